This design comes from an exercise in tuning for small area, a short achievable clock period and few clock cycles per item on the open sky130 flow, not from production work.
Function was checked by simulation only, so behaviour that the tests miss may differ from the original.
Runs are listed by start time; runs that overlapped did not see each other's results, and the first one shown may already differ from the original design.
Not every run is shown, and edits may drop behaviour that the tests do not exercise.
Power and IR drop assume default switching activity.

==> design/flow/design.v <==
module ct128_sine_rom (
    input  wire [10:0] idx,
    output wire [22:0] val
);
    reg [22:0] tab;
    always @(*) begin
        case (idx[9:0])
            10'd0: tab = 23'd0;
            10'd1: tab = 23'd12868;
            10'd2: tab = 23'd25736;
            10'd3: tab = 23'd38604;
            10'd4: tab = 23'd51472;
            10'd5: tab = 23'd64339;
            10'd6: tab = 23'd77207;
            10'd7: tab = 23'd90074;
            10'd8: tab = 23'd102941;
            10'd9: tab = 23'd115808;
            10'd10: tab = 23'd128675;
            10'd11: tab = 23'd141541;
            10'd12: tab = 23'd154407;
            10'd13: tab = 23'd167272;
            10'd14: tab = 23'd180138;
            10'd15: tab = 23'd193002;
            10'd16: tab = 23'd205867;
            10'd17: tab = 23'd218731;
            10'd18: tab = 23'd231594;
            10'd19: tab = 23'd244457;
            10'd20: tab = 23'd257319;
            10'd21: tab = 23'd270180;
            10'd22: tab = 23'd283041;
            10'd23: tab = 23'd295902;
            10'd24: tab = 23'd308761;
            10'd25: tab = 23'd321620;
            10'd26: tab = 23'd334478;
            10'd27: tab = 23'd347336;
            10'd28: tab = 23'd360192;
            10'd29: tab = 23'd373048;
            10'd30: tab = 23'd385903;
            10'd31: tab = 23'd398756;
            10'd32: tab = 23'd411609;
            10'd33: tab = 23'd424461;
            10'd34: tab = 23'd437312;
            10'd35: tab = 23'd450162;
            10'd36: tab = 23'd463011;
            10'd37: tab = 23'd475859;
            10'd38: tab = 23'd488706;
            10'd39: tab = 23'd501551;
            10'd40: tab = 23'd514396;
            10'd41: tab = 23'd527239;
            10'd42: tab = 23'd540081;
            10'd43: tab = 23'd552921;
            10'd44: tab = 23'd565761;
            10'd45: tab = 23'd578599;
            10'd46: tab = 23'd591435;
            10'd47: tab = 23'd604270;
            10'd48: tab = 23'd617104;
            10'd49: tab = 23'd629937;
            10'd50: tab = 23'd642767;
            10'd51: tab = 23'd655597;
            10'd52: tab = 23'd668425;
            10'd53: tab = 23'd681251;
            10'd54: tab = 23'd694076;
            10'd55: tab = 23'd706899;
            10'd56: tab = 23'd719720;
            10'd57: tab = 23'd732540;
            10'd58: tab = 23'd745358;
            10'd59: tab = 23'd758174;
            10'd60: tab = 23'd770988;
            10'd61: tab = 23'd783801;
            10'd62: tab = 23'd796611;
            10'd63: tab = 23'd809420;
            10'd64: tab = 23'd822227;
            10'd65: tab = 23'd835032;
            10'd66: tab = 23'd847835;
            10'd67: tab = 23'd860636;
            10'd68: tab = 23'd873435;
            10'd69: tab = 23'd886232;
            10'd70: tab = 23'd899027;
            10'd71: tab = 23'd911820;
            10'd72: tab = 23'd924611;
            10'd73: tab = 23'd937399;
            10'd74: tab = 23'd950186;
            10'd75: tab = 23'd962970;
            10'd76: tab = 23'd975751;
            10'd77: tab = 23'd988531;
            10'd78: tab = 23'd1001308;
            10'd79: tab = 23'd1014083;
            10'd80: tab = 23'd1026855;
            10'd81: tab = 23'd1039625;
            10'd82: tab = 23'd1052393;
            10'd83: tab = 23'd1065158;
            10'd84: tab = 23'd1077920;
            10'd85: tab = 23'd1090680;
            10'd86: tab = 23'd1103438;
            10'd87: tab = 23'd1116192;
            10'd88: tab = 23'd1128945;
            10'd89: tab = 23'd1141694;
            10'd90: tab = 23'd1154441;
            10'd91: tab = 23'd1167185;
            10'd92: tab = 23'd1179927;
            10'd93: tab = 23'd1192665;
            10'd94: tab = 23'd1205401;
            10'd95: tab = 23'd1218134;
            10'd96: tab = 23'd1230864;
            10'd97: tab = 23'd1243592;
            10'd98: tab = 23'd1256316;
            10'd99: tab = 23'd1269037;
            10'd100: tab = 23'd1281756;
            10'd101: tab = 23'd1294471;
            10'd102: tab = 23'd1307183;
            10'd103: tab = 23'd1319892;
            10'd104: tab = 23'd1332599;
            10'd105: tab = 23'd1345302;
            10'd106: tab = 23'd1358001;
            10'd107: tab = 23'd1370698;
            10'd108: tab = 23'd1383391;
            10'd109: tab = 23'd1396081;
            10'd110: tab = 23'd1408768;
            10'd111: tab = 23'd1421452;
            10'd112: tab = 23'd1434132;
            10'd113: tab = 23'd1446809;
            10'd114: tab = 23'd1459482;
            10'd115: tab = 23'd1472152;
            10'd116: tab = 23'd1484819;
            10'd117: tab = 23'd1497482;
            10'd118: tab = 23'd1510141;
            10'd119: tab = 23'd1522797;
            10'd120: tab = 23'd1535450;
            10'd121: tab = 23'd1548098;
            10'd122: tab = 23'd1560744;
            10'd123: tab = 23'd1573385;
            10'd124: tab = 23'd1586023;
            10'd125: tab = 23'd1598657;
            10'd126: tab = 23'd1611287;
            10'd127: tab = 23'd1623913;
            10'd128: tab = 23'd1636536;
            10'd129: tab = 23'd1649155;
            10'd130: tab = 23'd1661770;
            10'd131: tab = 23'd1674381;
            10'd132: tab = 23'd1686988;
            10'd133: tab = 23'd1699591;
            10'd134: tab = 23'd1712190;
            10'd135: tab = 23'd1724785;
            10'd136: tab = 23'd1737376;
            10'd137: tab = 23'd1749963;
            10'd138: tab = 23'd1762546;
            10'd139: tab = 23'd1775124;
            10'd140: tab = 23'd1787699;
            10'd141: tab = 23'd1800269;
            10'd142: tab = 23'd1812835;
            10'd143: tab = 23'd1825397;
            10'd144: tab = 23'd1837954;
            10'd145: tab = 23'd1850507;
            10'd146: tab = 23'd1863056;
            10'd147: tab = 23'd1875600;
            10'd148: tab = 23'd1888140;
            10'd149: tab = 23'd1900676;
            10'd150: tab = 23'd1913207;
            10'd151: tab = 23'd1925734;
            10'd152: tab = 23'd1938256;
            10'd153: tab = 23'd1950773;
            10'd154: tab = 23'd1963286;
            10'd155: tab = 23'd1975794;
            10'd156: tab = 23'd1988298;
            10'd157: tab = 23'd2000797;
            10'd158: tab = 23'd2013291;
            10'd159: tab = 23'd2025781;
            10'd160: tab = 23'd2038265;
            10'd161: tab = 23'd2050745;
            10'd162: tab = 23'd2063220;
            10'd163: tab = 23'd2075690;
            10'd164: tab = 23'd2088156;
            10'd165: tab = 23'd2100616;
            10'd166: tab = 23'd2113072;
            10'd167: tab = 23'd2125522;
            10'd168: tab = 23'd2137968;
            10'd169: tab = 23'd2150408;
            10'd170: tab = 23'd2162844;
            10'd171: tab = 23'd2175274;
            10'd172: tab = 23'd2187699;
            10'd173: tab = 23'd2200119;
            10'd174: tab = 23'd2212534;
            10'd175: tab = 23'd2224944;
            10'd176: tab = 23'd2237349;
            10'd177: tab = 23'd2249748;
            10'd178: tab = 23'd2262142;
            10'd179: tab = 23'd2274530;
            10'd180: tab = 23'd2286913;
            10'd181: tab = 23'd2299291;
            10'd182: tab = 23'd2311664;
            10'd183: tab = 23'd2324031;
            10'd184: tab = 23'd2336392;
            10'd185: tab = 23'd2348748;
            10'd186: tab = 23'd2361099;
            10'd187: tab = 23'd2373444;
            10'd188: tab = 23'd2385783;
            10'd189: tab = 23'd2398117;
            10'd190: tab = 23'd2410445;
            10'd191: tab = 23'd2422767;
            10'd192: tab = 23'd2435084;
            10'd193: tab = 23'd2447395;
            10'd194: tab = 23'd2459700;
            10'd195: tab = 23'd2472000;
            10'd196: tab = 23'd2484293;
            10'd197: tab = 23'd2496581;
            10'd198: tab = 23'd2508863;
            10'd199: tab = 23'd2521139;
            10'd200: tab = 23'd2533409;
            10'd201: tab = 23'd2545673;
            10'd202: tab = 23'd2557931;
            10'd203: tab = 23'd2570184;
            10'd204: tab = 23'd2582430;
            10'd205: tab = 23'd2594670;
            10'd206: tab = 23'd2606904;
            10'd207: tab = 23'd2619131;
            10'd208: tab = 23'd2631353;
            10'd209: tab = 23'd2643568;
            10'd210: tab = 23'd2655777;
            10'd211: tab = 23'd2667980;
            10'd212: tab = 23'd2680177;
            10'd213: tab = 23'd2692367;
            10'd214: tab = 23'd2704551;
            10'd215: tab = 23'd2716729;
            10'd216: tab = 23'd2728900;
            10'd217: tab = 23'd2741065;
            10'd218: tab = 23'd2753223;
            10'd219: tab = 23'd2765375;
            10'd220: tab = 23'd2777521;
            10'd221: tab = 23'd2789660;
            10'd222: tab = 23'd2801792;
            10'd223: tab = 23'd2813918;
            10'd224: tab = 23'd2826037;
            10'd225: tab = 23'd2838149;
            10'd226: tab = 23'd2850255;
            10'd227: tab = 23'd2862354;
            10'd228: tab = 23'd2874446;
            10'd229: tab = 23'd2886532;
            10'd230: tab = 23'd2898610;
            10'd231: tab = 23'd2910682;
            10'd232: tab = 23'd2922747;
            10'd233: tab = 23'd2934806;
            10'd234: tab = 23'd2946857;
            10'd235: tab = 23'd2958901;
            10'd236: tab = 23'd2970939;
            10'd237: tab = 23'd2982969;
            10'd238: tab = 23'd2994992;
            10'd239: tab = 23'd3007009;
            10'd240: tab = 23'd3019018;
            10'd241: tab = 23'd3031020;
            10'd242: tab = 23'd3043015;
            10'd243: tab = 23'd3055003;
            10'd244: tab = 23'd3066984;
            10'd245: tab = 23'd3078957;
            10'd246: tab = 23'd3090923;
            10'd247: tab = 23'd3102882;
            10'd248: tab = 23'd3114834;
            10'd249: tab = 23'd3126778;
            10'd250: tab = 23'd3138715;
            10'd251: tab = 23'd3150645;
            10'd252: tab = 23'd3162567;
            10'd253: tab = 23'd3174482;
            10'd254: tab = 23'd3186389;
            10'd255: tab = 23'd3198289;
            10'd256: tab = 23'd3210181;
            10'd257: tab = 23'd3222066;
            10'd258: tab = 23'd3233943;
            10'd259: tab = 23'd3245812;
            10'd260: tab = 23'd3257674;
            10'd261: tab = 23'd3269528;
            10'd262: tab = 23'd3281375;
            10'd263: tab = 23'd3293213;
            10'd264: tab = 23'd3305044;
            10'd265: tab = 23'd3316868;
            10'd266: tab = 23'd3328683;
            10'd267: tab = 23'd3340491;
            10'd268: tab = 23'd3352290;
            10'd269: tab = 23'd3364082;
            10'd270: tab = 23'd3375866;
            10'd271: tab = 23'd3387642;
            10'd272: tab = 23'd3399410;
            10'd273: tab = 23'd3411170;
            10'd274: tab = 23'd3422922;
            10'd275: tab = 23'd3434666;
            10'd276: tab = 23'd3446402;
            10'd277: tab = 23'd3458130;
            10'd278: tab = 23'd3469849;
            10'd279: tab = 23'd3481561;
            10'd280: tab = 23'd3493264;
            10'd281: tab = 23'd3504959;
            10'd282: tab = 23'd3516646;
            10'd283: tab = 23'd3528324;
            10'd284: tab = 23'd3539994;
            10'd285: tab = 23'd3551656;
            10'd286: tab = 23'd3563310;
            10'd287: tab = 23'd3574955;
            10'd288: tab = 23'd3586592;
            10'd289: tab = 23'd3598220;
            10'd290: tab = 23'd3609840;
            10'd291: tab = 23'd3621451;
            10'd292: tab = 23'd3633054;
            10'd293: tab = 23'd3644648;
            10'd294: tab = 23'd3656234;
            10'd295: tab = 23'd3667811;
            10'd296: tab = 23'd3679379;
            10'd297: tab = 23'd3690939;
            10'd298: tab = 23'd3702490;
            10'd299: tab = 23'd3714032;
            10'd300: tab = 23'd3725566;
            10'd301: tab = 23'd3737091;
            10'd302: tab = 23'd3748607;
            10'd303: tab = 23'd3760114;
            10'd304: tab = 23'd3771613;
            10'd305: tab = 23'd3783102;
            10'd306: tab = 23'd3794583;
            10'd307: tab = 23'd3806055;
            10'd308: tab = 23'd3817517;
            10'd309: tab = 23'd3828971;
            10'd310: tab = 23'd3840416;
            10'd311: tab = 23'd3851852;
            10'd312: tab = 23'd3863278;
            10'd313: tab = 23'd3874696;
            10'd314: tab = 23'd3886104;
            10'd315: tab = 23'd3897504;
            10'd316: tab = 23'd3908894;
            10'd317: tab = 23'd3920275;
            10'd318: tab = 23'd3931646;
            10'd319: tab = 23'd3943009;
            10'd320: tab = 23'd3954362;
            10'd321: tab = 23'd3965706;
            10'd322: tab = 23'd3977040;
            10'd323: tab = 23'd3988366;
            10'd324: tab = 23'd3999681;
            10'd325: tab = 23'd4010988;
            10'd326: tab = 23'd4022285;
            10'd327: tab = 23'd4033572;
            10'd328: tab = 23'd4044850;
            10'd329: tab = 23'd4056119;
            10'd330: tab = 23'd4067378;
            10'd331: tab = 23'd4078627;
            10'd332: tab = 23'd4089867;
            10'd333: tab = 23'd4101097;
            10'd334: tab = 23'd4112317;
            10'd335: tab = 23'd4123528;
            10'd336: tab = 23'd4134729;
            10'd337: tab = 23'd4145921;
            10'd338: tab = 23'd4157102;
            10'd339: tab = 23'd4168274;
            10'd340: tab = 23'd4179436;
            10'd341: tab = 23'd4190588;
            10'd342: tab = 23'd4201731;
            10'd343: tab = 23'd4212863;
            10'd344: tab = 23'd4223986;
            10'd345: tab = 23'd4235098;
            10'd346: tab = 23'd4246201;
            10'd347: tab = 23'd4257293;
            10'd348: tab = 23'd4268376;
            10'd349: tab = 23'd4279449;
            10'd350: tab = 23'd4290511;
            10'd351: tab = 23'd4301564;
            10'd352: tab = 23'd4312606;
            10'd353: tab = 23'd4323638;
            10'd354: tab = 23'd4334660;
            10'd355: tab = 23'd4345672;
            10'd356: tab = 23'd4356673;
            10'd357: tab = 23'd4367665;
            10'd358: tab = 23'd4378646;
            10'd359: tab = 23'd4389616;
            10'd360: tab = 23'd4400577;
            10'd361: tab = 23'd4411527;
            10'd362: tab = 23'd4422466;
            10'd363: tab = 23'd4433396;
            10'd364: tab = 23'd4444314;
            10'd365: tab = 23'd4455223;
            10'd366: tab = 23'd4466121;
            10'd367: tab = 23'd4477008;
            10'd368: tab = 23'd4487885;
            10'd369: tab = 23'd4498751;
            10'd370: tab = 23'd4509607;
            10'd371: tab = 23'd4520452;
            10'd372: tab = 23'd4531286;
            10'd373: tab = 23'd4542110;
            10'd374: tab = 23'd4552923;
            10'd375: tab = 23'd4563725;
            10'd376: tab = 23'd4574517;
            10'd377: tab = 23'd4585298;
            10'd378: tab = 23'd4596068;
            10'd379: tab = 23'd4606827;
            10'd380: tab = 23'd4617576;
            10'd381: tab = 23'd4628313;
            10'd382: tab = 23'd4639040;
            10'd383: tab = 23'd4649756;
            10'd384: tab = 23'd4660460;
            10'd385: tab = 23'd4671154;
            10'd386: tab = 23'd4681837;
            10'd387: tab = 23'd4692509;
            10'd388: tab = 23'd4703170;
            10'd389: tab = 23'd4713819;
            10'd390: tab = 23'd4724458;
            10'd391: tab = 23'd4735085;
            10'd392: tab = 23'd4745702;
            10'd393: tab = 23'd4756307;
            10'd394: tab = 23'd4766901;
            10'd395: tab = 23'd4777484;
            10'd396: tab = 23'd4788055;
            10'd397: tab = 23'd4798616;
            10'd398: tab = 23'd4809165;
            10'd399: tab = 23'd4819702;
            10'd400: tab = 23'd4830229;
            10'd401: tab = 23'd4840744;
            10'd402: tab = 23'd4851247;
            10'd403: tab = 23'd4861739;
            10'd404: tab = 23'd4872220;
            10'd405: tab = 23'd4882689;
            10'd406: tab = 23'd4893147;
            10'd407: tab = 23'd4903593;
            10'd408: tab = 23'd4914028;
            10'd409: tab = 23'd4924451;
            10'd410: tab = 23'd4934863;
            10'd411: tab = 23'd4945263;
            10'd412: tab = 23'd4955651;
            10'd413: tab = 23'd4966028;
            10'd414: tab = 23'd4976393;
            10'd415: tab = 23'd4986746;
            10'd416: tab = 23'd4997087;
            10'd417: tab = 23'd5007417;
            10'd418: tab = 23'd5017735;
            10'd419: tab = 23'd5028041;
            10'd420: tab = 23'd5038336;
            10'd421: tab = 23'd5048618;
            10'd422: tab = 23'd5058889;
            10'd423: tab = 23'd5069147;
            10'd424: tab = 23'd5079394;
            10'd425: tab = 23'd5089629;
            10'd426: tab = 23'd5099852;
            10'd427: tab = 23'd5110063;
            10'd428: tab = 23'd5120261;
            10'd429: tab = 23'd5130448;
            10'd430: tab = 23'd5140623;
            10'd431: tab = 23'd5150786;
            10'd432: tab = 23'd5160936;
            10'd433: tab = 23'd5171074;
            10'd434: tab = 23'd5181201;
            10'd435: tab = 23'd5191315;
            10'd436: tab = 23'd5201416;
            10'd437: tab = 23'd5211506;
            10'd438: tab = 23'd5221583;
            10'd439: tab = 23'd5231648;
            10'd440: tab = 23'd5241701;
            10'd441: tab = 23'd5251741;
            10'd442: tab = 23'd5261769;
            10'd443: tab = 23'd5271785;
            10'd444: tab = 23'd5281788;
            10'd445: tab = 23'd5291778;
            10'd446: tab = 23'd5301757;
            10'd447: tab = 23'd5311723;
            10'd448: tab = 23'd5321676;
            10'd449: tab = 23'd5331617;
            10'd450: tab = 23'd5341545;
            10'd451: tab = 23'd5351461;
            10'd452: tab = 23'd5361364;
            10'd453: tab = 23'd5371254;
            10'd454: tab = 23'd5381132;
            10'd455: tab = 23'd5390997;
            10'd456: tab = 23'd5400850;
            10'd457: tab = 23'd5410690;
            10'd458: tab = 23'd5420517;
            10'd459: tab = 23'd5430331;
            10'd460: tab = 23'd5440132;
            10'd461: tab = 23'd5449921;
            10'd462: tab = 23'd5459697;
            10'd463: tab = 23'd5469460;
            10'd464: tab = 23'd5479210;
            10'd465: tab = 23'd5488948;
            10'd466: tab = 23'd5498672;
            10'd467: tab = 23'd5508383;
            10'd468: tab = 23'd5518082;
            10'd469: tab = 23'd5527767;
            10'd470: tab = 23'd5537440;
            10'd471: tab = 23'd5547099;
            10'd472: tab = 23'd5556746;
            10'd473: tab = 23'd5566379;
            10'd474: tab = 23'd5575999;
            10'd475: tab = 23'd5585606;
            10'd476: tab = 23'd5595200;
            10'd477: tab = 23'd5604781;
            10'd478: tab = 23'd5614349;
            10'd479: tab = 23'd5623903;
            10'd480: tab = 23'd5633444;
            10'd481: tab = 23'd5642972;
            10'd482: tab = 23'd5652487;
            10'd483: tab = 23'd5661988;
            10'd484: tab = 23'd5671476;
            10'd485: tab = 23'd5680951;
            10'd486: tab = 23'd5690412;
            10'd487: tab = 23'd5699860;
            10'd488: tab = 23'd5709294;
            10'd489: tab = 23'd5718715;
            10'd490: tab = 23'd5728123;
            10'd491: tab = 23'd5737517;
            10'd492: tab = 23'd5746898;
            10'd493: tab = 23'd5756265;
            10'd494: tab = 23'd5765618;
            10'd495: tab = 23'd5774958;
            10'd496: tab = 23'd5784285;
            10'd497: tab = 23'd5793597;
            10'd498: tab = 23'd5802897;
            10'd499: tab = 23'd5812182;
            10'd500: tab = 23'd5821454;
            10'd501: tab = 23'd5830712;
            10'd502: tab = 23'd5839956;
            10'd503: tab = 23'd5849187;
            10'd504: tab = 23'd5858404;
            10'd505: tab = 23'd5867607;
            10'd506: tab = 23'd5876796;
            10'd507: tab = 23'd5885972;
            10'd508: tab = 23'd5895133;
            10'd509: tab = 23'd5904281;
            10'd510: tab = 23'd5913415;
            10'd511: tab = 23'd5922535;
            10'd512: tab = 23'd5931641;
            10'd513: tab = 23'd5940733;
            10'd514: tab = 23'd5949811;
            10'd515: tab = 23'd5958875;
            10'd516: tab = 23'd5967925;
            10'd517: tab = 23'd5976961;
            10'd518: tab = 23'd5985983;
            10'd519: tab = 23'd5994991;
            10'd520: tab = 23'd6003985;
            10'd521: tab = 23'd6012964;
            10'd522: tab = 23'd6021930;
            10'd523: tab = 23'd6030881;
            10'd524: tab = 23'd6039818;
            10'd525: tab = 23'd6048741;
            10'd526: tab = 23'd6057650;
            10'd527: tab = 23'd6066544;
            10'd528: tab = 23'd6075424;
            10'd529: tab = 23'd6084290;
            10'd530: tab = 23'd6093141;
            10'd531: tab = 23'd6101979;
            10'd532: tab = 23'd6110801;
            10'd533: tab = 23'd6119610;
            10'd534: tab = 23'd6128404;
            10'd535: tab = 23'd6137184;
            10'd536: tab = 23'd6145949;
            10'd537: tab = 23'd6154699;
            10'd538: tab = 23'd6163436;
            10'd539: tab = 23'd6172157;
            10'd540: tab = 23'd6180865;
            10'd541: tab = 23'd6189557;
            10'd542: tab = 23'd6198235;
            10'd543: tab = 23'd6206899;
            10'd544: tab = 23'd6215548;
            10'd545: tab = 23'd6224182;
            10'd546: tab = 23'd6232802;
            10'd547: tab = 23'd6241407;
            10'd548: tab = 23'd6249997;
            10'd549: tab = 23'd6258573;
            10'd550: tab = 23'd6267133;
            10'd551: tab = 23'd6275679;
            10'd552: tab = 23'd6284211;
            10'd553: tab = 23'd6292727;
            10'd554: tab = 23'd6301229;
            10'd555: tab = 23'd6309716;
            10'd556: tab = 23'd6318188;
            10'd557: tab = 23'd6326645;
            10'd558: tab = 23'd6335088;
            10'd559: tab = 23'd6343515;
            10'd560: tab = 23'd6351927;
            10'd561: tab = 23'd6360325;
            10'd562: tab = 23'd6368708;
            10'd563: tab = 23'd6377075;
            10'd564: tab = 23'd6385428;
            10'd565: tab = 23'd6393765;
            10'd566: tab = 23'd6402088;
            10'd567: tab = 23'd6410395;
            10'd568: tab = 23'd6418687;
            10'd569: tab = 23'd6426965;
            10'd570: tab = 23'd6435227;
            10'd571: tab = 23'd6443474;
            10'd572: tab = 23'd6451706;
            10'd573: tab = 23'd6459922;
            10'd574: tab = 23'd6468124;
            10'd575: tab = 23'd6476310;
            10'd576: tab = 23'd6484481;
            10'd577: tab = 23'd6492637;
            10'd578: tab = 23'd6500777;
            10'd579: tab = 23'd6508902;
            10'd580: tab = 23'd6517012;
            10'd581: tab = 23'd6525107;
            10'd582: tab = 23'd6533186;
            10'd583: tab = 23'd6541249;
            10'd584: tab = 23'd6549298;
            10'd585: tab = 23'd6557331;
            10'd586: tab = 23'd6565348;
            10'd587: tab = 23'd6573350;
            10'd588: tab = 23'd6581337;
            10'd589: tab = 23'd6589308;
            10'd590: tab = 23'd6597264;
            10'd591: tab = 23'd6605204;
            10'd592: tab = 23'd6613128;
            10'd593: tab = 23'd6621037;
            10'd594: tab = 23'd6628931;
            10'd595: tab = 23'd6636809;
            10'd596: tab = 23'd6644671;
            10'd597: tab = 23'd6652517;
            10'd598: tab = 23'd6660348;
            10'd599: tab = 23'd6668163;
            10'd600: tab = 23'd6675963;
            10'd601: tab = 23'd6683747;
            10'd602: tab = 23'd6691515;
            10'd603: tab = 23'd6699267;
            10'd604: tab = 23'd6707004;
            10'd605: tab = 23'd6714725;
            10'd606: tab = 23'd6722430;
            10'd607: tab = 23'd6730119;
            10'd608: tab = 23'd6737792;
            10'd609: tab = 23'd6745450;
            10'd610: tab = 23'd6753091;
            10'd611: tab = 23'd6760717;
            10'd612: tab = 23'd6768327;
            10'd613: tab = 23'd6775921;
            10'd614: tab = 23'd6783499;
            10'd615: tab = 23'd6791061;
            10'd616: tab = 23'd6798607;
            10'd617: tab = 23'd6806137;
            10'd618: tab = 23'd6813651;
            10'd619: tab = 23'd6821149;
            10'd620: tab = 23'd6828631;
            10'd621: tab = 23'd6836097;
            10'd622: tab = 23'd6843546;
            10'd623: tab = 23'd6850980;
            10'd624: tab = 23'd6858398;
            10'd625: tab = 23'd6865799;
            10'd626: tab = 23'd6873184;
            10'd627: tab = 23'd6880553;
            10'd628: tab = 23'd6887906;
            10'd629: tab = 23'd6895243;
            10'd630: tab = 23'd6902563;
            10'd631: tab = 23'd6909868;
            10'd632: tab = 23'd6917156;
            10'd633: tab = 23'd6924427;
            10'd634: tab = 23'd6931683;
            10'd635: tab = 23'd6938922;
            10'd636: tab = 23'd6946144;
            10'd637: tab = 23'd6953351;
            10'd638: tab = 23'd6960541;
            10'd639: tab = 23'd6967715;
            10'd640: tab = 23'd6974872;
            10'd641: tab = 23'd6982013;
            10'd642: tab = 23'd6989137;
            10'd643: tab = 23'd6996245;
            10'd644: tab = 23'd7003337;
            10'd645: tab = 23'd7010412;
            10'd646: tab = 23'd7017470;
            10'd647: tab = 23'd7024512;
            10'd648: tab = 23'd7031538;
            10'd649: tab = 23'd7038547;
            10'd650: tab = 23'd7045539;
            10'd651: tab = 23'd7052515;
            10'd652: tab = 23'd7059474;
            10'd653: tab = 23'd7066417;
            10'd654: tab = 23'd7073343;
            10'd655: tab = 23'd7080252;
            10'd656: tab = 23'd7087145;
            10'd657: tab = 23'd7094021;
            10'd658: tab = 23'd7100880;
            10'd659: tab = 23'd7107722;
            10'd660: tab = 23'd7114548;
            10'd661: tab = 23'd7121357;
            10'd662: tab = 23'd7128150;
            10'd663: tab = 23'd7134925;
            10'd664: tab = 23'd7141684;
            10'd665: tab = 23'd7148426;
            10'd666: tab = 23'd7155151;
            10'd667: tab = 23'd7161860;
            10'd668: tab = 23'd7168551;
            10'd669: tab = 23'd7175226;
            10'd670: tab = 23'd7181883;
            10'd671: tab = 23'd7188524;
            10'd672: tab = 23'd7195148;
            10'd673: tab = 23'd7201755;
            10'd674: tab = 23'd7208345;
            10'd675: tab = 23'd7214918;
            10'd676: tab = 23'd7221474;
            10'd677: tab = 23'd7228014;
            10'd678: tab = 23'd7234536;
            10'd679: tab = 23'd7241041;
            10'd680: tab = 23'd7247529;
            10'd681: tab = 23'd7254000;
            10'd682: tab = 23'd7260454;
            10'd683: tab = 23'd7266890;
            10'd684: tab = 23'd7273310;
            10'd685: tab = 23'd7279713;
            10'd686: tab = 23'd7286098;
            10'd687: tab = 23'd7292467;
            10'd688: tab = 23'd7298818;
            10'd689: tab = 23'd7305152;
            10'd690: tab = 23'd7311469;
            10'd691: tab = 23'd7317768;
            10'd692: tab = 23'd7324051;
            10'd693: tab = 23'd7330316;
            10'd694: tab = 23'd7336564;
            10'd695: tab = 23'd7342794;
            10'd696: tab = 23'd7349008;
            10'd697: tab = 23'd7355204;
            10'd698: tab = 23'd7361383;
            10'd699: tab = 23'd7367544;
            10'd700: tab = 23'd7373688;
            10'd701: tab = 23'd7379815;
            10'd702: tab = 23'd7385924;
            10'd703: tab = 23'd7392016;
            10'd704: tab = 23'd7398091;
            10'd705: tab = 23'd7404148;
            10'd706: tab = 23'd7410188;
            10'd707: tab = 23'd7416210;
            10'd708: tab = 23'd7422215;
            10'd709: tab = 23'd7428203;
            10'd710: tab = 23'd7434173;
            10'd711: tab = 23'd7440125;
            10'd712: tab = 23'd7446060;
            10'd713: tab = 23'd7451977;
            10'd714: tab = 23'd7457877;
            10'd715: tab = 23'd7463760;
            10'd716: tab = 23'd7469624;
            10'd717: tab = 23'd7475472;
            10'd718: tab = 23'd7481301;
            10'd719: tab = 23'd7487113;
            10'd720: tab = 23'd7492908;
            10'd721: tab = 23'd7498684;
            10'd722: tab = 23'd7504444;
            10'd723: tab = 23'd7510185;
            10'd724: tab = 23'd7515909;
            10'd725: tab = 23'd7521615;
            10'd726: tab = 23'd7527303;
            10'd727: tab = 23'd7532974;
            10'd728: tab = 23'd7538627;
            10'd729: tab = 23'd7544262;
            10'd730: tab = 23'd7549880;
            10'd731: tab = 23'd7555479;
            10'd732: tab = 23'd7561061;
            10'd733: tab = 23'd7566625;
            10'd734: tab = 23'd7572172;
            10'd735: tab = 23'd7577700;
            10'd736: tab = 23'd7583211;
            10'd737: tab = 23'd7588704;
            10'd738: tab = 23'd7594179;
            10'd739: tab = 23'd7599636;
            10'd740: tab = 23'd7605075;
            10'd741: tab = 23'd7610496;
            10'd742: tab = 23'd7615900;
            10'd743: tab = 23'd7621285;
            10'd744: tab = 23'd7626653;
            10'd745: tab = 23'd7632003;
            10'd746: tab = 23'd7637334;
            10'd747: tab = 23'd7642648;
            10'd748: tab = 23'd7647944;
            10'd749: tab = 23'd7653221;
            10'd750: tab = 23'd7658481;
            10'd751: tab = 23'd7663723;
            10'd752: tab = 23'd7668946;
            10'd753: tab = 23'd7674152;
            10'd754: tab = 23'd7679340;
            10'd755: tab = 23'd7684509;
            10'd756: tab = 23'd7689660;
            10'd757: tab = 23'd7694794;
            10'd758: tab = 23'd7699909;
            10'd759: tab = 23'd7705006;
            10'd760: tab = 23'd7710085;
            10'd761: tab = 23'd7715146;
            10'd762: tab = 23'd7720188;
            10'd763: tab = 23'd7725213;
            10'd764: tab = 23'd7730219;
            10'd765: tab = 23'd7735207;
            10'd766: tab = 23'd7740177;
            10'd767: tab = 23'd7745129;
            10'd768: tab = 23'd7750062;
            10'd769: tab = 23'd7754978;
            10'd770: tab = 23'd7759875;
            10'd771: tab = 23'd7764753;
            10'd772: tab = 23'd7769614;
            10'd773: tab = 23'd7774456;
            10'd774: tab = 23'd7779280;
            10'd775: tab = 23'd7784085;
            10'd776: tab = 23'd7788873;
            10'd777: tab = 23'd7793642;
            10'd778: tab = 23'd7798392;
            10'd779: tab = 23'd7803124;
            10'd780: tab = 23'd7807838;
            10'd781: tab = 23'd7812534;
            10'd782: tab = 23'd7817211;
            10'd783: tab = 23'd7821870;
            10'd784: tab = 23'd7826510;
            10'd785: tab = 23'd7831132;
            10'd786: tab = 23'd7835735;
            10'd787: tab = 23'd7840320;
            10'd788: tab = 23'd7844887;
            10'd789: tab = 23'd7849435;
            10'd790: tab = 23'd7853965;
            10'd791: tab = 23'd7858476;
            10'd792: tab = 23'd7862969;
            10'd793: tab = 23'd7867443;
            10'd794: tab = 23'd7871898;
            10'd795: tab = 23'd7876336;
            10'd796: tab = 23'd7880754;
            10'd797: tab = 23'd7885154;
            10'd798: tab = 23'd7889536;
            10'd799: tab = 23'd7893899;
            10'd800: tab = 23'd7898243;
            10'd801: tab = 23'd7902569;
            10'd802: tab = 23'd7906876;
            10'd803: tab = 23'd7911165;
            10'd804: tab = 23'd7915435;
            10'd805: tab = 23'd7919686;
            10'd806: tab = 23'd7923919;
            10'd807: tab = 23'd7928133;
            10'd808: tab = 23'd7932328;
            10'd809: tab = 23'd7936505;
            10'd810: tab = 23'd7940663;
            10'd811: tab = 23'd7944802;
            10'd812: tab = 23'd7948923;
            10'd813: tab = 23'd7953025;
            10'd814: tab = 23'd7957108;
            10'd815: tab = 23'd7961173;
            10'd816: tab = 23'd7965219;
            10'd817: tab = 23'd7969246;
            10'd818: tab = 23'd7973254;
            10'd819: tab = 23'd7977244;
            10'd820: tab = 23'd7981214;
            10'd821: tab = 23'd7985166;
            10'd822: tab = 23'd7989100;
            10'd823: tab = 23'd7993014;
            10'd824: tab = 23'd7996910;
            10'd825: tab = 23'd8000787;
            10'd826: tab = 23'd8004644;
            10'd827: tab = 23'd8008484;
            10'd828: tab = 23'd8012304;
            10'd829: tab = 23'd8016105;
            10'd830: tab = 23'd8019888;
            10'd831: tab = 23'd8023652;
            10'd832: tab = 23'd8027396;
            10'd833: tab = 23'd8031122;
            10'd834: tab = 23'd8034829;
            10'd835: tab = 23'd8038517;
            10'd836: tab = 23'd8042187;
            10'd837: tab = 23'd8045837;
            10'd838: tab = 23'd8049468;
            10'd839: tab = 23'd8053081;
            10'd840: tab = 23'd8056674;
            10'd841: tab = 23'd8060249;
            10'd842: tab = 23'd8063804;
            10'd843: tab = 23'd8067341;
            10'd844: tab = 23'd8070858;
            10'd845: tab = 23'd8074357;
            10'd846: tab = 23'd8077837;
            10'd847: tab = 23'd8081297;
            10'd848: tab = 23'd8084739;
            10'd849: tab = 23'd8088161;
            10'd850: tab = 23'd8091565;
            10'd851: tab = 23'd8094949;
            10'd852: tab = 23'd8098315;
            10'd853: tab = 23'd8101661;
            10'd854: tab = 23'd8104988;
            10'd855: tab = 23'd8108296;
            10'd856: tab = 23'd8111586;
            10'd857: tab = 23'd8114856;
            10'd858: tab = 23'd8118107;
            10'd859: tab = 23'd8121338;
            10'd860: tab = 23'd8124551;
            10'd861: tab = 23'd8127745;
            10'd862: tab = 23'd8130919;
            10'd863: tab = 23'd8134075;
            10'd864: tab = 23'd8137211;
            10'd865: tab = 23'd8140328;
            10'd866: tab = 23'd8143426;
            10'd867: tab = 23'd8146505;
            10'd868: tab = 23'd8149564;
            10'd869: tab = 23'd8152605;
            10'd870: tab = 23'd8155626;
            10'd871: tab = 23'd8158628;
            10'd872: tab = 23'd8161611;
            10'd873: tab = 23'd8164575;
            10'd874: tab = 23'd8167519;
            10'd875: tab = 23'd8170444;
            10'd876: tab = 23'd8173350;
            10'd877: tab = 23'd8176237;
            10'd878: tab = 23'd8179104;
            10'd879: tab = 23'd8181953;
            10'd880: tab = 23'd8184782;
            10'd881: tab = 23'd8187591;
            10'd882: tab = 23'd8190382;
            10'd883: tab = 23'd8193153;
            10'd884: tab = 23'd8195905;
            10'd885: tab = 23'd8198638;
            10'd886: tab = 23'd8201351;
            10'd887: tab = 23'd8204045;
            10'd888: tab = 23'd8206720;
            10'd889: tab = 23'd8209375;
            10'd890: tab = 23'd8212012;
            10'd891: tab = 23'd8214628;
            10'd892: tab = 23'd8217226;
            10'd893: tab = 23'd8219804;
            10'd894: tab = 23'd8222363;
            10'd895: tab = 23'd8224902;
            10'd896: tab = 23'd8227422;
            10'd897: tab = 23'd8229923;
            10'd898: tab = 23'd8232404;
            10'd899: tab = 23'd8234866;
            10'd900: tab = 23'd8237309;
            10'd901: tab = 23'd8239732;
            10'd902: tab = 23'd8242136;
            10'd903: tab = 23'd8244521;
            10'd904: tab = 23'd8246886;
            10'd905: tab = 23'd8249231;
            10'd906: tab = 23'd8251557;
            10'd907: tab = 23'd8253864;
            10'd908: tab = 23'd8256152;
            10'd909: tab = 23'd8258420;
            10'd910: tab = 23'd8260668;
            10'd911: tab = 23'd8262897;
            10'd912: tab = 23'd8265107;
            10'd913: tab = 23'd8267297;
            10'd914: tab = 23'd8269468;
            10'd915: tab = 23'd8271619;
            10'd916: tab = 23'd8273751;
            10'd917: tab = 23'd8275863;
            10'd918: tab = 23'd8277956;
            10'd919: tab = 23'd8280030;
            10'd920: tab = 23'd8282084;
            10'd921: tab = 23'd8284118;
            10'd922: tab = 23'd8286133;
            10'd923: tab = 23'd8288128;
            10'd924: tab = 23'd8290104;
            10'd925: tab = 23'd8292061;
            10'd926: tab = 23'd8293998;
            10'd927: tab = 23'd8295915;
            10'd928: tab = 23'd8297813;
            10'd929: tab = 23'd8299691;
            10'd930: tab = 23'd8301550;
            10'd931: tab = 23'd8303389;
            10'd932: tab = 23'd8305209;
            10'd933: tab = 23'd8307009;
            10'd934: tab = 23'd8308790;
            10'd935: tab = 23'd8310551;
            10'd936: tab = 23'd8312293;
            10'd937: tab = 23'd8314015;
            10'd938: tab = 23'd8315717;
            10'd939: tab = 23'd8317400;
            10'd940: tab = 23'd8319063;
            10'd941: tab = 23'd8320707;
            10'd942: tab = 23'd8322331;
            10'd943: tab = 23'd8323936;
            10'd944: tab = 23'd8325521;
            10'd945: tab = 23'd8327086;
            10'd946: tab = 23'd8328632;
            10'd947: tab = 23'd8330158;
            10'd948: tab = 23'd8331665;
            10'd949: tab = 23'd8333152;
            10'd950: tab = 23'd8334619;
            10'd951: tab = 23'd8336067;
            10'd952: tab = 23'd8337495;
            10'd953: tab = 23'd8338903;
            10'd954: tab = 23'd8340292;
            10'd955: tab = 23'd8341662;
            10'd956: tab = 23'd8343011;
            10'd957: tab = 23'd8344341;
            10'd958: tab = 23'd8345652;
            10'd959: tab = 23'd8346942;
            10'd960: tab = 23'd8348214;
            10'd961: tab = 23'd8349465;
            10'd962: tab = 23'd8350697;
            10'd963: tab = 23'd8351909;
            10'd964: tab = 23'd8353102;
            10'd965: tab = 23'd8354274;
            10'd966: tab = 23'd8355428;
            10'd967: tab = 23'd8356561;
            10'd968: tab = 23'd8357675;
            10'd969: tab = 23'd8358769;
            10'd970: tab = 23'd8359844;
            10'd971: tab = 23'd8360899;
            10'd972: tab = 23'd8361934;
            10'd973: tab = 23'd8362949;
            10'd974: tab = 23'd8363945;
            10'd975: tab = 23'd8364921;
            10'd976: tab = 23'd8365878;
            10'd977: tab = 23'd8366814;
            10'd978: tab = 23'd8367732;
            10'd979: tab = 23'd8368629;
            10'd980: tab = 23'd8369507;
            10'd981: tab = 23'd8370365;
            10'd982: tab = 23'd8371203;
            10'd983: tab = 23'd8372022;
            10'd984: tab = 23'd8372821;
            10'd985: tab = 23'd8373600;
            10'd986: tab = 23'd8374359;
            10'd987: tab = 23'd8375099;
            10'd988: tab = 23'd8375819;
            10'd989: tab = 23'd8376520;
            10'd990: tab = 23'd8377200;
            10'd991: tab = 23'd8377861;
            10'd992: tab = 23'd8378503;
            10'd993: tab = 23'd8379124;
            10'd994: tab = 23'd8379726;
            10'd995: tab = 23'd8380308;
            10'd996: tab = 23'd8380870;
            10'd997: tab = 23'd8381413;
            10'd998: tab = 23'd8381936;
            10'd999: tab = 23'd8382439;
            10'd1000: tab = 23'd8382923;
            10'd1001: tab = 23'd8383387;
            10'd1002: tab = 23'd8383831;
            10'd1003: tab = 23'd8384255;
            10'd1004: tab = 23'd8384659;
            10'd1005: tab = 23'd8385044;
            10'd1006: tab = 23'd8385409;
            10'd1007: tab = 23'd8385755;
            10'd1008: tab = 23'd8386081;
            10'd1009: tab = 23'd8386386;
            10'd1010: tab = 23'd8386673;
            10'd1011: tab = 23'd8386939;
            10'd1012: tab = 23'd8387186;
            10'd1013: tab = 23'd8387413;
            10'd1014: tab = 23'd8387620;
            10'd1015: tab = 23'd8387808;
            10'd1016: tab = 23'd8387975;
            10'd1017: tab = 23'd8388123;
            10'd1018: tab = 23'd8388252;
            10'd1019: tab = 23'd8388360;
            10'd1020: tab = 23'd8388449;
            10'd1021: tab = 23'd8388518;
            10'd1022: tab = 23'd8388568;
            10'd1023: tab = 23'd8388597;
        endcase
    end
    assign val = idx[10] ? 23'd8388607 : tab;
endmodule
module ct128_osc (
    input  wire        clk,
    input  wire        rst,
    input  wire        in_valid,
    output wire        in_ready,
    input  wire [1:0]  in_mode,    
    input  wire [47:0] in_phi,     
    input  wire [47:0] in_pm,      
    input  wire [46:0] in_inc,     
    input  wire [15:0] in_pw,      
    output wire        out_valid,
    input  wire        out_ready,
    output wire [23:0] out_y       
);
    localparam [4:0] S_IDLE = 5'd0,
                     S_SN0  = 5'd1,    
                     S_SN1  = 5'd2,    
                     S_SN2  = 5'd3,    
                     S_SN3  = 5'd4,    
                     S_SN4  = 5'd5,    
                     S_SW0  = 5'd6,    
                     S_SW1  = 5'd7,    
                     S_SW2  = 5'd8,    
                     S_SWE  = 5'd9,    
                     S_TR0  = 5'd10,   
                     S_TC   = 5'd11,   
                     S_TC1  = 5'd12,   
                     S_TC2  = 5'd13,   
                     S_TC3  = 5'd14,   
                     S_TC4  = 5'd15,   
                     S_TC5  = 5'd16,   
                     S_TNX  = 5'd17,   
                     S_DIV  = 5'd18,   
                     S_DONE = 5'd19;
    localparam [23:0] H23 = 24'h80_0000;
    function [23:0] sat24;
        input signed [31:0] v;
        begin
            if (v > 32'sd8388607)
                sat24 = 24'h7F_FFFF;
            else if (v < -32'sd8388608)
                sat24 = 24'h80_0000;
            else
                sat24 = v[23:0];
        end
    endfunction
    reg  [4:0]  state;
    reg  [4:0]  ret_state;
    reg  [1:0]  mode_r;
    reg  [23:0] t_r;            
    reg  [22:0] dt_r;           
    reg  [15:0] pw_r;
    reg  [23:0] cur;            
    reg         second;         
    reg         neg;            
    reg  signed [31:0] saw1;    
    reg  signed [31:0] sawv;
    reg  signed [31:0] v_r;     
    reg         corner;         
    reg  [23:0] y_r;            
    reg  [23:0] out_r;
    reg  [10:0] sidx;
    reg  [11:0] sf;
    reg         sneg;
    reg  [22:0] sa;
    reg  [22:0] sd;
    wire [22:0] rom_val;
    ct128_sine_rom u_rom (.idx(sidx), .val(rom_val));
    reg  [71:0] prod;
    reg  [47:0] mul_a;
    reg  [23:0] mul_b;
    reg  [47:0] num_r;
    reg  [22:0] den_r;
    reg  [23:0] rem_r;
    reg  [23:0] quo;
    reg  [4:0]  cnt;
    wire [24:0] rem2 = {rem_r, num_r[47]};
    always @(*) begin
        mul_a = 48'd0;
        mul_b = 24'd0;
        case (state)
            S_SN3: begin mul_a = {25'd0, sd};   mul_b = {12'd0, sf}; end
            S_SW1: begin mul_a = {24'd0, quo};  mul_b = quo; end
            S_TC1: begin mul_a = {24'd0, H23 - quo}; mul_b = H23 - quo; end
            S_TC2: begin mul_a = prod[47:0];    mul_b = y_r; end
            S_TC4: begin mul_a = {25'd0, dt_r}; mul_b = quo; end
            default: ;
        endcase
    end
    wire [23:0] tc_c  = corner ? H23 : 24'd0;
    wire [23:0] d_fw  = t_r - tc_c;
    wire [23:0] d_bw  = tc_c - t_r;
    wire [23:0] delta = (d_fw < d_bw) ? d_fw : d_bw;
    wire [47:0] psi = in_phi + in_pm;
    wire [23:0] t_pw = t_r + {pw_r, 8'd0};
    wire [47:0] div_a = {1'b0, cur, 23'd0};
    wire [47:0] div_b = {1'b0, 24'd0 - cur, 23'd0};
    wire [47:0] div_t = {1'b0, delta, 23'd0};
    wire signed [31:0] q_s  = {8'd0, quo};
    wire signed [31:0] sq_s = {8'd0, prod[46:23]};
    wire signed [31:0] rr   = neg ? (sq_s - 2 * q_s + 32'sd8388608)
                                  : (2 * q_s - sq_s - 32'sd8388608);
    wire [22:0] sx = t_r[22] ? (23'h40_0000 - {1'b0, t_r[21:0]}) : {1'b0, t_r[21:0]};
    always @(posedge clk) begin
        if (rst) begin
            state <= S_IDLE;
        end else begin
            case (state)
                S_IDLE: if (in_valid) begin
                    mode_r <= in_mode;
                    t_r    <= psi[47:24];
                    dt_r   <= in_inc[46:24];
                    pw_r   <= in_pw;
                    cur    <= psi[47:24];
                    second <= 1'b0;
                    corner <= 1'b0;
                    case (in_mode)
                        2'd0: state <= S_SN0;
                        2'd3: state <= S_TR0;
                        default: state <= S_SW0;
                    endcase
                end
                S_SN0: begin
                    sidx  <= sx[22:12];
                    sf    <= sx[11:0];
                    sneg  <= t_r[23];
                    state <= S_SN1;
                end
                S_SN1: begin
                    sa    <= rom_val;
                    sidx  <= sidx + 11'd1;
                    state <= S_SN2;
                end
                S_SN2: begin
                    sd    <= rom_val - sa;
                    state <= S_SN3;
                end
                S_SN3: begin
                    prod  <= mul_a * mul_b;
                    state <= S_SN4;
                end
                S_SN4: begin
                    if (sneg)
                        out_r <= 24'd0 - ({1'b0, sa} + prod[34:12]);
                    else
                        out_r <= {1'b0, sa} + prod[34:12];
                    state <= S_DONE;
                end
                S_SW0: begin
                    if (dt_r != 23'd0 && cur < {1'b0, dt_r}) begin
                        neg       <= 1'b0;
                        rem_r     <= div_a[47:24];                 
                        num_r     <= {div_a[23:0], 24'd0};
                        den_r     <= dt_r;
                        cnt       <= 5'd0;
                        ret_state <= S_SW1;
                        state     <= S_DIV;
                    end else if (dt_r != 23'd0 && cur >= 24'd0 - {1'b0, dt_r}) begin
                        neg       <= 1'b1;
                        rem_r     <= div_b[47:24];                 
                        num_r     <= {div_b[23:0], 24'd0};
                        den_r     <= dt_r;
                        cnt       <= 5'd0;
                        ret_state <= S_SW1;
                        state     <= S_DIV;
                    end else begin
                        sawv  <= $signed({8'd0, cur}) - 32'sd8388608;
                        state <= S_SWE;
                    end
                end
                S_SW1: begin
                    prod  <= mul_a * mul_b;
                    state <= S_SW2;
                end
                S_SW2: begin
                    sawv  <= $signed({8'd0, cur}) - 32'sd8388608 - rr;
                    state <= S_SWE;
                end
                S_SWE: begin
                    if (mode_r == 2'd2 && !second) begin
                        saw1   <= sawv;
                        cur    <= t_pw;
                        second <= 1'b1;
                        state  <= S_SW0;
                    end else begin
                        if (mode_r == 2'd2)
                            out_r <= sat24(saw1 - sawv);
                        else
                            out_r <= sat24(sawv);
                        state <= S_DONE;
                    end
                end
                S_TR0: begin
                    if (t_r[23])
                        v_r <= $signed({7'd0, t_r[22:0], 1'b0}) - 32'sd8388608;
                    else
                        v_r <= $signed({7'd0, H23 - t_r, 1'b0}) - 32'sd8388608;
                    state <= S_TC;
                end
                S_TC: begin
                    if (dt_r != 23'd0 && delta < {1'b0, dt_r}) begin
                        rem_r     <= div_t[47:24];                 
                        num_r     <= {div_t[23:0], 24'd0};
                        den_r     <= dt_r;
                        cnt       <= 5'd0;
                        ret_state <= S_TC1;
                        state     <= S_DIV;
                    end else begin
                        state <= S_TNX;
                    end
                end
                S_TC1: begin
                    y_r   <= H23 - quo;
                    prod  <= mul_a * mul_b;
                    state <= S_TC2;
                end
                S_TC2: begin
                    prod  <= mul_a * mul_b;
                    state <= S_TC3;
                end
                S_TC3: begin
                    rem_r     <= 24'd0;                        
                    num_r     <= {prod[69:46], 24'd0};
                    den_r     <= 23'd3;
                    cnt       <= 5'd0;
                    ret_state <= S_TC4;
                    state     <= S_DIV;
                end
                S_TC4: begin
                    prod  <= mul_a * mul_b;
                    state <= S_TC5;
                end
                S_TC5: begin
                    if (corner)
                        v_r <= v_r + $signed({8'd0, prod[44:21]});
                    else
                        v_r <= v_r - $signed({8'd0, prod[44:21]});
                    state <= S_TNX;
                end
                S_TNX: begin
                    if (!corner) begin
                        corner <= 1'b1;
                        state  <= S_TC;
                    end else begin
                        out_r <= sat24(v_r);
                        state <= S_DONE;
                    end
                end
                S_DIV: begin
                    if (rem2 >= {2'd0, den_r}) begin
                        rem_r <= rem2[23:0] - {1'b0, den_r};
                        quo   <= {quo[22:0], 1'b1};
                    end else begin
                        rem_r <= rem2[23:0];
                        quo   <= {quo[22:0], 1'b0};
                    end
                    num_r <= {num_r[46:0], 1'b0};
                    cnt   <= cnt + 5'd1;
                    if (cnt == 5'd23)
                        state <= ret_state;
                end
                S_DONE: if (out_ready) begin
                    state <= S_IDLE;
                end
                default: state <= S_IDLE;
            endcase
        end
    end
    assign in_ready  = (state == S_IDLE);
    assign out_valid = (state == S_DONE);
    assign out_y     = out_r;
endmodule
==> design/flow/run.sh <==
#!/bin/bash
# synth_recipe.tcl (not shown) runs the flow's synth.tcl, then flattens the netlist and writes it again
# the make line also repeats each setting of config.mk as NAME=value (left out here)
make -C /OpenROAD-flow-scripts/flow DESIGN_CONFIG=/design/flow/config.mk WORK_HOME=/design/flow/orfs CLKGATE_MAP_FILE= SYNTH_SCRIPT=/design/flow/synth_recipe.tcl finish
==> design/flow/config.mk <==
export PLATFORM = sky130hd
export DESIGN_NAME = ct128_osc
export DESIGN_NICKNAME = ct128_osc
export VERILOG_FILES = /design/flow/design.v
export SDC_FILE = /design/flow/constraint.sdc
export NUM_CORES = 4
export LEC_CHECK = 0
export CAP_MARGIN = 20
export CORE_MARGIN = 2
export CORE_UTILIZATION = 25
export PLACE_DENSITY = 0.45
export SLEW_MARGIN = 20
export SYNTH_MEMORY_MAX_BITS = 65536
==> design/flow/constraint.sdc <==
create_clock -name core_clock -period 12.0 [get_ports {clk}]
set_input_delay 2.4000 -clock core_clock [delete_from_list [all_inputs] [get_ports {clk}]]
set_output_delay 2.4000 -clock core_clock [all_outputs]
set_load 0.01 [all_outputs]
==> results.sh, run 1 <==
export IMPL_root_buffer="sky130_fd_sc_hd__clkbuf_16"
export IMPL_avgSynthCellArea_um2=8.08
export IMPL_final_setup_tns_ns=0
export IMPL_worst_path_max_fanout=10
export IMPL_reg2reg_depth=37
export IMPL_ff2ff_setup_slack_ns=0.47
export IMPL_timing_critical_path_from="quo[1]$_DFFE_PP_"
export IMPL_critPathArrivalTime_ns=11.94
export IMPL_routed_wire_length_per_instance_um=36.5
export IMPL_fin_cells=16011
export IMPL_fin_total_pwr_w=0.0262
export IMPL_cp_start_kind="register"
export IMPL_placedCellCount=15808
export IMPL_vias_post_dr=93493
export IMPL_hp_class="reg -> reg"
export IMPL_num_fill_cells=38955
export IMPL_seq_area_frac_synth_pct=16.7
export IMPL_critical_path_class="reg -> reg"
export IMPL_grt_start_max_net_pins=108
export IMPL_synthesized_net_count=12810
export IMPL_fmaxAchievable_ghz=0.0867
export IMPL_critical_path_slowest_cell="sky130_fd_sc_hd__fa_1"
export IMPL_drt_antenna_violating_nets=0
export IMPL_synthFlopType="sky130_fd_sc_hd__edfxtp_1"
export IMPL_floorplan_initialDensity_pct=25.1
export IMPL_irDropWorstVdd_mv=0.213
export IMPL_finalCritPeriodShare_pct=96.1
export IMPL_pwr_density_cell_nw_per_um2=256
export IMPL_holdCritStartpoint="sawv[26]$_DFFE_PP_"
export IMPL_layout_common_cells="1449 x sky130_fd_sc_hd__nand2_1, 1310 x sky130_fd_sc_hd__inv_1, 1018 x sky130_fd_sc_hd__fa_1"
export IMPL_crit_reg2reg_launch="quo[1]$_DFFE_PP_"
export IMPL_fp_dieH_um=602
export IMPL_grt_overflow_total=0
export IMPL_cp_common_cell="sky130_fd_sc_hd__fa_1"
export IMPL_fp_coreArea_um2=356000
export IMPL_die_width_um=602
export IMPL_timing_rr_end="prod[68]$_DFFE_PP_"
export IMPL_synth_cell_area_um2=89300
export IMPL_final_layout_size_suffix_gt1_share_pct=8.83
export IMPL_layout_commonest_cell="sky130_fd_sc_hd__nand2_1"
export IMPL_synth_distinct_cells=109
export IMPL_route_final_wire_length_um=584000
export IMPL_insertion_delay_of_the_later_clocked_pin_in_the_worst_skew_pair_ns=0.70
export IMPL_ys_warn_count=2
export IMPL_io_pin_count=191
export IMPL_drt_initial_drc_count=11885
export IMPL_fin_skew_ns=0.0556
export IMPL_shortest_clock_period_the_worst_path_allows_after_layout_ns=11.53
export IMPL_max_cap_violations=0
export IMPL_gp_routability_congestion=1.12
export IMPL_io_buffers=166
export IMPL_leakagePower_nw=42.1
export IMPL_clock_tree_htree_level_count=3
export IMPL_std_cell_rows=219
export IMPL_cts_reportedPaths_clkPinSlew_ns=0.06
export IMPL_drc=0
export IMPL_slew_violations=0
export IMPL_grt_pass1_wl_um=793000
export IMPL_cts_hold_buf=0
export IMPL_ys_ff_latch=506
export IMPL_measured_slew_at_the_worst_slew_check_pin_ns=1.40
export IMPL_synth_enable_flop_cells=478
export IMPL_post_drt_via_cell_ratio=5.84
export IMPL_cp_capture_type="register"
export IMPL_syn2layout_area_growth_pct=14.4
export IMPL_cts_num_sinks=506
export IMPL_setup_violations=0
export IMPL_dpl_hpwl_um=445000
export IMPL_final_nets=12898
export IMPL_cts_buffers_inserted=71
export IMPL_timing_critical_path_required_ns=12.41
export IMPL_globalRouteTotalUtil_pct=31.5
export IMPL_grt_antenna_before_repair=86
export IMPL_cts_tree="built"
export IMPL_detailedRoute_firstPassIterationCount=19
export IMPL_cts_root_to_sink_buffers=3
export IMPL_mapped_cells=11050
export IMPL_run_status="complete, no violations"
export IMPL_die_area_um2=362000
export IMPL_cp_slowest_stage_delay_ns=0.58
export IMPL_final_hold_viol_count=0
export IMPL_holdWs_ns=0.479
export IMPL_slew_limit_headroom_pct=5.68
export IMPL_worst_setup_path_endpoint="prod[68]$_DFFE_PP_"
export IMPL_first_global_vias=89877
export IMPL_async_flop_share_pct=0
[stage by stage]
stage	setup WS (ns)	util [%]	cell area, µm²
CTS	0.170	28.6	102000
global placement	0.274	27.9	99400
floorplan	2.18	-	89300
detailed placement	0.251	28.0	99400
global route	-0.0449	28.7	102000
finish	0.467	28.7	102000
[state kept, by name, summed over array words and instances (netlist names), 5 cells and up]
signal,cells
prod,70
out_r,24
v_r,32
sf,12
sa,23
sawv,32
sd,23
saw1,32
dt_r,23
pw_r,16
t_r,24
cur,24
quo,24
rem_r,24
u_rom.tab,23
num_r,24
cnt,5
den_r,23
y_r,24
state,5
sidx,11
[synth_stat cells (33+ instances only)]
cell / number / area [µm²]
sky130_fd_sc_hd__a2111oi_0: 43 / 377
sky130_fd_sc_hd__a211oi_1: 106 / 796
sky130_fd_sc_hd__a21o_1: 193 / 1450
sky130_fd_sc_hd__a21oi_1: 817 / 4090
sky130_fd_sc_hd__a221oi_1: 66 / 578
sky130_fd_sc_hd__a22oi_1: 79 / 593
sky130_fd_sc_hd__a311oi_1: 58 / 508
sky130_fd_sc_hd__a31oi_1: 143 / 895
sky130_fd_sc_hd__and2_1: 92 / 576
sky130_fd_sc_hd__and3_1: 43 / 269
sky130_fd_sc_hd__buf_1: 61 / 229
sky130_fd_sc_hd__buf_2: 149 / 746
sky130_fd_sc_hd__clkbuf_1: 497 / 1870
sky130_fd_sc_hd__edfxtp_1: 478 / 14400
sky130_fd_sc_hd__fa_1: 1018 / 20400
sky130_fd_sc_hd__ha_1: 577 / 7220
sky130_fd_sc_hd__inv_1: 1311 / 4920
sky130_fd_sc_hd__mux2i_1: 33 / 330
sky130_fd_sc_hd__nand2_1: 1461 / 5480
sky130_fd_sc_hd__nand2b_1: 68 / 425
sky130_fd_sc_hd__nand3_1: 227 / 1140
sky130_fd_sc_hd__nand4_1: 83 / 519
sky130_fd_sc_hd__nor2_1: 884 / 3320
sky130_fd_sc_hd__nor2b_1: 53 / 332
sky130_fd_sc_hd__nor3_1: 226 / 1130
sky130_fd_sc_hd__nor4_1: 91 / 569
sky130_fd_sc_hd__o2111ai_1: 33 / 289
sky130_fd_sc_hd__o211ai_1: 105 / 788
sky130_fd_sc_hd__o21a_1: 40 / 300
sky130_fd_sc_hd__o21ai_0: 683 / 3420
sky130_fd_sc_hd__o21ai_1: 43 / 215
sky130_fd_sc_hd__o21bai_1: 47 / 353
sky130_fd_sc_hd__o221ai_1: 56 / 490
sky130_fd_sc_hd__o22ai_1: 81 / 507
sky130_fd_sc_hd__o311ai_0: 59 / 517
sky130_fd_sc_hd__o31ai_1: 58 / 435
sky130_fd_sc_hd__or2_2: 43 / 269
sky130_fd_sc_hd__or3_1: 52 / 325
sky130_fd_sc_hd__xnor2_1: 285 / 2500
sky130_fd_sc_hd__xor2_1: 123 / 1080
[worst min-delay path by stage]
stage	slack [ns]	depth (start not counted)	end
final	0.48	0	saw1[26]$_DFFE_PP_
after global routing	0.49	0	saw1[26]$_DFFE_PP_
after CTS	0.48	0	saw1[26]$_DFFE_PP_
after detailed placement	0.46	0	saw1[26]$_DFFE_PP_
after global placement	0.46	0	saw1[21]$_DFFE_PP_
after floorplan	0.42	0	sneg$_DFFE_PP_
[critical path: cells and delay by family, from the launching register on]
family	cells	cell delay, ns
fa+ha+maj	9	4.27
buf+inv	8	1.28
compound gates	7	2.04
flops	1	0.54
xor+xnor	2	0.32
simple gates	11	2.73
[metal layers]
layer | GRT usage, % | vias up | part of all wire, %
met5 | 0 | - | 0.093
li1 | - | 38436 | -
met2 | 46.4 | 5931 | 42
met4 | 20.6 | 56 | 7.8
met1 | 39.8 | 47225 | 40
met3 | 9.62 | 1845 | 9.9
[layout make-up]
cell class / count / area [µm²] / area share [%]
Tap cell: 4751 / 5940 / 5.82
Sequential cell: 506 / 14900 / 14.6
Timing Repair Buffer: 749 / 6390 / 6.25
Antenna cell: 67 / 168 / 0.164
Clock inverter: 40 / 479 / 0.469
Multi-Input combinational cell: 8485 / 67400 / 65.9
Inverter: 1325 / 5000 / 4.89
Clock buffer: 88 / 1910 / 1.87
[where the power goes]
| part | leakage [nW] | internal (W) | switching (W) | total [W] |
|---|---|---|---|---|
| combinational | 36.4 | 0.00480 | 0.0165 | 0.0213 |
| sequential | 4.59 | 0.00230 | 0.000299 | 0.00260 |
| clock | 1.16 | 0.00132 | 0.000926 | 0.00224 |
[cell families after synthesis]
kind of cell,Yosys count,share of synthesized area [%]
simple gates,3410,16.9
compound gates,3013,21.7
buf+inv,2059,9.03
xor+xnor,408,4.00
flops,506,16.7
fa+ha+maj,1595,30.9
mux,59,0.698
[repair_timing]
action,4_1_cts,5_1_grt
resized for setup,0,6
setup buffers,0,0
endpoints found under the setup margin,0,7
endpoints found under the hold margin,0,0
Testbench counts, summed over its fixed seeds: cycles 61,156, items 9,600.
==> run 2: changes to the inputs <==
==> design/flow/design.v (replaced) <==
module ct128_sine_rom_e (
    input  wire [9:0]  idx,
    output wire [22:0] val
);
    reg [22:0] tab;
    always @(*) begin
        case (idx[8:0])
            9'd0: tab = 23'd0;
            9'd1: tab = 23'd25736;
            9'd2: tab = 23'd51472;
            9'd3: tab = 23'd77207;
            9'd4: tab = 23'd102941;
            9'd5: tab = 23'd128675;
            9'd6: tab = 23'd154407;
            9'd7: tab = 23'd180138;
            9'd8: tab = 23'd205867;
            9'd9: tab = 23'd231594;
            9'd10: tab = 23'd257319;
            9'd11: tab = 23'd283041;
            9'd12: tab = 23'd308761;
            9'd13: tab = 23'd334478;
            9'd14: tab = 23'd360192;
            9'd15: tab = 23'd385903;
            9'd16: tab = 23'd411609;
            9'd17: tab = 23'd437312;
            9'd18: tab = 23'd463011;
            9'd19: tab = 23'd488706;
            9'd20: tab = 23'd514396;
            9'd21: tab = 23'd540081;
            9'd22: tab = 23'd565761;
            9'd23: tab = 23'd591435;
            9'd24: tab = 23'd617104;
            9'd25: tab = 23'd642767;
            9'd26: tab = 23'd668425;
            9'd27: tab = 23'd694076;
            9'd28: tab = 23'd719720;
            9'd29: tab = 23'd745358;
            9'd30: tab = 23'd770988;
            9'd31: tab = 23'd796611;
            9'd32: tab = 23'd822227;
            9'd33: tab = 23'd847835;
            9'd34: tab = 23'd873435;
            9'd35: tab = 23'd899027;
            9'd36: tab = 23'd924611;
            9'd37: tab = 23'd950186;
            9'd38: tab = 23'd975751;
            9'd39: tab = 23'd1001308;
            9'd40: tab = 23'd1026855;
            9'd41: tab = 23'd1052393;
            9'd42: tab = 23'd1077920;
            9'd43: tab = 23'd1103438;
            9'd44: tab = 23'd1128945;
            9'd45: tab = 23'd1154441;
            9'd46: tab = 23'd1179927;
            9'd47: tab = 23'd1205401;
            9'd48: tab = 23'd1230864;
            9'd49: tab = 23'd1256316;
            9'd50: tab = 23'd1281756;
            9'd51: tab = 23'd1307183;
            9'd52: tab = 23'd1332599;
            9'd53: tab = 23'd1358001;
            9'd54: tab = 23'd1383391;
            9'd55: tab = 23'd1408768;
            9'd56: tab = 23'd1434132;
            9'd57: tab = 23'd1459482;
            9'd58: tab = 23'd1484819;
            9'd59: tab = 23'd1510141;
            9'd60: tab = 23'd1535450;
            9'd61: tab = 23'd1560744;
            9'd62: tab = 23'd1586023;
            9'd63: tab = 23'd1611287;
            9'd64: tab = 23'd1636536;
            9'd65: tab = 23'd1661770;
            9'd66: tab = 23'd1686988;
            9'd67: tab = 23'd1712190;
            9'd68: tab = 23'd1737376;
            9'd69: tab = 23'd1762546;
            9'd70: tab = 23'd1787699;
            9'd71: tab = 23'd1812835;
            9'd72: tab = 23'd1837954;
            9'd73: tab = 23'd1863056;
            9'd74: tab = 23'd1888140;
            9'd75: tab = 23'd1913207;
            9'd76: tab = 23'd1938256;
            9'd77: tab = 23'd1963286;
            9'd78: tab = 23'd1988298;
            9'd79: tab = 23'd2013291;
            9'd80: tab = 23'd2038265;
            9'd81: tab = 23'd2063220;
            9'd82: tab = 23'd2088156;
            9'd83: tab = 23'd2113072;
            9'd84: tab = 23'd2137968;
            9'd85: tab = 23'd2162844;
            9'd86: tab = 23'd2187699;
            9'd87: tab = 23'd2212534;
            9'd88: tab = 23'd2237349;
            9'd89: tab = 23'd2262142;
            9'd90: tab = 23'd2286913;
            9'd91: tab = 23'd2311664;
            9'd92: tab = 23'd2336392;
            9'd93: tab = 23'd2361099;
            9'd94: tab = 23'd2385783;
            9'd95: tab = 23'd2410445;
            9'd96: tab = 23'd2435084;
            9'd97: tab = 23'd2459700;
            9'd98: tab = 23'd2484293;
            9'd99: tab = 23'd2508863;
            9'd100: tab = 23'd2533409;
            9'd101: tab = 23'd2557931;
            9'd102: tab = 23'd2582430;
            9'd103: tab = 23'd2606904;
            9'd104: tab = 23'd2631353;
            9'd105: tab = 23'd2655777;
            9'd106: tab = 23'd2680177;
            9'd107: tab = 23'd2704551;
            9'd108: tab = 23'd2728900;
            9'd109: tab = 23'd2753223;
            9'd110: tab = 23'd2777521;
            9'd111: tab = 23'd2801792;
            9'd112: tab = 23'd2826037;
            9'd113: tab = 23'd2850255;
            9'd114: tab = 23'd2874446;
            9'd115: tab = 23'd2898610;
            9'd116: tab = 23'd2922747;
            9'd117: tab = 23'd2946857;
            9'd118: tab = 23'd2970939;
            9'd119: tab = 23'd2994992;
            9'd120: tab = 23'd3019018;
            9'd121: tab = 23'd3043015;
            9'd122: tab = 23'd3066984;
            9'd123: tab = 23'd3090923;
            9'd124: tab = 23'd3114834;
            9'd125: tab = 23'd3138715;
            9'd126: tab = 23'd3162567;
            9'd127: tab = 23'd3186389;
            9'd128: tab = 23'd3210181;
            9'd129: tab = 23'd3233943;
            9'd130: tab = 23'd3257674;
            9'd131: tab = 23'd3281375;
            9'd132: tab = 23'd3305044;
            9'd133: tab = 23'd3328683;
            9'd134: tab = 23'd3352290;
            9'd135: tab = 23'd3375866;
            9'd136: tab = 23'd3399410;
            9'd137: tab = 23'd3422922;
            9'd138: tab = 23'd3446402;
            9'd139: tab = 23'd3469849;
            9'd140: tab = 23'd3493264;
            9'd141: tab = 23'd3516646;
            9'd142: tab = 23'd3539994;
            9'd143: tab = 23'd3563310;
            9'd144: tab = 23'd3586592;
            9'd145: tab = 23'd3609840;
            9'd146: tab = 23'd3633054;
            9'd147: tab = 23'd3656234;
            9'd148: tab = 23'd3679379;
            9'd149: tab = 23'd3702490;
            9'd150: tab = 23'd3725566;
            9'd151: tab = 23'd3748607;
            9'd152: tab = 23'd3771613;
            9'd153: tab = 23'd3794583;
            9'd154: tab = 23'd3817517;
            9'd155: tab = 23'd3840416;
            9'd156: tab = 23'd3863278;
            9'd157: tab = 23'd3886104;
            9'd158: tab = 23'd3908894;
            9'd159: tab = 23'd3931646;
            9'd160: tab = 23'd3954362;
            9'd161: tab = 23'd3977040;
            9'd162: tab = 23'd3999681;
            9'd163: tab = 23'd4022285;
            9'd164: tab = 23'd4044850;
            9'd165: tab = 23'd4067378;
            9'd166: tab = 23'd4089867;
            9'd167: tab = 23'd4112317;
            9'd168: tab = 23'd4134729;
            9'd169: tab = 23'd4157102;
            9'd170: tab = 23'd4179436;
            9'd171: tab = 23'd4201731;
            9'd172: tab = 23'd4223986;
            9'd173: tab = 23'd4246201;
            9'd174: tab = 23'd4268376;
            9'd175: tab = 23'd4290511;
            9'd176: tab = 23'd4312606;
            9'd177: tab = 23'd4334660;
            9'd178: tab = 23'd4356673;
            9'd179: tab = 23'd4378646;
            9'd180: tab = 23'd4400577;
            9'd181: tab = 23'd4422466;
            9'd182: tab = 23'd4444314;
            9'd183: tab = 23'd4466121;
            9'd184: tab = 23'd4487885;
            9'd185: tab = 23'd4509607;
            9'd186: tab = 23'd4531286;
            9'd187: tab = 23'd4552923;
            9'd188: tab = 23'd4574517;
            9'd189: tab = 23'd4596068;
            9'd190: tab = 23'd4617576;
            9'd191: tab = 23'd4639040;
            9'd192: tab = 23'd4660460;
            9'd193: tab = 23'd4681837;
            9'd194: tab = 23'd4703170;
            9'd195: tab = 23'd4724458;
            9'd196: tab = 23'd4745702;
            9'd197: tab = 23'd4766901;
            9'd198: tab = 23'd4788055;
            9'd199: tab = 23'd4809165;
            9'd200: tab = 23'd4830229;
            9'd201: tab = 23'd4851247;
            9'd202: tab = 23'd4872220;
            9'd203: tab = 23'd4893147;
            9'd204: tab = 23'd4914028;
            9'd205: tab = 23'd4934863;
            9'd206: tab = 23'd4955651;
            9'd207: tab = 23'd4976393;
            9'd208: tab = 23'd4997087;
            9'd209: tab = 23'd5017735;
            9'd210: tab = 23'd5038336;
            9'd211: tab = 23'd5058889;
            9'd212: tab = 23'd5079394;
            9'd213: tab = 23'd5099852;
            9'd214: tab = 23'd5120261;
            9'd215: tab = 23'd5140623;
            9'd216: tab = 23'd5160936;
            9'd217: tab = 23'd5181201;
            9'd218: tab = 23'd5201416;
            9'd219: tab = 23'd5221583;
            9'd220: tab = 23'd5241701;
            9'd221: tab = 23'd5261769;
            9'd222: tab = 23'd5281788;
            9'd223: tab = 23'd5301757;
            9'd224: tab = 23'd5321676;
            9'd225: tab = 23'd5341545;
            9'd226: tab = 23'd5361364;
            9'd227: tab = 23'd5381132;
            9'd228: tab = 23'd5400850;
            9'd229: tab = 23'd5420517;
            9'd230: tab = 23'd5440132;
            9'd231: tab = 23'd5459697;
            9'd232: tab = 23'd5479210;
            9'd233: tab = 23'd5498672;
            9'd234: tab = 23'd5518082;
            9'd235: tab = 23'd5537440;
            9'd236: tab = 23'd5556746;
            9'd237: tab = 23'd5575999;
            9'd238: tab = 23'd5595200;
            9'd239: tab = 23'd5614349;
            9'd240: tab = 23'd5633444;
            9'd241: tab = 23'd5652487;
            9'd242: tab = 23'd5671476;
            9'd243: tab = 23'd5690412;
            9'd244: tab = 23'd5709294;
            9'd245: tab = 23'd5728123;
            9'd246: tab = 23'd5746898;
            9'd247: tab = 23'd5765618;
            9'd248: tab = 23'd5784285;
            9'd249: tab = 23'd5802897;
            9'd250: tab = 23'd5821454;
            9'd251: tab = 23'd5839956;
            9'd252: tab = 23'd5858404;
            9'd253: tab = 23'd5876796;
            9'd254: tab = 23'd5895133;
            9'd255: tab = 23'd5913415;
            9'd256: tab = 23'd5931641;
            9'd257: tab = 23'd5949811;
            9'd258: tab = 23'd5967925;
            9'd259: tab = 23'd5985983;
            9'd260: tab = 23'd6003985;
            9'd261: tab = 23'd6021930;
            9'd262: tab = 23'd6039818;
            9'd263: tab = 23'd6057650;
            9'd264: tab = 23'd6075424;
            9'd265: tab = 23'd6093141;
            9'd266: tab = 23'd6110801;
            9'd267: tab = 23'd6128404;
            9'd268: tab = 23'd6145949;
            9'd269: tab = 23'd6163436;
            9'd270: tab = 23'd6180865;
            9'd271: tab = 23'd6198235;
            9'd272: tab = 23'd6215548;
            9'd273: tab = 23'd6232802;
            9'd274: tab = 23'd6249997;
            9'd275: tab = 23'd6267133;
            9'd276: tab = 23'd6284211;
            9'd277: tab = 23'd6301229;
            9'd278: tab = 23'd6318188;
            9'd279: tab = 23'd6335088;
            9'd280: tab = 23'd6351927;
            9'd281: tab = 23'd6368708;
            9'd282: tab = 23'd6385428;
            9'd283: tab = 23'd6402088;
            9'd284: tab = 23'd6418687;
            9'd285: tab = 23'd6435227;
            9'd286: tab = 23'd6451706;
            9'd287: tab = 23'd6468124;
            9'd288: tab = 23'd6484481;
            9'd289: tab = 23'd6500777;
            9'd290: tab = 23'd6517012;
            9'd291: tab = 23'd6533186;
            9'd292: tab = 23'd6549298;
            9'd293: tab = 23'd6565348;
            9'd294: tab = 23'd6581337;
            9'd295: tab = 23'd6597264;
            9'd296: tab = 23'd6613128;
            9'd297: tab = 23'd6628931;
            9'd298: tab = 23'd6644671;
            9'd299: tab = 23'd6660348;
            9'd300: tab = 23'd6675963;
            9'd301: tab = 23'd6691515;
            9'd302: tab = 23'd6707004;
            9'd303: tab = 23'd6722430;
            9'd304: tab = 23'd6737792;
            9'd305: tab = 23'd6753091;
            9'd306: tab = 23'd6768327;
            9'd307: tab = 23'd6783499;
            9'd308: tab = 23'd6798607;
            9'd309: tab = 23'd6813651;
            9'd310: tab = 23'd6828631;
            9'd311: tab = 23'd6843546;
            9'd312: tab = 23'd6858398;
            9'd313: tab = 23'd6873184;
            9'd314: tab = 23'd6887906;
            9'd315: tab = 23'd6902563;
            9'd316: tab = 23'd6917156;
            9'd317: tab = 23'd6931683;
            9'd318: tab = 23'd6946144;
            9'd319: tab = 23'd6960541;
            9'd320: tab = 23'd6974872;
            9'd321: tab = 23'd6989137;
            9'd322: tab = 23'd7003337;
            9'd323: tab = 23'd7017470;
            9'd324: tab = 23'd7031538;
            9'd325: tab = 23'd7045539;
            9'd326: tab = 23'd7059474;
            9'd327: tab = 23'd7073343;
            9'd328: tab = 23'd7087145;
            9'd329: tab = 23'd7100880;
            9'd330: tab = 23'd7114548;
            9'd331: tab = 23'd7128150;
            9'd332: tab = 23'd7141684;
            9'd333: tab = 23'd7155151;
            9'd334: tab = 23'd7168551;
            9'd335: tab = 23'd7181883;
            9'd336: tab = 23'd7195148;
            9'd337: tab = 23'd7208345;
            9'd338: tab = 23'd7221474;
            9'd339: tab = 23'd7234536;
            9'd340: tab = 23'd7247529;
            9'd341: tab = 23'd7260454;
            9'd342: tab = 23'd7273310;
            9'd343: tab = 23'd7286098;
            9'd344: tab = 23'd7298818;
            9'd345: tab = 23'd7311469;
            9'd346: tab = 23'd7324051;
            9'd347: tab = 23'd7336564;
            9'd348: tab = 23'd7349008;
            9'd349: tab = 23'd7361383;
            9'd350: tab = 23'd7373688;
            9'd351: tab = 23'd7385924;
            9'd352: tab = 23'd7398091;
            9'd353: tab = 23'd7410188;
            9'd354: tab = 23'd7422215;
            9'd355: tab = 23'd7434173;
            9'd356: tab = 23'd7446060;
            9'd357: tab = 23'd7457877;
            9'd358: tab = 23'd7469624;
            9'd359: tab = 23'd7481301;
            9'd360: tab = 23'd7492908;
            9'd361: tab = 23'd7504444;
            9'd362: tab = 23'd7515909;
            9'd363: tab = 23'd7527303;
            9'd364: tab = 23'd7538627;
            9'd365: tab = 23'd7549880;
            9'd366: tab = 23'd7561061;
            9'd367: tab = 23'd7572172;
            9'd368: tab = 23'd7583211;
            9'd369: tab = 23'd7594179;
            9'd370: tab = 23'd7605075;
            9'd371: tab = 23'd7615900;
            9'd372: tab = 23'd7626653;
            9'd373: tab = 23'd7637334;
            9'd374: tab = 23'd7647944;
            9'd375: tab = 23'd7658481;
            9'd376: tab = 23'd7668946;
            9'd377: tab = 23'd7679340;
            9'd378: tab = 23'd7689660;
            9'd379: tab = 23'd7699909;
            9'd380: tab = 23'd7710085;
            9'd381: tab = 23'd7720188;
            9'd382: tab = 23'd7730219;
            9'd383: tab = 23'd7740177;
            9'd384: tab = 23'd7750062;
            9'd385: tab = 23'd7759875;
            9'd386: tab = 23'd7769614;
            9'd387: tab = 23'd7779280;
            9'd388: tab = 23'd7788873;
            9'd389: tab = 23'd7798392;
            9'd390: tab = 23'd7807838;
            9'd391: tab = 23'd7817211;
            9'd392: tab = 23'd7826510;
            9'd393: tab = 23'd7835735;
            9'd394: tab = 23'd7844887;
            9'd395: tab = 23'd7853965;
            9'd396: tab = 23'd7862969;
            9'd397: tab = 23'd7871898;
            9'd398: tab = 23'd7880754;
            9'd399: tab = 23'd7889536;
            9'd400: tab = 23'd7898243;
            9'd401: tab = 23'd7906876;
            9'd402: tab = 23'd7915435;
            9'd403: tab = 23'd7923919;
            9'd404: tab = 23'd7932328;
            9'd405: tab = 23'd7940663;
            9'd406: tab = 23'd7948923;
            9'd407: tab = 23'd7957108;
            9'd408: tab = 23'd7965219;
            9'd409: tab = 23'd7973254;
            9'd410: tab = 23'd7981214;
            9'd411: tab = 23'd7989100;
            9'd412: tab = 23'd7996910;
            9'd413: tab = 23'd8004644;
            9'd414: tab = 23'd8012304;
            9'd415: tab = 23'd8019888;
            9'd416: tab = 23'd8027396;
            9'd417: tab = 23'd8034829;
            9'd418: tab = 23'd8042187;
            9'd419: tab = 23'd8049468;
            9'd420: tab = 23'd8056674;
            9'd421: tab = 23'd8063804;
            9'd422: tab = 23'd8070858;
            9'd423: tab = 23'd8077837;
            9'd424: tab = 23'd8084739;
            9'd425: tab = 23'd8091565;
            9'd426: tab = 23'd8098315;
            9'd427: tab = 23'd8104988;
            9'd428: tab = 23'd8111586;
            9'd429: tab = 23'd8118107;
            9'd430: tab = 23'd8124551;
            9'd431: tab = 23'd8130919;
            9'd432: tab = 23'd8137211;
            9'd433: tab = 23'd8143426;
            9'd434: tab = 23'd8149564;
            9'd435: tab = 23'd8155626;
            9'd436: tab = 23'd8161611;
            9'd437: tab = 23'd8167519;
            9'd438: tab = 23'd8173350;
            9'd439: tab = 23'd8179104;
            9'd440: tab = 23'd8184782;
            9'd441: tab = 23'd8190382;
            9'd442: tab = 23'd8195905;
            9'd443: tab = 23'd8201351;
            9'd444: tab = 23'd8206720;
            9'd445: tab = 23'd8212012;
            9'd446: tab = 23'd8217226;
            9'd447: tab = 23'd8222363;
            9'd448: tab = 23'd8227422;
            9'd449: tab = 23'd8232404;
            9'd450: tab = 23'd8237309;
            9'd451: tab = 23'd8242136;
            9'd452: tab = 23'd8246886;
            9'd453: tab = 23'd8251557;
            9'd454: tab = 23'd8256152;
            9'd455: tab = 23'd8260668;
            9'd456: tab = 23'd8265107;
            9'd457: tab = 23'd8269468;
            9'd458: tab = 23'd8273751;
            9'd459: tab = 23'd8277956;
            9'd460: tab = 23'd8282084;
            9'd461: tab = 23'd8286133;
            9'd462: tab = 23'd8290104;
            9'd463: tab = 23'd8293998;
            9'd464: tab = 23'd8297813;
            9'd465: tab = 23'd8301550;
            9'd466: tab = 23'd8305209;
            9'd467: tab = 23'd8308790;
            9'd468: tab = 23'd8312293;
            9'd469: tab = 23'd8315717;
            9'd470: tab = 23'd8319063;
            9'd471: tab = 23'd8322331;
            9'd472: tab = 23'd8325521;
            9'd473: tab = 23'd8328632;
            9'd474: tab = 23'd8331665;
            9'd475: tab = 23'd8334619;
            9'd476: tab = 23'd8337495;
            9'd477: tab = 23'd8340292;
            9'd478: tab = 23'd8343011;
            9'd479: tab = 23'd8345652;
            9'd480: tab = 23'd8348214;
            9'd481: tab = 23'd8350697;
            9'd482: tab = 23'd8353102;
            9'd483: tab = 23'd8355428;
            9'd484: tab = 23'd8357675;
            9'd485: tab = 23'd8359844;
            9'd486: tab = 23'd8361934;
            9'd487: tab = 23'd8363945;
            9'd488: tab = 23'd8365878;
            9'd489: tab = 23'd8367732;
            9'd490: tab = 23'd8369507;
            9'd491: tab = 23'd8371203;
            9'd492: tab = 23'd8372821;
            9'd493: tab = 23'd8374359;
            9'd494: tab = 23'd8375819;
            9'd495: tab = 23'd8377200;
            9'd496: tab = 23'd8378503;
            9'd497: tab = 23'd8379726;
            9'd498: tab = 23'd8380870;
            9'd499: tab = 23'd8381936;
            9'd500: tab = 23'd8382923;
            9'd501: tab = 23'd8383831;
            9'd502: tab = 23'd8384659;
            9'd503: tab = 23'd8385409;
            9'd504: tab = 23'd8386081;
            9'd505: tab = 23'd8386673;
            9'd506: tab = 23'd8387186;
            9'd507: tab = 23'd8387620;
            9'd508: tab = 23'd8387975;
            9'd509: tab = 23'd8388252;
            9'd510: tab = 23'd8388449;
            9'd511: tab = 23'd8388568;
        endcase
    end
    assign val = idx[9] ? 23'd8388607 : tab;    
endmodule
module ct128_sine_rom_o (
    input  wire [9:0]  idx,
    output wire [22:0] val
);
    reg [22:0] tab;
    always @(*) begin
        case (idx[8:0])
            9'd0: tab = 23'd12868;
            9'd1: tab = 23'd38604;
            9'd2: tab = 23'd64339;
            9'd3: tab = 23'd90074;
            9'd4: tab = 23'd115808;
            9'd5: tab = 23'd141541;
            9'd6: tab = 23'd167272;
            9'd7: tab = 23'd193002;
            9'd8: tab = 23'd218731;
            9'd9: tab = 23'd244457;
            9'd10: tab = 23'd270180;
            9'd11: tab = 23'd295902;
            9'd12: tab = 23'd321620;
            9'd13: tab = 23'd347336;
            9'd14: tab = 23'd373048;
            9'd15: tab = 23'd398756;
            9'd16: tab = 23'd424461;
            9'd17: tab = 23'd450162;
            9'd18: tab = 23'd475859;
            9'd19: tab = 23'd501551;
            9'd20: tab = 23'd527239;
            9'd21: tab = 23'd552921;
            9'd22: tab = 23'd578599;
            9'd23: tab = 23'd604270;
            9'd24: tab = 23'd629937;
            9'd25: tab = 23'd655597;
            9'd26: tab = 23'd681251;
            9'd27: tab = 23'd706899;
            9'd28: tab = 23'd732540;
            9'd29: tab = 23'd758174;
            9'd30: tab = 23'd783801;
            9'd31: tab = 23'd809420;
            9'd32: tab = 23'd835032;
            9'd33: tab = 23'd860636;
            9'd34: tab = 23'd886232;
            9'd35: tab = 23'd911820;
            9'd36: tab = 23'd937399;
            9'd37: tab = 23'd962970;
            9'd38: tab = 23'd988531;
            9'd39: tab = 23'd1014083;
            9'd40: tab = 23'd1039625;
            9'd41: tab = 23'd1065158;
            9'd42: tab = 23'd1090680;
            9'd43: tab = 23'd1116192;
            9'd44: tab = 23'd1141694;
            9'd45: tab = 23'd1167185;
            9'd46: tab = 23'd1192665;
            9'd47: tab = 23'd1218134;
            9'd48: tab = 23'd1243592;
            9'd49: tab = 23'd1269037;
            9'd50: tab = 23'd1294471;
            9'd51: tab = 23'd1319892;
            9'd52: tab = 23'd1345302;
            9'd53: tab = 23'd1370698;
            9'd54: tab = 23'd1396081;
            9'd55: tab = 23'd1421452;
            9'd56: tab = 23'd1446809;
            9'd57: tab = 23'd1472152;
            9'd58: tab = 23'd1497482;
            9'd59: tab = 23'd1522797;
            9'd60: tab = 23'd1548098;
            9'd61: tab = 23'd1573385;
            9'd62: tab = 23'd1598657;
            9'd63: tab = 23'd1623913;
            9'd64: tab = 23'd1649155;
            9'd65: tab = 23'd1674381;
            9'd66: tab = 23'd1699591;
            9'd67: tab = 23'd1724785;
            9'd68: tab = 23'd1749963;
            9'd69: tab = 23'd1775124;
            9'd70: tab = 23'd1800269;
            9'd71: tab = 23'd1825397;
            9'd72: tab = 23'd1850507;
            9'd73: tab = 23'd1875600;
            9'd74: tab = 23'd1900676;
            9'd75: tab = 23'd1925734;
            9'd76: tab = 23'd1950773;
            9'd77: tab = 23'd1975794;
            9'd78: tab = 23'd2000797;
            9'd79: tab = 23'd2025781;
            9'd80: tab = 23'd2050745;
            9'd81: tab = 23'd2075690;
            9'd82: tab = 23'd2100616;
            9'd83: tab = 23'd2125522;
            9'd84: tab = 23'd2150408;
            9'd85: tab = 23'd2175274;
            9'd86: tab = 23'd2200119;
            9'd87: tab = 23'd2224944;
            9'd88: tab = 23'd2249748;
            9'd89: tab = 23'd2274530;
            9'd90: tab = 23'd2299291;
            9'd91: tab = 23'd2324031;
            9'd92: tab = 23'd2348748;
            9'd93: tab = 23'd2373444;
            9'd94: tab = 23'd2398117;
            9'd95: tab = 23'd2422767;
            9'd96: tab = 23'd2447395;
            9'd97: tab = 23'd2472000;
            9'd98: tab = 23'd2496581;
            9'd99: tab = 23'd2521139;
            9'd100: tab = 23'd2545673;
            9'd101: tab = 23'd2570184;
            9'd102: tab = 23'd2594670;
            9'd103: tab = 23'd2619131;
            9'd104: tab = 23'd2643568;
            9'd105: tab = 23'd2667980;
            9'd106: tab = 23'd2692367;
            9'd107: tab = 23'd2716729;
            9'd108: tab = 23'd2741065;
            9'd109: tab = 23'd2765375;
            9'd110: tab = 23'd2789660;
            9'd111: tab = 23'd2813918;
            9'd112: tab = 23'd2838149;
            9'd113: tab = 23'd2862354;
            9'd114: tab = 23'd2886532;
            9'd115: tab = 23'd2910682;
            9'd116: tab = 23'd2934806;
            9'd117: tab = 23'd2958901;
            9'd118: tab = 23'd2982969;
            9'd119: tab = 23'd3007009;
            9'd120: tab = 23'd3031020;
            9'd121: tab = 23'd3055003;
            9'd122: tab = 23'd3078957;
            9'd123: tab = 23'd3102882;
            9'd124: tab = 23'd3126778;
            9'd125: tab = 23'd3150645;
            9'd126: tab = 23'd3174482;
            9'd127: tab = 23'd3198289;
            9'd128: tab = 23'd3222066;
            9'd129: tab = 23'd3245812;
            9'd130: tab = 23'd3269528;
            9'd131: tab = 23'd3293213;
            9'd132: tab = 23'd3316868;
            9'd133: tab = 23'd3340491;
            9'd134: tab = 23'd3364082;
            9'd135: tab = 23'd3387642;
            9'd136: tab = 23'd3411170;
            9'd137: tab = 23'd3434666;
            9'd138: tab = 23'd3458130;
            9'd139: tab = 23'd3481561;
            9'd140: tab = 23'd3504959;
            9'd141: tab = 23'd3528324;
            9'd142: tab = 23'd3551656;
            9'd143: tab = 23'd3574955;
            9'd144: tab = 23'd3598220;
            9'd145: tab = 23'd3621451;
            9'd146: tab = 23'd3644648;
            9'd147: tab = 23'd3667811;
            9'd148: tab = 23'd3690939;
            9'd149: tab = 23'd3714032;
            9'd150: tab = 23'd3737091;
            9'd151: tab = 23'd3760114;
            9'd152: tab = 23'd3783102;
            9'd153: tab = 23'd3806055;
            9'd154: tab = 23'd3828971;
            9'd155: tab = 23'd3851852;
            9'd156: tab = 23'd3874696;
            9'd157: tab = 23'd3897504;
            9'd158: tab = 23'd3920275;
            9'd159: tab = 23'd3943009;
            9'd160: tab = 23'd3965706;
            9'd161: tab = 23'd3988366;
            9'd162: tab = 23'd4010988;
            9'd163: tab = 23'd4033572;
            9'd164: tab = 23'd4056119;
            9'd165: tab = 23'd4078627;
            9'd166: tab = 23'd4101097;
            9'd167: tab = 23'd4123528;
            9'd168: tab = 23'd4145921;
            9'd169: tab = 23'd4168274;
            9'd170: tab = 23'd4190588;
            9'd171: tab = 23'd4212863;
            9'd172: tab = 23'd4235098;
            9'd173: tab = 23'd4257293;
            9'd174: tab = 23'd4279449;
            9'd175: tab = 23'd4301564;
            9'd176: tab = 23'd4323638;
            9'd177: tab = 23'd4345672;
            9'd178: tab = 23'd4367665;
            9'd179: tab = 23'd4389616;
            9'd180: tab = 23'd4411527;
            9'd181: tab = 23'd4433396;
            9'd182: tab = 23'd4455223;
            9'd183: tab = 23'd4477008;
            9'd184: tab = 23'd4498751;
            9'd185: tab = 23'd4520452;
            9'd186: tab = 23'd4542110;
            9'd187: tab = 23'd4563725;
            9'd188: tab = 23'd4585298;
            9'd189: tab = 23'd4606827;
            9'd190: tab = 23'd4628313;
            9'd191: tab = 23'd4649756;
            9'd192: tab = 23'd4671154;
            9'd193: tab = 23'd4692509;
            9'd194: tab = 23'd4713819;
            9'd195: tab = 23'd4735085;
            9'd196: tab = 23'd4756307;
            9'd197: tab = 23'd4777484;
            9'd198: tab = 23'd4798616;
            9'd199: tab = 23'd4819702;
            9'd200: tab = 23'd4840744;
            9'd201: tab = 23'd4861739;
            9'd202: tab = 23'd4882689;
            9'd203: tab = 23'd4903593;
            9'd204: tab = 23'd4924451;
            9'd205: tab = 23'd4945263;
            9'd206: tab = 23'd4966028;
            9'd207: tab = 23'd4986746;
            9'd208: tab = 23'd5007417;
            9'd209: tab = 23'd5028041;
            9'd210: tab = 23'd5048618;
            9'd211: tab = 23'd5069147;
            9'd212: tab = 23'd5089629;
            9'd213: tab = 23'd5110063;
            9'd214: tab = 23'd5130448;
            9'd215: tab = 23'd5150786;
            9'd216: tab = 23'd5171074;
            9'd217: tab = 23'd5191315;
            9'd218: tab = 23'd5211506;
            9'd219: tab = 23'd5231648;
            9'd220: tab = 23'd5251741;
            9'd221: tab = 23'd5271785;
            9'd222: tab = 23'd5291778;
            9'd223: tab = 23'd5311723;
            9'd224: tab = 23'd5331617;
            9'd225: tab = 23'd5351461;
            9'd226: tab = 23'd5371254;
            9'd227: tab = 23'd5390997;
            9'd228: tab = 23'd5410690;
            9'd229: tab = 23'd5430331;
            9'd230: tab = 23'd5449921;
            9'd231: tab = 23'd5469460;
            9'd232: tab = 23'd5488948;
            9'd233: tab = 23'd5508383;
            9'd234: tab = 23'd5527767;
            9'd235: tab = 23'd5547099;
            9'd236: tab = 23'd5566379;
            9'd237: tab = 23'd5585606;
            9'd238: tab = 23'd5604781;
            9'd239: tab = 23'd5623903;
            9'd240: tab = 23'd5642972;
            9'd241: tab = 23'd5661988;
            9'd242: tab = 23'd5680951;
            9'd243: tab = 23'd5699860;
            9'd244: tab = 23'd5718715;
            9'd245: tab = 23'd5737517;
            9'd246: tab = 23'd5756265;
            9'd247: tab = 23'd5774958;
            9'd248: tab = 23'd5793597;
            9'd249: tab = 23'd5812182;
            9'd250: tab = 23'd5830712;
            9'd251: tab = 23'd5849187;
            9'd252: tab = 23'd5867607;
            9'd253: tab = 23'd5885972;
            9'd254: tab = 23'd5904281;
            9'd255: tab = 23'd5922535;
            9'd256: tab = 23'd5940733;
            9'd257: tab = 23'd5958875;
            9'd258: tab = 23'd5976961;
            9'd259: tab = 23'd5994991;
            9'd260: tab = 23'd6012964;
            9'd261: tab = 23'd6030881;
            9'd262: tab = 23'd6048741;
            9'd263: tab = 23'd6066544;
            9'd264: tab = 23'd6084290;
            9'd265: tab = 23'd6101979;
            9'd266: tab = 23'd6119610;
            9'd267: tab = 23'd6137184;
            9'd268: tab = 23'd6154699;
            9'd269: tab = 23'd6172157;
            9'd270: tab = 23'd6189557;
            9'd271: tab = 23'd6206899;
            9'd272: tab = 23'd6224182;
            9'd273: tab = 23'd6241407;
            9'd274: tab = 23'd6258573;
            9'd275: tab = 23'd6275679;
            9'd276: tab = 23'd6292727;
            9'd277: tab = 23'd6309716;
            9'd278: tab = 23'd6326645;
            9'd279: tab = 23'd6343515;
            9'd280: tab = 23'd6360325;
            9'd281: tab = 23'd6377075;
            9'd282: tab = 23'd6393765;
            9'd283: tab = 23'd6410395;
            9'd284: tab = 23'd6426965;
            9'd285: tab = 23'd6443474;
            9'd286: tab = 23'd6459922;
            9'd287: tab = 23'd6476310;
            9'd288: tab = 23'd6492637;
            9'd289: tab = 23'd6508902;
            9'd290: tab = 23'd6525107;
            9'd291: tab = 23'd6541249;
            9'd292: tab = 23'd6557331;
            9'd293: tab = 23'd6573350;
            9'd294: tab = 23'd6589308;
            9'd295: tab = 23'd6605204;
            9'd296: tab = 23'd6621037;
            9'd297: tab = 23'd6636809;
            9'd298: tab = 23'd6652517;
            9'd299: tab = 23'd6668163;
            9'd300: tab = 23'd6683747;
            9'd301: tab = 23'd6699267;
            9'd302: tab = 23'd6714725;
            9'd303: tab = 23'd6730119;
            9'd304: tab = 23'd6745450;
            9'd305: tab = 23'd6760717;
            9'd306: tab = 23'd6775921;
            9'd307: tab = 23'd6791061;
            9'd308: tab = 23'd6806137;
            9'd309: tab = 23'd6821149;
            9'd310: tab = 23'd6836097;
            9'd311: tab = 23'd6850980;
            9'd312: tab = 23'd6865799;
            9'd313: tab = 23'd6880553;
            9'd314: tab = 23'd6895243;
            9'd315: tab = 23'd6909868;
            9'd316: tab = 23'd6924427;
            9'd317: tab = 23'd6938922;
            9'd318: tab = 23'd6953351;
            9'd319: tab = 23'd6967715;
            9'd320: tab = 23'd6982013;
            9'd321: tab = 23'd6996245;
            9'd322: tab = 23'd7010412;
            9'd323: tab = 23'd7024512;
            9'd324: tab = 23'd7038547;
            9'd325: tab = 23'd7052515;
            9'd326: tab = 23'd7066417;
            9'd327: tab = 23'd7080252;
            9'd328: tab = 23'd7094021;
            9'd329: tab = 23'd7107722;
            9'd330: tab = 23'd7121357;
            9'd331: tab = 23'd7134925;
            9'd332: tab = 23'd7148426;
            9'd333: tab = 23'd7161860;
            9'd334: tab = 23'd7175226;
            9'd335: tab = 23'd7188524;
            9'd336: tab = 23'd7201755;
            9'd337: tab = 23'd7214918;
            9'd338: tab = 23'd7228014;
            9'd339: tab = 23'd7241041;
            9'd340: tab = 23'd7254000;
            9'd341: tab = 23'd7266890;
            9'd342: tab = 23'd7279713;
            9'd343: tab = 23'd7292467;
            9'd344: tab = 23'd7305152;
            9'd345: tab = 23'd7317768;
            9'd346: tab = 23'd7330316;
            9'd347: tab = 23'd7342794;
            9'd348: tab = 23'd7355204;
            9'd349: tab = 23'd7367544;
            9'd350: tab = 23'd7379815;
            9'd351: tab = 23'd7392016;
            9'd352: tab = 23'd7404148;
            9'd353: tab = 23'd7416210;
            9'd354: tab = 23'd7428203;
            9'd355: tab = 23'd7440125;
            9'd356: tab = 23'd7451977;
            9'd357: tab = 23'd7463760;
            9'd358: tab = 23'd7475472;
            9'd359: tab = 23'd7487113;
            9'd360: tab = 23'd7498684;
            9'd361: tab = 23'd7510185;
            9'd362: tab = 23'd7521615;
            9'd363: tab = 23'd7532974;
            9'd364: tab = 23'd7544262;
            9'd365: tab = 23'd7555479;
            9'd366: tab = 23'd7566625;
            9'd367: tab = 23'd7577700;
            9'd368: tab = 23'd7588704;
            9'd369: tab = 23'd7599636;
            9'd370: tab = 23'd7610496;
            9'd371: tab = 23'd7621285;
            9'd372: tab = 23'd7632003;
            9'd373: tab = 23'd7642648;
            9'd374: tab = 23'd7653221;
            9'd375: tab = 23'd7663723;
            9'd376: tab = 23'd7674152;
            9'd377: tab = 23'd7684509;
            9'd378: tab = 23'd7694794;
            9'd379: tab = 23'd7705006;
            9'd380: tab = 23'd7715146;
            9'd381: tab = 23'd7725213;
            9'd382: tab = 23'd7735207;
            9'd383: tab = 23'd7745129;
            9'd384: tab = 23'd7754978;
            9'd385: tab = 23'd7764753;
            9'd386: tab = 23'd7774456;
            9'd387: tab = 23'd7784085;
            9'd388: tab = 23'd7793642;
            9'd389: tab = 23'd7803124;
            9'd390: tab = 23'd7812534;
            9'd391: tab = 23'd7821870;
            9'd392: tab = 23'd7831132;
            9'd393: tab = 23'd7840320;
            9'd394: tab = 23'd7849435;
            9'd395: tab = 23'd7858476;
            9'd396: tab = 23'd7867443;
            9'd397: tab = 23'd7876336;
            9'd398: tab = 23'd7885154;
            9'd399: tab = 23'd7893899;
            9'd400: tab = 23'd7902569;
            9'd401: tab = 23'd7911165;
            9'd402: tab = 23'd7919686;
            9'd403: tab = 23'd7928133;
            9'd404: tab = 23'd7936505;
            9'd405: tab = 23'd7944802;
            9'd406: tab = 23'd7953025;
            9'd407: tab = 23'd7961173;
            9'd408: tab = 23'd7969246;
            9'd409: tab = 23'd7977244;
            9'd410: tab = 23'd7985166;
            9'd411: tab = 23'd7993014;
            9'd412: tab = 23'd8000787;
            9'd413: tab = 23'd8008484;
            9'd414: tab = 23'd8016105;
            9'd415: tab = 23'd8023652;
            9'd416: tab = 23'd8031122;
            9'd417: tab = 23'd8038517;
            9'd418: tab = 23'd8045837;
            9'd419: tab = 23'd8053081;
            9'd420: tab = 23'd8060249;
            9'd421: tab = 23'd8067341;
            9'd422: tab = 23'd8074357;
            9'd423: tab = 23'd8081297;
            9'd424: tab = 23'd8088161;
            9'd425: tab = 23'd8094949;
            9'd426: tab = 23'd8101661;
            9'd427: tab = 23'd8108296;
            9'd428: tab = 23'd8114856;
            9'd429: tab = 23'd8121338;
            9'd430: tab = 23'd8127745;
            9'd431: tab = 23'd8134075;
            9'd432: tab = 23'd8140328;
            9'd433: tab = 23'd8146505;
            9'd434: tab = 23'd8152605;
            9'd435: tab = 23'd8158628;
            9'd436: tab = 23'd8164575;
            9'd437: tab = 23'd8170444;
            9'd438: tab = 23'd8176237;
            9'd439: tab = 23'd8181953;
            9'd440: tab = 23'd8187591;
            9'd441: tab = 23'd8193153;
            9'd442: tab = 23'd8198638;
            9'd443: tab = 23'd8204045;
            9'd444: tab = 23'd8209375;
            9'd445: tab = 23'd8214628;
            9'd446: tab = 23'd8219804;
            9'd447: tab = 23'd8224902;
            9'd448: tab = 23'd8229923;
            9'd449: tab = 23'd8234866;
            9'd450: tab = 23'd8239732;
            9'd451: tab = 23'd8244521;
            9'd452: tab = 23'd8249231;
            9'd453: tab = 23'd8253864;
            9'd454: tab = 23'd8258420;
            9'd455: tab = 23'd8262897;
            9'd456: tab = 23'd8267297;
            9'd457: tab = 23'd8271619;
            9'd458: tab = 23'd8275863;
            9'd459: tab = 23'd8280030;
            9'd460: tab = 23'd8284118;
            9'd461: tab = 23'd8288128;
            9'd462: tab = 23'd8292061;
            9'd463: tab = 23'd8295915;
            9'd464: tab = 23'd8299691;
            9'd465: tab = 23'd8303389;
            9'd466: tab = 23'd8307009;
            9'd467: tab = 23'd8310551;
            9'd468: tab = 23'd8314015;
            9'd469: tab = 23'd8317400;
            9'd470: tab = 23'd8320707;
            9'd471: tab = 23'd8323936;
            9'd472: tab = 23'd8327086;
            9'd473: tab = 23'd8330158;
            9'd474: tab = 23'd8333152;
            9'd475: tab = 23'd8336067;
            9'd476: tab = 23'd8338903;
            9'd477: tab = 23'd8341662;
            9'd478: tab = 23'd8344341;
            9'd479: tab = 23'd8346942;
            9'd480: tab = 23'd8349465;
            9'd481: tab = 23'd8351909;
            9'd482: tab = 23'd8354274;
            9'd483: tab = 23'd8356561;
            9'd484: tab = 23'd8358769;
            9'd485: tab = 23'd8360899;
            9'd486: tab = 23'd8362949;
            9'd487: tab = 23'd8364921;
            9'd488: tab = 23'd8366814;
            9'd489: tab = 23'd8368629;
            9'd490: tab = 23'd8370365;
            9'd491: tab = 23'd8372022;
            9'd492: tab = 23'd8373600;
            9'd493: tab = 23'd8375099;
            9'd494: tab = 23'd8376520;
            9'd495: tab = 23'd8377861;
            9'd496: tab = 23'd8379124;
            9'd497: tab = 23'd8380308;
            9'd498: tab = 23'd8381413;
            9'd499: tab = 23'd8382439;
            9'd500: tab = 23'd8383387;
            9'd501: tab = 23'd8384255;
            9'd502: tab = 23'd8385044;
            9'd503: tab = 23'd8385755;
            9'd504: tab = 23'd8386386;
            9'd505: tab = 23'd8386939;
            9'd506: tab = 23'd8387413;
            9'd507: tab = 23'd8387808;
            9'd508: tab = 23'd8388123;
            9'd509: tab = 23'd8388360;
            9'd510: tab = 23'd8388518;
            9'd511: tab = 23'd8388597;
        endcase
    end
    assign val = tab;    
endmodule
module ct128_osc (
    input  wire        clk,
    input  wire        rst,
    input  wire        in_valid,
    output wire        in_ready,
    input  wire [1:0]  in_mode,    
    input  wire [47:0] in_phi,     
    input  wire [47:0] in_pm,      
    input  wire [46:0] in_inc,     
    input  wire [15:0] in_pw,      
    output wire        out_valid,
    input  wire        out_ready,
    output wire [23:0] out_y       
);
    localparam [23:0] H23 = 24'h80_0000;
    function [23:0] sat24;
        input signed [26:0] v;
        begin
            if (v > 27'sd8388607)
                sat24 = 24'h7F_FFFF;
            else if (v < -27'sd8388608)
                sat24 = 24'h80_0000;
            else
                sat24 = v[23:0];
        end
    endfunction
    function [23:0] cdist;
        input [23:0] s;
        begin
            cdist = s[23] ? (24'd0 - s) : s;
        end
    endfunction
    reg         v0;
    reg  [1:0]  mode0;
    reg  [23:0] t0;
    reg  [22:0] dt0;
    reg  [15:0] pw0;
    reg         v1;
    reg  [23:0] a1;       
    reg  [13:0] d1;       
    reg  [11:0] f1;       
    reg         n1;       
    reg         v2;
    reg  [23:0] y2;
    localparam [3:0] E_IDLE = 4'd0,
                     E_PT   = 4'd1,    
                     E_DIV  = 4'd2,    
                     E_Y    = 4'd3,    
                     E_SQ   = 4'd4,    
                     E_SAW  = 4'd5,    
                     E_T1   = 4'd6,    
                     E_LY   = 4'd7,    
                     E_T2   = 4'd8,    
                     E_HY   = 4'd9,    
                     E_T3   = 4'd10,   
                     E_D3   = 4'd11,   
                     E_T4   = 4'd12,
                     E_DTB  = 4'd13,   
                     E_TRI  = 4'd14,   
                     E_DONE = 4'd15;
    reg  [3:0]  est;
    reg         ept;       
    reg  [4:0]  ecnt;
    reg  [24:0] ea;        
    reg  [23:0] em;        
    reg  [23:0] eb;        
    reg  [23:0] eh;        
    reg  signed [26:0] ev;   
    wire [47:0] psi = in_phi + in_pm;
    wire [9:0]  rh = t0[21:12];
    wire [11:0] rl = t0[11:0];
    wire        rl0 = (rl == 12'd0);
    wire [10:0] si = !t0[22] ? {1'b0, rh}
                   : rl0     ? (11'd1024 - {1'b0, rh})
                   :           {1'b0, ~rh};
    wire [11:0] sf = t0[22] ? (12'd0 - rl) : rl;
    wire [9:0]  e_idx = (si + 11'd1) >> 1;
    wire [9:0]  o_idx = si[10:1];
    wire [22:0] e_val, o_val;
    ct128_sine_rom_e u_rom_e (.idx(e_idx), .val(e_val));
    ct128_sine_rom_o u_rom_o (.idx(o_idx), .val(o_val));
    wire [22:0] ti  = si[0] ? o_val : e_val;
    wire [22:0] ti1 = si[0] ? e_val : o_val;
    wire [13:0] sd  = ti1[13:0] - ti[13:0];    
    wire [23:0] pwo   = {pw0, 8'd0};
    wire [24:0] tp_s  = {1'b0, t0} + {1'b0, pwo};
    wire [23:0] tp    = tp_s[23:0];                  
    wire signed [26:0] base_saw = $signed({3'b000, t0}) - 27'sd8388608;
    wire signed [26:0] base_pul = $signed({3'b000, t0}) - $signed({3'b000, tp});
    wire signed [26:0] base_tri = t0[23] ? ($signed({3'b000, t0[22:0], 1'b0}) - 27'sd8388608)
                                         : (27'sd8388608 - $signed({3'b000, t0[22:0], 1'b0}));
    wire signed [26:0] base = (mode0 == 2'd1) ? base_saw
                            : (mode0 == 2'd2) ? base_pul
                            :                   base_tri;
    wire [23:0] pt0 = t0;
    wire [23:0] pt1 = (mode0 == 2'd3) ? (t0 ^ H23) : tp;
    wire [23:0] w0  = cdist(pt0);
    wire [23:0] w1  = cdist(pt1);
    wire        nr0 = (w0 < {1'b0, dt0});
    wire        nr1 = (w1 < {1'b0, dt0});
    wire        corner = (mode0 != 2'd0) && (nr0 || (mode0 != 2'd1 && nr1));
    wire        slow_done = (est == E_DONE);
    wire        en        = !v2 || out_ready;
    wire        r0_go     = !v0 || !corner || slow_done;
    assign in_ready  = en && r0_go;
    assign out_valid = v2;
    assign out_y     = y2;
    wire [25:0] sprod = d1 * f1;
    wire [23:0] sm    = a1 + {10'd0, sprod[25:12]};
    always @(posedge clk) begin
        if (rst) begin
            v0 <= 1'b0;
            v1 <= 1'b0;
            v2 <= 1'b0;
        end else begin
            if (in_ready)
                v0 <= in_valid;
            if (en) begin
                v1 <= v0 && r0_go;
                v2 <= v1;
            end
        end
    end
    always @(posedge clk) begin
        if (in_ready && in_valid) begin
            mode0 <= in_mode;
            t0    <= psi[47:24];
            dt0   <= in_inc[46:24];
            pw0   <= in_pw;
        end
        if (en) begin
            if (mode0 == 2'd0) begin
                a1 <= {1'b0, ti};
                f1 <= sf;
                n1 <= t0[23];
            end else begin
                a1 <= sat24(corner ? ev : base);
                f1 <= 12'd0;
                n1 <= 1'b0;
            end
            d1 <= sd;
            y2 <= n1 ? (24'd0 - sm) : sm;
        end
    end
    wire [23:0] ept_s = ept ? pt1 : pt0;
    wire [23:0] ew    = ept ? w1 : w0;
    wire        enr   = ept ? nr1 : nr0;
    wire [22:0] ediv  = (est == E_D3) ? 23'd3 : dt0;
    wire [24:0] ea2   = {ea[23:0], em[23]};
    wire [25:0] esub  = {1'b0, ea2} - {3'b000, ediv};
    wire        efit  = !esub[25];
    wire [23:0] emc   = (est == E_DTB) ? {1'b0, dt0} : eb;
    wire [25:0] eadd  = {1'b0, ea} + (em[0] ? {2'b00, emc} : 26'd0);
    wire [23:0] ehi   = {ea[22:0], em[23]};
    wire [23:0] ecc   = {ea[20:0], em[23:21]};
    wire        esneg = ept_s[23] ^ ept;
    always @(posedge clk) begin
        if (rst) begin
            est <= E_IDLE;
        end else begin
            case (est)
                E_IDLE: if (v0 && corner) begin
                    ev  <= base;
                    ept <= 1'b0;
                    est <= E_PT;
                end
                E_PT: begin
                    if (enr) begin
                        ea   <= {1'b0, ew};
                        em   <= 24'd0;
                        ecnt <= 5'd0;
                        est  <= E_DIV;
                    end else if (!ept && mode0 != 2'd1) begin
                        ept  <= 1'b1;
                    end else begin
                        est  <= E_DONE;
                    end
                end
                E_DIV, E_D3: begin
                    ea   <= efit ? esub[24:0] : ea2;
                    em   <= {em[22:0], efit};
                    ecnt <= ecnt + 5'd1;
                    if (est == E_DIV && ecnt == 5'd22)
                        est <= E_Y;
                    if (est == E_D3 && ecnt == 5'd23)
                        est <= E_T4;
                end
                E_Y: begin
                    eb   <= H23 - {1'b0, em[22:0]};
                    em   <= H23 - {1'b0, em[22:0]};
                    ea   <= 25'd0;
                    ecnt <= 5'd0;
                    est  <= E_SQ;
                end
                E_SQ, E_LY, E_HY, E_DTB: begin
                    ea   <= eadd[25:1];
                    em   <= {eadd[0], em[23:1]};
                    ecnt <= ecnt + 5'd1;
                    if (ecnt == 5'd23)
                        case (est)
                            E_SQ:    est <= (mode0 == 2'd3) ? E_T1 : E_SAW;
                            E_LY:    est <= E_T2;
                            E_HY:    est <= E_T3;
                            default: est <= E_TRI;
                        endcase
                end
                E_SAW: begin
                    ev  <= esneg ? (ev - $signed({3'b000, ehi})) : (ev + $signed({3'b000, ehi}));
                    est <= E_PT;
                    if (!ept && mode0 != 2'd1)
                        ept <= 1'b1;
                    else
                        est <= E_DONE;
                end
                E_T1: begin
                    eh   <= ehi;
                    em   <= {1'b0, em[22:0]};
                    ea   <= 25'd0;
                    ecnt <= 5'd0;
                    est  <= E_LY;
                end
                E_T2: begin
                    ea   <= {1'b0, ehi};
                    em   <= eh;
                    ecnt <= 5'd0;
                    est  <= E_HY;
                end
                E_T3: begin
                    ea   <= 25'd0;
                    em   <= ehi;
                    ecnt <= 5'd0;
                    est  <= E_D3;
                end
                E_T4: begin
                    ea   <= 25'd0;
                    ecnt <= 5'd0;
                    est  <= E_DTB;
                end
                E_TRI: begin
                    ev  <= ept ? (ev + $signed({3'b000, ecc})) : (ev - $signed({3'b000, ecc}));
                    est <= E_PT;
                    if (!ept)
                        ept <= 1'b1;
                    else
                        est <= E_DONE;
                end
                E_DONE: if (en)
                    est <= E_IDLE;
                default: est <= E_IDLE;
            endcase
        end
    end
endmodule
==> run 2 against run 1 <==
Compared with the run above:
- sequential power decreased by 15%
- final cell count decreased by 35%
- first-iteration DRC count decreased by 7.4%
- still clean
- clock skew decreased by 0.0012 ns
- fmax increased by 7.9%
- worst setup slack improved by 0.85 ns
- largest power group unchanged
- register-to-register slack improved by 0.85 ns
- count of clock-buffer cells in the layout decreased by 44
- global-route usage increased by 4.2 points
- via count decreased by 26%
==> results.sh, run 2 <==
export IMPL_cts_reportedPaths_clkPinSlew_ns=0.07
export IMPL_run_status="complete, no violations"
export IMPL_drc=0
export IMPL_ys_ff_latch=277
export IMPL_layout_core_utilization_pct=29.2
export IMPL_synthFlopType="sky130_fd_sc_hd__edfxtp_1"
export IMPL_cp_depth=36
export IMPL_hold_depth=2
export IMPL_cts_hold_buf=0
export IMPL_worst_path_max_fanout=27
export IMPL_routed_wire_length_per_instance_um=38.9
export IMPL_floorplan_initialDensity_pct=25.1
export IMPL_netlist_top_cells_count="847 x sky130_fd_sc_hd__nand2_1, 700 x sky130_fd_sc_hd__nor2_1, 583 x sky130_fd_sc_hd__o21ai_0"
export IMPL_avgSynthCellArea_um2=7.18
export IMPL_reg_largest_list="ev (27), ea (25)"
export IMPL_largest_register_ffs=27
export IMPL_fp_dieH_um=468
export IMPL_slew_violations=0
export IMPL_max_cap_violations=0
export IMPL_final_layout_size_suffix_gt1_share_pct=11.0
export IMPL_dpl_hpwl_um=302000
export IMPL_route_final_wire_length_um=408000
export IMPL_globalRouteTotalUtil_pct=35.7
export IMPL_final_setup_tns_ns=0
export IMPL_synth_cell_area_um2=53900
export IMPL_post_cts_repair_setup_buffers=0
export IMPL_synth_area_leaders="sky130_fd_sc_hd__edfxtp_1 15%, sky130_fd_sc_hd__ha_1 8.5%, sky130_fd_sc_hd__nand2_1 5.9%"
export IMPL_synthDominantCellAreaShare_pct=15.0
export IMPL_die_width_um=468
export IMPL_grt_setup_unrepaired="no"
export IMPL_layout_commonest_cell="sky130_fd_sc_hd__nand2_1"
export IMPL_irDropWorstVdd_mv=0.324
export IMPL_insertion_delay_of_the_later_clocked_pin_in_the_worst_skew_pair_ns=0.61
export IMPL_critical_path_slowest_cell="sky130_fd_sc_hd__ha_1"
export IMPL_async_flop_share_pct=0
export IMPL_vias_post_dr=69055
export IMPL_die_area_um2=219000
export IMPL_fp_coreArea_um2=214000
export IMPL_post_synth_top_area_cell="sky130_fd_sc_hd__edfxtp_1"
export IMPL_critPathTopFamily="compound AO/OA/AOI/OAI gates"
export IMPL_first_global_vias=64602
export IMPL_std_cell_rows=170
export IMPL_synth_enable_flop_cells=270
export IMPL_ys_warn_count=3
export IMPL_drt_antenna_violating_nets=0
export IMPL_grt_overflow_total=0
export IMPL_cts_tree="built"
export IMPL_grt_antenna_before_repair=37
export IMPL_grt_pass1_wl_um=553000
export IMPL_placed_cell_area_um2=61300
export IMPL_max_flop_register="ev"
export IMPL_critical_path_class="reg -> reg"
export IMPL_synth_distinct_cells=114
export IMPL_cts_num_sinks=277
export IMPL_reg2reg_depth=36
export IMPL_setup_violations=0
export IMPL_mapped_cells=7501
export IMPL_cp_num_buf_inv=7
export IMPL_io_buffers=166
export IMPL_fin_skew_ns=0.0544
export IMPL_layout_common_cells="845 x sky130_fd_sc_hd__nand2_1, 692 x sky130_fd_sc_hd__nor2_1, 577 x sky130_fd_sc_hd__o21ai_0"
export IMPL_syn2layout_area_growth_pct=16.1
export IMPL_post_drt_via_cell_ratio=6.60
export IMPL_io_pin_count=191
export IMPL_final_hold_viol_count=0
export IMPL_synthesized_net_count=8159
export IMPL_cp_start_kind="register"
export IMPL_cp_slowest_stage_delay_ns=0.96
export IMPL_pwr_density_cell_nw_per_um2=410
export IMPL_seq_area_frac_synth_pct=15.3
export IMPL_hp_class="reg -> reg"
export IMPL_finalCritPeriodShare_pct=89.1
export IMPL_slew_limit_headroom_pct=12.9
export IMPL_critPathArrivalTime_ns=11.00
export IMPL_cts_resized=0
export IMPL_cp_capture_type="register"
export IMPL_synth_most_common_cell="sky130_fd_sc_hd__nand2_1"
export IMPL_grt_start_max_net_pins=123
export IMPL_drt_initial_drc_count=11002
export IMPL_measured_slew_at_the_worst_slew_check_pin_ns=1.30
export IMPL_detailedRoute_firstPassIterationCount=7
export IMPL_clock_tree_htree_level_count=2
export IMPL_holdWs_ns=0.492
export IMPL_shortest_clock_period_the_worst_path_allows_after_layout_ns=10.69
export IMPL_timing_critical_path_required_ns=12.31
export IMPL_final_nets=8247
export IMPL_gp_routability_congestion=1.08
export IMPL_root_buffer="sky130_fd_sc_hd__clkbuf_16"
export IMPL_cts_buffers_inserted=34
export IMPL_leakagePower_nw=23.6
export IMPL_cts_root_to_sink_buffers=3
export IMPL_fmaxAchievable_ghz=0.0936
export IMPL_fin_area_um2=62500
==> run 2: cell types whose count changed after synthesis, sizes merged, moves of 46 or more <==
cell | before | now
inv | 1315 | 282
fa | 1018 | 129
nand2 | 1465 | 849
a21oi | 819 | 582
ha | 577 | 364
edfxtp | 478 | 270
nor2 | 890 | 704
o21ai | 731 | 606
a21o | 193 | 83
clkbuf | 497 | 428
nor3 | 241 | 306
a22oi | 79 | 29
a31oi | 143 | 190
xnor2 | 285 | 239
==> run 2: power breakdown <==
group	switching [W]	internal [W]	total [W]
registers	0.000532	0.00166	0.00220
clock network	0.000492	0.000620	0.00111
logic	0.0154	0.00692	0.0224
total	0.0165	0.00920	0.0257
==> run 2: cell families after synthesis <==
group / share of synthesized area [%]
buffers and inverters: 7.33
AND/OR/NAND/NOR: 21.6
AO/OA/AOI/OAI: 34.3
multiplexers: 2.37
XOR/XNOR: 5.84
adder cells (fa/ha/maj): 13.3
flip-flops: 15.3
==> run 2: through the flow <==
| step | setup WS [ns] | power [W] | std cells |
|---|---|---|---|
| 2_1_floorplan | 3.25 | 0.0137 | 7501 |
| 6_report | 1.31 | 0.0257 | 10465 |
| 3_3_place_gp | 1.82 | 0.0236 | 10386 |
| 3_5_place_dp | 1.77 | 0.0234 | 10386 |
| 5_1_grt | 0.874 | 0.0265 | 10453 |
| 4_1_cts | 1.70 | 0.0246 | 10446 |
==> run 2: worst reg2reg max path: cells and delay by family, from the launching register on <==
kind	cells	cell delay, ns
compound gates	14	3.33
mux	1	0.18
xor+xnor	2	0.32
simple gates	7	1.45
flops	1	0.53
fa+ha+maj	5	2.52
buf+inv	7	2.08
==> run 2: cell type report <==
type,count,area (µm²)
clock buffers,44,888
diodes,14,35.0
repair buffers,742,6250
well taps,2838,3550
clock inverters,16,234
fillers,23670,152000
multi-input cells,6248,42300
inverters,286,1090
flip-flops and latches,277,8250
==> run 2: final timing paths <==
path                        start                to  slack (ns)
setup / recovery  t0[0]$_DFFE_PP_  d1[12]$_DFFE_PP_        1.31
hold / removal    v1$_SDFFE_PP0P_   v2$_SDFFE_PP0P_        0.49
setup reg to reg  t0[0]$_DFFE_PP_  d1[12]$_DFFE_PP_        1.31
hold reg to reg   v1$_SDFFE_PP0P_   v2$_SDFFE_PP0P_        0.49
==> run 2: per-layer routing <==
metal | vias to the layer above | GRT usage [%] | part of all wire (%) | wire (µm)
li1 | 28479 | - | - | -
met1 | 33882 | 46.6 | 40 | 163000
met2 | 5234 | 50.0 | 39 | 160000
met3 | 1420 | 10.5 | 12 | 47800
met4 | 40 | 24.8 | 8.8 | 36000
met5 | - | 0 | 0.060 | 244
Testbench counts for the RTL of run 2, summed over its fixed seeds: cycles 9,928, items 9,600.
## Run 3: large edit since run 2, in outline
design/flow/design.v: 1299 -> 8925 lines; modules unchanged: 0
  ct128_sine_rom_e: edited, 523 -> 4299 lines, shown in part
  ct128_sine_rom_o: edited, 523 -> 4265 lines, not shown
  ct128_osc: edited, 253 -> 361 lines
==> module ct128_sine_rom_e as of run 3, first 118 of 4299 lines <==
module ct128_sine_rom_e(idx, val);
  input [9:0] idx;
  wire [9:0] idx;
  output [22:0] val;
  wire [22:0] val;
  wire _0_;
  wire _1000_;
  wire _1001_;
  wire _1002_;
  wire _1003_;
  wire _1004_;
  wire _1005_;
  wire _1006_;
  wire _1007_;
  wire _1008_;
  wire _1009_;
  wire _100_;
  wire _1010_;
  wire _1011_;
  wire _1012_;
  wire _1013_;
  wire _1014_;
  wire _1015_;
  wire _1016_;
  wire _1017_;
  wire _1018_;
  wire _1019_;
  wire _101_;
  wire _1020_;
  wire _1021_;
  wire _1022_;
  wire _1023_;
  wire _1024_;
  wire _1025_;
  wire _1026_;
  wire _1027_;
  wire _1028_;
  wire _1029_;
  wire _102_;
  wire _1030_;
  wire _1031_;
  wire _1032_;
  wire _1033_;
  wire _1034_;
  wire _1035_;
  wire _1036_;
  wire _1037_;
  wire _1038_;
  wire _1039_;
  wire _103_;
  wire _1040_;
  wire _1041_;
  wire _1042_;
  wire _1043_;
  wire _1044_;
  wire _1045_;
  wire _1046_;
  wire _1047_;
  wire _1048_;
  wire _1049_;
  wire _104_;
  wire _1050_;
  wire _1051_;
  wire _1052_;
  wire _1053_;
  wire _1054_;
  wire _1055_;
  wire _1056_;
  wire _1057_;
  wire _1058_;
  wire _1059_;
  wire _105_;
  wire _1060_;
  wire _1061_;
  wire _1062_;
  wire _1063_;
  wire _1064_;
  wire _1065_;
  wire _1066_;
  wire _1067_;
  wire _1068_;
  wire _1069_;
  wire _106_;
  wire _1070_;
  wire _1071_;
  wire _1072_;
  wire _1073_;
  wire _1074_;
  wire _1075_;
  wire _1076_;
  wire _1077_;
  wire _1078_;
  wire _1079_;
  wire _107_;
  wire _1080_;
  wire _1081_;
  wire _1082_;
  wire _1083_;
  wire _1084_;
  wire _1085_;
  wire _1086_;
  wire _1087_;
  wire _1088_;
  wire _1089_;
  wire _108_;
  wire _1090_;
  wire _1091_;
  wire _1092_;
  wire _1093_;
  wire _1094_;
  wire _1095_;
  wire _1096_;
  wire _1097_;
  wire _1098_;
  wire _1099_;
  wire _109_;
  wire _10_;
  wire _1100_;
==> module ct128_osc as of run 3 <==
module ct128_osc (
    input  wire        clk,
    input  wire        rst,
    input  wire        in_valid,
    output wire        in_ready,
    input  wire [1:0]  in_mode,    
    input  wire [47:0] in_phi,     
    input  wire [47:0] in_pm,      
    input  wire [46:0] in_inc,     
    input  wire [15:0] in_pw,      
    output wire        out_valid,
    input  wire        out_ready,
    output wire [23:0] out_y       
);
    localparam [23:0] H23 = 24'h80_0000;
    function [23:0] sat24;
        input signed [26:0] v;
        begin
            if (v > 27'sd8388607)
                sat24 = 24'h7F_FFFF;
            else if (v < -27'sd8388608)
                sat24 = 24'h80_0000;
            else
                sat24 = v[23:0];
        end
    endfunction
    function near;
        input       s23;
        input       lo;
        input       hi;
        begin
            near = s23 ? hi : lo;
        end
    endfunction
    reg         v0;
    reg  [1:0]  mode0;
    reg  [23:0] t0;
    reg  [22:0] dt0;
    reg  [15:0] pw0;
    reg         v1;
    reg  [1:0]  mode1;
    reg         nr0_1;     
    reg         nr1_1;     
    reg  [62:0] p1;        
    reg         v2;
    reg  [1:0]  mode2;
    reg         c2;        
    reg         nr0_2;     
    reg         nr1_2;     
    reg         pwrap2;    
    reg  [62:0] p2;        
    reg         v3;
    reg  [23:0] a3;        
    reg  [13:0] d3;        
    reg  [11:0] f3;        
    reg         n3;        
    reg         v4;
    reg  [13:0] p4;        
    reg  [23:0] a4;
    reg         n4;
    reg         ov;        
    reg  [23:0] oy;
    reg         sv;        
    reg  [23:0] sy;
    localparam [4:0] E_IDLE = 5'd0,
                     E_PS   = 5'd1,    
                     E_PD   = 5'd2,    
                     E_DIV  = 5'd3,    
                     E_Y    = 5'd4,    
                     E_SQ   = 5'd5,    
                     E_SAW  = 5'd6,    
                     E_T1   = 5'd7,    
                     E_LY   = 5'd8,    
                     E_T2   = 5'd9,    
                     E_HY   = 5'd10,   
                     E_T3   = 5'd11,   
                     E_D3   = 5'd12,   
                     E_DTB  = 5'd13,   
                     E_TRI  = 5'd14,   
                     E_NEXT = 5'd15,   
                     E_DONE = 5'd16;
    reg  [4:0]  est;
    reg         edone;     
    reg         ept;       
    reg         efl;       
    reg         esg;       
    reg  [4:0]  ecnt;
    reg  [24:0] ea;        
    reg  [23:0] em;        
    reg  [23:0] eb;        
    reg  [23:0] eh;        
    reg  signed [26:0] ev;   
    wire hold      = v2 && c2 && !edone;    
    wire en_back   = !sv;                   
    wire en_front  = !sv && !hold;          
    assign in_ready  = en_front;
    assign out_valid = ov;
    assign out_y     = oy;
    wire [47:0] psi = in_phi + in_pm;
    wire [9:0]  rh  = t0[21:12];
    wire [11:0] rl  = t0[11:0];
    wire        rl0 = (rl == 12'd0);
    wire [10:0] si  = !t0[22] ? {1'b0, rh}
                    : rl0     ? (11'd1024 - {1'b0, rh})
                    :           {1'b0, ~rh};
    wire [11:0] sf  = t0[22] ? (12'd0 - rl) : rl;
    wire [9:0]  e_idx = (si + 11'd1) >> 1;
    wire [9:0]  o_idx = si[10:1];
    wire [23:0] tlo_up = {1'b0, t0[22:0]} + {1'b0, dt0};
    wire        t_lo   = (t0[22:0] < dt0);
    wire        t_hi   = (tlo_up > 24'h80_0000);
    wire [22:0] e_val, o_val;
    ct128_sine_rom_e u_rom_e (.idx(p1[9:0]),   .val(e_val));
    ct128_sine_rom_o u_rom_o (.idx(p1[19:10]), .val(o_val));
    wire [23:0] x1  = p1[23:0];
    wire [22:0] dt1 = p1[46:24];
    wire [15:0] pw1 = p1[62:47];
    wire [24:0] tp1 = {1'b0, x1} + {1'b0, pw1, 8'd0};    
    wire [23:0] tp_up = {1'b0, tp1[22:0]} + {1'b0, dt1};
    wire        nrp = near(tp1[23], tp1[22:0] < dt1, tp_up > 24'h80_0000);
    wire        nr1_c = (mode1 == 2'd2) ? nrp : nr1_1;
    wire        corner1 = (mode1 != 2'd0) && (nr0_1 || (mode1 != 2'd1 && nr1_c));
    wire [23:0] x2  = p2[23:0];
    wire [22:0] dt2 = p2[46:24];
    wire [15:0] pw2 = p2[62:47];
    wire [22:0] ti  = p2[58] ? p2[45:23] : p2[22:0];
    wire [22:0] ti1 = p2[58] ? p2[22:0]  : p2[45:23];
    wire [13:0] sd  = ti1[13:0] - ti[13:0];    
    wire signed [26:0] base_saw = $signed({3'b000, x2}) - 27'sd8388608;
    wire signed [26:0] base_pul = $signed({2'b00, pwrap2, 24'd0}) - $signed({3'b000, pw2, 8'd0});
    wire signed [26:0] base_tri = x2[23] ? ($signed({3'b000, x2[22:0], 1'b0}) - 27'sd8388608)
                                         : (27'sd8388608 - $signed({3'b000, x2[22:0], 1'b0}));
    wire signed [26:0] base = (mode2 == 2'd1) ? base_saw
                            : (mode2 == 2'd2) ? base_pul
                            :                   base_tri;
    wire [25:0] sprod = d3 * f3;
    wire [23:0] y5   = (a4 + {10'd0, p4}) ^ {24{n4}};
    always @(posedge clk) begin
        if (rst) begin
            v0 <= 1'b0;
            v1 <= 1'b0;
            v2 <= 1'b0;
            v3 <= 1'b0;
            v4 <= 1'b0;
            ov <= 1'b0;
            sv <= 1'b0;
        end else begin
            if (en_front) begin
                v0 <= in_valid;
                v1 <= v0;
                v2 <= v1;
            end
            if (en_back) begin
                v3 <= v2 && !hold;
                v4 <= v3;
            end
            if (sv) begin
                if (out_ready)
                    sv <= 1'b0;
            end else if (!ov || out_ready) begin
                ov <= v4;
            end else if (v4) begin
                sv <= 1'b1;
            end
        end
    end
    always @(posedge clk) begin
        if (en_front && in_valid) begin
            mode0 <= in_mode;
            t0    <= psi[47:24];
            dt0   <= in_inc[46:24];
            pw0   <= in_pw;
        end
        if (en_front) begin
            mode1 <= mode0;
            nr0_1 <= near(t0[23], t_lo, t_hi);
            nr1_1 <= near(!t0[23], t_lo, t_hi);
            if (mode0 == 2'd0)
                p1 <= {29'd0, t0[23], si[0], sf, o_idx, e_idx};
            else
                p1 <= {pw0, dt0, t0};
            mode2 <= mode1;
            c2    <= corner1;
            nr0_2 <= nr0_1;
            nr1_2 <= nr1_c;
            pwrap2 <= tp1[24];
            if (mode1 == 2'd0)
                p2 <= {3'b000, p1[33:20], o_val, e_val};
            else
                p2 <= p1;
        end
        if (en_back) begin
            if (mode2 == 2'd0) begin
                a3 <= {1'b0, ti} - {23'd0, p2[59]};
                f3 <= p2[57:46];
                n3 <= p2[59];
            end else begin
                a3 <= sat24(c2 ? ev : base);
                f3 <= 12'd0;
                n3 <= 1'b0;
            end
            d3 <= sd;
            p4 <= sprod[25:12];
            a4 <= a3;
            n4 <= n3;
        end
        if (sv) begin
            if (out_ready)
                oy <= sy;
        end else if (!ov || out_ready) begin
            oy <= y5;
        end else begin
            sy <= y5;
        end
    end
    wire        ediv3 = (est == E_D3);
    wire [22:0] ediv  = ediv3 ? 23'd3 : dt2;
    wire [24:0] ea2   = {ea[23:0], em[23]};
    wire [23:0] emc   = (est == E_DTB) ? {1'b0, dt2} : eb;
    wire [23:0] ehi   = {ea[22:0], em[23]};
    wire [23:0] ecc   = {ea[20:0], em[23:21]};
    wire        esneg = esg ^ ept;
    reg  [26:0] opa, opb;
    reg         cin;
    always @(*) begin
        opa = {2'b00, ea};
        opb = 27'd0;
        cin = 1'b0;
        case (est)
            E_PS: begin
                opa = {3'b000, (ept && mode2 == 2'd3) ? (x2 ^ H23) : x2};
                opb = (ept && mode2 == 2'd2) ? {11'd0, pw2, 8'd0} : 27'd0;
            end
            E_PD: begin
                opa = {3'b000, ea[23] ? ~ea[23:0] : ea[23:0]};
                cin = ea[23];
            end
            E_DIV, E_D3: begin
                opa = {2'b00, ea2};
                opb = ~{4'd0, ediv};
                cin = 1'b1;
            end
            E_Y: begin
                opa = {3'b000, H23};
                opb = ~{4'd0, em[22:0]};
                cin = 1'b1;
            end
            E_SQ, E_LY, E_HY, E_DTB: begin
                opb = em[0] ? {3'b000, emc} : 27'd0;
            end
            E_SAW: begin
                opa = ev;
                opb = {3'b000, ehi} ^ {27{esneg}};
                cin = esneg;
            end
            E_TRI: begin
                opa = ev;
                opb = {3'b000, ecc} ^ {27{!ept}};
                cin = !ept;
            end
            default: ;
        endcase
    end
    wire [26:0] esum = opa + opb + {26'd0, cin};
    wire        efit = !esum[26];
    wire        more = !ept && mode2 != 2'd1;    
    always @(posedge clk) begin
        if (rst) begin
            est   <= E_IDLE;
            edone <= 1'b0;
        end else begin
            case (est)
                E_IDLE: if (v2 && c2) begin
                    ev  <= base;
                    ept <= 1'b0;
                    est <= E_PS;
                end
                E_PS: begin
                    ea  <= {1'b0, esum[23:0]};
                    efl <= ept ? nr1_2 : nr0_2;
                    est <= E_PD;
                end
                E_PD: begin
                    ea   <= {1'b0, esum[23:0]};
                    esg  <= ea[23];
                    em   <= 24'd0;
                    ecnt <= 5'd0;
                    est  <= efl ? E_DIV : E_NEXT;
                end
                E_DIV, E_D3: begin
                    ea   <= efit ? esum[24:0] : ea2;
                    em   <= {em[22:0], efit};
                    ecnt <= ecnt + 5'd1;
                    if (!ediv3 && ecnt == 5'd22)
                        est <= E_Y;
                    if (ediv3 && ecnt == 5'd23) begin
                        ea   <= 25'd0;       
                        ecnt <= 5'd0;
                        est  <= E_DTB;
                    end
                end
                E_Y: begin
                    eb   <= esum[23:0];
                    em   <= esum[23:0];
                    ea   <= 25'd0;
                    ecnt <= 5'd0;
                    est  <= E_SQ;
                end
                E_SQ, E_LY, E_HY, E_DTB: begin
                    ea   <= esum[25:1];
                    em   <= {esum[0], em[23:1]};
                    ecnt <= ecnt + 5'd1;
                    if (ecnt == 5'd23)
                        case (est)
                            E_SQ:    est <= (mode2 == 2'd3) ? E_T1 : E_SAW;
                            E_LY:    est <= E_T2;
                            E_HY:    est <= E_T3;
                            default: est <= E_TRI;
                        endcase
                end
                E_SAW, E_TRI: begin
                    ev  <= esum;
                    est <= E_NEXT;
                end
                E_T1: begin
                    eh   <= ehi;
                    em   <= {1'b0, em[22:0]};
                    ea   <= 25'd0;
                    ecnt <= 5'd0;
                    est  <= E_LY;
                end
                E_T2: begin
                    ea   <= {1'b0, ehi};
                    em   <= eh;
                    ecnt <= 5'd0;
                    est  <= E_HY;
                end
                E_T3: begin
                    ea   <= 25'd0;
                    em   <= ehi;
                    ecnt <= 5'd0;
                    est  <= E_D3;
                end
                E_NEXT: begin
                    if (more) begin
                        ept <= 1'b1;
                        est <= E_PS;
                    end else begin
                        est   <= E_DONE;
                        edone <= 1'b1;
                    end
                end
                E_DONE: if (en_back) begin
                    est   <= E_IDLE;
                    edone <= 1'b0;
                end
                default: est <= E_IDLE;
            endcase
        end
    end
endmodule
==> design/flow/config.mk (replaced) <==
export PLATFORM = sky130hd
export DESIGN_NAME = ct128_osc
export DESIGN_NICKNAME = ct128_osc
export VERILOG_FILES = /design/flow/design.v
export SDC_FILE = /design/flow/constraint.sdc
export NUM_CORES = 4
export LEC_CHECK = 0
export ABC_CLOCK_PERIOD_IN_PS = 4500
export CAP_MARGIN = 20
export CORE_MARGIN = 2
export CORE_UTILIZATION = 35
export PLACE_DENSITY = 0.55
export SETUP_SLACK_MARGIN = 5
export SLEW_MARGIN = 20
export SYNTH_MEMORY_MAX_BITS = 65536
==> run 3 against run 2 <==
Compared with the run above:
- design area is 1.4% lower
- sequential power is 35% higher
- worst setup slack better by 4.3 ns
- power is 44% lower
- synthesized cell count is 5.4% lower
- core utilization is 9.8 points higher
- critical path type unchanged
==> results.sh, run 3 <==
export IMPL_routed_wire_length_per_instance_um=36.4
export IMPL_sw_frac_of_total_pct=55.7
export IMPL_setup_violations=0
export IMPL_drt_initial_drc_count=9083
export IMPL_post_cts_repair_setup_buffers=0
export IMPL_finalCritPeriodShare_pct=53.5
export IMPL_cts_num_sinks=484
export IMPL_critPathArrivalTime_ns=6.88
export IMPL_floorplan_initialDensity_pct=35.2
export IMPL_first_global_vias=58092
export IMPL_io_pin_count=191
export IMPL_synthXorXnorAreaFrac_pct=4.29
export IMPL_final_hold_viol_count=0
export IMPL_critical_path_cell_chain="or2_2 > or3_1 > buf_4 > nand2_1 > buf_4 > a222oi_1 > o211ai_1 > fa_1 > a211o_1 > a2111oi_4 > nor3_2 > a31oi_1 > o311ai_1 > a211o_1 > o211ai_2 > buf_4 > o22ai_1 > a221o_1"
export IMPL_layout_core_utilization_pct=39.0
export IMPL_synth_enable_flop_cells=471
export IMPL_grt_pass1_wl_um=459000
export IMPL_final_nets=7547
export IMPL_globalRouteTotalUtil_pct=39.3
export IMPL_synth_cell_area_um2=55700
export IMPL_synth_comb_area_leader="compound AO/OA/AOI/OAI gates"
export IMPL_cp_start_kind="register"
export IMPL_timing_critical_path_required_ns=12.46
export IMPL_syn2layout_area_growth_pct=10.7
export IMPL_seq_area_frac_synth_pct=25.8
export IMPL_critical_path_slowest_cell="sky130_fd_sc_hd__dfxtp_1"
export IMPL_final_setup_tns_ns=0
export IMPL_hp_class="reg -> reg"
export IMPL_mapped_cells=7095
export IMPL_cts_root_to_sink_buffers=3
export IMPL_route_final_wire_length_um=331000
export IMPL_complex_gate_fraction_of_the_synthesized_area_pct=29.0
export IMPL_crit_reg2reg_launch="est[2]$_SDFFE_PP0P_"
export IMPL_cp_slowest_stage_delay_ns=0.89
export IMPL_clock_tree_htree_level_count=2
export IMPL_synthFlopType="sky130_fd_sc_hd__edfxtp_1"
export IMPL_cts_resized=0
export IMPL_final_layout_size_suffix_gt1_share_pct=7.36
export IMPL_drt_antenna_violating_nets=0
export IMPL_combinational_cell_fraction_of_total_power_pct=66.4
export IMPL_drc=0
export IMPL_fin_skew_ns=0.0886
export IMPL_netlist_top_cells_count="762 x sky130_fd_sc_hd__nand2_1, 718 x sky130_fd_sc_hd__nor2_1, 672 x sky130_fd_sc_hd__o21ai_0"
export IMPL_measured_slew_at_the_worst_slew_check_pin_ns=1.34
export IMPL_post_synth_fa_ha_maj_area_fraction_pct=11.7
export IMPL_cp_common_cell="sky130_fd_sc_hd__buf_4"
export IMPL_placedCellCount=8950
export IMPL_die_width_um=403
export IMPL_async_flop_share_pct=0
export IMPL_p_sw_w=0.00794
export IMPL_cp_capture_type="register"
export IMPL_fin_area_um2=61700
export IMPL_grt_overflow_total=0
export IMPL_post_synth_top_area_cell="sky130_fd_sc_hd__edfxtp_1"
export IMPL_synth_distinct_cells=94
export IMPL_num_fill_cells=16537
export IMPL_synth_most_common_cell="sky130_fd_sc_hd__nand2_1"
export IMPL_gp_routability_congestion=1.06
export IMPL_ys_warn_count=1
export IMPL_holdCritStartpoint="a3[20]$_DFFE_PN_"
export IMPL_pwr_share_seq_pct=20.9
export IMPL_layout_common_cells="762 x sky130_fd_sc_hd__nand2_1, 709 x sky130_fd_sc_hd__nor2_1, 663 x sky130_fd_sc_hd__o21ai_0"
export IMPL_cts_tree="built"
export IMPL_grt_setup_unrepaired="no"
export IMPL_fp_coreArea_um2=158000
export IMPL_fin_cells=9074
export IMPL_avgSynthCellArea_um2=7.85
export IMPL_root_buffer="sky130_fd_sc_hd__clkbuf_16"
export IMPL_timing_critical_path_from="est[2]$_SDFFE_PP0P_"
export IMPL_reg_largest_list="p1 (63), p2 (63), ev (27)"
export IMPL_shortest_clock_period_the_worst_path_allows_after_layout_ns=6.42
export IMPL_critical_path_class="reg -> reg"
export IMPL_power_share_clock_pct=12.7
export IMPL_pwr_density_cell_nw_per_um2=231
export IMPL_die_area_um2=162000
export IMPL_max_cap_violations=0
export IMPL_irDropWorstVdd_mv=0.174
export IMPL_slew_violations=0
export IMPL_grt_start_max_net_pins=160
export IMPL_placed_cell_area_um2=59700
export IMPL_insertion_delay_of_the_later_clocked_pin_in_the_worst_skew_pair_ns=0.71
export IMPL_layout_commonest_cell="sky130_fd_sc_hd__nand2_1"
export IMPL_cts_reportedPaths_clkPinSlew_ns=0.06
export IMPL_leakagePower_nw=23.3
export IMPL_synthMuxAreaShare_pct=4.28
export IMPL_grt_antenna_before_repair=26
export IMPL_synth_simple_area_share_pct=18.6
export IMPL_post_drt_via_cell_ratio=6.79
export IMPL_slew_limit_headroom_pct=10.2
export IMPL_synth_area_leaders="sky130_fd_sc_hd__edfxtp_1 25%, sky130_fd_sc_hd__ha_1 7.1%, sky130_fd_sc_hd__o21ai_0 6.0%"
export IMPL_synthDominantCellAreaShare_pct=25.4
export IMPL_run_status="complete, no violations"
export IMPL_std_cell_rows=146
export IMPL_holdWs_ns=0.394
export IMPL_synthesized_net_count=7704
export IMPL_ys_ff_latch=484
export IMPL_worst_path_max_fanout=50
export IMPL_vias_post_dr=61591
export IMPL_fp_dieH_um=403
export IMPL_io_buffers=166
export IMPL_cts_buffers_inserted=58
export IMPL_dpl_hpwl_um=243000
export IMPL_cell_internal_pwr_w=0.00631
export IMPL_cts_hold_buf=0
export IMPL_fmaxAchievable_ghz=0.156
export IMPL_detailedRoute_firstPassIterationCount=7
## run 3: changes by cell type after synthesis, sizes merged, moves of 47 or more
cell / previous run / this run
o21ai: 606 / 680
ha: 364 / 317
buf: 262 / 133
xnor2: 239 / 166
nor3: 306 / 203
edfxtp: 270 / 471
nand2: 849 / 762
clkbuf: 428 / 484
a311oi: 91 / 41
nand3: 228 / 130
a31oi: 190 / 87
## run 3: area by class of cell
class | instances | area [µm²] | share of cell area [%]
clock buffers | 60 | 1460 | 2.36
diodes | 17 | 42.5 | 0.0689
repair buffers | 400 | 3520 | 5.71
flip-flops and latches | 484 | 14400 | 23.3
well taps | 2072 | 2590 | 4.20
multi-input cells | 5679 | 38000 | 61.6
clock inverters | 47 | 498 | 0.807
inverters | 315 | 1190 | 1.92
## run 3: kinds of logic after synthesis
logic type                 Yosys count
and+or+nand+nor                   2297
xor gates and xnor gates           273
buffers and inverters              932
DFF                                484
adders and majority gates          444
muxes                              190
AOI/OAI and AO/OA                 2475
## run 3: metrics by stage
stage / total power [W] / setup WS (ns)
detailed placement: 0.0120 / 5.67
global route: 0.0147 / 5.12
global placement: 0.0121 / 5.73
CTS: 0.0138 / 5.67
finish: 0.0143 / 5.58
floorplan: 0.00807 / 6.38
## run 3: power by group through the flow
| stage | sequential [W] | combinational, W | clock, W |
|---|---|---|---|
| 3_3_place_gp | 0.00300 | 0.00906 | 0 |
| 6_report | 0.00298 | 0.00946 | 0.00181 |
| 3_5_place_dp | 0.00301 | 0.00898 | 0 |
| 2_1_floorplan | 0.00262 | 0.00545 | 0 |
| 5_1_grt | 0.00300 | 0.00982 | 0.00192 |
| 4_1_cts | 0.00297 | 0.00902 | 0.00185 |
## run 3: per-layer routing
metal | global-route usage, % | wire, µm | up-vias
li1 | - | - | 26059
met1 | 49.7 | 128000 | 30378
met2 | 59.1 | 142000 | 4122
met3 | 11.2 | 36100 | 1018
met4 | 24.4 | 24600 | 14
met5 | 0 | 93 | -
## run 3: worst max-delay path, delay by kind of cell, from the launching register on
| family | cells | cell delay (ns) |
|---|---|---|
| AOI/OAI and AO/OA | 10 | 2.97 |
| adders and majority gates | 1 | 0.51 |
| and+or+nand+nor | 4 | 0.71 |
| buffers and inverters | 3 | 1.08 |
| DFF | 1 | 0.89 |
## run 3: final timing paths
kind | endpoint | slack [ns] | cells past startpoint
min | a4[20]$_DFFE_PN_ | 0.39 | 0
max reg2reg | ea[23]$_DFFE_PP_ | 5.58 | 18
max | ea[23]$_DFFE_PP_ | 5.58 | 18
min reg2reg | a4[20]$_DFFE_PN_ | 0.39 | 0
Testbench counts for the RTL of run 3, summed over its fixed seeds: cycles 9,958, items 9,600.
==> run 4: changes to the inputs <==
--- a/design/flow/design.v
+++ b/design/flow/design.v
@@ -8562,6 +8562,444 @@
   assign val[0] = idx[8] ? _676_ : _631_;
   assign tab = val;
 endmodule
+module ct128_mul_hi (
+    input  wire [13:0] d,
+    input  wire [11:0] f,
+    output wire [13:0] p
+);
+    wire w0 = d[0] & f[0];
+    wire w1 = d[0] & f[1];
+    wire w2 = d[0] & f[2];
+    wire w3 = d[0] & f[3];
+    wire w4 = d[0] & f[4];
+    wire w5 = d[0] & f[5];
+    wire w6 = d[0] & f[6];
+    wire w7 = d[0] & f[7];
+    wire w8 = d[0] & f[8];
+    wire w9 = d[0] & f[9];
+    wire w10 = d[0] & f[10];
+    wire w11 = d[0] & f[11];
+    wire w12 = d[1] & f[0];
+    wire w13 = d[1] & f[1];
+    wire w14 = d[1] & f[2];
+    wire w15 = d[1] & f[3];
+    wire w16 = d[1] & f[4];
+    wire w17 = d[1] & f[5];
+    wire w18 = d[1] & f[6];
+    wire w19 = d[1] & f[7];
+    wire w20 = d[1] & f[8];
+    wire w21 = d[1] & f[9];
+    wire w22 = d[1] & f[10];
+    wire w23 = d[1] & f[11];
+    wire w24 = d[2] & f[0];
+    wire w25 = d[2] & f[1];
+    wire w26 = d[2] & f[2];
+    wire w27 = d[2] & f[3];
+    wire w28 = d[2] & f[4];
+    wire w29 = d[2] & f[5];
+    wire w30 = d[2] & f[6];
+    wire w31 = d[2] & f[7];
+    wire w32 = d[2] & f[8];
+    wire w33 = d[2] & f[9];
+    wire w34 = d[2] & f[10];
+    wire w35 = d[2] & f[11];
+    wire w36 = d[3] & f[0];
+    wire w37 = d[3] & f[1];
+    wire w38 = d[3] & f[2];
+    wire w39 = d[3] & f[3];
+    wire w40 = d[3] & f[4];
+    wire w41 = d[3] & f[5];
+    wire w42 = d[3] & f[6];
+    wire w43 = d[3] & f[7];
+    wire w44 = d[3] & f[8];
+    wire w45 = d[3] & f[9];
+    wire w46 = d[3] & f[10];
+    wire w47 = d[3] & f[11];
+    wire w48 = d[4] & f[0];
+    wire w49 = d[4] & f[1];
+    wire w50 = d[4] & f[2];
+    wire w51 = d[4] & f[3];
+    wire w52 = d[4] & f[4];
+    wire w53 = d[4] & f[5];
+    wire w54 = d[4] & f[6];
+    wire w55 = d[4] & f[7];
+    wire w56 = d[4] & f[8];
+    wire w57 = d[4] & f[9];
+    wire w58 = d[4] & f[10];
+    wire w59 = d[4] & f[11];
+    wire w60 = d[5] & f[0];
+    wire w61 = d[5] & f[1];
+    wire w62 = d[5] & f[2];
+    wire w63 = d[5] & f[3];
+    wire w64 = d[5] & f[4];
+    wire w65 = d[5] & f[5];
+    wire w66 = d[5] & f[6];
+    wire w67 = d[5] & f[7];
+    wire w68 = d[5] & f[8];
+    wire w69 = d[5] & f[9];
+    wire w70 = d[5] & f[10];
+    wire w71 = d[5] & f[11];
+    wire w72 = d[6] & f[0];
+    wire w73 = d[6] & f[1];
+    wire w74 = d[6] & f[2];
+    wire w75 = d[6] & f[3];
+    wire w76 = d[6] & f[4];
+    wire w77 = d[6] & f[5];
+    wire w78 = d[6] & f[6];
+    wire w79 = d[6] & f[7];
+    wire w80 = d[6] & f[8];
+    wire w81 = d[6] & f[9];
+    wire w82 = d[6] & f[10];
+    wire w83 = d[6] & f[11];
+    wire w84 = d[7] & f[0];
+    wire w85 = d[7] & f[1];
+    wire w86 = d[7] & f[2];
+    wire w87 = d[7] & f[3];
+    wire w88 = d[7] & f[4];
+    wire w89 = d[7] & f[5];
+    wire w90 = d[7] & f[6];
+    wire w91 = d[7] & f[7];
+    wire w92 = d[7] & f[8];
+    wire w93 = d[7] & f[9];
+    wire w94 = d[7] & f[10];
+    wire w95 = d[7] & f[11];
+    wire w96 = d[8] & f[0];
+    wire w97 = d[8] & f[1];
+    wire w98 = d[8] & f[2];
+    wire w99 = d[8] & f[3];
+    wire w100 = d[8] & f[4];
+    wire w101 = d[8] & f[5];
+    wire w102 = d[8] & f[6];
+    wire w103 = d[8] & f[7];
+    wire w104 = d[8] & f[8];
+    wire w105 = d[8] & f[9];
+    wire w106 = d[8] & f[10];
+    wire w107 = d[8] & f[11];
+    wire w108 = d[9] & f[0];
+    wire w109 = d[9] & f[1];
+    wire w110 = d[9] & f[2];
+    wire w111 = d[9] & f[3];
+    wire w112 = d[9] & f[4];
+    wire w113 = d[9] & f[5];
+    wire w114 = d[9] & f[6];
+    wire w115 = d[9] & f[7];
+    wire w116 = d[9] & f[8];
+    wire w117 = d[9] & f[9];
+    wire w118 = d[9] & f[10];
+    wire w119 = d[9] & f[11];
+    wire w120 = d[10] & f[0];
+    wire w121 = d[10] & f[1];
+    wire w122 = d[10] & f[2];
+    wire w123 = d[10] & f[3];
+    wire w124 = d[10] & f[4];
+    wire w125 = d[10] & f[5];
+    wire w126 = d[10] & f[6];
+    wire w127 = d[10] & f[7];
+    wire w128 = d[10] & f[8];
+    wire w129 = d[10] & f[9];
+    wire w130 = d[10] & f[10];
+    wire w131 = d[10] & f[11];
+    wire w132 = d[11] & f[0];
+    wire w133 = d[11] & f[1];
+    wire w134 = d[11] & f[2];
+    wire w135 = d[11] & f[3];
+    wire w136 = d[11] & f[4];
+    wire w137 = d[11] & f[5];
+    wire w138 = d[11] & f[6];
+    wire w139 = d[11] & f[7];
+    wire w140 = d[11] & f[8];
+    wire w141 = d[11] & f[9];
+    wire w142 = d[11] & f[10];
+    wire w143 = d[11] & f[11];
+    wire w144 = d[12] & f[0];
+    wire w145 = d[12] & f[1];
+    wire w146 = d[12] & f[2];
+    wire w147 = d[12] & f[3];
+    wire w148 = d[12] & f[4];
+    wire w149 = d[12] & f[5];
+    wire w150 = d[12] & f[6];
+    wire w151 = d[12] & f[7];
+    wire w152 = d[12] & f[8];
+    wire w153 = d[12] & f[9];
+    wire w154 = d[12] & f[10];
+    wire w155 = d[12] & f[11];
+    wire w156 = d[13] & f[0];
+    wire w157 = d[13] & f[1];
+    wire w158 = d[13] & f[2];
+    wire w159 = d[13] & f[3];
+    wire w160 = d[13] & f[4];
+    wire w161 = d[13] & f[5];
+    wire w162 = d[13] & f[6];
+    wire w163 = d[13] & f[7];
+    wire w164 = d[13] & f[8];
+    wire w165 = d[13] & f[9];
+    wire w166 = d[13] & f[10];
+    wire w167 = d[13] & f[11];
+    wire w168 = w9 ^ w20;
+    wire w169 = w9 & w20;
+    wire w170 = w10 ^ w21 ^ w32;
+    wire w171 = (w10 & w21) | (w10 & w32) | (w21 & w32);
+    wire w172 = w43 ^ w54;
+    wire w173 = w43 & w54;
+    wire w174 = w11 ^ w22 ^ w33;
+    wire w175 = (w11 & w22) | (w11 & w33) | (w22 & w33);
+    wire w176 = w44 ^ w55 ^ w66;
+    wire w177 = (w44 & w55) | (w44 & w66) | (w55 & w66);
+    wire w178 = w77 ^ w88;
+    wire w179 = w77 & w88;
+    wire w180 = w23 ^ w34 ^ w45;
+    wire w181 = (w23 & w34) | (w23 & w45) | (w34 & w45);
+    wire w182 = w56 ^ w67 ^ w78;
+    wire w183 = (w56 & w67) | (w56 & w78) | (w67 & w78);
+    wire w184 = w89 ^ w100 ^ w111;
+    wire w185 = (w89 & w100) | (w89 & w111) | (w100 & w111);
+    wire w186 = w35 ^ w46 ^ w57;
+    wire w187 = (w35 & w46) | (w35 & w57) | (w46 & w57);
+    wire w188 = w68 ^ w79 ^ w90;
+    wire w189 = (w68 & w79) | (w68 & w90) | (w79 & w90);
+    wire w190 = w101 ^ w112 ^ w123;
+    wire w191 = (w101 & w112) | (w101 & w123) | (w112 & w123);
+    wire w192 = w47 ^ w58 ^ w69;
+    wire w193 = (w47 & w58) | (w47 & w69) | (w58 & w69);
+    wire w194 = w80 ^ w91 ^ w102;
+    wire w195 = (w80 & w91) | (w80 & w102) | (w91 & w102);
+    wire w196 = w113 ^ w124;
+    wire w197 = w113 & w124;
+    wire w198 = w59 ^ w70 ^ w81;
+    wire w199 = (w59 & w70) | (w59 & w81) | (w70 & w81);
+    wire w200 = w92 ^ w103 ^ w114;
+    wire w201 = (w92 & w103) | (w92 & w114) | (w103 & w114);
+    wire w202 = w71 ^ w82 ^ w93;
+    wire w203 = (w71 & w82) | (w71 & w93) | (w82 & w93);
+    wire w204 = w6 ^ w17;
+    wire w205 = w6 & w17;
+    wire w206 = w7 ^ w18 ^ w29;
+    wire w207 = (w7 & w18) | (w7 & w29) | (w18 & w29);
+    wire w208 = w40 ^ w51;
+    wire w209 = w40 & w51;
+    wire w210 = w8 ^ w19 ^ w30;
+    wire w211 = (w8 & w19) | (w8 & w30) | (w19 & w30);
+    wire w212 = w41 ^ w52 ^ w63;
+    wire w213 = (w41 & w52) | (w41 & w63) | (w52 & w63);
+    wire w214 = w74 ^ w85;
+    wire w215 = w74 & w85;
+    wire w216 = w168 ^ w31 ^ w42;
+    wire w217 = (w168 & w31) | (w168 & w42) | (w31 & w42);
+    wire w218 = w53 ^ w64 ^ w75;
+    wire w219 = (w53 & w64) | (w53 & w75) | (w64 & w75);
+    wire w220 = w86 ^ w97 ^ w108;
+    wire w221 = (w86 & w97) | (w86 & w108) | (w97 & w108);
+    wire w222 = w169 ^ w170 ^ w172;
+    wire w223 = (w169 & w170) | (w169 & w172) | (w170 & w172);
+    wire w224 = w65 ^ w76 ^ w87;
+    wire w225 = (w65 & w76) | (w65 & w87) | (w76 & w87);
+    wire w226 = w98 ^ w109 ^ w120;
+    wire w227 = (w98 & w109) | (w98 & w120) | (w109 & w120);
+    wire w228 = w171 ^ w173 ^ w174;
+    wire w229 = (w171 & w173) | (w171 & w174) | (w173 & w174);
+    wire w230 = w176 ^ w178 ^ w99;
+    wire w231 = (w176 & w178) | (w176 & w99) | (w178 & w99);
+    wire w232 = w110 ^ w121 ^ w132;
+    wire w233 = (w110 & w121) | (w110 & w132) | (w121 & w132);
+    wire w234 = w175 ^ w177 ^ w179;
+    wire w235 = (w175 & w177) | (w175 & w179) | (w177 & w179);
+    wire w236 = w180 ^ w182 ^ w184;
+    wire w237 = (w180 & w182) | (w180 & w184) | (w182 & w184);
+    wire w238 = w122 ^ w133 ^ w144;
+    wire w239 = (w122 & w133) | (w122 & w144) | (w133 & w144);
+    wire w240 = w181 ^ w183 ^ w185;
+    wire w241 = (w181 & w183) | (w181 & w185) | (w183 & w185);
+    wire w242 = w186 ^ w188 ^ w190;
+    wire w243 = (w186 & w188) | (w186 & w190) | (w188 & w190);
+    wire w244 = w134 ^ w145 ^ w156;
+    wire w245 = (w134 & w145) | (w134 & w156) | (w145 & w156);
+    wire w246 = w187 ^ w189 ^ w191;
+    wire w247 = (w187 & w189) | (w187 & w191) | (w189 & w191);
+    wire w248 = w192 ^ w194 ^ w196;
+    wire w249 = (w192 & w194) | (w192 & w196) | (w194 & w196);
+    wire w250 = w135 ^ w146 ^ w157;
+    wire w251 = (w135 & w146) | (w135 & w157) | (w146 & w157);
+    wire w252 = w193 ^ w195 ^ w197;
+    wire w253 = (w193 & w195) | (w193 & w197) | (w195 & w197);
+    wire w254 = w198 ^ w200 ^ w125;
+    wire w255 = (w198 & w200) | (w198 & w125) | (w200 & w125);
+    wire w256 = w136 ^ w147 ^ w158;
+    wire w257 = (w136 & w147) | (w136 & w158) | (w147 & w158);
+    wire w258 = w199 ^ w201 ^ w202;
+    wire w259 = (w199 & w201) | (w199 & w202) | (w201 & w202);
+    wire w260 = w104 ^ w115 ^ w126;
+    wire w261 = (w104 & w115) | (w104 & w126) | (w115 & w126);
+    wire w262 = w137 ^ w148 ^ w159;
+    wire w263 = (w137 & w148) | (w137 & w159) | (w148 & w159);
+    wire w264 = w203 ^ w83 ^ w94;
+    wire w265 = (w203 & w83) | (w203 & w94) | (w83 & w94);
+    wire w266 = w105 ^ w116 ^ w127;
+    wire w267 = (w105 & w116) | (w105 & w127) | (w116 & w127);
+    wire w268 = w138 ^ w149 ^ w160;
+    wire w269 = (w138 & w149) | (w138 & w160) | (w149 & w160);
+    wire w270 = w95 ^ w106 ^ w117;
+    wire w271 = (w95 & w106) | (w95 & w117) | (w106 & w117);
+    wire w272 = w128 ^ w139 ^ w150;
+    wire w273 = (w128 & w139) | (w128 & w150) | (w139 & w150);
+    wire w274 = w107 ^ w118 ^ w129;
+    wire w275 = (w107 & w118) | (w107 & w129) | (w118 & w129);
+    wire w276 = w4 ^ w15;
+    wire w277 = w4 & w15;
+    wire w278 = w5 ^ w16 ^ w27;
+    wire w279 = (w5 & w16) | (w5 & w27) | (w16 & w27);
+    wire w280 = w38 ^ w49;
+    wire w281 = w38 & w49;
+    wire w282 = w204 ^ w28 ^ w39;
+    wire w283 = (w204 & w28) | (w204 & w39) | (w28 & w39);
+    wire w284 = w50 ^ w61 ^ w72;
+    wire w285 = (w50 & w61) | (w50 & w72) | (w61 & w72);
+    wire w286 = w205 ^ w206 ^ w208;
+    wire w287 = (w205 & w206) | (w205 & w208) | (w206 & w208);
+    wire w288 = w62 ^ w73 ^ w84;
+    wire w289 = (w62 & w73) | (w62 & w84) | (w73 & w84);
+    wire w290 = w207 ^ w209 ^ w210;
+    wire w291 = (w207 & w209) | (w207 & w210) | (w209 & w210);
+    wire w292 = w212 ^ w214 ^ w96;
+    wire w293 = (w212 & w214) | (w212 & w96) | (w214 & w96);
+    wire w294 = w211 ^ w213 ^ w215;
+    wire w295 = (w211 & w213) | (w211 & w215) | (w213 & w215);
+    wire w296 = w216 ^ w218 ^ w220;
+    wire w297 = (w216 & w218) | (w216 & w220) | (w218 & w220);
+    wire w298 = w217 ^ w219 ^ w221;
+    wire w299 = (w217 & w219) | (w217 & w221) | (w219 & w221);
+    wire w300 = w222 ^ w224 ^ w226;
+    wire w301 = (w222 & w224) | (w222 & w226) | (w224 & w226);
+    wire w302 = w223 ^ w225 ^ w227;
+    wire w303 = (w223 & w225) | (w223 & w227) | (w225 & w227);
+    wire w304 = w228 ^ w230 ^ w232;
+    wire w305 = (w228 & w230) | (w228 & w232) | (w230 & w232);
+    wire w306 = w229 ^ w231 ^ w233;
+    wire w307 = (w229 & w231) | (w229 & w233) | (w231 & w233);
+    wire w308 = w234 ^ w236 ^ w238;
+    wire w309 = (w234 & w236) | (w234 & w238) | (w236 & w238);
+    wire w310 = w235 ^ w237 ^ w239;
+    wire w311 = (w235 & w237) | (w235 & w239) | (w237 & w239);
+    wire w312 = w240 ^ w242 ^ w244;
+    wire w313 = (w240 & w242) | (w240 & w244) | (w242 & w244);
+    wire w314 = w241 ^ w243 ^ w245;
+    wire w315 = (w241 & w243) | (w241 & w245) | (w243 & w245);
+    wire w316 = w246 ^ w248 ^ w250;
+    wire w317 = (w246 & w248) | (w246 & w250) | (w248 & w250);
+    wire w318 = w247 ^ w249 ^ w251;
+    wire w319 = (w247 & w249) | (w247 & w251) | (w249 & w251);
+    wire w320 = w252 ^ w254 ^ w256;
+    wire w321 = (w252 & w254) | (w252 & w256) | (w254 & w256);
+    wire w322 = w253 ^ w255 ^ w257;
+    wire w323 = (w253 & w255) | (w253 & w257) | (w255 & w257);
+    wire w324 = w258 ^ w260 ^ w262;
+    wire w325 = (w258 & w260) | (w258 & w262) | (w260 & w262);
+    wire w326 = w259 ^ w261 ^ w263;
+    wire w327 = (w259 & w261) | (w259 & w263) | (w261 & w263);
+    wire w328 = w264 ^ w266 ^ w268;
+    wire w329 = (w264 & w266) | (w264 & w268) | (w266 & w268);
+    wire w330 = w265 ^ w267 ^ w269;
+    wire w331 = (w265 & w267) | (w265 & w269) | (w267 & w269);
+    wire w332 = w270 ^ w272 ^ w161;
+    wire w333 = (w270 & w272) | (w270 & w161) | (w272 & w161);
+    wire w334 = w271 ^ w273 ^ w274;
+    wire w335 = (w271 & w273) | (w271 & w274) | (w273 & w274);
+    wire w336 = w140 ^ w151 ^ w162;
+    wire w337 = (w140 & w151) | (w140 & w162) | (w151 & w162);
+    wire w338 = w275 ^ w119 ^ w130;
+    wire w339 = (w275 & w119) | (w275 & w130) | (w119 & w130);
+    wire w340 = w141 ^ w152 ^ w163;
+    wire w341 = (w141 & w152) | (w141 & w163) | (w152 & w163);
+    wire w342 = w131 ^ w142 ^ w153;
+    wire w343 = (w131 & w142) | (w131 & w153) | (w142 & w153);
+    wire w344 = w3 ^ w14;
+    wire w345 = w3 & w14;
+    wire w346 = w276 ^ w26 ^ w37;
+    wire w347 = (w276 & w26) | (w276 & w37) | (w26 & w37);
+    wire w348 = w277 ^ w278 ^ w280;
+    wire w349 = (w277 & w278) | (w277 & w280) | (w278 & w280);
+    wire w350 = w279 ^ w281 ^ w282;
+    wire w351 = (w279 & w281) | (w279 & w282) | (w281 & w282);
+    wire w352 = w283 ^ w285 ^ w286;
+    wire w353 = (w283 & w285) | (w283 & w286) | (w285 & w286);
+    wire w354 = w287 ^ w289 ^ w290;
+    wire w355 = (w287 & w289) | (w287 & w290) | (w289 & w290);
+    wire w356 = w291 ^ w293 ^ w294;
+    wire w357 = (w291 & w293) | (w291 & w294) | (w293 & w294);
+    wire w358 = w295 ^ w297 ^ w298;
+    wire w359 = (w295 & w297) | (w295 & w298) | (w297 & w298);
+    wire w360 = w299 ^ w301 ^ w302;
+    wire w361 = (w299 & w301) | (w299 & w302) | (w301 & w302);
+    wire w362 = w303 ^ w305 ^ w306;
+    wire w363 = (w303 & w305) | (w303 & w306) | (w305 & w306);
+    wire w364 = w307 ^ w309 ^ w310;
+    wire w365 = (w307 & w309) | (w307 & w310) | (w309 & w310);
+    wire w366 = w311 ^ w313 ^ w314;
+    wire w367 = (w311 & w313) | (w311 & w314) | (w313 & w314);
+    wire w368 = w315 ^ w317 ^ w318;
+    wire w369 = (w315 & w317) | (w315 & w318) | (w317 & w318);
+    wire w370 = w319 ^ w321 ^ w322;
+    wire w371 = (w319 & w321) | (w319 & w322) | (w321 & w322);
+    wire w372 = w323 ^ w325 ^ w326;
+    wire w373 = (w323 & w325) | (w323 & w326) | (w325 & w326);
+    wire w374 = w327 ^ w329 ^ w330;
+    wire w375 = (w327 & w329) | (w327 & w330) | (w329 & w330);
+    wire w376 = w331 ^ w333 ^ w334;
+    wire w377 = (w331 & w333) | (w331 & w334) | (w333 & w334);
+    wire w378 = w335 ^ w337 ^ w338;
+    wire w379 = (w335 & w337) | (w335 & w338) | (w337 & w338);
+    wire w380 = w339 ^ w341 ^ w342;
+    wire w381 = (w339 & w341) | (w339 & w342) | (w341 & w342);
+    wire w382 = w343 ^ w143 ^ w154;
+    wire w383 = (w343 & w143) | (w343 & w154) | (w143 & w154);
+    wire w384 = w2 ^ w13;
+    wire w385 = w2 & w13;
+    wire w386 = w344 ^ w25 ^ w36;
+    wire w387 = (w344 & w25) | (w344 & w36) | (w25 & w36);
+    wire w388 = w345 ^ w346 ^ w48;
+    wire w389 = (w345 & w346) | (w345 & w48) | (w346 & w48);
+    wire w390 = w347 ^ w348 ^ w60;
+    wire w391 = (w347 & w348) | (w347 & w60) | (w348 & w60);
+    wire w392 = w349 ^ w350 ^ w284;
+    wire w393 = (w349 & w350) | (w349 & w284) | (w350 & w284);
+    wire w394 = w351 ^ w352 ^ w288;
+    wire w395 = (w351 & w352) | (w351 & w288) | (w352 & w288);
+    wire w396 = w353 ^ w354 ^ w292;
+    wire w397 = (w353 & w354) | (w353 & w292) | (w354 & w292);
+    wire w398 = w355 ^ w356 ^ w296;
+    wire w399 = (w355 & w356) | (w355 & w296) | (w356 & w296);
+    wire w400 = w357 ^ w358 ^ w300;
+    wire w401 = (w357 & w358) | (w357 & w300) | (w358 & w300);
+    wire w402 = w359 ^ w360 ^ w304;
+    wire w403 = (w359 & w360) | (w359 & w304) | (w360 & w304);
+    wire w404 = w361 ^ w362 ^ w308;
+    wire w405 = (w361 & w362) | (w361 & w308) | (w362 & w308);
+    wire w406 = w363 ^ w364 ^ w312;
+    wire w407 = (w363 & w364) | (w363 & w312) | (w364 & w312);
+    wire w408 = w365 ^ w366 ^ w316;
+    wire w409 = (w365 & w366) | (w365 & w316) | (w366 & w316);
+    wire w410 = w367 ^ w368 ^ w320;
+    wire w411 = (w367 & w368) | (w367 & w320) | (w368 & w320);
+    wire w412 = w369 ^ w370 ^ w324;
+    wire w413 = (w369 & w370) | (w369 & w324) | (w370 & w324);
+    wire w414 = w371 ^ w372 ^ w328;
+    wire w415 = (w371 & w372) | (w371 & w328) | (w372 & w328);
+    wire w416 = w373 ^ w374 ^ w332;
+    wire w417 = (w373 & w374) | (w373 & w332) | (w374 & w332);
+    wire w418 = w375 ^ w376 ^ w336;
+    wire w419 = (w375 & w376) | (w375 & w336) | (w376 & w336);
+    wire w420 = w377 ^ w378 ^ w340;
+    wire w421 = (w377 & w378) | (w377 & w340) | (w378 & w340);
+    wire w422 = w379 ^ w380 ^ w164;
+    wire w423 = (w379 & w380) | (w379 & w164) | (w380 & w164);
+    wire w424 = w381 ^ w382 ^ w165;
+    wire w425 = (w381 & w382) | (w381 & w165) | (w382 & w165);
+    wire w426 = w383 ^ w155 ^ w166;
+    wire w427 = (w383 & w155) | (w383 & w166) | (w155 & w166);
+    wire [25:0] ra = {1'b0, w427, w425, w423, w421, w419, w417, w415, w413, w411, w409, w407, w405, w403, w401, w399, w397, w395, w393, w391, w389, w387, w385, w384, w1, w0};
+    wire [25:0] rb = {1'b0, w167, w426, w424, w422, w420, w418, w416, w414, w412, w410, w408, w406, w404, w402, w400, w398, w396, w394, w392, w390, w388, w386, w24, w12, 1'b0};
+    wire [25:0] s = ra + rb;
+    assign p = s[25:12];
+endmodule
 module ct128_osc (
     input  wire        clk,
     input  wire        rst,
@@ -8624,26 +9062,24 @@
     reg         n4;
     reg         ov;        
     reg  [23:0] oy;
-    reg         sv;        
-    reg  [23:0] sy;
-    localparam [4:0] E_IDLE = 5'd0,
-                     E_PS   = 5'd1,    
-                     E_PD   = 5'd2,    
-                     E_DIV  = 5'd3,    
-                     E_Y    = 5'd4,    
-                     E_SQ   = 5'd5,    
-                     E_SAW  = 5'd6,    
-                     E_T1   = 5'd7,    
-                     E_LY   = 5'd8,    
-                     E_T2   = 5'd9,    
-                     E_HY   = 5'd10,   
-                     E_T3   = 5'd11,   
-                     E_D3   = 5'd12,   
-                     E_DTB  = 5'd13,   
-                     E_TRI  = 5'd14,   
-                     E_NEXT = 5'd15,   
-                     E_DONE = 5'd16;
-    reg  [4:0]  est;
+    localparam E_IDLE = 0,
+               E_PS   = 1,    
+               E_PD   = 2,    
+               E_DIV  = 3,    
+               E_Y    = 4,    
+               E_SQ   = 5,    
+               E_SAW  = 6,    
+               E_T1   = 7,    
+               E_LY   = 8,    
+               E_T2   = 9,    
+               E_HY   = 10,   
+               E_T3   = 11,   
+               E_D3   = 12,   
+               E_DTB  = 13,   
+               E_TRI  = 14,   
+               E_NEXT = 15,   
+               E_DONE = 16;
+    reg  [16:0] est;
     reg         edone;     
     reg         ept;       
     reg         efl;       
@@ -8655,8 +9091,8 @@
     reg  [23:0] eh;        
     reg  signed [26:0] ev;   
     wire hold      = v2 && c2 && !edone;    
-    wire en_back   = !sv;                   
-    wire en_front  = !sv && !hold;          
+    wire en_back   = !ov || out_ready;      
+    wire en_front  = en_back && !hold;      
     assign in_ready  = en_front;
     assign out_valid = ov;
     assign out_y     = oy;
@@ -8670,6 +9106,8 @@
     wire [11:0] sf  = t0[22] ? (12'd0 - rl) : rl;
     wire [9:0]  e_idx = (si + 11'd1) >> 1;
     wire [9:0]  o_idx = si[10:1];
+    wire [24:0] tp0 = {1'b0, t0} + {1'b0, pw0, 8'd0};
+    wire [23:0] x0  = (mode0 == 2'd2) ? tp0[23:0] : t0;
     wire [23:0] tlo_up = {1'b0, t0[22:0]} + {1'b0, dt0};
     wire        t_lo   = (t0[22:0] < dt0);
     wire        t_hi   = (tlo_up > 24'h80_0000);
@@ -8679,9 +9117,8 @@
     wire [23:0] x1  = p1[23:0];
     wire [22:0] dt1 = p1[46:24];
     wire [15:0] pw1 = p1[62:47];
-    wire [24:0] tp1 = {1'b0, x1} + {1'b0, pw1, 8'd0};    
-    wire [23:0] tp_up = {1'b0, tp1[22:0]} + {1'b0, dt1};
-    wire        nrp = near(tp1[23], tp1[22:0] < dt1, tp_up > 24'h80_0000);
+    wire [23:0] tp_up = {1'b0, x1[22:0]} + {1'b0, dt1};
+    wire        nrp = near(x1[23], x1[22:0] < dt1, tp_up > 24'h80_0000);    
     wire        nr1_c = (mode1 == 2'd2) ? nrp : nr1_1;
     wire        corner1 = (mode1 != 2'd0) && (nr0_1 || (mode1 != 2'd1 && nr1_c));
     wire [23:0] x2  = p2[23:0];
@@ -8697,7 +9134,8 @@
     wire signed [26:0] base = (mode2 == 2'd1) ? base_saw
                             : (mode2 == 2'd2) ? base_pul
                             :                   base_tri;
-    wire [25:0] sprod = d3 * f3;
+    wire [13:0] sprod;
+    ct128_mul_hi u_mul (.d(d3), .f(f3), .p(sprod));
     wire [23:0] y5   = (a4 + {10'd0, p4}) ^ {24{n4}};
     always @(posedge clk) begin
         if (rst) begin
@@ -8707,7 +9145,6 @@
             v3 <= 1'b0;
             v4 <= 1'b0;
             ov <= 1'b0;
-            sv <= 1'b0;
         end else begin
             if (en_front) begin
                 v0 <= in_valid;
@@ -8717,14 +9154,7 @@
             if (en_back) begin
                 v3 <= v2 && !hold;
                 v4 <= v3;
-            end
-            if (sv) begin
-                if (out_ready)
-                    sv <= 1'b0;
-            end else if (!ov || out_ready) begin
                 ov <= v4;
-            end else if (v4) begin
-                sv <= 1'b1;
             end
         end
     end
@@ -8742,12 +9172,12 @@
             if (mode0 == 2'd0)
                 p1 <= {29'd0, t0[23], si[0], sf, o_idx, e_idx};
             else
-                p1 <= {pw0, dt0, t0};
+                p1 <= {pw0, dt0, x0};
             mode2 <= mode1;
             c2    <= corner1;
             nr0_2 <= nr0_1;
             nr1_2 <= nr1_c;
-            pwrap2 <= tp1[24];
+            pwrap2 <= (x1[23:8] < pw1);    
             if (mode1 == 2'd0)
                 p2 <= {3'b000, p1[33:20], o_val, e_val};
             else
@@ -8764,162 +9194,128 @@
                 n3 <= 1'b0;
             end
             d3 <= sd;
-            p4 <= sprod[25:12];
+            p4 <= sprod;
             a4 <= a3;
             n4 <= n3;
         end
-        if (sv) begin
-            if (out_ready)
-                oy <= sy;
-        end else if (!ov || out_ready) begin
+        if (en_back)
             oy <= y5;
-        end else begin
-            sy <= y5;
-        end
     end
-    wire        ediv3 = (est == E_D3);
+    wire        ediv3 = est[E_D3];
     wire [22:0] ediv  = ediv3 ? 23'd3 : dt2;
-    wire [24:0] ea2   = {ea[23:0], em[23]};
-    wire [23:0] emc   = (est == E_DTB) ? {1'b0, dt2} : eb;
+    wire [25:0] ea2   = {ea[24:0], em[23]};
+    wire        eneg  = ea[24];
+    wire [23:0] emc   = est[E_DTB] ? {1'b0, dt2} : eb;
     wire [23:0] ehi   = {ea[22:0], em[23]};
     wire [23:0] ecc   = {ea[20:0], em[23:21]};
     wire        esneg = esg ^ ept;
-    reg  [26:0] opa, opb;
-    reg         cin;
-    always @(*) begin
-        opa = {2'b00, ea};
-        opb = 27'd0;
-        cin = 1'b0;
-        case (est)
-            E_PS: begin
-                opa = {3'b000, (ept && mode2 == 2'd3) ? (x2 ^ H23) : x2};
-                opb = (ept && mode2 == 2'd2) ? {11'd0, pw2, 8'd0} : 27'd0;
-            end
-            E_PD: begin
-                opa = {3'b000, ea[23] ? ~ea[23:0] : ea[23:0]};
-                cin = ea[23];
-            end
-            E_DIV, E_D3: begin
-                opa = {2'b00, ea2};
-                opb = ~{4'd0, ediv};
-                cin = 1'b1;
-            end
-            E_Y: begin
-                opa = {3'b000, H23};
-                opb = ~{4'd0, em[22:0]};
-                cin = 1'b1;
-            end
-            E_SQ, E_LY, E_HY, E_DTB: begin
-                opb = em[0] ? {3'b000, emc} : 27'd0;
-            end
-            E_SAW: begin
-                opa = ev;
-                opb = {3'b000, ehi} ^ {27{esneg}};
-                cin = esneg;
-            end
-            E_TRI: begin
-                opa = ev;
-                opb = {3'b000, ecc} ^ {27{!ept}};
-                cin = !ept;
-            end
-            default: ;
-        endcase
-    end
+    wire        emul  = est[E_SQ] | est[E_LY] | est[E_HY] | est[E_DTB];
+    wire        edivs = est[E_DIV] | est[E_D3];
+    wire        pul0  = !ept && mode2 == 2'd2;
+    wire [26:0] opa = ({27{est[E_PS]}}  & {3'b000, (ept && mode2 == 2'd3) ? (x2 ^ H23) : x2})
+                    | ({27{est[E_PD]}}  & {3'b000, ea[23:0] ^ {24{ea[23]}}})
+                    | ({27{edivs}}      & {ea2[25], ea2})
+                    | ({27{est[E_Y]}}   & {3'b000, H23})
+                    | ({27{emul}}       & {2'b00, ea})
+                    | ({27{est[E_SAW] | est[E_TRI]}} & ev);
+    wire [26:0] opb = ({27{est[E_PS] & pul0}} & ~{11'd0, pw2, 8'd0})
+                    | ({27{edivs}}      & ({4'd0, ediv} ^ {27{!eneg}}))
+                    | ({27{est[E_Y]}}   & ~{4'd0, em[22:0]})
+                    | ({27{emul & em[0]}} & {3'b000, emc})
+                    | ({27{est[E_SAW]}} & ({3'b000, ehi} ^ {27{esneg}}))
+                    | ({27{est[E_TRI]}} & ({3'b000, ecc} ^ {27{!ept}}));
+    wire        cin = (est[E_PS] & pul0) | (est[E_PD] & ea[23]) | (edivs & !eneg) | est[E_Y]
+                    | (est[E_SAW] & esneg) | (est[E_TRI] & !ept);
     wire [26:0] esum = opa + opb + {26'd0, cin};
     wire        efit = !esum[26];
     wire        more = !ept && mode2 != 2'd1;    
     always @(posedge clk) begin
         if (rst) begin
-            est   <= E_IDLE;
+            est   <= 17'd1 << E_IDLE;
             edone <= 1'b0;
         end else begin
-            case (est)
-                E_IDLE: if (v2 && c2) begin
-                    ev  <= base;
-                    ept <= 1'b0;
-                    est <= E_PS;
-                end
-                E_PS: begin
-                    ea  <= {1'b0, esum[23:0]};
-                    efl <= ept ? nr1_2 : nr0_2;
-                    est <= E_PD;
-                end
-                E_PD: begin
-                    ea   <= {1'b0, esum[23:0]};
-                    esg  <= ea[23];
-                    em   <= 24'd0;
-                    ecnt <= 5'd0;
-                    est  <= efl ? E_DIV : E_NEXT;
-                end
-                E_DIV, E_D3: begin
-                    ea   <= efit ? esum[24:0] : ea2;
-                    em   <= {em[22:0], efit};
-                    ecnt <= ecnt + 5'd1;
-                    if (!ediv3 && ecnt == 5'd22)
-                        est <= E_Y;
-                    if (ediv3 && ecnt == 5'd23) begin
-                        ea   <= 25'd0;       
-                        ecnt <= 5'd0;
-                        est  <= E_DTB;
-                    end
-                end
-                E_Y: begin
-                    eb   <= esum[23:0];
-                    em   <= esum[23:0];
-                    ea   <= 25'd0;
+            if (est[E_IDLE] && v2 && c2) begin
+                ev  <= base;
+                ept <= 1'b0;
+                est <= 17'd1 << E_PS;
+            end
+            if (est[E_PS]) begin
+                ea  <= {1'b0, esum[23:0]};
+                efl <= ept ? nr1_2 : nr0_2;
+                est <= 17'd1 << E_PD;
+            end
+            if (est[E_PD]) begin
+                ea   <= {1'b0, esum[23:0]};
+                esg  <= ea[23];
+                em   <= 24'd0;
+                ecnt <= 5'd0;
+                est  <= 17'd1 << (efl ? E_DIV : E_NEXT);
+            end
+            if (edivs) begin
+                ea   <= esum[24:0];
+                em   <= {em[22:0], efit};
+                ecnt <= ecnt + 5'd1;
+                if (!ediv3 && ecnt == 5'd22)
+                    est <= 17'd1 << E_Y;
+                if (ediv3 && ecnt == 5'd23) begin
+                    ea   <= 25'd0;       
                     ecnt <= 5'd0;
-                    est  <= E_SQ;
+                    est  <= 17'd1 << E_DTB;
                 end
-                E_SQ, E_LY, E_HY, E_DTB: begin
-                    ea   <= esum[25:1];
-                    em   <= {esum[0], em[23:1]};
-                    ecnt <= ecnt + 5'd1;
-                    if (ecnt == 5'd23)
-                        case (est)
-                            E_SQ:    est <= (mode2 == 2'd3) ? E_T1 : E_SAW;
-                            E_LY:    est <= E_T2;
-                            E_HY:    est <= E_T3;
-                            default: est <= E_TRI;
-                        endcase
-                end
-                E_SAW, E_TRI: begin
-                    ev  <= esum;
-                    est <= E_NEXT;
-                end
-                E_T1: begin
-                    eh   <= ehi;
-                    em   <= {1'b0, em[22:0]};
-                    ea   <= 25'd0;
-                    ecnt <= 5'd0;
-                    est  <= E_LY;
-                end
-                E_T2: begin
-                    ea   <= {1'b0, ehi};
-                    em   <= eh;
-                    ecnt <= 5'd0;
-                    est  <= E_HY;
-                end
-                E_T3: begin
-                    ea   <= 25'd0;
-                    em   <= ehi;
-                    ecnt <= 5'd0;
-                    est  <= E_D3;
-                end
-                E_NEXT: begin
-                    if (more) begin
-                        ept <= 1'b1;
-                        est <= E_PS;
-                    end else begin
-                        est   <= E_DONE;
-                        edone <= 1'b1;
-                    end
-                end
-                E_DONE: if (en_back) begin
-                    est   <= E_IDLE;
-                    edone <= 1'b0;
-                end
-                default: est <= E_IDLE;
-            endcase
+            end
+            if (est[E_Y]) begin
+                eb   <= esum[23:0];
+                em   <= esum[23:0];
+                ea   <= 25'd0;
+                ecnt <= 5'd0;
+                est  <= 17'd1 << E_SQ;
+            end
+            if (emul) begin
+                ea   <= esum[25:1];
+                em   <= {esum[0], em[23:1]};
+                ecnt <= ecnt + 5'd1;
+                if (ecnt == 5'd23)
+                    est <= est[E_SQ] ? (17'd1 << ((mode2 == 2'd3) ? E_T1 : E_SAW))
+                         : est[E_LY] ? (17'd1 << E_T2)
+                         : est[E_HY] ? (17'd1 << E_T3)
+                         :             (17'd1 << E_TRI);
+            end
+            if (est[E_SAW] | est[E_TRI]) begin
+                ev  <= esum;
+                est <= 17'd1 << E_NEXT;
+            end
+            if (est[E_T1]) begin
+                eh   <= ehi;
+                em   <= {1'b0, em[22:0]};
+                ea   <= 25'd0;
+                ecnt <= 5'd0;
+                est  <= 17'd1 << E_LY;
+            end
+            if (est[E_T2]) begin
+                ea   <= {1'b0, ehi};
+                em   <= eh;
+                ecnt <= 5'd0;
+                est  <= 17'd1 << E_HY;
+            end
+            if (est[E_T3]) begin
+                ea   <= 25'd0;
+                em   <= ehi;
+                ecnt <= 5'd0;
+                est  <= 17'd1 << E_D3;
+            end
+            if (est[E_NEXT]) begin
+                if (more) begin
+                    ept <= 1'b1;
+                    est <= 17'd1 << E_PS;
+                end else begin
+                    est   <= 17'd1 << E_DONE;
+                    edone <= 1'b1;
+                end
+            end
+            if (est[E_DONE] && en_back) begin
+                est   <= 17'd1 << E_IDLE;
+                edone <= 1'b0;
+            end
         end
     end
 endmodule
==> run 4 against run 3 <==
Compared with the run above:
- via count up 2.1%
- clock power down 2%
- die area down 0.89%
- design area down 0.75%
- largest power group unchanged
- highest routed layer unchanged
==> results.sh, run 4 <==
export IMPL_run_status="complete, no violations"
export IMPL_cts_hold_buf=0
export IMPL_ys_ff_latch=471
export IMPL_synth_cell_area_um2=55200
export IMPL_final_setup_tns_ns=0
export IMPL_clock_tree_htree_level_count=2
export IMPL_synthDominantCellAreaShare_pct=24.3
export IMPL_mapped_cells=7217
export IMPL_final_layout_size_suffix_gt1_share_pct=7.29
export IMPL_timing_rr_end="em[21]$_DFFE_PP_"
export IMPL_async_flop_share_pct=0
export IMPL_dpl_hpwl_um=248000
export IMPL_critical_path_class="in -> out"
export IMPL_final_hold_viol_count=0
export IMPL_floorplan_initialDensity_pct=35.3
export IMPL_layout_core_utilization_pct=39.2
export IMPL_worst_setup_path_endpoint="in_ready"
export IMPL_crit_reg2reg_launch="mode2[0]$_DFFE_PP_"
export IMPL_critical_path_slowest_cell="sky130_fd_sc_hd__clkdlybuf4s50_1"
export IMPL_std_cell_rows=145
export IMPL_fin_skew_ns=0.0823
export IMPL_drt_antenna_violating_nets=0
export IMPL_synth_most_common_cell="sky130_fd_sc_hd__nand2_1"
export IMPL_critPathArrivalTime_ns=4.38
export IMPL_gp_routability_congestion=1.08
export IMPL_irDropWorstVdd_mv=0.132
export IMPL_cts_buffers_inserted=57
export IMPL_finalCritPeriodShare_pct=56.5
export IMPL_holdWs_ns=0.413
export IMPL_drc=0
export IMPL_leakagePower_nw=23.6
export IMPL_max_cap_violations=0
export IMPL_cp_slowest_stage_delay_ns=0.60
export IMPL_ys_warn_count=1
export IMPL_io_pin_count=191
export IMPL_root_buffer="sky130_fd_sc_hd__clkbuf_16"
export IMPL_post_drt_via_cell_ratio=6.82
export IMPL_fp_coreArea_um2=156000
export IMPL_die_area_um2=161000
export IMPL_grt_setup_unrepaired="no"
export IMPL_netlist_top_cells_count="774 x sky130_fd_sc_hd__nand2_1, 760 x sky130_fd_sc_hd__nor2_1, 754 x sky130_fd_sc_hd__o21ai_0"
export IMPL_reg_largest_list="p1 (63), p2 (63), ev (27)"
export IMPL_cp_capture_type="output port"
export IMPL_fmaxAchievable_ghz=0.147
export IMPL_drt_initial_drc_count=10327
export IMPL_holdCritStartpoint="a3[1]$_DFFE_PN_"
export IMPL_cp_depth=5
export IMPL_layout_commonest_cell="sky130_fd_sc_hd__nand2_1"
export IMPL_post_synth_top_area_cell="sky130_fd_sc_hd__edfxtp_1"
export IMPL_cts_num_sinks=471
export IMPL_avgSynthCellArea_um2=7.65
export IMPL_seq_area_frac_synth_pct=25.2
export IMPL_vias_post_dr=62881
export IMPL_measured_slew_at_the_worst_slew_check_pin_ns=1.30
export IMPL_synthFlopType="sky130_fd_sc_hd__edfxtp_1"
export IMPL_timing_critical_path_required_ns=9.60
export IMPL_setup_violations=0
export IMPL_grt_antenna_before_repair=42
export IMPL_placed_cell_area_um2=59300
export IMPL_final_nets=7684
export IMPL_synth_distinct_cells=99
export IMPL_critPathTopFamily="buffers and inverters"
export IMPL_fin_area_um2=61200
export IMPL_hp_class="reg -> reg"
export IMPL_syn2layout_area_growth_pct=10.9
export IMPL_fp_dieH_um=401
export IMPL_die_width_um=401
export IMPL_first_global_vias=59210
export IMPL_critical_path_cell_chain="dlygate4sd2_1 > nand2b_4 > o21ai_4 > clkinvlp_4 > clkdlybuf4s50_1"
export IMPL_shortest_clock_period_the_worst_path_allows_after_layout_ns=6.78
export IMPL_cts_reportedPaths_clkPinSlew_ns=0.05
export IMPL_reg2reg_depth=20
export IMPL_synth_area_leaders="sky130_fd_sc_hd__edfxtp_1 24%, sky130_fd_sc_hd__ha_1 6.9%, sky130_fd_sc_hd__o21ai_0 6.8%"
export IMPL_grt_overflow_total=0
export IMPL_synth_enable_flop_cells=447
export IMPL_slew_limit_headroom_pct=12.5
export IMPL_route_final_wire_length_um=343000
export IMPL_setup_ws_ns=5.22
export IMPL_pwr_density_cell_nw_per_um2=232
export IMPL_cts_tree="built"
export IMPL_cts_root_to_sink_buffers=3
export IMPL_synthesized_net_count=7811
export IMPL_cp_num_buf_inv=3
export IMPL_worst_path_max_fanout=12
export IMPL_layout_common_cells="773 x sky130_fd_sc_hd__nand2_1, 747 x sky130_fd_sc_hd__o21ai_0, 742 x sky130_fd_sc_hd__nor2_1"
export IMPL_grt_start_max_net_pins=136
export IMPL_timing_critical_path_from="out_ready"
export IMPL_post_placement_setup_slack_ns=4.96
export IMPL_detailedRoute_firstPassIterationCount=10
export IMPL_insertion_delay_of_the_later_clocked_pin_in_the_worst_skew_pair_ns=0.73
export IMPL_ff2ff_setup_slack_ns=5.42
export IMPL_cp_start_kind="primary input"
export IMPL_slew_violations=0
export IMPL_globalRouteTotalUtil_pct=40.9
export IMPL_grt_pass1_wl_um=471000
export IMPL_io_buffers=166
export IMPL_routed_wire_length_per_instance_um=37.2
[run 4: changes by cell type after synthesis, sizes merged, moves of 37 or more]
| cell | change |
|---|---|
| a221oi | -40 |
| and2 | +55 |
| buf | -41 |
| inv | +76 |
| mux2i | -41 |
| nor2 | +43 |
| o21ai | +79 |
| o22ai | +37 |
[run 4: cell type report]
class                           instances  area (µm²)
Multi-Input combinational cell       5757       37800
Clock inverter                         37         397
Sequential cell                       471       13900
Tap cell                             2058        2570
Clock buffer                           69        1470
Inverter                              391        1480
Timing Repair Buffer                  412        3580
Fill cell                           16428       95200
Antenna cell                           20        50.0
[run 4: cells by family (layout without fill, tap and decap cells)]
family                     Yosys count  after routing  synth area share (%)
AOI/OAI and AO/OA                 2528           2528                  29.5
and+or+nand+nor                   2396           2398                  19.7
buffers and inverters              991            909                  6.81
DFF                                471            471                  25.2
adders and majority gates          429            429                  11.4
xor gates and xnor gates           273            273                  4.33
muxes                              129            129                  3.10
other                                0             20                     0
[run 4: per-stage QoR]
step,total power (W),std cells
3_3_place_gp,0.0119,9082
6_report,0.0142,9215
5_1_grt,0.0145,9196
4_1_cts,0.0136,9194
3_5_place_dp,0.0118,9085
2_1_floorplan,0.00769,7217
[run 4: worst min-delay path by stage]
stage / to / cells after the start
floorplan: a4[0]$_DFFE_PN_ / 0
global placement: a4[1]$_DFFE_PN_ / 0
detailed placement: a4[12]$_DFFE_PN_ / 0
CTS: a4[1]$_DFFE_PN_ / 0
global route: a4[6]$_DFFE_PN_ / 0
finish: a4[1]$_DFFE_PN_ / 0
[run 4: repair_timing]
action,CTS,global route
hold endpoints to repair,0,0
resized for setup,1,2
cloned,2,0
pin swaps,0,0
setup endpoints to repair,1,12
setup buffers,1,0
[run 4: power by group]
group	switching, W	internal, W
combinational	0.00680	0.00275
clock	0.000788	0.000987
sequential	0.000560	0.00230
[run 4: metal layers]
layer | track usage, % | wire length, µm | vias up
met5 | 0 | 286 | -
met4 | 23.4 | 24300 | 40
met3 | 14.2 | 43000 | 1150
met2 | 59.2 | 140000 | 4665
met1 | 52.5 | 135000 | 30730
li1 | - | - | 26296
Testbench counts for the RTL of run 4, summed over its fixed seeds: cycles 9,958, items 9,600.
==> run 5: changes to the inputs <==
--- a/design/flow/config.mk
+++ b/design/flow/config.mk
@@ -5,7 +5,7 @@
 export SDC_FILE = /design/flow/constraint.sdc
 export NUM_CORES = 4
 export LEC_CHECK = 0
-export ABC_CLOCK_PERIOD_IN_PS = 4500
+export ABC_AREA = 1
 export CAP_MARGIN = 20
 export CORE_MARGIN = 2
 export CORE_UTILIZATION = 35
==> run 5 against run 4 <==
Compared with the run above:
- clock skew grew 0.032 ns
- still clean
- via count rose by 10%
- largest power group unchanged
- non-clock buffer count is 42 lower
- final cell count up 15%
- design area up 1.6%
- sequential share of layout area decreased by 0.36 points
==> results.sh, run 5 <==
export IMPL_io_buffers=166
export IMPL_insertion_delay_of_the_later_clocked_pin_in_the_worst_skew_pair_ns=0.74
export IMPL_slew_violations=0
export IMPL_ys_ff_latch=471
export IMPL_post_cts_repair_setup_buffers=0
export IMPL_floorplan_initialDensity_pct=35.2
export IMPL_fp_dieH_um=403
export IMPL_critPathTopFamily="buffers and inverters"
export IMPL_reg2reg_depth=22
export IMPL_fp_coreArea_um2=158000
export IMPL_fin_skew_ns=0.114
export IMPL_finalCritPeriodShare_pct=53.4
export IMPL_timing_rr_end="ea[16]$_SDFFCE_PP0P_"
export IMPL_syn2layout_area_growth_pct=11.5
export IMPL_placedCellCount=10497
export IMPL_critical_path_class="in -> out"
export IMPL_vias_post_dr=69236
export IMPL_fin_cells=10622
export IMPL_shortest_clock_period_the_worst_path_allows_after_layout_ns=6.41
export IMPL_timing_critical_path_from="out_ready"
export IMPL_irDropWorstVdd_mv=0.141
export IMPL_final_nets=9077
export IMPL_post_synth_top_area_cell="sky130_fd_sc_hd__edfxtp_1"
export IMPL_critical_path_cell_chain="clkdlybuf4s50_1 > nor2_4 > a21oi_4 > clkdlybuf4s50_1"
export IMPL_cts_reportedPaths_clkPinSlew_ns=0.06
export IMPL_grt_antenna_before_repair=36
export IMPL_measured_slew_at_the_worst_slew_check_pin_ns=1.27
export IMPL_synth_enable_flop_cells=447
export IMPL_ff2ff_setup_slack_ns=5.79
export IMPL_critPathArrivalTime_ns=4.01
export IMPL_drt_antenna_violating_nets=0
export IMPL_leakagePower_nw=28.3
export IMPL_cts_buffers_inserted=56
export IMPL_cp_start_kind="primary input"
export IMPL_layout_commonest_cell="sky130_fd_sc_hd__nand2_1"
export IMPL_hp_class="reg -> reg"
export IMPL_fmaxAchievable_ghz=0.156
export IMPL_dpl_hpwl_um=290000
export IMPL_async_flop_share_pct=0
export IMPL_synthesized_net_count=9039
export IMPL_grt_overflow_total=0
export IMPL_mapped_cells=8445
export IMPL_setup_violations=0
export IMPL_clock_tree_htree_level_count=2
export IMPL_std_cell_rows=146
export IMPL_layout_common_cells="1865 x sky130_fd_sc_hd__nand2_1, 1181 x sky130_fd_sc_hd__inv_1, 867 x sky130_fd_sc_hd__nor2_1"
export IMPL_io_pin_count=191
export IMPL_die_width_um=403
export IMPL_worst_path_max_fanout=5
export IMPL_post_placement_setup_slack_ns=5.60
export IMPL_globalRouteTotalUtil_pct=44.5
export IMPL_cp_capture_type="output port"
export IMPL_cts_hold_buf=0
export IMPL_cp_common_cell="sky130_fd_sc_hd__clkdlybuf4s50_1"
export IMPL_worst_setup_path_endpoint="in_ready"
export IMPL_final_hold_viol_count=0
export IMPL_max_cap_violations=0
export IMPL_die_area_um2=163000
export IMPL_synth_distinct_cells=81
export IMPL_synth_area_leaders="sky130_fd_sc_hd__edfxtp_1 24%, sky130_fd_sc_hd__nand2_1 13%, sky130_fd_sc_hd__inv_1 8.0%"
export IMPL_grt_start_max_net_pins=141
export IMPL_cts_tree="built"
export IMPL_routed_wire_length_per_instance_um=35.4
export IMPL_cts_num_sinks=471
export IMPL_synthDominantCellAreaShare_pct=24.0
export IMPL_root_buffer="sky130_fd_sc_hd__clkbuf_16"
export IMPL_cp_num_buf_inv=2
export IMPL_netlist_top_cells_count="1865 x sky130_fd_sc_hd__nand2_1, 1186 x sky130_fd_sc_hd__inv_1, 891 x sky130_fd_sc_hd__nor2_1"
export IMPL_slew_limit_headroom_pct=15.5
export IMPL_first_global_vias=64014
export IMPL_synth_most_common_cell="sky130_fd_sc_hd__nand2_1"
export IMPL_avgSynthCellArea_um2=6.61
export IMPL_cp_depth=4
export IMPL_cp_slowest_stage_delay_ns=0.63
export IMPL_synthFlopType="sky130_fd_sc_hd__edfxtp_1"
export IMPL_pwr_density_cell_nw_per_um2=250
export IMPL_final_setup_tns_ns=0
export IMPL_ys_warn_count=1
export IMPL_timing_critical_path_required_ns=9.60
export IMPL_reg_largest_list="p1 (63), p2 (63), ev (27)"
export IMPL_critical_path_slowest_cell="sky130_fd_sc_hd__clkdlybuf4s50_1"
export IMPL_cts_root_to_sink_buffers=3
export IMPL_grt_setup_unrepaired="no"
export IMPL_holdWs_ns=0.417
export IMPL_synth_cell_area_um2=55800
export IMPL_detailedRoute_firstPassIterationCount=13
export IMPL_drc=0
export IMPL_run_status="complete, no violations"
export IMPL_drt_initial_drc_count=11250
export IMPL_gp_routability_congestion=1.13
export IMPL_crit_reg2reg_launch="ept$_DFFE_PN_"
export IMPL_grt_pass1_wl_um=511000
export IMPL_setup_ws_ns=5.59
export IMPL_route_final_wire_length_um=376000
export IMPL_seq_area_frac_synth_pct=24.9
export IMPL_post_drt_via_cell_ratio=6.52
export IMPL_final_layout_size_suffix_gt1_share_pct=5.05
export IMPL_cts_resized=0
[run 5: changes by cell type after synthesis, sizes merged, moves of 81 or more]
cell | previous run | this run
a211oi | 107 | 26
and2 | 147 | 2
clkbuf | 508 | 281
inv | 383 | 1204
nand2 | 775 | 1881
nand3 | 132 | 525
nor2 | 761 | 912
nor2b | 82 | 1
nor3 | 202 | 98
xnor2 | 171 | 41
[run 5: kinds of logic after synthesis]
logic type	after synthesis	share of synthesized area [%]
AO/OA/AOI/OAI	2198	23.6
XOR/XNOR	169	2.65
adder cells (fa/ha/maj)	429	11.3
buffers and inverters	1611	11.1
flip-flops	471	24.9
multiplexers	2	0.0583
AND/OR/NAND/NOR	3565	26.4
[run 5: how the worst min path moves through the flow]
stage                                  end  slack, ns  cells past startpoint              from
after floorplan            a4[0]$_DFFE_PN_       0.40                      0   a3[0]$_DFFE_PN_
after global placement    a4[21]$_DFFE_PN_       0.40                      0  a3[21]$_DFFE_PN_
after detailed placement  a4[14]$_DFFE_PN_       0.40                      0  a3[14]$_DFFE_PN_
after CTS                 a4[14]$_DFFE_PN_       0.42                      0  a3[14]$_DFFE_PN_
after global routing      a4[19]$_DFFE_PN_       0.42                      0  a3[19]$_DFFE_PN_
final                     a4[19]$_DFFE_PN_       0.42                      0  a3[19]$_DFFE_PN_
[run 5: through the flow]
step / utilization, % / power (W) / cell area, µm²
final: 39.3 / 0.0156 / 62200
after detailed placement: 38.0 / 0.0129 / 60200
after floorplan: - / 0.00801 / 55800
after global placement: 38.0 / 0.0130 / 60200
after CTS: 39.2 / 0.0148 / 62200
after global routing: 39.3 / 0.0158 / 62200
[run 5: power breakdown]
part	switching, W	internal, W
combinational	0.00825	0.00257
clock	0.000779	0.00108
sequential	0.000561	0.00234
[run 5: layer usage]
layer  global-route usage [%]  part of all wire, %  wire, µm  up-vias
li1                         -                    -         -    28825
met3                     18.8                   15     55200     1332
met1                     58.3                   40    149000    33224
met2                     61.2                   39    146000     5821
met5                     1.37                 0.13       507        -
met4                     24.0                  6.9     25800       34
[run 5: cell type report]
cell class,instances,area (µm²)
diodes,23,57.6
clock buffers,62,1420
clock inverters,40,557
fillers,17037,96200
inverters,1221,4590
multi-input cells,6363,35800
flip-flops and latches,471,13900
well taps,2072,2590
repair buffers,370,3260
==> run 6: changes to the inputs <==
--- a/design/flow/config.mk
+++ b/design/flow/config.mk
@@ -6,10 +6,10 @@
 export NUM_CORES = 4
 export LEC_CHECK = 0
 export ABC_AREA = 1
-export CAP_MARGIN = 20
+export CAP_MARGIN = 5
 export CORE_MARGIN = 2
 export CORE_UTILIZATION = 35
 export PLACE_DENSITY = 0.55
 export SETUP_SLACK_MARGIN = 5
-export SLEW_MARGIN = 20
+export SLEW_MARGIN = 5
 export SYNTH_MEMORY_MAX_BITS = 65536
==> run 6 against run 5 <==
Compared with the run above:
- the layout now fails its checks (capacitance limit)
- clock skew down 0.028 ns
- die area did not move
- highest routed layer unchanged
- non-clock buffer count unchanged
- count of clock-buffer cells in the layout rose by 3
- sequential share of layout area barely moved
- final cell count grew 0.17%
- fmax fell by 2.9%
- clock power down 6%
- global-route usage barely moved
==> results.sh, run 6 <==
export IMPL_detailedRoute_firstPassIterationCount=10
export IMPL_num_fill_cells=17035
export IMPL_synth_area_leaders="sky130_fd_sc_hd__edfxtp_1 24%, sky130_fd_sc_hd__nand2_1 13%, sky130_fd_sc_hd__inv_1 8.0%"
export IMPL_std_cell_rows=146
export IMPL_cp_num_buf_inv=5
export IMPL_cp_capture_type="register"
export IMPL_drt_antenna_violating_nets=0
export IMPL_globalRouteTotalUtil_pct=44.5
export IMPL_route_final_wire_length_um=377000
export IMPL_fin_total_pwr_w=0.0155
export IMPL_vias_post_dr=69438
export IMPL_complex_gate_fraction_of_the_synthesized_area_pct=23.6
export IMPL_cts_root_to_sink_buffers=3
export IMPL_layout_common_cells="1865 x sky130_fd_sc_hd__nand2_1, 1181 x sky130_fd_sc_hd__inv_1, 870 x sky130_fd_sc_hd__nor2_1"
export IMPL_final_hold_viol_count=0
export IMPL_fin_skew_ns=0.0865
export IMPL_syn2layout_area_growth_pct=11.2
export IMPL_cts_reportedPaths_clkPinSlew_ns=0.06
export IMPL_io_pin_count=191
export IMPL_first_global_vias=64183
export IMPL_hp_class="reg -> reg"
export IMPL_grt_setup_unrepaired="no"
export IMPL_insertion_delay_of_the_later_clocked_pin_in_the_worst_skew_pair_ns=0.71
export IMPL_shortest_clock_period_the_worst_path_allows_after_layout_ns=6.60
export IMPL_fin_area_um2=62100
export IMPL_clock_tree_htree_level_count=2
export IMPL_ys_warn_count=1
export IMPL_setup_violations=0
export IMPL_synth_cell_area_um2=55800
export IMPL_seq_area_frac_synth_pct=24.9
export IMPL_mapped_cells=8445
export IMPL_slew_violations=2
export IMPL_async_flop_share_pct=0
export IMPL_synth_most_common_cell="sky130_fd_sc_hd__nand2_1"
export IMPL_routed_wire_length_per_instance_um=35.4
export IMPL_cp_slowest_stage_delay_ns=0.97
export IMPL_placed_cell_area_um2=60200
export IMPL_dpl_hpwl_um=290000
export IMPL_ys_ff_latch=471
export IMPL_slew_limit_headroom_pct=-0.223
export IMPL_drt_initial_drc_count=11637
export IMPL_fmaxAchievable_ghz=0.151
export IMPL_synthXorXnorAreaFrac_pct=2.65
export IMPL_io_buffers=166
export IMPL_grt_overflow_total=0
export IMPL_holdWs_ns=0.418
export IMPL_layout_commonest_cell="sky130_fd_sc_hd__nand2_1"
export IMPL_synthFlopType="sky130_fd_sc_hd__edfxtp_1"
export IMPL_post_synth_top_area_cell="sky130_fd_sc_hd__edfxtp_1"
export IMPL_synthesized_net_count=9039
export IMPL_critical_path_slowest_cell="sky130_fd_sc_hd__nor2_1"
export IMPL_post_drt_via_cell_ratio=6.53
export IMPL_critPathArrivalTime_ns=7.10
export IMPL_timing_critical_path_required_ns=12.50
export IMPL_fp_coreArea_um2=158000
export IMPL_fp_dieH_um=403
export IMPL_die_width_um=403
export IMPL_critical_path_class="reg -> reg"
export IMPL_grt_start_max_net_pins=141
export IMPL_so_faults="capacitance limit"
export IMPL_max_cap_violations=2
export IMPL_final_layout_size_suffix_gt1_share_pct=4.94
export IMPL_grt_pass1_wl_um=511000
export IMPL_cts_resized=0
export IMPL_timing_critical_path_from="p1[11]$_DFFE_PP_"
export IMPL_post_synth_fa_ha_maj_area_fraction_pct=11.3
export IMPL_avgSynthCellArea_um2=6.61
export IMPL_die_area_um2=163000
export IMPL_gp_routability_congestion=1.13
export IMPL_drc=0
export IMPL_final_nets=9077
export IMPL_grt_antenna_before_repair=48
export IMPL_floorplan_initialDensity_pct=35.2
export IMPL_synth_comb_area_leader="simple AND/OR/NAND/NOR gates"
export IMPL_layout_core_utilization_pct=39.2
export IMPL_pwr_density_cell_nw_per_um2=249
export IMPL_worst_path_max_fanout=20
export IMPL_post_cts_repair_setup_buffers=0
export IMPL_reg_largest_list="p1 (63), p2 (63), ev (27)"
export IMPL_synth_distinct_cells=81
export IMPL_synthMuxAreaShare_pct=0.0583
export IMPL_cts_hold_buf=0
export IMPL_critPathTopFamily="compound AO/OA/AOI/OAI gates"
export IMPL_measured_slew_at_the_worst_slew_check_pin_ns=1.49
export IMPL_synthDominantCellAreaShare_pct=24.0
export IMPL_finalCritPeriodShare_pct=55.0
export IMPL_run_status="complete, but fails checks"
export IMPL_synth_simple_area_share_pct=26.4
export IMPL_cp_start_kind="register"
export IMPL_synth_enable_flop_cells=447
export IMPL_root_buffer="sky130_fd_sc_hd__clkbuf_16"
export IMPL_netlist_top_cells_count="1865 x sky130_fd_sc_hd__nand2_1, 1186 x sky130_fd_sc_hd__inv_1, 891 x sky130_fd_sc_hd__nor2_1"
export IMPL_crit_reg2reg_launch="p1[11]$_DFFE_PP_"
export IMPL_cts_buffers_inserted=56
export IMPL_final_setup_tns_ns=0
export IMPL_cts_tree="built"
export IMPL_leakagePower_nw=28.2
export IMPL_cts_num_sinks=471
export IMPL_critical_path_cell_chain="buf_4 > inv_1 > buf_4 > ha_1 > inv_1 > nand2_1 > buf_4 > nand2_1 > nor2_1 > o21ai_0 > a22o_1 > a21oi_1 > o21ai_0 > nand2_1"
export IMPL_irDropWorstVdd_mv=0.124
export IMPL_holdCritStartpoint="a3[19]$_DFFE_PN_"
## run 6: cell counts after synthesis
No cell type changed its count.
## run 6: final timing paths
path / end / slack, ns / cells past startpoint
hold / removal: a4[19]$_DFFE_PN_ / 0.42 / 0
setup / recovery: p2[25]$_DFFE_PP_ / 5.40 / 14
hold reg to reg: a4[19]$_DFFE_PN_ / 0.42 / 0
setup reg to reg: p2[25]$_DFFE_PP_ / 5.40 / 14
## run 6: cells by family after synthesis
logic type | Yosys count
buffers and inverters | 1611
adders and majority gates | 429
AOI/OAI and AO/OA | 2198
DFF | 471
xor gates and xnor gates | 169
muxes | 2
and+or+nand+nor | 3565
## run 6: per-layer routing
| metal | GRT usage, % | vias to the layer above | part of all wire, % | wire [µm] |
|---|---|---|---|---|
| met1 | 58.5 | 33330 | 40 | 150000 |
| met5 | 0 | - | 0.12 | 436 |
| met4 | 24.4 | 48 | 6.7 | 25400 |
| li1 | - | 28818 | - | - |
| met2 | 61.2 | 5889 | 39 | 146000 |
| met3 | 18.4 | 1353 | 14 | 54000 |
## run 6: through the flow
step | worst slack, ns | std cells
global route | 5.53 | 10602
global placement | 5.60 | 10497
floorplan | 4.89 | 8445
finish | 5.40 | 10640
detailed placement | 5.60 | 10497
CTS | 5.60 | 10601
## run 6: area by class of cell
class	count	area, µm²	share of cell area (%)
multi-input combinational	6363	35800	57.7
inverter	1221	4590	7.39
tap	2072	2590	4.18
sequential	471	13900	22.4
clock inverter	39	384	0.619
clock buffer	65	1440	2.31
antenna	39	97.6	0.157
timing repair buffer	370	3260	5.24
## run 6: power by group
part	leakage [nW]	switching, W	internal [W]	total, W
sequential	4.73	0.000562	0.00234	0.00290
clock	0.876	0.000769	0.000971	0.00174
combinational	22.6	0.00826	0.00257	0.0108
total	28.2	0.00960	0.00588	0.0155

==> separate check: timing with driven ports <==
No port has a modelled driver above. Below, the same layouts with a new extraction and two added sets of constraints. Step 1: set_driving_cell puts a clkbuf_16 on clk and a buf_2 on each other input, an assumption about the parent block. Step 2 also shifts input and output timing later by t, the mid clock arrival at the registers, as if the neighbouring blocks saw the same clock. Three values: no drivers, after step 1, after step 2; two values: the first two.
run | shift t [ns] | slack for setup (ns) | latest minus earliest clock arrival (ns) | pins driven straight from the clock port
run 1 | 0.764 | 0.467 / 0.467 / 0.467 | 0.055 / 0.055 | 1
run 2 | 0.625 | 1.314 / 1.314 / 1.314 | 0.057 / 0.056 | 1
run 3 | 0.742 | 5.580 / 5.580 / 5.580 | 0.089 / 0.089 | 1
run 4 | 0.767 | 5.216 / 5.195 / 5.195 | 0.084 / 0.084 | 1
run 5 | 0.757 | 5.587 / 5.563 / 5.563 | 0.118 / 0.118 | 1
run 6 | 0.753 | 5.397 / 5.397 / 5.397 | 0.088 / 0.088 | 1
The setup slack of run 5, which loses most, moves by -0.024 ns with the drivers and by -0.024 ns with both steps.
